This is an optimization exercise on Yosys and OpenROAD, whose aim is small area, a short achievable clock period and few clock cycles per item, not a production implementation.
RTL that was checked went through simulation tests only; none was proved equivalent to the original.
The runs stand in the order in which they began. Some may have run side by side, so a run need not build on the results above it, and the first need not be the original design.
Some runs may be left out. An edit can pass the tests and still lose a function that they never use.
Only the layout flow was run in runs 2 to 7, 9, 17, 19 and 25 to 27; the RTL was not checked for function there.
No activity file was given, so power comes from the tool's default toggle rates.

$ cat flow/run.sh
#!/bin/bash
# synth_recipe.tcl (not shown) runs the flow's synth.tcl, then flattens the netlist and writes it again
# the make line also repeats each setting of config.mk as NAME=value (left out here)
make -C /OpenROAD-flow-scripts/flow DESIGN_CONFIG=/design/flow/config.mk WORK_HOME=/design/flow/orfs CLKGATE_MAP_FILE= SYNTH_SCRIPT=/design/flow/synth_recipe.tcl finish
$ cat flow/config.mk
export PLATFORM = sky130hd
export DESIGN_NAME = edge_xlate
export DESIGN_NICKNAME = edge_xlate
export VERILOG_FILES = /design/flow/design.v
export SDC_FILE = /design/flow/constraint.sdc
export NUM_CORES = 4
export LEC_CHECK = 0
export CAP_MARGIN = 20
export CORE_MARGIN = 2
export CORE_UTILIZATION = 40
export SLEW_MARGIN = 20
$ cat flow/constraint.sdc
create_clock -name core_clock -period 16.0 [get_ports {clk}]
set_input_delay 3.2000 -clock core_clock [delete_from_list [all_inputs] [get_ports {clk}]]
set_output_delay 3.2000 -clock core_clock [all_outputs]
set_load 0.01 [all_outputs]
$ cat flow/design.v
module edge_xlate (
    input  wire        clk,
    input  wire        rst,
    input  wire        in_valid,
    output wire        in_ready,
    input  wire [23:0] in_ipu,       
    input  wire [23:0] in_gain,      
    input  wire [15:0] in_offset,    
    input  wire [14:0] in_h,         
    input  wire [14:0] in_delta,     
    output reg         out_valid,
    input  wire        out_ready,
    output reg  [11:0] out_ue,
    output reg  [11:0] out_le,
    output reg         out_sat
);
    localparam NB = 39;    
    localparam [1:0] S_IDLE = 2'd0, S_DIV = 2'd1, S_EDGE = 2'd2, S_OUT = 2'd3;
    reg [1:0]  state;
    reg [5:0]  count;
    reg        neg;           
    reg [NB-1:0] num;         
    reg [25:0] rem;           
    reg [24:0] den;           
    reg signed [15:0] offset;
    reg signed [15:0] hd;
    assign in_ready = (state == S_IDLE);
    wire signed [39:0] n_s = ($signed({{16{in_ipu[23]}}, in_ipu}) <<< 15)
                           + $signed({16'd0, in_gain});
    wire [39:0] n_abs = n_s[39] ? -n_s : n_s;
    wire signed [15:0] hdiff = $signed({1'b0, in_h}) - $signed({1'b0, in_delta});
    wire signed [15:0] hd_in = (hdiff < 16'sd16) ? 16'sd16 : hdiff;
    wire [25:0] rem_sh  = {rem[24:0], num[NB-1]};
    wire [26:0] rem_sub = {1'b0, rem_sh} - {2'b0, den};
    wire        q_bit   = ~rem_sub[26];
    wire signed [40:0] q_mag = $signed({2'b0, num});
    wire signed [40:0] q     = neg ? -q_mag - ((rem != 26'd0) ? 41'sd1 : 41'sd0) : q_mag;
    wire signed [41:0] c   = $signed({{26{offset[15]}}, offset}) + q;
    wire signed [41:0] hdx = $signed({{26{hd[15]}}, hd});
    wire signed [41:0] ue0 = (c + hdx + 42'sd8) >>> 4;
    wire signed [41:0] le0 = (c - hdx + 42'sd8) >>> 4;
    function signed [11:0] sat12(input signed [41:0] v);
        if (v > 42'sd2047)
            sat12 = 12'sd2047;
        else if (v < -42'sd2048)
            sat12 = -12'sd2048;
        else
            sat12 = v[11:0];
    endfunction
    wire signed [11:0] ue1 = sat12(ue0);
    wire signed [11:0] le1 = sat12(le0);
    wire               s1  = ($signed({{30{ue1[11]}}, ue1}) != ue0) ||
                             ($signed({{30{le1[11]}}, le1}) != le0);
    wire signed [12:0] gap = $signed({ue1[11], ue1}) - $signed({le1[11], le1});
    wire               narrow = (gap < 13'sd2);
    always @(posedge clk) begin
        if (rst) begin
            state     <= S_IDLE;
            out_valid <= 1'b0;
        end else begin
            case (state)
                S_IDLE: if (in_valid) begin
                    neg    <= n_s[39];
                    num    <= n_abs[NB-1:0];
                    rem    <= 26'd0;
                    den    <= {in_gain, 1'b0};
                    offset <= $signed(in_offset);
                    hd     <= hd_in;
                    count  <= 6'd0;
                    state  <= S_DIV;
                end
                S_DIV: begin
                    rem   <= q_bit ? rem_sub[25:0] : rem_sh;
                    num   <= {num[NB-2:0], q_bit};
                    count <= count + 6'd1;
                    if (count == NB - 1)
                        state <= S_EDGE;
                end
                S_EDGE: begin
                    out_valid <= 1'b1;
                    out_sat   <= s1 | narrow;
                    if (narrow) begin
                        if (ue1 == 12'sd2047) begin
                            out_ue <= ue1;
                            out_le <= 12'sd2045;
                        end else begin
                            out_ue <= le1 + 12'sd2;
                            out_le <= le1;
                        end
                    end else begin
                        out_ue <= ue1;
                        out_le <= le1;
                    end
                    state <= S_OUT;
                end
                S_OUT: if (out_ready) begin
                    out_valid <= 1'b0;
                    state     <= S_IDLE;
                end
            endcase
        end
    end
endmodule
==> results of run 1 <==
==> cells by family after synthesis <==
logic type / after synthesis / share of synthesized area (%)
adders and majority gates: 310 / 18.2
xor gates and xnor gates: 212 / 8.68
other: 1 / 0.0175
and+or+nand+nor: 882 / 20.7
AOI/OAI and AO/OA: 778 / 23.5
muxes: 36 / 1.74
buffers and inverters: 306 / 5.51
DFF: 156 / 21.7
==> layout make-up <==
cell class	count	area, um2	share of cell area, %
Timing Repair Buffer	138	1340	5.60
Multi-Input combinational cell	2219	15700	65.4
Inverter	234	878	3.66
Clock buffer	17	425	1.77
Tap cell	688	861	3.59
Sequential cell	156	4650	19.4
Clock inverter	14	148	0.615
==> critical path, delay by kind of cell, from the launching register on <==
family          cells  cell delay, ns
compound gates     27            6.13
xor+xnor            4            0.72
flops               1            0.42
buf+inv             2            0.10
mux                 2            0.50
fa+ha+maj           7            1.77
simple gates       15            4.05
==> per-stage QoR <==
stage	area (um2)	setup slack [ns]	utilization, %
after CTS	24000	2.09	45.4
after detailed placement	23400	2.16	44.3
after floorplan	21500	4.42	-
final	24000	2.07	45.4
after global routing	24000	0.933	45.4
after global placement	23400	2.36	44.3
==> Yosys cell counts (25+ instances only) <==
cell      count
nand2b_1     32
nand3_1      74
o21bai_1     27
mux2i_1      26
o21a_1       25
edfxtp_1    153
inv_1       234
a21boi_0     28
a21o_1       80
nand2_1     266
o21ai_0     229
nor2_1      178
and2_1       33
a21oi_1     188
nor3_1       48
nor2b_1      29
clkbuf_1     50
and3_1       27
or3_1        25
xor2_1       83
ha_1        305
nand4_1      48
xnor2_1     128
==> flip-flops by register name, indices dropped and copies added, names as in the netlist <==
name and cells:
out_sat 1, rem 26, count 6, neg 1, out_ue 12, out_le 12
offset 16, state 2, hd 16, num 39, den 24, out_valid 1
==> final timing paths <==
path | from | to | slack (ns) | depth (start not counted)
max reg2reg | rem[7] | out_ue[11] | 2.07 | 57
min | out_valid | out_valid | 0.52 | 2
min reg2reg | out_valid | out_valid | 0.52 | 2
max | rem[7] | out_ue[11] | 2.07 | 57
==> layer usage <==
metal	global-route usage, %	wire, um	part of all wire (%)
met1	26.2	26700	45
met2	36.6	28100	48
met3	2.62	2240	3.8
met4	8.18	1840	3.1
met5	0	0	0
==> flow_summary.toml, run 1 <==
[place]
place_inst = 3434
port_buffers = 124
dpl.hpwl_um = 48200
gp_congestion = 0.974

[setup_path]
path_class = "reg2reg"
critPathMaxStageDelay_ns = 0.56
worstPathRequired_ns = 16.23
crit_arrival_ns = 14.17
endpoint_kind = "flop"
crit_fanout = 11
startpoint_type = "flop"
slowest_stage = "o311ai_0"

[cells_and_area]
fin_cells = 3466
area_growth_pct = 11.7
drive_gt1_share_pct = 4.32
final_common_cell = "ha_1"
diodes = 0
final_net_count = 3173
final_cell_mix = "ha_1 (304), nand2_1 (266), inv_1 (234), o21ai_0 (228), a21oi_1 (188)"
nFillCells = 5139

[run_status]
status = "timing/DRC/antenna clean"

[sta]
tns_ns = 0
finalMaxSlewViolations = 0
skew_ns = 0.0189
tightestPinTransition_ns = 0.960
hold_viol = 0
setup-violations-final = 0
rsz0062_at_grt = "no"
min_period_over_period_pct = 87.1
fmax_ghz = 0.0718
hold_ws_ns = 0.517
relSlewSlack_pct = 35.7
finalCriticalPeriod_ns = 13.93

[grt]
overflow = 0
antenna_found_initial = 0
grtUsageTotal_pct = 21.0
grt_pass1_wl_um = 95500
grt_max_degree = 96
first_global_vias = 19100

[logic_synthesis]
seq_area_frac_synth_pct = 21.7
syn_area_per_cell_um2 = 8.01
synth_top_cell_by_area = "edfxtp_1"
synth_edf_count = 153
netlist_instances = 2681
ys_top_cells_by_area = "edfxtp_1 (21%), ha_1 (18%), o21ai_0 (5.3%), xnor2_1 (5.2%), nand2_1 (4.6%)"
synth.distinct_cells = 112
synth_area_mm2 = 0.0215
ys_ff_latch = 156
async_flop_share_pct = 0
ys.flop_type = "edfxtp_1"
synth.top_cell.area_share_pct = 21.4
synth.net_count = 3088
yosysWarnings = 1

[route]
wl_per_cell_um = 17.0
vias = 19600
drc = 0
drt-initial-drc-count = 1281
drtAntennaViolNets = 0
routed_via_density = 5.65
routed_wirelength_um = 58900
dr.pass1.iters = 6

[clock_tree]
cts.clk_slew.worst_paths_ns = 0.07
cts_made_buffers = 17
worst_skew_pair.late_latency_ns = 0.49
clockRootBuffer = "clkbuf_16"
clockBufferDepth = 2
cts_max_level = 4
cts_hold_buf = 0
cts_tree = "done"
cts-resized-gates = 0
clkSinkCount = 156
cts_setup_buffers = 0

[floorplanning]
io_pins = 125
rows = 84
core_mm2 = 0.0529
die_x_um = 236
die-area_mm2 = 0.0556
start_util_pct = 40.6
die_y_um = 236

[hold_path]
holdCritPathClass = "reg2reg"

[run]
drv_cap = 0
Testbench counts, summed over its fixed seeds: cycles 201,600, items 4,800.
Power of run 1 is not shown: default switching activity piles up to over one toggle a cycle in this logic, so the estimate is an artifact.
==> run 2, diff against run 1 <==
==> flow/design.v (replaced) <==
module edge_xlate (
    input  wire        clk,
    input  wire        rst,
    input  wire        in_valid,
    output wire        in_ready,
    input  wire [23:0] in_ipu,       
    input  wire [23:0] in_gain,      
    input  wire [15:0] in_offset,    
    input  wire [14:0] in_h,         
    input  wire [14:0] in_delta,     
    output reg         out_valid,
    input  wire        out_ready,
    output reg  [11:0] out_ue,
    output reg  [11:0] out_le,
    output reg         out_sat
);
    localparam K  = 3;           
    localparam NC = 18 / K;      
    reg        busy;             
    reg        tail;             
    reg [4:0]  cnt;
    reg        neg;              
    reg [22:0] rem;              
    reg [17:0] qr;               
    reg [22:0] g;
    reg signed [15:0] offset;
    reg [14:0] hd;
    assign in_ready = ~busy & ~(tail & out_valid);
    wire take = in_valid & in_ready;
    wire [23:0] ipu_abs = in_ipu[23] ? -in_ipu : in_ipu;
    wire [15:0] hdiff   = {1'b0, in_h} - {1'b0, in_delta};
    wire [14:0] hd_in   = (hdiff[15] || hdiff[14:4] == 11'd0) ? 15'd16 : hdiff[14:0];
    reg [22:0] r_n;
    reg [17:0] q_n;
    reg [23:0] t;
    reg [24:0] s;
    reg        rnd;
    integer i;
    always @* begin
        r_n = rem;
        q_n = qr;
        for (i = 0; i < K; i = i + 1) begin
            rnd = (i == K - 1) && (cnt == NC - 1);
            t   = {r_n, q_n[16] & ~rnd};
            s   = {1'b0, t} + {1'b0, ~{1'b0, g}} + {24'd0, ~(rnd & neg)};
            q_n = {q_n[16:0], s[24]};
            r_n = s[24] ? s[22:0] : t[22:0];
        end
    end
    wire [18:0] qx  = {2'b00, qr[17:1]} ^ {19{neg}};    
    wire        ci  = qr[0] ^ neg;
    wire signed [19:0] qs  = $signed({qx[18], qx});
    wire signed [19:0] ofs = offset;
    wire signed [19:0] hds = $signed({5'd0, hd});
    wire signed [19:0] us  = ofs + hds + qs + 20'sd8 + $signed({19'd0, ci});
    wire signed [19:0] ls  = ofs - hds + qs + 20'sd8 + $signed({19'd0, ci});
    wire u_hi = ~us[19] & (us[18:15] != 4'b0000);
    wire u_lo =  us[19] & (us[18:15] != 4'b1111);
    wire l_hi = ~ls[19] & (ls[18:15] != 4'b0000);
    wire l_lo =  ls[19] & (ls[18:15] != 4'b1111);
    wire [11:0] ue1 = u_hi ? 12'h7ff : u_lo ? 12'h800 : us[15:4];
    wire [11:0] le1 = l_hi ? 12'h7ff : l_lo ? 12'h800 : ls[15:4];
    wire n_hi = u_hi & (l_hi | (ls[19:5] == 15'h3ff));           
    wire n_lo = l_lo & (u_lo | (us[19:5] == 15'h7c00));          
    wire emit = tail & (~out_valid | out_ready);
    always @(posedge clk) begin
        if (rst) begin
            busy      <= 1'b0;
            tail      <= 1'b0;
            out_valid <= 1'b0;
        end else begin
            if (emit) begin
                out_valid <= 1'b1;
                out_ue    <= n_lo ? 12'h802 : ue1;
                out_le    <= n_hi ? 12'h7fd : le1;
                out_sat   <= u_hi | u_lo | l_hi | l_lo;
                tail      <= 1'b0;
            end else if (out_ready)
                out_valid <= 1'b0;
            if (busy) begin
                rem <= r_n;
                qr  <= q_n;
                cnt <= cnt + 5'd1;
                if (cnt == NC - 1) begin
                    busy <= 1'b0;
                    tail <= 1'b1;
                end
            end
            if (take) begin
                busy   <= 1'b1;
                cnt    <= 5'd0;
                neg    <= in_ipu[23];
                rem    <= {2'b00, ipu_abs[23:3]};
                qr     <= {1'b0, ipu_abs[2:0], 14'd0};
                g      <= in_gain[22:0];
                offset <= in_offset;
                hd     <= hd_in;
            end
        end
    end
endmodule
==> run 2 against run 1 <==
Still clean. Count of clock-buffer cells in the layout rose by 2. Clock skew shrank 0.0092 ns. Worst hold slack got worse by 0.032 ns. Utilization rose by 2.4 points. Via count down 46%. Design area down 35%. Global-route usage fell by 1.7 points.
==> flow_summary.toml, run 2 <==
[run_status]
status = "timing/DRC/antenna clean"

[logic_synthesis]
synth_common_cells = "ha_1 (161), inv_1 (160), edfxtp_1 (126), nor2_1 (107), nand2_1 (92)"
synth_area_mm2 = 0.0132
ys_ff_latch = 129
synth.net_count = 1722
yosysMostFrequentCell = "ha_1"
synth.top_cell.area_share_pct = 28.6
async_flop_share_pct = 0
ys.flop_type = "edfxtp_1"
yosysWarnings = 1
synth_edf_count = 126
syn_area_per_cell_um2 = 9.24
synth_top_cell_by_area = "edfxtp_1"
synth.distinct_cells = 88
netlist_instances = 1429
ys_top_cells_by_area = "edfxtp_1 (29%), ha_1 (15%), xnor2_1 (5.7%), fa_1 (5.2%), inv_1 (4.5%)"
seq_area_frac_synth_pct = 29.1

[run]
drv_cap = 0

[cells_and_area]
multiInputGateArea_mm2 = 0.00862
final_net_count = 1839
regArea_mm2 = 0.00384
final_cell_mix = "ha_1 (161), inv_1 (160), edfxtp_1 (126), clkdlybuf4s50_1 (123), nor2_1 (106)"
largestRegisters = "g (23), rem (23), qr (18)"
fin_cells = 2001
drive_gt1_share_pct = 5.71
final_common_cell = "ha_1"
diodes = 0
nFillCells = 3132
area_growth_pct = 17.6

[route]
drt-initial-drc-count = 604
wl_per_cell_um = 16.1
vias = 10600
dr.pass1.iters = 5
drc = 0
routed_via_density = 5.30
routed_wirelength_um = 32100
drtAntennaViolNets = 0

[sta]
finalCriticalPeriod_ns = 9.65
fmax_ghz = 0.104
rsz0062_at_grt = "no"
min_period_over_period_pct = 60.3
hold_viol = 0
relSlewSlack_pct = 43.5
tightestPinTransition_ns = 0.847
setup-violations-final = 0
skew_ns = 0.00962
tns_ns = 0
finalMaxSlewViolations = 0

[setup_path]
critPathTopFamily = "compound AO/OA/AOI/OAI gates"
path_class = "reg2reg"
crit_fanout = 27
path_buf_inv = 2
critPathMaxStageDelay_ns = 0.75
slowest_stage = "o21a_1"
endpoint_kind = "flop"
crit_arrival_ns = 9.82
startpoint_type = "flop"
worstPathRequired_ns = 16.17

[clock_tree]
cts-resized-gates = 0
cts.clk_slew.worst_paths_ns = 0.06
cts_made_buffers = 17
cts_tree = "done"
clockRootBuffer = "clkbuf_16"
cts_hold_buf = 0
clkSinkCount = 129
worst_skew_pair.late_latency_ns = 0.44
clockBufferDepth = 2
cts_setup_buffers = 0
cts_max_level = 4

[place]
gp_congestion = 0.934
port_buffers = 123
place_inst = 1969
dpl.hpwl_um = 25800

[floorplanning]
io_pins = 125
start_util_pct = 40.6
core_mm2 = 0.0325
die_x_um = 186
rows = 66
die-area_mm2 = 0.0345
die_y_um = 186

[grt]
first_global_vias = 10300
grtUsageTotal_pct = 19.2
grt_pass1_wl_um = 51800
overflow = 0
grt_max_degree = 53
antenna_found_initial = 2

[hold_path]
holdCritPathClass = "reg2reg"
## run 2: final cells by class
| class | count | share of cell area (%) |
|---|---|---|
| well taps | 442 | 3.56 |
| repair buffers | 133 | 8.41 |
| multi-input cells | 1104 | 55.5 |
| inverters | 161 | 3.89 |
| flip-flops and latches | 129 | 24.7 |
| clock buffers | 19 | 2.79 |
| clock inverters | 13 | 1.12 |
## run 2: layer usage
metal / vias to the layer above / GRT usage [%] / part of all wire [%]
met3: 33 / 3.60 / 4.5
met4: 4 / 5.86 / 1.9
met2: 202 / 31.1 / 45
li1: 5343 / - / -
met5: - / 0 / 0.084
met1: 5020 / 26.1 / 48
## run 2: metrics by stage
step | area [um2] | hold slack [ns] | worst slack, ns | utilization (%)
after floorplan | 13200 | 0.443 | 8.37 | -
after global placement | 14900 | 0.463 | 6.52 | 45.9
after detailed placement | 14900 | 0.477 | 6.46 | 45.9
after CTS | 15500 | 0.485 | 6.42 | 47.7
after global routing | 15500 | 0.510 | 6.00 | 47.7
final | 15500 | 0.485 | 6.35 | 47.7
## run 2: worst reg2reg max path, delay by kind of cell, from the launching register on
kind | cells | cell delay (ns)
adders and majority gates | 4 | 1.49
muxes | 2 | 0.68
buffers and inverters | 2 | 0.65
and+or+nand+nor | 7 | 1.08
DFF | 1 | 0.47
AOI/OAI and AO/OA | 17 | 5.01
## run 2: worst paths after layout
check                           slack, ns  cells past startpoint  from      end
worst max-delay path                 6.35                     32  g[0]  rem[13]
worst min-delay path                 0.48                      2  busy     busy
worst max register to register       6.35                     32  g[0]  rem[13]
worst min register to register       0.48                      2  busy     busy
## run 2: kinds of logic after synthesis
kind of cell / count (synthesis) / synth area share, %
compound gates: 366 / 18.5
xor+xnor: 126 / 8.41
fa+ha+maj: 195 / 20.4
buf+inv: 196 / 5.94
flops: 129 / 29.1
mux: 49 / 4.04
simple gates: 368 / 13.6
Power of run 2 is left out for the same reason.
==> run 3, diff against run 2 <==
--- a/flow/design.v
+++ b/flow/design.v
@@ -15,5 +15,5 @@
     output reg         out_sat
 );
-    localparam K  = 3;           
+    localparam K  = 2;           
     localparam NC = 18 / K;      
     reg        busy;             
==> run 3 against run 2 <==
Still clean. Die area shrank 7.9%. Worst hold slack worse by 0.0082 ns. Sequential share of layout area is 2.0 points higher. Critical path type unchanged. Critical endpoint is now rem[15]. Largest cell class unchanged.
==> flow_summary.toml, run 3 <==
[power]
swShare_pct = 44.4
p_leak_nw = 6.02
vdd_ir_drop_max_v = 0.0000921
power.share.clock_pct = 17.3
p_comb_share_pct = 61.7
intPower_mw = 1.24
powerDensity_mw_per_mm2 = 155
p_sw_mw = 0.992
pwr-share-seq_pct = 21.0

[logic_synthesis]
async_flop_share_pct = 0
synth_common_cells = "inv_1 (153), ha_1 (138), edfxtp_1 (126), nand2_1 (102), nor2_1 (87)"
synth_top_cell_by_area = "edfxtp_1"
synth_area_mm2 = 0.0121
netlist_instances = 1306
yosysWarnings = 1
seq_area_frac_synth_pct = 31.7
ys_top_cells_by_area = "edfxtp_1 (31%), ha_1 (14%), fa_1 (5.4%), xnor2_1 (5.1%), inv_1 (4.7%)"
yosysMostFrequentCell = "inv_1"
synth_edf_count = 126
synth.distinct_cells = 82
syn_area_per_cell_um2 = 9.29
ys_ff_latch = 129
synth.top_cell.area_share_pct = 31.2
synth.net_count = 1575
ys.flop_type = "edfxtp_1"

[setup_path]
crit_fanout = 41
crit_top_cell = "a21oi_1"
path_class = "reg2reg"
crit_path_cell_trace = "ha_1 > fa_1 > nand2b_1 > a21oi_1 > o21ai_1 > o311ai_2 > a221oi_4 > buf_4 > nor2_1 > a21oi_1 > fa_1 > nor2b_1 > o31a_1 > o21ai_1 > a2111oi_2 > o211ai_1 > a21oi_1 > or2_1 > nor2_1 > a221o_1"
timing.rr.end = "rem[15]"
reg2reg_depth = 20
critPathMaxStageDelay_ns = 0.76
endpoint_kind = "flop"
critPathTopFamily = "compound AO/OA/AOI/OAI gates"
worstPathRequired_ns = 16.19
worstSetupStartpoint = "g[0]"
path_depth = 20
slowest_stage = "or2_1"
path_buf_inv = 1
r2r_slack_ns = 9.05
startpoint_type = "flop"
crit_arrival_ns = 7.14
endpoint = "rem[15]"
crit-reg2reg-launch = "g[0]"

[place]
gp_congestion = 0.898
place_inst = 1794
dpl.hpwl_um = 23300
preCtsSetupSlack_ns = 8.84
port_buffers = 123

[cells_and_area]
drive_gt1_share_pct = 4.88
final_cell_mix = "inv_1 (153), ha_1 (138), edfxtp_1 (126), clkdlybuf4s50_1 (123), nand2_1 (101)"
largestRegisters = "g (23), rem (23), qr (18)"
diodes = 0
area_growth_pct = 18.4
final_common_cell = "inv_1"
fin_cells = 1825
final_net_count = 1692
nFillCells = 2832

[grt]
first_global_vias = 9422
antenna_found_initial = 0
grtUsageTotal_pct = 19.3
grt_pass1_wl_um = 48000
overflow = 0
grt_max_degree = 57

[clock_tree]
worst_skew_pair.late_latency_ns = 0.44
cts_setup_buffers = 0
cts.clk_slew.worst_paths_ns = 0.06
cts_made_buffers = 17
clockRootBuffer = "clkbuf_16"
cts_hold_buf = 0
cts_max_level = 4
clockBufferDepth = 2
cts_tree = "done"
cts-resized-gates = 0
clkSinkCount = 129

[sta]
relSlewSlack_pct = 32.8
min_period_over_period_pct = 43.5
finalMaxSlewViolations = 0
tns_ns = 0
rsz0062_at_grt = "no"
skew_ns = 0.0140
finalCriticalPeriod_ns = 6.95
hold_viol = 0
fmax_ghz = 0.144
tightestPinTransition_ns = 1.01
finalWorstSetupSlack_ns = 9.05
setup-violations-final = 0

[floorplanning]
core_mm2 = 0.0298
start_util_pct = 40.7
die-area_mm2 = 0.0318
die_x_um = 178
rows = 63
io_pins = 125
die_y_um = 178

[route]
routed_via_density = 5.29
drc = 0
drtAntennaViolNets = 0
routed_wirelength_um = 29800
dr.pass1.iters = 5
drt-initial-drc-count = 596
vias = 9655
wl_per_cell_um = 16.3

[run_status]
status = "timing/DRC/antenna clean"

[hold_path]
holdCritPathClass = "reg2reg"
min_from = "busy"
whs_path_depth = 2

[run]
drv_cap = 0
==> run 3: logic make-up (layout without fill, tap and decap cells) <==
| family | Yosys count | in the layout | synth area share, % |
|---|---|---|---|
| AND/OR/NAND/NOR | 366 | 366 | 15.1 |
| flip-flops | 129 | 129 | 31.7 |
| multiplexers | 15 | 15 | 1.28 |
| XOR/XNOR | 107 | 107 | 7.78 |
| buffers and inverters | 184 | 313 | 5.90 |
| adder cells (fa/ha/maj) | 171 | 171 | 19.7 |
| AO/OA/AOI/OAI | 334 | 334 | 18.6 |
==> run 3: final cells by class <==
| class | instances | area, um2 | share of cell area [%] |
|---|---|---|---|
| Sequential cell | 129 | 3840 | 26.7 |
| Multi-Input combinational cell | 993 | 7620 | 53.0 |
| Clock buffer | 18 | 429 | 2.99 |
| Inverter | 153 | 574 | 4.00 |
| Timing Repair Buffer | 129 | 1280 | 8.88 |
| Clock inverter | 13 | 141 | 0.984 |
| Tap cell | 390 | 488 | 3.40 |
==> run 3: through the flow <==
stage,util (%),hold WS [ns],total power [mW],instance area (um2)
6_report,48.2,0.477,2.23,14400
2_1_floorplan,-,0.443,1.53,12100
5_1_grt,48.2,0.521,2.43,14400
4_1_cts,48.2,0.479,2.23,14400
3_5_place_dp,46.3,0.470,1.83,13800
3_3_place_gp,46.3,0.463,1.81,13800
==> run 3: worst min-delay path, delay by kind of cell, from the launching register on <==
family / cells / cell delay (ns)
flip-flops: 1 / 0.32
AND/OR/NAND/NOR: 1 / 0.06
AO/OA/AOI/OAI: 1 / 0.05
==> run 3: power by group through the flow <==
stage,clock network [mW],logic [mW],registers [mW]
2_1_floorplan,0,1.06,0.469
3_3_place_gp,0,1.33,0.476
3_5_place_dp,0,1.35,0.476
4_1_cts,0.394,1.36,0.469
5_1_grt,0.407,1.55,0.473
6_report,0.386,1.38,0.469
==> run 3: worst min-delay path by stage <==
stage / to / slack (ns)
3_3_place_gp: busy / 0.46
6_report: busy / 0.48
3_5_place_dp: busy / 0.47
4_1_cts: busy / 0.48
5_1_grt: busy / 0.52
2_1_floorplan: busy / 0.44
==> run 3: layer usage <==
metal	global-route usage (%)	vias to the layer above	wire (um)
met2	31.5	183	13600
met1	26.2	4536	14500
li1	-	4909	-
met4	4.88	0	481
met3	3.84	27	1160
met5	0	-	0
==> run 4, diff against run 3 <==
--- a/flow/design.v
+++ b/flow/design.v
@@ -15,9 +15,7 @@
     output reg         out_sat
 );
-    localparam K  = 2;           
-    localparam NC = 18 / K;      
     reg        busy;             
     reg        tail;             
-    reg [4:0]  cnt;
+    reg [3:0]  cnt;              
     reg        neg;              
     reg [22:0] rem;              
@@ -31,21 +29,20 @@
     wire [15:0] hdiff   = {1'b0, in_h} - {1'b0, in_delta};
     wire [14:0] hd_in   = (hdiff[15] || hdiff[14:4] == 11'd0) ? 15'd16 : hdiff[14:0];
-    reg [22:0] r_n;
-    reg [17:0] q_n;
-    reg [23:0] t;
-    reg [24:0] s;
-    reg        rnd;
-    integer i;
-    always @* begin
-        r_n = rem;
-        q_n = qr;
-        for (i = 0; i < K; i = i + 1) begin
-            rnd = (i == K - 1) && (cnt == NC - 1);
-            t   = {r_n, q_n[16] & ~rnd};
-            s   = {1'b0, t} + {1'b0, ~{1'b0, g}} + {24'd0, ~(rnd & neg)};
-            q_n = {q_n[16:0], s[24]};
-            r_n = s[24] ? s[22:0] : t[22:0];
-        end
-    end
+    wire        last = (cnt == 4'd8);
+    wire        tw   = last & neg;       
+    wire [24:0] t    = {rem, qr[17:16]};
+    wire [25:0] t26  = {1'b0, t};
+    wire [25:0] ng   = ~{3'b000, g};
+    wire [25:0] n2g  = ~{2'b00, g, 1'b0};
+    wire [25:0] d1   = t26 + ng + {25'd0, ~tw};           
+    wire [25:0] d2   = t26 + n2g + 26'd1;                 
+    wire [25:0] cs_s = t26 ^ ng ^ n2g;                    
+    wire [25:0] cs_c = (t26 & ng) | (t26 & n2g) | (ng & n2g);
+    wire [25:0] d3   = cs_s + {cs_c[24:0], 1'b1} + {25'd0, ~tw};
+    wire        ge1  = ~d1[25];
+    wire        ge2  = ~d2[25];
+    wire        ge3  = ~d3[25];
+    wire [1:0]  dig  = {ge2, ge3 | (ge1 & ~ge2)};
+    wire [22:0] r_n  = ge3 ? d3[22:0] : ge2 ? d2[22:0] : ge1 ? d1[22:0] : t[22:0];
     wire [18:0] qx  = {2'b00, qr[17:1]} ^ {19{neg}};    
     wire        ci  = qr[0] ^ neg;
@@ -80,7 +77,7 @@
             if (busy) begin
                 rem <= r_n;
-                qr  <= q_n;
-                cnt <= cnt + 5'd1;
-                if (cnt == NC - 1) begin
+                qr  <= {qr[15:0], dig};
+                cnt <= cnt + 4'd1;
+                if (last) begin
                     busy <= 1'b0;
                     tail <= 1'b1;
@@ -89,8 +86,8 @@
             if (take) begin
                 busy   <= 1'b1;
-                cnt    <= 5'd0;
+                cnt    <= 4'd0;
                 neg    <= in_ipu[23];
                 rem    <= {2'b00, ipu_abs[23:3]};
-                qr     <= {1'b0, ipu_abs[2:0], 14'd0};
+                qr     <= {ipu_abs[2:0], 15'd0};
                 g      <= in_gain[22:0];
                 offset <= in_offset;
==> run 4 against run 3 <==
Register-to-register slack gained 1.7 ns. Critical path depth down 11. Wire length increased by 15%. Flip-flop and latch count is 1 lower. Critical endpoint is now rem[16]. Largest power group unchanged.
==> flow_summary.toml, run 4 <==
[logic_synthesis]
synth_top_cell_by_area = "edfxtp_1"
synth_common_cells = "ha_1 (166), inv_1 (166), edfxtp_1 (125), a21oi_1 (105), nor2_1 (96)"
synth_edf_count = 125
seq_area_frac_synth_pct = 28.6
ys_ff_latch = 128
ys_top_cells_by_area = "edfxtp_1 (28%), ha_1 (16%), fa_1 (8.4%), xnor2_1 (5.2%), inv_1 (4.7%)"
ys.flop_type = "edfxtp_1"
syn_area_per_cell_um2 = 9.31
netlist_instances = 1435
synth.top_cell.area_share_pct = 28.1
synth.net_count = 1755
synth.distinct_cells = 73
yosysWarnings = 1
async_flop_share_pct = 0
synth_area_mm2 = 0.0134

[grt]
first_global_vias = 10500
grt_max_degree = 50
antenna_found_initial = 0
grt_pass1_wl_um = 55000
overflow = 0
grtUsageTotal_pct = 19.8

[sta]
finalMaxSlewViolations = 0
finalCriticalPeriod_ns = 6.54
min_period_over_period_pct = 40.9
fmax_ghz = 0.153
tns_ns = 0
skew_ns = 0.0124
rsz0062_at_grt = "no"
relSlewSlack_pct = 34.9
hold_ws_ns = 0.511
setup-violations-final = 0
tightestPinTransition_ns = 0.970
hold_viol = 0

[cells_and_area]
drive_gt1_share_pct = 3.89
final_cell_mix = "inv_1 (166), ha_1 (166), edfxtp_1 (125), clkdlybuf4s50_1 (123), a21oi_1 (105)"
nFillCells = 3120
area_growth_pct = 17.4
diodes = 0
final_net_count = 1877
largestRegisters = "g (23), rem (23), qr (18)"
fin_area_mm2 = 0.0157

[floorplanning]
die_x_um = 187
die_y_um = 187
io_pins = 125
core_mm2 = 0.0327
rows = 66
die-area_mm2 = 0.0349
start_util_pct = 40.8

[power]
p_comb_share_pct = 56.7
intPower_mw = 1.09
p_leak_nw = 6.68
powerDensity_mw_per_mm2 = 123
vdd_ir_drop_max_v = 0.0000869
swShare_pct = 43.3
pwr-share-seq_pct = 23.8
p_sw_mw = 0.834
total_power_mw = 1.92
power.share.clock_pct = 19.6

[setup_path]
crit_path_cell_trace = "clkdlybuf4s50_1 > or4_1 > nor4_1 > nand3_1 > or4_1 > o41ai_1 > xor2_1 > nor2_1 > a211o_1"
worstSetupStartpoint = "in_ipu[2]"
crit-reg2reg-launch = "neg"
crit_arrival_ns = 6.73
path_class = "in2reg"
crit_fanout = 5
endpoint_kind = "flop"
timing.rr.end = "out_ue[1]"
startpoint_type = "input port"
critPathMaxStageDelay_ns = 0.61
crit_top_cell = "or4_1"
worstPathRequired_ns = 16.19
endpoint = "rem[16]"
slowest_stage = "or4_1"
reg2reg_depth = 16
r2r_slack_ns = 10.76

[clock_tree]
cts_setup_buffers = 0
clockBufferDepth = 2
clockRootBuffer = "clkbuf_16"
cts_tree = "done"
worst_skew_pair.late_latency_ns = 0.45
cts-resized-gates = 0
cts_max_level = 4
cts_made_buffers = 17
clkSinkCount = 128
cts.clk_slew.worst_paths_ns = 0.06
cts_hold_buf = 0

[place]
dpl.hpwl_um = 27400
placed_area_mm2 = 0.0151
gp_congestion = 0.943
port_buffers = 123

[route]
drc = 0
wl_per_cell_um = 16.9
dr.pass1.iters = 7
drt-initial-drc-count = 666
routed_via_density = 5.35
routed_wirelength_um = 34100
vias = 10800
drtAntennaViolNets = 0

[hold_path]
holdCritPathClass = "reg2reg"

[run]
drv_cap = 0

[run_status]
status = "timing/DRC/antenna clean"
run 4: cell types whose count changed after synthesis, moves of 11 or more:
| cell | previous run | this run |
|---|---|---|
| xor2_1 | 36 | 56 |
| fa_1 | 33 | 56 |
| nand2_1 | 102 | 69 |
| a21oi_1 | 70 | 105 |
| inv_1 | 153 | 166 |
| ha_1 | 138 | 166 |
| nand3_1 | 15 | 26 |
| o21ai_0 | 73 | 39 |
| and3_1 | 6 | 18 |
| o21ai_1 | 14 | 47 |
run 4: layer usage:
layer,up-vias,part of all wire (%),GRT usage (%)
met5,-,0,0
met3,45,3.4,3.03
met4,0,2.1,6.11
li1,5381,-,-
met2,211,48,33.7
met1,5127,47,26.0
run 4: metrics by stage:
stage | util, % | cells | setup WS, ns
after floorplan | - | 1435 | 9.54
after global placement | 46.3 | 1980 | 9.13
after detailed placement | 46.3 | 1980 | 9.02
after CTS | 47.9 | 2012 | 9.50
after global routing | 47.9 | 2012 | 9.29
final | 47.9 | 2012 | 9.46
run 4: final cells by class:
type / instances / area [um2] / share of cell area [%]
clock buffers: 17 / 425 / 2.71
multi-input cells: 1111 / 8840 / 56.4
inverters: 167 / 627 / 4.00
well taps: 442 / 553 / 3.53
flip-flops and latches: 128 / 3810 / 24.3
repair buffers: 132 / 1300 / 8.28
clock inverters: 15 / 125 / 0.798
run 4: logic make-up after synthesis:
| group | synth area share [%] |
|---|---|
| AO/OA/AOI/OAI | 18.3 |
| AND/OR/NAND/NOR | 13.4 |
| adder cells (fa/ha/maj) | 23.9 |
| buffers and inverters | 5.53 |
| XOR/XNOR | 8.92 |
| flip-flops | 28.6 |
| multiplexers | 1.34 |
run 4: worst min path at each step:
stage | slack (ns) | from | end | cells past startpoint
after floorplan | 0.47 | busy | busy | 2
after global placement | 0.51 | busy | busy | 2
after detailed placement | 0.51 | busy | busy | 2
after CTS | 0.52 | busy | busy | 2
after global routing | 0.55 | tail | out_valid | 2
final | 0.51 | busy | busy | 2
run 4: power by group through the flow:
stage                     Sequential (mW)  Combinational (mW)  Clock, mW
after CTS                           0.457                1.09      0.383
after global placement              0.463                1.06          0
after floorplan                     0.452               0.816          0
final                               0.457                1.09      0.377
after global routing                0.461                1.22      0.397
after detailed placement            0.463                1.08          0
run 4: worst max-delay path, delay by kind of cell:
kind / cells / cell delay [ns]
XOR/XNOR: 1 / 0.31
AND/OR/NAND/NOR: 5 / 2.09
AO/OA/AOI/OAI: 2 / 0.63
buffers and inverters: 1 / 0.50
==> run 5, diff against run 4 <==
==> flow/design.v (replaced) <==
module edge_xlate (
    input  wire        clk,
    input  wire        rst,
    input  wire        in_valid,
    output wire        in_ready,
    input  wire [23:0] in_ipu,       
    input  wire [23:0] in_gain,      
    input  wire [15:0] in_offset,    
    input  wire [14:0] in_h,         
    input  wire [14:0] in_delta,     
    output reg         out_valid,
    input  wire        out_ready,
    output reg  [11:0] out_ue,
    output reg  [11:0] out_le,
    output reg         out_sat
);
    localparam K  = 2;           
    localparam NC = 18 / K;      
    reg        busy;             
    reg        tail;             
    reg [4:0]  cnt;
    reg        neg;              
    reg [22:0] rem;              
    reg [17:0] qr;               
    reg [22:0] g;
    reg signed [15:0] offset;
    reg [14:0] hd;
    assign in_ready = ~busy & (~tail | out_ready);
    wire take = in_valid & in_ready;
    wire [23:0] ipu_abs = in_ipu[23] ? -in_ipu : in_ipu;
    wire [15:0] hdiff   = {1'b0, in_h} - {1'b0, in_delta};
    wire [14:0] hd_in   = (hdiff[15] || hdiff[14:4] == 11'd0) ? 15'd16 : hdiff[14:0];
    reg [22:0] r_n;
    reg [17:0] q_n;
    reg [23:0] t;
    reg [24:0] s;
    reg        rnd;
    integer i;
    always @* begin
        r_n = rem;
        q_n = qr;
        for (i = 0; i < K; i = i + 1) begin
            rnd = (i == K - 1) && (cnt == NC - 1);
            t   = {r_n, q_n[16] & ~rnd};
            s   = {1'b0, t} + {1'b0, ~{1'b0, g}} + {24'd0, ~(rnd & neg)};
            q_n = {q_n[16:0], s[24]};
            r_n = s[24] ? s[22:0] : t[22:0];
        end
    end
    wire [18:0] qx  = {2'b00, qr[17:1]} ^ {19{neg}};    
    wire        ci  = qr[0] ^ neg;
    wire signed [19:0] qs  = $signed({qx[18], qx});
    wire signed [19:0] ofs = offset;
    wire signed [19:0] hds = $signed({5'd0, hd});
    wire signed [19:0] us  = ofs + hds + qs + 20'sd8 + $signed({19'd0, ci});
    wire signed [19:0] ls  = ofs - hds + qs + 20'sd8 + $signed({19'd0, ci});
    wire u_hi = ~us[19] & (us[18:15] != 4'b0000);
    wire u_lo =  us[19] & (us[18:15] != 4'b1111);
    wire l_hi = ~ls[19] & (ls[18:15] != 4'b0000);
    wire l_lo =  ls[19] & (ls[18:15] != 4'b1111);
    wire [11:0] ue1 = u_hi ? 12'h7ff : u_lo ? 12'h800 : us[15:4];
    wire [11:0] le1 = l_hi ? 12'h7ff : l_lo ? 12'h800 : ls[15:4];
    wire n_hi = u_hi & (l_hi | (ls[19:5] == 15'h3ff));           
    wire n_lo = l_lo & (u_lo | (us[19:5] == 15'h7c00));          
    always @* begin
        out_valid = tail;
        out_ue    = n_lo ? 12'h802 : ue1;
        out_le    = n_hi ? 12'h7fd : le1;
        out_sat   = u_hi | u_lo | l_hi | l_lo;
    end
    always @(posedge clk) begin
        if (rst) begin
            busy      <= 1'b0;
            tail      <= 1'b0;
        end else begin
            if (out_ready)
                tail <= 1'b0;
            if (busy) begin
                rem <= r_n;
                qr  <= q_n;
                cnt <= cnt + 5'd1;
                if (cnt == NC - 1) begin
                    busy <= 1'b0;
                    tail <= 1'b1;
                end
            end
            if (take) begin
                busy   <= 1'b1;
                cnt    <= 5'd0;
                neg    <= in_ipu[23];
                rem    <= {2'b00, ipu_abs[23:3]};
                qr     <= {1'b0, ipu_abs[2:0], 14'd0};
                g      <= in_gain[22:0];
                offset <= in_offset;
                hd     <= hd_in;
            end
        end
    end
endmodule
==> run 5 against run 4 <==
Sequential share of layout area fell by 0.20 points. Global-route usage is 1.6 points lower. Flip-flop and latch count shrank 25. Clock power shrank 41%. Critical endpoint is now out_le[7]. Highest routed layer unchanged. Via count is 19% lower.
==> flow_summary.toml, run 5 <==
[floorplanning]
io_pins = 125
die_x_um = 168
start_util_pct = 40.5
die-area_mm2 = 0.0284
rows = 60
core_mm2 = 0.0267
die_y_um = 168

[clock_tree]
cts.clk_slew.worst_paths_ns = 0.07
cts_made_buffers = 9
worst_skew_pair.late_latency_ns = 0.36
cts_setup_buffers = 0
clkSinkCount = 103
cts_max_level = 3
cts_hold_buf = 0
clockRootBuffer = "clkbuf_16"
cts-resized-gates = 0
clockBufferDepth = 2
cts_tree = "done"

[sta]
tightestPinTransition_ns = 1.03
hold_ws_ns = 0.500
relSlewSlack_pct = 31.4
setup-violations-final = 0
skew_ns = 0.00785
rsz0062_at_grt = "no"
hold_viol = 0
finalCriticalPeriod_ns = 9.42
fmax_ghz = 0.106
tns_ns = 0
min_period_over_period_pct = 58.8
finalMaxSlewViolations = 0

[logic_synthesis]
synth_edf_count = 101
yosysMostFrequentCell = "inv_1"
seq_area_frac_synth_pct = 28.4
ys_top_cells_by_area = "edfxtp_1 (28%), ha_1 (16%), xnor2_1 (7.2%), fa_1 (6.1%), inv_1 (5.1%)"
synth.top_cell.area_share_pct = 28.0
ys.flop_type = "edfxtp_1"
ys_ff_latch = 103
netlist_instances = 1200
yosysWarnings = 1
syn_area_per_cell_um2 = 9.02
synth.distinct_cells = 67
synth_area_mm2 = 0.0108
synth_top_cell_by_area = "edfxtp_1"
synth.net_count = 1469
async_flop_share_pct = 0
synth_common_cells = "inv_1 (148), ha_1 (138), nor2_1 (106), edfxtp_1 (101), xnor2_1 (89)"

[cells_and_area]
final_cell_mix = "inv_1 (148), ha_1 (138), clkdlybuf4s50_1 (123), nor2_1 (104), edfxtp_1 (101)"
final_common_cell = "inv_1"
area_growth_pct = 17.7
drive_gt1_share_pct = 3.72
largestRegisters = "g (23), rem (23), qr (18)"
final_net_count = 1583
fin_area_mm2 = 0.0127
diodes = 0

[power]
powerDensity_mw_per_mm2 = 166
vdd_ir_drop_max_v = 0.000107
p_leak_nw = 5.43

[setup_path]
crit_fanout = 14
crit_path_cell_trace = "buf_4 > xnor2_1 > fa_1 > ha_1 > ha_1 > o211a_1 > a211oi_1 > a31oi_4 > a311oi_4 > nor4_4 > a2111oi_4 > o21ba_1 > xnor2_1 > and4_1 > nor2_1 > o21ai_0 > clkdlybuf4s50_1"
endpoint_kind = "output pin"
worstPathRequired_ns = 12.80
path_class = "reg2out"
critPathMaxStageDelay_ns = 0.58
crit_arrival_ns = 6.22
slowest_stage = "nor2_1"
path_buf_inv = 2
startpoint_type = "flop"
critPathTopFamily = "compound AO/OA/AOI/OAI gates"
r2r_slack_ns = 8.90

[route]
routed_wirelength_um = 25300
routed_via_density = 5.24
drt-initial-drc-count = 405
wl_per_cell_um = 15.2
vias = 8686
dr.pass1.iters = 5
drtAntennaViolNets = 0
drc = 0

[hold_path]
holdCritPathClass = "reg2reg"

[grt]
grt_pass1_wl_um = 41800
grt_max_degree = 63
overflow = 0
first_global_vias = 8603
antenna_found_initial = 0
grtUsageTotal_pct = 18.2

[place]
dpl.hpwl_um = 20700
placed_area_mm2 = 0.0125
port_buffers = 123
gp_congestion = 0.875

[run_status]
status = "timing/DRC/antenna clean"

[run]
drv_cap = 0
run 5: final cells by class:
type,instances,area (um2)
Inverter,148,556
Fill cell,2541,14000
Tap cell,341,427
Timing Repair Buffer,130,1280
Clock buffer,10,229
Clock inverter,5,58.8
Multi-Input combinational cell,922,7110
Sequential cell,103,3070
run 5: kinds of logic (layout without fill, tap and decap cells):
logic type / count (synthesis) / after routing / synth area share, %
mux: 13 / 13 / 1.29
flops: 103 / 103 / 28.4
xor+xnor: 125 / 125 / 10.1
buf+inv: 175 / 293 / 6.08
simple gates: 340 / 340 / 15.4
compound gates: 273 / 273 / 16.6
fa+ha+maj: 171 / 171 / 22.1
run 5: layer usage:
| layer | vias up | GRT usage [%] | routed length (um) |
|---|---|---|---|
| met5 | - | 0 | 0 |
| met2 | 126 | 31.3 | 12000 |
| met4 | 0 | 5.58 | 510 |
| li1 | 4427 | - | - |
| met1 | 4103 | 24.2 | 12200 |
| met3 | 30 | 1.78 | 643 |
run 5: worst register-to-register path: cells and delay by family, from the launching register on:
kind | cells | cell delay [ns]
multiplexers | 1 | 0.43
flip-flops | 1 | 0.49
buffers and inverters | 2 | 0.70
adder cells (fa/ha/maj) | 3 | 1.05
AND/OR/NAND/NOR | 4 | 1.26
AO/OA/AOI/OAI | 13 | 2.95
run 5: path summary, 6_finish.rpt:
| check | start | to | cells after the start |
|---|---|---|---|
| setup / recovery | neg | out_le[7] | 17 |
| hold / removal | busy | busy | 2 |
| setup reg to reg | g[0] | rem[21] | 23 |
| hold reg to reg | busy | busy | 2 |
run 5: report_power, final:
group / switching [mW] / internal, mW
registers: 0.0246 / 0.370
clock network: 0.101 / 0.121
logic: 0.826 / 0.671
run 5: metrics by stage:
stage | instances | utilization (%) | worst slack (ns) | power, mW
2_1_floorplan | 1200 | - | 7.64 | 1.52
3_3_place_gp | 1644 | 46.6 | 7.03 | 1.86
3_5_place_dp | 1644 | 46.6 | 6.98 | 1.88
4_1_cts | 1659 | 47.7 | 6.59 | 2.12
5_1_grt | 1659 | 47.7 | 6.21 | 2.31
6_report | 1659 | 47.7 | 6.58 | 2.11
==> run 6, diff against run 5 <==
==> flow/design.v (replaced) <==
module edge_xlate (
    input  wire        clk,
    input  wire        rst,
    input  wire        in_valid,
    output wire        in_ready,
    input  wire [23:0] in_ipu,       
    input  wire [23:0] in_gain,      
    input  wire [15:0] in_offset,    
    input  wire [14:0] in_h,         
    input  wire [14:0] in_delta,     
    output reg         out_valid,
    input  wire        out_ready,
    output reg  [11:0] out_ue,
    output reg  [11:0] out_le,
    output reg         out_sat
);
    reg        busy;             
    reg        tail;             
    reg [3:0]  cnt;              
    reg        neg;              
    reg [22:0] rem;              
    reg [17:0] qr;               
    reg [22:0] gn;               
    reg signed [15:0] offset;
    reg [14:0] hd;
    assign in_ready = ~busy & ~(tail & out_valid);
    wire take = in_valid & in_ready;
    wire        s_in    = in_ipu[23];
    wire [23:0] ipu_x   = in_ipu ^ {24{s_in}};
    wire [15:0] hdiff   = {1'b0, in_h} - {1'b0, in_delta};
    wire [14:0] hd_in   = (hdiff[15] || hdiff[14:4] == 11'd0) ? 15'd16 : hdiff[14:0];
    wire        last = (cnt == 4'd8);
    wire [24:0] t    = {rem, qr[17:16]};
    wire [25:0] t26  = {1'b0, t};
    wire [25:0] ng   = {3'b111, gn};                      
    wire [25:0] n2g  = {2'b11, gn, 1'b1};                 
    wire [25:0] d1   = t26 + ng + 26'd1;                  
    wire [25:0] d2   = t26 + n2g + 26'd1;                 
    wire [25:0] cs_s = t26 ^ ng ^ n2g;                    
    wire [25:0] cs_c = (t26 & ng) | (t26 & n2g) | (ng & n2g);
    wire [25:0] d3   = cs_s + {cs_c[24:0], 1'b1} + 26'd1;
    wire        ge1  = ~d1[25];
    wire        ge2  = ~d2[25];
    wire        ge3  = ~d3[25];
    wire [1:0]  dig  = {ge2, ge3 | (ge1 & ~ge2)};
    wire [22:0] r_n  = ge3 ? d3[22:0] : ge2 ? d2[22:0] : ge1 ? d1[22:0] : t[22:0];
    wire signed [19:0] qs  = $signed({{3{neg}}, qr[17:1]});    
    wire signed [19:0] ofs = offset;
    wire signed [19:0] hds = $signed({5'd0, hd});
    wire signed [19:0] us  = ofs + hds + qs + 20'sd8 + $signed({19'd0, qr[0]});
    wire signed [19:0] ls  = ofs - hds + qs + 20'sd8 + $signed({19'd0, qr[0]});
    wire u_hi = ~us[19] & (us[18:15] != 4'b0000);
    wire u_lo =  us[19] & (us[18:15] != 4'b1111);
    wire l_hi = ~ls[19] & (ls[18:15] != 4'b0000);
    wire l_lo =  ls[19] & (ls[18:15] != 4'b1111);
    wire [11:0] ue1 = u_hi ? 12'h7ff : u_lo ? 12'h800 : us[15:4];
    wire [11:0] le1 = l_hi ? 12'h7ff : l_lo ? 12'h800 : ls[15:4];
    wire n_hi = u_hi & (l_hi | (ls[19:5] == 15'h3ff));           
    wire n_lo = l_lo & (u_lo | (us[19:5] == 15'h7c00));          
    wire emit = tail & (~out_valid | out_ready);
    always @(posedge clk) begin
        rem <= r_n;
        cnt <= cnt + 4'd1;
        if (busy)
            qr <= {qr[15:0], dig ^ {2{neg}}};
        if (take) begin
            cnt    <= 4'd0;
            neg    <= s_in;
            rem    <= {2'b00, ipu_x[23:3]};
            qr     <= {ipu_x[2:0], {15{s_in}}};
            gn     <= ~in_gain[22:0];
            offset <= in_offset;
            hd     <= hd_in;
        end
        if (rst) begin
            busy      <= 1'b0;
            tail      <= 1'b0;
            out_valid <= 1'b0;
        end else begin
            if (emit) begin
                out_valid <= 1'b1;
                out_ue    <= n_lo ? 12'h802 : ue1;
                out_le    <= n_hi ? 12'h7fd : le1;
                out_sat   <= u_hi | u_lo | l_hi | l_lo;
                tail      <= 1'b0;
            end else if (out_ready)
                out_valid <= 1'b0;
            if (busy & last) begin
                busy <= 1'b0;
                tail <= 1'b1;
            end
            if (take)
                busy <= 1'b1;
        end
    end
endmodule
==> run 6 against run 5 <==
Setup slack improved by 3.4 ns. Worst hold slack got worse by 0.033 ns. Critical endpoint is now hd[4]. Wire length increased by 28%. Sequential power increased by about 30%. Critical path depth decreased by 4. Largest cell class unchanged. Non-clock buffer count decreased by 1.
==> flow_summary.toml, run 6 <==
[clock_tree]
cts_max_level = 4
cts_hold_buf = 0
worst_skew_pair.late_latency_ns = 0.44
clockRootBuffer = "clkbuf_16"
clkSinkCount = 128
cts_made_buffers = 17
cts_setup_buffers = 0
cts_tree = "done"
cts.clk_slew.worst_paths_ns = 0.06
cts-resized-gates = 0
clockBufferDepth = 2

[hold_path]
min_from = "cnt[0]"
holdCritPathClass = "reg2reg"

[floorplanning]
die_y_um = 185
die_x_um = 185
core_mm2 = 0.0324
start_util_pct = 40.4
die-area_mm2 = 0.0341
io_pins = 125
rows = 66

[grt]
overflow = 0
first_global_vias = 10300
grtUsageTotal_pct = 19.7
antenna_found_initial = 0
grt_max_degree = 92
grt_pass1_wl_um = 52800

[route]
drtAntennaViolNets = 0
routed_wirelength_um = 32500
drc = 0
vias = 10600
drt-initial-drc-count = 653
dr.pass1.iters = 4
routed_via_density = 5.33
wl_per_cell_um = 16.3

[logic_synthesis]
yosysWarnings = 1
ys_ff_latch = 128
synth.net_count = 1742
synth.distinct_cells = 75
netlist_instances = 1423
synth_area_mm2 = 0.0131
seq_area_frac_synth_pct = 27.1
synth.top_cell.area_share_pct = 22.5
yosysMostFrequentCell = "inv_1"
ys_top_cells_by_area = "edfxtp_1 (23%), ha_1 (16%), fa_1 (8.6%), inv_1 (5.1%), dfxtp_1 (4.6%)"
synth_edf_count = 98
ys.flop_type = "edfxtp_1"
async_flop_share_pct = 0
synth_common_cells = "inv_1 (176), ha_1 (165), o21ai_0 (103), edfxtp_1 (98), a21oi_1 (91)"
syn_area_per_cell_um2 = 9.18
synth_top_cell_by_area = "edfxtp_1"

[sta]
tightestPinTransition_ns = 1.01
hold_viol = 0
tns_ns = 0
setup-violations-final = 0
finalMaxSlewViolations = 0
relSlewSlack_pct = 32.5
rsz0062_at_grt = "no"
finalCriticalPeriod_ns = 6.06
skew_ns = 0.00896
min_period_over_period_pct = 37.9
fmax_ghz = 0.165

[setup_path]
startpoint_type = "input port"
crit-reg2reg-launch = "qr[17]"
crit_fanout = 5
worstSetupStartpoint = "in_h[0]"
worstPathRequired_ns = 16.19
endpoint_kind = "flop"
crit_arrival_ns = 6.25
path_class = "in2reg"

[cells_and_area]
diodes = 0
largestRegisters = "gn (23), rem (23), qr (18)"
final_net_count = 1857
final_common_cell = "inv_1"
area_growth_pct = 17.5
post-route-util_pct = 47.4
final_cell_mix = "inv_1 (175), ha_1 (165), clkdlybuf4s50_1 (122), o21ai_0 (103), edfxtp_1 (98)"
drive_gt1_share_pct = 4.45

[run]
drv_cap = 0

[power]
p_leak_nw = 6.71
vdd_ir_drop_max_v = 0.0000999
powerDensity_mw_per_mm2 = 187

[run_status]
status = "timing/DRC/antenna clean"

[place]
gp_congestion = 0.870
port_buffers = 123
dpl.hpwl_um = 25600
run 6: cell count changes after synthesis, moves of 23 or more:
cell     delta
o21ai_0    +51
xnor2_1    -29
a21o_1     +28
dfxtp_1    +28
inv_1      +28
ha_1       +27
fa_1       +23
nor2_1     -23
run 6: final timing paths:
path / slack, ns / depth (start not counted) / end
setup / recovery: 9.94 / 13 / hd[4]
hold reg to reg: 0.47 / 1 / cnt[0]
hold / removal: 0.47 / 1 / cnt[0]
setup reg to reg: 10.98 / 14 / rem[16]
run 6: cell families after synthesis:
kind of cell,Yosys count,synth area share [%]
DFF,128,27.1
xor gates and xnor gates,112,7.51
muxes,23,1.86
adders and majority gates,221,24.4
and+or+nand+nor,308,11.8
AOI/OAI and AO/OA,422,21.3
buffers and inverters,209,6.06
run 6: critical path: stages:
cell	delay, ns
clkdlybuf4s50_1	0.46
inv_1	0.04
ha_1	0.23
fa_1	0.39
nor2b_1	0.16
o21ai_0	0.12
a21oi_1	0.28
o2111ai_1	0.21
a21oi_1	0.30
nor3_1	0.11
o2111ai_1	0.18
and4b_1	0.27
or2_2	0.30
run 6: area by class of cell:
cell class / count / area (um2)
Fill cell: 3114 / 17000
Clock buffer: 17 / 425
Sequential cell: 128 / 3540
Tap cell: 442 / 553
Inverter: 176 / 662
Timing Repair Buffer: 129 / 1290
Multi-Input combinational cell: 1086 / 8740
Clock inverter: 15 / 144
run 6: report_power, final:
part           internal [mW]  switching, mW  leakage (nW)
Sequential             0.440         0.0719          1.18
Combinational          0.831           1.15          5.26
Clock                  0.205          0.174         0.268
Total                   1.48           1.39          6.71
run 6: per-layer routing:
metal  routed length, um  GRT usage (%)  share of wire [%]
met1               16100           28.1                 49
met2               14700           31.2                 45
met3                1350           3.16                4.2
met4                 386           4.67                1.2
met5                   0              0                  0
run 6: per-stage QoR:
stage	setup slack, ns	total power, mW	hold WS (ns)	instances	area, um2
6_report	9.94	2.87	0.467	1993	15400
5_1_grt	9.67	3.14	0.520	1993	15400
4_1_cts	9.93	2.87	0.473	1992	15300
3_5_place_dp	9.45	2.46	0.455	1960	14800
3_3_place_gp	9.48	2.44	0.446	1960	14800
2_1_floorplan	10.20	2.01	0.430	1423	13100
==> run 7, diff against run 6 <==
--- a/flow/design.v
+++ b/flow/design.v
@@ -20,16 +20,17 @@
     reg        neg;              
     reg [22:0] rem;              
+    reg [2:0]  db;               
     reg [17:0] qr;               
     reg [22:0] gn;               
     reg signed [15:0] offset;
-    reg [14:0] hd;
+    reg [14:0] hd;               
     assign in_ready = ~busy & ~(tail & out_valid);
     wire take = in_valid & in_ready;
     wire        s_in    = in_ipu[23];
     wire [23:0] ipu_x   = in_ipu ^ {24{s_in}};
-    wire [15:0] hdiff   = {1'b0, in_h} - {1'b0, in_delta};
-    wire [14:0] hd_in   = (hdiff[15] || hdiff[14:4] == 11'd0) ? 15'd16 : hdiff[14:0];
+    wire [15:0] hdiff   = {1'b0, hd} - {1'b0, qr[14:0]};
+    wire [14:0] hd_n    = (hdiff[15] || hdiff[14:4] == 11'd0) ? 15'd16 : hdiff[14:0];
     wire        last = (cnt == 4'd8);
-    wire [24:0] t    = {rem, qr[17:16]};
+    wire [24:0] t    = {rem, db[2:1]};
     wire [25:0] t26  = {1'b0, t};
     wire [25:0] ng   = {3'b111, gn};                      
@@ -62,14 +63,18 @@
         rem <= r_n;
         cnt <= cnt + 4'd1;
+        db  <= {db[0], neg, neg};
         if (busy)
             qr <= {qr[15:0], dig ^ {2{neg}}};
+        if (busy && cnt == 4'd0)
+            hd <= hd_n;
         if (take) begin
             cnt    <= 4'd0;
             neg    <= s_in;
             rem    <= {2'b00, ipu_x[23:3]};
-            qr     <= {ipu_x[2:0], {15{s_in}}};
+            db     <= ipu_x[2:0];
+            qr     <= {3'b000, in_delta};
             gn     <= ~in_gain[22:0];
             offset <= in_offset;
-            hd     <= hd_in;
+            hd     <= in_h;
         end
         if (rst) begin
==> run 7 against run 6 <==
Worst hold slack got worse by 0.018 ns. Sequential share of layout area fell by 0.26 points. Setup slack improved by 0.71 ns. Largest power group unchanged.
==> flow_summary.toml, run 7 <==
[route]
drt-initial-drc-count = 747
drtAntennaViolNets = 0
routed_via_density = 5.40
vias = 11000
dr.pass1.iters = 5
drc = 0
wl_per_cell_um = 16.8
routed_wirelength_um = 34300

[hold_path]
holdCritPathClass = "reg2reg"
whs_path_depth = 2

[power]
p_sw_mw = 1.55
p_comb_share_pct = 71.8
intPower_mw = 1.64
vdd_ir_drop_max_v = 0.0000957
powerDensity_mw_per_mm2 = 203
power.share.clock_pct = 11.3
p_leak_nw = 6.73
pwr-share-seq_pct = 16.9
swShare_pct = 48.6

[run_status]
status = "timing/DRC/antenna clean"

[grt]
grtUsageTotal_pct = 20.0
first_global_vias = 11100
grt_max_degree = 75
grt_pass1_wl_um = 56200
antenna_found_initial = 2
overflow = 0

[clock_tree]
cts_made_buffers = 17
cts_tree = "done"
worst_skew_pair.late_latency_ns = 0.44
cts_hold_buf = 0
cts_max_level = 4
clockBufferDepth = 2
cts.clk_slew.worst_paths_ns = 0.05
cts_setup_buffers = 0
cts-resized-gates = 0
clockRootBuffer = "clkbuf_16"
clkSinkCount = 131

[sta]
finalMaxSlewViolations = 0
finalCriticalPeriod_ns = 5.35
rsz0062_at_grt = "no"
tns_ns = 0
skew_ns = 0.0109
fmax_ghz = 0.187
tightestPinTransition_ns = 0.921
relSlewSlack_pct = 38.6
min_period_over_period_pct = 33.4
hold_viol = 0
hold_ws_ns = 0.450
setup-violations-final = 0

[place]
dpl.hpwl_um = 27700
gp_congestion = 0.937
port_buffers = 123

[logic_synthesis]
async_flop_share_pct = 0
ys_top_cells_by_area = "edfxtp_1 (21%), ha_1 (15%), fa_1 (8.4%), dfxtp_1 (5.4%), inv_1 (4.6%)"
seq_area_frac_synth_pct = 26.7
yosysWarnings = 1
ys.flop_type = "edfxtp_1"
synth.net_count = 1775
synth.top_cell.area_share_pct = 21.3
syn_area_per_cell_um2 = 9.20
netlist_instances = 1456
synth_edf_count = 95
synth_top_cell_by_area = "edfxtp_1"
ys_ff_latch = 131
synth.distinct_cells = 92
synth_area_mm2 = 0.0134
synth_common_cells = "ha_1 (165), inv_1 (164), a21oi_1 (110), edfxtp_1 (95), o21ai_0 (90)"
yosysMostFrequentCell = "ha_1"

[setup_path]
crit_arrival_ns = 5.65
startpoint_type = "input port"
reg2reg_depth = 14
endpoint_kind = "flop"
crit_fanout = 34
worstPathRequired_ns = 16.30
path_class = "in2reg"

[floorplanning]
io_pins = 125
rows = 67
die_x_um = 187
start_util_pct = 40.2
die-area_mm2 = 0.0350
die_y_um = 187
core_mm2 = 0.0333

[cells_and_area]
final_cell_mix = "ha_1 (165), inv_1 (163), clkdlybuf4s50_1 (123), a21oi_1 (110), edfxtp_1 (95)"
drive_gt1_share_pct = 5.15
final_net_count = 1897
final_common_cell = "ha_1"
largestRegisters = "gn (23), rem (23), qr (18)"
area_growth_pct = 17.0

[run]
drv_cap = 0
==> run 7: changes by cell type in the layout (fill, tap and decap cells not counted), moves of 6 or more <==
cell,change
a21o_1,-16
a21oi_1,+19
a22o_1,+9
dfxtp_1,+6
inv_1,-12
nand2_1,+17
nor3_1,+9
o21ai_0,-14
o221ai_1,+6
or3_1,+6
xor2_1,-8
==> run 7: layout make-up <==
| type | instances | area [um2] |
|---|---|---|
| repair buffers | 131 | 1290 |
| diodes | 2 | 5.00 |
| multi-input cells | 1133 | 9080 |
| clock buffers | 22 | 475 |
| clock inverters | 10 | 57.6 |
| well taps | 448 | 561 |
| inverters | 164 | 618 |
| fillers | 3232 | 17600 |
| flip-flops and latches | 131 | 3570 |
==> run 7: path summary, 6_finish.rpt <==
check | slack, ns | endpoint | from
max reg2reg | 11.44 | out_le[1] | hd[4]
min | 0.45 | db[2] | db[0]
max | 10.65 | hd[0] | in_valid
min reg2reg | 0.45 | db[2] | db[0]
==> run 7: critical path: stages <==
cell and delay (ns):
clkdlybuf4s50_1 0.40, nand2_1 0.05, buf_4 0.39, o21ai_0 0.15
a21oi_1 0.71, inv_1 0.19, a21oi_1 0.35, a22o_1 0.19
==> run 7: logic make-up (layout without fill, tap and decap cells) <==
kind of cell	Yosys count	after routing	share of synthesized area [%]
compound gates	421	421	21.5
simple gates	359	359	13.6
fa+ha+maj	221	221	23.8
buf+inv	192	327	5.52
flops	131	131	26.7
xor+xnor	108	108	7.06
mux	24	24	1.88
other cells	0	2	0
==> run 7: power groups by stage <==
stage / Combinational (mW) / Sequential (mW) / Clock [mW]
6_report: 2.29 / 0.538 / 0.359
4_1_cts: 2.28 / 0.538 / 0.370
5_1_grt: 2.56 / 0.549 / 0.381
3_5_place_dp: 2.26 / 0.545 / 0
2_1_floorplan: 1.78 / 0.514 / 0
3_3_place_gp: 2.24 / 0.544 / 0
==> run 7: through the flow <==
step	total power [mW]	cells	utilization, %	worst slack [ns]	cell area, um2
after floorplan	2.30	1456	-	10.42	13400
after global placement	2.78	2007	45.5	10.25	15100
after detailed placement	2.80	2007	45.5	10.23	15100
after CTS	3.19	2039	47.1	10.70	15700
after global routing	3.49	2039	47.1	10.48	15700
final	3.18	2041	47.1	10.65	15700
==> run 7: routing by layer <==
layer	up-vias	part of all wire, %	GRT usage, %
li1	5519	-	-
met1	5187	45	25.5
met2	271	48	34.0
met3	52	4.6	3.77
met4	0	2.6	6.99
met5	-	0	0
==> run 8, diff against run 7 <==
--- a/flow/design.v
+++ b/flow/design.v
@@ -59,5 +59,5 @@
     wire n_hi = u_hi & (l_hi | (ls[19:5] == 15'h3ff));           
     wire n_lo = l_lo & (u_lo | (us[19:5] == 15'h7c00));          
-    wire emit = tail & (~out_valid | out_ready);
+    wire emit = tail & ~out_valid;
     always @(posedge clk) begin
         rem <= r_n;
@@ -68,5 +68,5 @@
         if (busy && cnt == 4'd0)
             hd <= hd_n;
-        if (take) begin
+        if (in_ready) begin
             cnt    <= 4'd0;
             neg    <= s_in;
==> run 8 against run 7 <==
Critical path depth decreased by 3. Via count is 6.5% lower. Worst hold slack better by 0.0079 ns. Global-route usage fell by 0.73 points. Utilization increased by 0.65 points. Critical endpoint is now in_ready. Fmax decreased by 5.9%. Sequential share of layout area rose by 0.86 points. Combinational power down 17%.
==> flow_summary.toml, run 8 <==
[cells_and_area]
final_net_count = 1841
drive_gt1_share_pct = 4.36
fin_cells = 1938
nFillCells = 3013
area_growth_pct = 17.3
largestRegisters = "gn (23), rem (23), qr (18)"
final_cell_mix = "inv_1 (173), ha_1 (165), clkdlybuf4s50_1 (122), a21oi_1 (114), edfxtp_1 (95)"
post-route-util_pct = 47.7
final_common_cell = "inv_1"

[grt]
overflow = 0
antenna_found_initial = 1
grt_max_degree = 72
grt_pass1_wl_um = 51200
first_global_vias = 10100
grtUsageTotal_pct = 19.3

[setup_path]
r2r_slack_ns = 11.37
crit-reg2reg-launch = "gn[1]"
path_depth = 5
timing.rr.end = "qr[0]"
crit_fanout = 38
critPathMaxStageDelay_ns = 0.63
worstPathRequired_ns = 12.80
endpoint_kind = "output pin"
path_buf_inv = 3
slowest_stage = "clkdlybuf4s50_1"
critPathTopFamily = "buffers and inverters"
startpoint_type = "flop"
path_class = "reg2out"
reg2reg_depth = 15
crit_path_cell_trace = "nand2_1 > nand2b_1 > buf_4 > inv_4 > clkdlybuf4s50_1"
crit_arrival_ns = 2.48

[clock_tree]
cts_tree = "done"
clkSinkCount = 131
worst_skew_pair.late_latency_ns = 0.44
cts.clk_slew.worst_paths_ns = 0.06
cts_max_level = 4
cts-resized-gates = 0
cts_made_buffers = 17
clockBufferDepth = 2
clockRootBuffer = "clkbuf_16"
cts_hold_buf = 0
cts_setup_buffers = 0

[route]
drtAntennaViolNets = 0
wl_per_cell_um = 16.1
dr.pass1.iters = 5
routed_wirelength_um = 31300
routed_via_density = 5.32
drt-initial-drc-count = 693
drc = 0
vias = 10300

[place]
place_inst = 1905
port_buffers = 123
dpl.hpwl_um = 25000
gp_congestion = 0.888

[logic_synthesis]
synth_area_mm2 = 0.0129
yosysMostFrequentCell = "inv_1"
yosysWarnings = 1
netlist_instances = 1408
ys.flop_type = "edfxtp_1"
async_flop_share_pct = 0
ys_top_cells_by_area = "edfxtp_1 (22%), ha_1 (16%), fa_1 (8.7%), xnor2_1 (5.7%), dfxtp_1 (5.6%)"
synth.net_count = 1727
synth.top_cell.area_share_pct = 22.2
synth_common_cells = "inv_1 (174), ha_1 (165), a21oi_1 (114), edfxtp_1 (95), o21ai_0 (91)"
ys_ff_latch = 131
synth_edf_count = 95
syn_area_per_cell_um2 = 9.14
synth.distinct_cells = 77
seq_area_frac_synth_pct = 27.8
synth_top_cell_by_area = "edfxtp_1"

[power]
powerDensity_mw_per_mm2 = 185
total_power_mw = 2.79
p_leak_nw = 6.61
vdd_ir_drop_max_v = 0.0000828

[sta]
min_period_over_period_pct = 35.5
finalMaxSlewViolations = 0
tightestPinTransition_ns = 0.929
fmax_ghz = 0.176
relSlewSlack_pct = 37.6
rsz0062_at_grt = "no"
hold_viol = 0
setup-violations-final = 0
skew_ns = 0.0113
tns_ns = 0
finalCriticalPeriod_ns = 5.68

[floorplanning]
core_mm2 = 0.0316
start_util_pct = 40.7
die_y_um = 183
io_pins = 125
die_x_um = 183
rows = 65
die-area_mm2 = 0.0336

[hold_path]
holdCritPathClass = "reg2reg"
min_to = "qr[17]"
min_from = "qr[15]"
whs_path_depth = 2

[run]
drv_cap = 0

[run_status]
status = "timing/DRC/antenna clean"
-- run 8: changes by cell type in the layout (fill, tap and decap cells not counted), sizes merged, moves of 8 or more --
cell and change:
nor3 -24, xnor2 +21, a21o +17, xor2 -15
inv +12, nand2 -11, o21a -11, mux2i -8
-- run 8: how the worst max path moves through the flow --
stage | start | end | slack, ns
3_5_place_dp | out_valid | in_ready | 10.76
4_1_cts | out_valid | in_ready | 10.29
6_report | out_valid | in_ready | 10.32
5_1_grt | out_valid | in_ready | 10.19
3_3_place_gp | out_valid | in_ready | 10.80
2_1_floorplan | out_valid | in_ready | 10.23
-- run 8: cell families after synthesis --
logic type	synth area share [%]
AO/OA/AOI/OAI	21.4
AND/OR/NAND/NOR	11.2
adder cells (fa/ha/maj)	24.7
buffers and inverters	6.30
flip-flops	27.8
XOR/XNOR	7.82
multiplexers	0.719
-- run 8: per-stage QoR --
step	area, um2	hold slack [ns]	worst slack, ns
2_1_floorplan	12900	0.425	10.23
5_1_grt	15100	0.486	10.19
3_3_place_gp	14500	0.441	10.80
6_report	15100	0.457	10.32
4_1_cts	15100	0.460	10.29
3_5_place_dp	14500	0.445	10.76
-- run 8: final cells by class --
cell class | instances | area (um2) | area share, %
tap | 402 | 503 | 3.33
multi-input combinational | 1065 | 8500 | 56.3
clock inverter | 14 | 129 | 0.853
antenna | 1 | 2.50 | 0.0166
sequential | 131 | 3570 | 23.7
timing repair buffer | 133 | 1300 | 8.62
inverter | 174 | 656 | 4.34
clock buffer | 18 | 439 | 2.91
-- run 8: layer usage --
layer | up-vias | track usage (%) | part of all wire, %
met3 | 27 | 2.98 | 3.6
met2 | 209 | 32.9 | 48
met4 | 0 | 5.38 | 1.5
li1 | 5268 | - | -
met5 | - | 0 | 0
met1 | 4804 | 25.4 | 47
-- run 8: power by group --
part / total (mW) / internal (mW) / switching (mW) / leakage, nW
Sequential: 0.510 / 0.437 / 0.0733 / 1.25
Clock: 0.385 / 0.219 / 0.166 / 0.263
Combinational: 1.90 / 0.819 / 1.08 / 5.10
-- run 8: worst register-to-register path, cell delays in order, from the launching register on --
cell      delay, ns
edfxtp_1       0.55
fa_1           0.48
inv_1          0.07
ha_1           0.19
inv_1          0.07
fa_1           0.42
a211oi_1       0.36
o21ai_1        0.23
a311oi_1       0.26
o21ai_1        0.20
a211o_1        0.33
a311o_1        0.31
buf_4          0.27
a21o_1         0.27
xnor2_1        0.24
a21oi_1        0.11
Testbench counts for the RTL of run 8, summed over its fixed seeds: cycles 48,016, items 4,800.
==> run 9, diff against run 8 <==
--- a/flow/design.v
+++ b/flow/design.v
@@ -15,22 +15,25 @@
     output reg         out_sat
 );
+    reg        first;            
     reg        busy;             
     reg        tail;             
     reg [3:0]  cnt;              
+    reg [22:0] rem;              
+    reg [3:0]  db;               
+    reg [22:0] gn;               
     reg        neg;              
-    reg [22:0] rem;              
-    reg [2:0]  db;               
     reg [17:0] qr;               
-    reg [22:0] gn;               
     reg signed [15:0] offset;
     reg [14:0] hd;               
-    assign in_ready = ~busy & ~(tail & out_valid);
-    wire take = in_valid & in_ready;
-    wire        s_in    = in_ipu[23];
-    wire [23:0] ipu_x   = in_ipu ^ {24{s_in}};
-    wire [15:0] hdiff   = {1'b0, hd} - {1'b0, qr[14:0]};
-    wire [14:0] hd_n    = (hdiff[15] || hdiff[14:4] == 11'd0) ? 15'd16 : hdiff[14:0];
-    wire        last = (cnt == 4'd8);
-    wire [24:0] t    = {rem, db[2:1]};
+    wire last = (cnt == 4'd8);
+    wire load = (busy ? last : ~first) & ~tail & ~out_valid;
+    assign in_ready = first;
+    wire take = first & in_valid;
+    wire emit = tail & ~out_valid;
+    wire        s_in  = in_ipu[23];
+    wire [23:0] ipu_x = in_ipu ^ {24{s_in}};
+    wire [15:0] hdiff = {1'b0, hd} - {1'b0, qr[16:2]};
+    wire [14:0] hd_n  = (hdiff[15] || hdiff[14:4] == 11'd0) ? 15'd16 : hdiff[14:0];
+    wire [24:0] t    = {rem, db[3:2]};
     wire [25:0] t26  = {1'b0, t};
     wire [25:0] ng   = {3'b111, gn};                      
@@ -59,42 +62,48 @@
     wire n_hi = u_hi & (l_hi | (ls[19:5] == 15'h3ff));           
     wire n_lo = l_lo & (u_lo | (us[19:5] == 15'h7c00));          
-    wire emit = tail & ~out_valid;
     always @(posedge clk) begin
-        rem <= r_n;
-        cnt <= cnt + 4'd1;
-        db  <= {db[0], neg, neg};
-        if (busy)
-            qr <= {qr[15:0], dig ^ {2{neg}}};
-        if (busy && cnt == 4'd0)
-            hd <= hd_n;
-        if (in_ready) begin
-            cnt    <= 4'd0;
+        if (load) begin
+            rem <= {2'b00, ipu_x[23:3]};
+            db  <= {ipu_x[2:0], s_in};
+            gn  <= ~in_gain[22:0];
+        end else begin
+            rem <= r_n;
+            db  <= {db[1:0], db[0], db[0]};
+        end
+        cnt <= first ? 4'd1 : cnt + 4'd1;
+        if (first) begin
+            qr     <= {1'b0, in_delta, dig ^ {2{s_in}}};
             neg    <= s_in;
-            rem    <= {2'b00, ipu_x[23:3]};
-            db     <= ipu_x[2:0];
-            qr     <= {3'b000, in_delta};
-            gn     <= ~in_gain[22:0];
             offset <= in_offset;
             hd     <= in_h;
+        end else if (busy) begin
+            qr <= {qr[15:0], dig ^ {2{neg}}};
+            if (cnt == 4'd1)
+                hd <= hd_n;
+        end
+        if (emit) begin
+            out_ue  <= n_lo ? 12'h802 : ue1;
+            out_le  <= n_hi ? 12'h7fd : le1;
+            out_sat <= u_hi | u_lo | l_hi | l_lo;
         end
         if (rst) begin
+            first     <= 1'b0;
             busy      <= 1'b0;
             tail      <= 1'b0;
             out_valid <= 1'b0;
         end else begin
-            if (emit) begin
-                out_valid <= 1'b1;
-                out_ue    <= n_lo ? 12'h802 : ue1;
-                out_le    <= n_hi ? 12'h7fd : le1;
-                out_sat   <= u_hi | u_lo | l_hi | l_lo;
-                tail      <= 1'b0;
-            end else if (out_ready)
-                out_valid <= 1'b0;
-            if (busy & last) begin
-                busy <= 1'b0;
-                tail <= 1'b1;
-            end
+            first <= load & in_valid;
             if (take)
                 busy <= 1'b1;
+            else if (last)
+                busy <= 1'b0;
+            if (busy & last)
+                tail <= 1'b1;
+            else if (emit)
+                tail <= 1'b0;
+            if (emit)
+                out_valid <= 1'b1;
+            else if (out_ready)
+                out_valid <= 1'b0;
         end
     end
==> run 9 against run 8 <==
Non-clock buffer count is 2 lower. Sequential share of layout area is 0.59 points higher. Combinational power shrank 13%. Final cell count is 0.93% lower. Fmax increased by 9.9%. Utilization about the same. Global-route usage is 0.43 points higher. Critical path depth is 12 higher. Critical path type is now reg2reg.
==> flow_summary.toml, run 9 <==
[logic_synthesis]
synth_area_mm2 = 0.0127
synth.distinct_cells = 67
synth_edf_count = 98
synth-simple-area-share_pct = 11.6
synth.top_cell.area_share_pct = 23.1
netlist_instances = 1385
ys_ff_latch = 133
synth_common_cells = "ha_1 (166), inv_1 (158), a21oi_1 (106), o21ai_0 (99), edfxtp_1 (98)"
synth_compound_area_share_pct = 19.7
yosysMostFrequentCell = "ha_1"
synthMuxAreaShare_pct = 1.20
async_flop_share_pct = 0
synthAdderAreaFrac_pct = 25.1
syn_area_per_cell_um2 = 9.20
synth_xor_area_share_pct = 8.18
synth_top_cell_by_area = "edfxtp_1"
synth_comb_area_leader = "adder cells"
seq_area_frac_synth_pct = 28.6
ys_top_cells_by_area = "edfxtp_1 (23%), ha_1 (16%), fa_1 (8.8%), dfxtp_1 (5.5%), inv_1 (4.7%)"
yosysWarnings = 1
synth.net_count = 1705
ys.flop_type = "edfxtp_1"

[clock_tree]
clockBufferDepth = 2
cts_setup_buffers = 0
worst_skew_pair.late_latency_ns = 0.45
cts_made_buffers = 17
cts_hold_buf = 0
cts-resized-gates = 0
cts_max_level = 4
clkSinkCount = 133
cts_tree = "done"
clockRootBuffer = "clkbuf_16"
cts.clk_slew.worst_paths_ns = 0.07

[sta]
tns_ns = 0
hold_viol = 0
finalCriticalPeriod_ns = 5.17
finalMaxSlewViolations = 0
tightestPinTransition_ns = 0.986
relSlewSlack_pct = 33.4
skew_ns = 0.0133
setup-violations-final = 0
finalWorstSetupSlack_ns = 10.83
min_period_over_period_pct = 32.3
rsz0062_at_grt = "no"
fmax_ghz = 0.193

[power]
powerDensity_mw_per_mm2 = 173
p_leak_nw = 6.64
total_power_mw = 2.59
vdd_ir_drop_max_v = 0.0000903

[setup_path]
path_class = "reg2reg"
crit_fanout = 10
crit_arrival_ns = 5.47
reg2reg_depth = 17
r2r_slack_ns = 10.83
endpoint_kind = "flop"
startpoint_type = "flop"
timing.rr.end = "out_le[4]"
worstPathRequired_ns = 16.30
endpoint = "out_le[4]"
worstSetupStartpoint = "qr[3]"
crit-reg2reg-launch = "qr[3]"

[floorplanning]
die_x_um = 182
die_y_um = 182
rows = 65
io_pins = 125
start_util_pct = 40.5
die-area_mm2 = 0.0333
core_mm2 = 0.0315

[route]
vias = 10200
routed_wirelength_um = 31700
drt-initial-drc-count = 690
drc = 0
drtAntennaViolNets = 0
wl_per_cell_um = 16.5
routed_via_density = 5.32
dr.pass1.iters = 5

[run_status]
status = "timing/DRC/antenna clean"

[grt]
first_global_vias = 10200
overflow = 0
grtUsageTotal_pct = 19.7
antenna_found_initial = 0
grt_max_degree = 71
grt_pass1_wl_um = 51800

[cells_and_area]
largestRegisters = "gn (23), rem (23), qr (18)"
post-route-util_pct = 47.7
final_common_cell = "ha_1"
diodes = 0
drive_gt1_share_pct = 3.95
area_growth_pct = 17.9
final_cell_mix = "ha_1 (166), inv_1 (157), clkdlybuf4s50_1 (122), a21oi_1 (106), o21ai_0 (99)"
final_net_count = 1825
fin_cells = 1920

[run]
drv_cap = 0

[hold_path]
holdCritPathClass = "reg2reg"

[place]
preCtsSetupSlack_ns = 10.86
dpl.hpwl_um = 25000
place_inst = 1888
gp_congestion = 0.920
port_buffers = 123
==> run 9: layout make-up <==
| type | count | area (um2) |
|---|---|---|
| Fill cell | 3009 | 16400 |
| Sequential cell | 133 | 3640 |
| Timing Repair Buffer | 131 | 1290 |
| Tap cell | 402 | 503 |
| Clock buffer | 20 | 437 |
| Multi-Input combinational cell | 1062 | 8400 |
| Clock inverter | 12 | 154 |
| Inverter | 160 | 601 |
==> run 9: worst max-delay path: stages (launching register included) <==
cell	delay (ns)
edfxtp_1	0.32
inv_1	0.13
fa_1	0.41
inv_1	0.08
fa_1	0.43
ha_1	0.31
nand3_1	0.07
o21ai_0	0.46
nand3_1	0.21
a21oi_1	0.26
nor2_1	0.11
o21ai_0	0.46
a2bb2oi_1	0.30
a21oi_1	0.12
xor2_1	0.27
clkinv_1	0.24
a21oi_1	0.69
a21o_1	0.15
==> run 9: cell families (layout without fill, tap and decap cells) <==
| group | after synthesis | after routing |
|---|---|---|
| flip-flops | 133 | 133 |
| buffers and inverters | 190 | 323 |
| AND/OR/NAND/NOR | 310 | 310 |
| multiplexers | 15 | 15 |
| adder cells (fa/ha/maj) | 222 | 222 |
| XOR/XNOR | 119 | 119 |
| AO/OA/AOI/OAI | 396 | 396 |
==> run 9: how the worst min path moves through the flow <==
stage / from / endpoint / depth (start not counted)
6_report: cnt[0] / cnt[0] / 1
5_1_grt: cnt[0] / cnt[0] / 1
4_1_cts: cnt[0] / cnt[0] / 1
3_5_place_dp: cnt[0] / cnt[0] / 1
3_3_place_gp: cnt[0] / cnt[0] / 1
2_1_floorplan: cnt[0] / cnt[0] / 1
==> run 9: power by group <==
part / internal (mW) / switching [mW] / total (mW) / leakage [nW]
Clock: 0.246 / 0.167 / 0.412 / 0.293
Combinational: 0.715 / 0.948 / 1.66 / 5.12
Sequential: 0.445 / 0.0716 / 0.517 / 1.22
==> run 9: per-stage QoR <==
step | hold slack [ns] | cell area, um2
CTS | 0.465 | 15000
floorplan | 0.416 | 12700
global route | 0.486 | 15000
global placement | 0.437 | 14400
detailed placement | 0.450 | 14400
finish | 0.461 | 15000
==> run 9: routing by layer <==
metal / GRT usage (%) / share of wire [%] / vias to the layer above
met5: 0 / 0 / -
met4: 5.77 / 2.1 / 0
met3: 3.41 / 4.1 / 28
met2: 33.7 / 47 / 207
met1: 25.5 / 47 / 4804
li1: - / - / 5177
==> run 10, diff against run 9 <==
--- a/flow/design.v
+++ b/flow/design.v
@@ -24,5 +24,5 @@
     reg        neg;              
     reg [17:0] qr;               
-    reg signed [15:0] offset;
+    reg signed [16:0] ofs8;      
     reg [14:0] hd;               
     wire last = (cnt == 4'd8);
@@ -49,9 +49,12 @@
     wire [1:0]  dig  = {ge2, ge3 | (ge1 & ~ge2)};
     wire [22:0] r_n  = ge3 ? d3[22:0] : ge2 ? d2[22:0] : ge1 ? d1[22:0] : t[22:0];
-    wire signed [19:0] qs  = $signed({{3{neg}}, qr[17:1]});    
-    wire signed [19:0] ofs = offset;
-    wire signed [19:0] hds = $signed({5'd0, hd});
-    wire signed [19:0] us  = ofs + hds + qs + 20'sd8 + $signed({19'd0, qr[0]});
-    wire signed [19:0] ls  = ofs - hds + qs + 20'sd8 + $signed({19'd0, qr[0]});
+    wire [19:0] qs  = {{3{neg}}, qr[17:1]};
+    wire [19:0] ofx = {{3{ofs8[16]}}, ofs8};
+    wire [19:0] hdx = {5'd0, hd};
+    wire [19:0] cu  = (ofx & hdx) | (ofx & qs) | (hdx & qs);
+    wire [19:0] cl  = (ofx & ~hdx) | (ofx & qs) | (~hdx & qs);
+    wire [19:0] su  = ofx ^ hdx ^ qs;
+    wire [19:0] us  = su + {cu[18:0], qr[0]};
+    wire [19:0] ls  = ~su + {cl[18:0], qr[0]} + 20'd1;
     wire u_hi = ~us[19] & (us[18:15] != 4'b0000);
     wire u_lo =  us[19] & (us[18:15] != 4'b1111);
@@ -75,5 +78,5 @@
             qr     <= {1'b0, in_delta, dig ^ {2{s_in}}};
             neg    <= s_in;
-            offset <= in_offset;
+            ofs8   <= {in_offset[15], in_offset} + 17'd8;
             hd     <= in_h;
         end else if (busy) begin
==> run 10 against run 9 <==
Total power rose by 0.37%. Worst hold slack about the same. Utilization up 0.28 points. Global-route usage increased by 0.64 points. Clock power shrank 7.0%. Critical path depth fell by 16. Sequential share of layout area is 0.13 points lower. Synthesized cell count grew 2.3%. Via count up 6.0%. Clock skew up 0.0021 ns.
==> flow_summary.toml, run 10 <==
[sta]
hold_viol = 0
finalMaxSlewViolations = 0
relSlewSlack_pct = 26.9
finalCriticalPeriod_ns = 4.62
rsz0062_at_grt = "no"
tightestPinTransition_ns = 1.09
setup-violations-final = 0
tns_ns = 0
hold_ws_ns = 0.461
fmax_ghz = 0.217
skew_ns = 0.0154
min_period_over_period_pct = 28.8

[route]
routed_via_density = 5.54
met3_length_um = 1200
dr.pass1.iters = 5
vias = 10800
routed_wirelength_um = 33900
wl_per_cell_um = 17.4
highest_layer = "met4"
drc = 0
drtAntennaViolNets = 0
wl_met1_um = 15200
wl_met2_um = 16700
drt-initial-drc-count = 702

[cells_and_area]
fin_cells = 1953
area_growth_pct = 17.4
final_cell_mix = "inv_1 (128), ha_1 (128), clkdlybuf4s50_1 (123), nand2_1 (101), o21ai_0 (100)"
largestRegisters = "gn (23), rem (23), qr (18)"
final_net_count = 1817
regArea_mm2 = 0.00367
fin_area_mm2 = 0.0152
multiInputGateArea_mm2 = 0.00871
drive_gt1_share_pct = 5.36
nFillCells = 3080

[setup_path]
slowest_stage = "clkdlybuf4s50_1"
crit_arrival_ns = 1.42
critPathTopFamily = "buffers and inverters"
critPathMaxStageDelay_ns = 0.57
path_class = "reg2out"
worstPathRequired_ns = 12.80
path_depth = 1
endpoint_kind = "output pin"
reg2reg_depth = 15
path_buf_inv = 1
startpoint_type = "flop"
crit_fanout = 5
r2r_slack_ns = 11.49
crit_path_cell_trace = "clkdlybuf4s50_1"

[floorplanning]
die_x_um = 184
io_pins = 125
core_mm2 = 0.0317
die_y_um = 184
die-area_mm2 = 0.0339
start_util_pct = 40.9
rows = 65

[clock_tree]
cts_tree = "done"
clockRootBuffer = "clkbuf_16"
clockBufferDepth = 2
cts_setup_buffers = 0
cts_made_buffers = 17
cts.clk_slew.worst_paths_ns = 0.07
clkSinkCount = 134
worst_skew_pair.late_latency_ns = 0.45
cts-resized-gates = 0
cts_max_level = 4
cts_hold_buf = 0

[logic_synthesis]
async_flop_share_pct = 0
ys_top_cells_by_area = "edfxtp_1 (23%), ha_1 (12%), fa_1 (8.6%), dfxtp_1 (5.4%), xnor2_1 (5.2%)"
synth.net_count = 1699
synth.distinct_cells = 82
synth_top_cell_by_area = "edfxtp_1"
ys_ff_latch = 134
ys.flop_type = "edfxtp_1"
synth_edf_count = 99
seq_area_frac_synth_pct = 28.3
yosysWarnings = 1
netlist_instances = 1417
syn_area_per_cell_um2 = 9.16
synth_common_cells = "ha_1 (128), inv_1 (128), nand2_1 (101), o21ai_0 (100), edfxtp_1 (99)"
synth_area_mm2 = 0.0130
synth.top_cell.area_share_pct = 22.9

[run]
drv_cap = 0

[grt]
first_global_vias = 10500
grt_pass1_wl_um = 54000
overflow = 0
antenna_found_initial = 2
grtUsageTotal_pct = 20.4
grt_max_degree = 69

[place]
placed_area_mm2 = 0.0147
gp_congestion = 0.903
dpl.hpwl_um = 27100
port_buffers = 123
place_inst = 1918

[run_status]
status = "timing/DRC/antenna clean"

[power]
vdd_ir_drop_max_v = 0.0000875
total_power_mw = 2.60
powerDensity_mw_per_mm2 = 171
p_leak_nw = 6.25

[hold_path]
whs_path_depth = 1
holdCritPathClass = "reg2reg"
[run 10: changes by cell type in the layout (fill, tap and decap cells not counted), moves of 10 or more]
| cell | before | now |
|---|---|---|
| o22ai_1 | 6 | 16 |
| xnor2_1 | 65 | 77 |
| ha_1 | 166 | 128 |
| inv_1 | 157 | 128 |
| o31ai_1 | 4 | 14 |
| a21oi_1 | 106 | 85 |
| nor2_1 | 81 | 91 |
[run 10: report_power, final]
part | internal, mW | switching [mW] | leakage (nW)
combinational | 0.732 | 0.961 | 4.75
clock | 0.205 | 0.178 | 0.277
sequential | 0.445 | 0.0808 | 1.23
total | 1.38 | 1.22 | 6.25
[run 10: worst paths after layout]
kind         startpoint   endpoint
min              cnt[0]     cnt[0]
max           out_valid  out_valid
min reg2reg      cnt[0]     cnt[0]
max reg2reg       gn[1]     rem[0]
[run 10: metrics by stage]
stage,setup WS [ns],utilization (%)
floorplan,11.47,-
global placement,11.06,46.2
detailed placement,11.03,46.3
CTS,11.36,48.0
global route,11.09,48.0
finish,11.38,48.0
[run 10: cells by family (layout without fill, tap and decap cells)]
logic type / Yosys count / count (layout) / share of synthesized area [%]
other: 0 / 3 / 0
adders and majority gates: 185 / 185 / 21.1
DFF: 134 / 134 / 28.3
and+or+nand+nor: 352 / 352 / 13.0
AOI/OAI and AO/OA: 441 / 441 / 23.0
muxes: 17 / 17 / 1.38
xor gates and xnor gates: 126 / 126 / 8.51
buffers and inverters: 162 / 293 / 4.73
[run 10: routing by layer]
metal  track usage, %  vias up
met1             25.7     5107
met5                0        -
li1                 -     5410
met3             2.79       49
met2             35.8      259
met4             6.72        0
[run 10: cell type report]
type	instances	area share (%)
clock inverter	15	0.846
inverter	128	3.15
timing repair buffer	133	8.58
multi-input combinational	1121	57.2
tap	402	3.30
sequential	134	24.1
antenna	3	0.0493
clock buffer	17	2.79
Testbench counts for the RTL of run 10, summed over its fixed seeds: cycles 43,224, items 4,800.
==> run 11, diff against run 10 <==
--- a/flow/config.mk
+++ b/flow/config.mk
@@ -9,3 +9,5 @@
 export CORE_MARGIN = 2
 export CORE_UTILIZATION = 40
+export CTS_BUF_LIST = sky130_fd_sc_hd__clkbuf_8
+export CTS_CLUSTER_SIZE = 30
 export SLEW_MARGIN = 20
==> run 11 against run 10 <==
Non-clock buffer count is the same. Register-to-register slack worse by 0.03 ns. Wire length is 0.28% lower. Critical path type unchanged. Largest cell class unchanged. Largest power group unchanged.
==> flow_summary.toml, run 11 <==
[run_status]
status = "timing/DRC/antenna clean"

[logic_synthesis]
synth_xor_area_share_pct = 8.51
synth.net_count = 1699
seq_area_frac_synth_pct = 28.3
synth.top_cell.area_share_pct = 22.9
synth_top_cell_by_area = "edfxtp_1"
synth-simple-area-share_pct = 13.0
synth_edf_count = 99
synth_area_mm2 = 0.0130
ys_ff_latch = 134
syn_area_per_cell_um2 = 9.16
async_flop_share_pct = 0
synth_comb_area_leader = "compound AO/OA/AOI/OAI gates"
netlist_instances = 1417
ys_top_cells_by_area = "edfxtp_1 (23%), ha_1 (12%), fa_1 (8.6%), dfxtp_1 (5.4%), xnor2_1 (5.2%)"
ys.flop_type = "edfxtp_1"
yosysWarnings = 1
synth_common_cells = "ha_1 (128), inv_1 (128), nand2_1 (101), o21ai_0 (100), edfxtp_1 (99)"
synth.distinct_cells = 82
synth_compound_area_share_pct = 23.0
synthAdderAreaFrac_pct = 21.1
synthMuxAreaShare_pct = 1.38

[route]
drc = 0
wl_per_cell_um = 17.3
routed_via_density = 5.56
dr.pass1.iters = 5
drtAntennaViolNets = 0
routed_wirelength_um = 33800
drt-initial-drc-count = 755
vias = 10800

[clock_tree]
cts_setup_buffers = 0
cts.clk_slew.worst_paths_ns = 0.09
clockRootBuffer = "clkbuf_8"
clockBufferDepth = 2
cts_made_buffers = 17
worst_skew_pair.late_latency_ns = 0.49
cts_tree = "done"
cts_hold_buf = 0
cts-resized-gates = 0
cts_max_level = 4
clkSinkCount = 134

[setup_path]
slowest_stage = "clkdlybuf4s50_1"
r2r_slack_ns = 11.46
crit_fanout = 5
crit_path_cell_trace = "clkdlybuf4s50_1"
path_class = "reg2out"
path_depth = 1
timing.rr.end = "rem[0]"
endpoint_kind = "output pin"
startpoint_type = "flop"
crit_arrival_ns = 1.46
path_buf_inv = 1
reg2reg_depth = 15
crit-reg2reg-launch = "gn[1]"
critPathMaxStageDelay_ns = 0.57
critPathTopFamily = "buffers and inverters"
worstPathRequired_ns = 12.80

[power]
powerDensity_mw_per_mm2 = 166
p_leak_nw = 6.16
vdd_ir_drop_max_v = 0.0000832

[grt]
antenna_found_initial = 1
grtUsageTotal_pct = 20.4
overflow = 0
first_global_vias = 10500
grt_max_degree = 69
grt_pass1_wl_um = 54100

[sta]
finalMaxSlewViolations = 0
relSlewSlack_pct = 27.5
skew_ns = 0.0202
fmax_ghz = 0.215
tightestPinTransition_ns = 1.08
rsz0062_at_grt = "no"
hold_viol = 0
min_period_over_period_pct = 29.1
tns_ns = 0
finalCriticalPeriod_ns = 4.66
setup-violations-final = 0

[cells_and_area]
final_net_count = 1817
post-route-util_pct = 47.4
fin_area_mm2 = 0.0150
area_growth_pct = 15.9
drive_gt1_share_pct = 5.36
largestRegisters = "gn (23), rem (23), qr (18)"
fin_cells = 1951
final_cell_mix = "inv_1 (128), ha_1 (128), clkdlybuf4s50_1 (123), nand2_1 (101), o21ai_0 (100)"

[floorplanning]
start_util_pct = 40.9
core_mm2 = 0.0317
die_y_um = 184
io_pins = 125
die-area_mm2 = 0.0339
rows = 65
die_x_um = 184

[hold_path]
min_to = "cnt[0]"
whs_path_depth = 1
min_from = "cnt[0]"
holdCritPathClass = "reg2reg"

[place]
place_inst = 1918
placed_area_mm2 = 0.0147
dpl.hpwl_um = 27100
port_buffers = 123
gp_congestion = 0.903

[run]
drv_cap = 0
==> run 11: through the flow <==
stage / total power [mW] / setup WS, ns / hold slack, ns
2_1_floorplan: 1.82 / 11.47 / 0.412
3_3_place_gp: 2.19 / 11.06 / 0.431
3_5_place_dp: 2.21 / 11.03 / 0.447
4_1_cts: 2.50 / 11.31 / 0.467
5_1_grt: 2.73 / 11.08 / 0.493
6_report: 2.50 / 11.34 / 0.465
==> run 11: final cells by class <==
| type | instances | area (um2) |
|---|---|---|
| tap | 402 | 503 |
| clock buffer | 17 | 234 |
| inverter | 128 | 480 |
| sequential | 134 | 3670 |
| fill | 3100 | 16700 |
| clock inverter | 15 | 129 |
| antenna | 1 | 2.50 |
| multi-input combinational | 1121 | 8710 |
| timing repair buffer | 133 | 1310 |
==> run 11: power breakdown <==
group          switching (mW)  internal, mW
sequential             0.0806         0.445
clock                   0.164         0.114
combinational           0.961         0.732
==> run 11: cell families (layout without fill, tap and decap cells) <==
kind of cell | Yosys count | count (layout)
buffers and inverters | 162 | 293
AND/OR/NAND/NOR | 352 | 352
multiplexers | 17 | 17
XOR/XNOR | 126 | 126
flip-flops | 134 | 134
AO/OA/AOI/OAI | 441 | 441
adder cells (fa/ha/maj) | 185 | 185
other | 0 | 1
==> run 11: worst max-delay path by stage <==
stage,startpoint,end,slack (ns)
floorplan,in_ipu[23],qr[0],11.47
global placement,in_offset[5],ofs8[14],11.06
detailed placement,in_offset[5],ofs8[14],11.03
CTS,out_valid,out_valid,11.31
global route,gn[1],rem[0],11.08
finish,out_valid,out_valid,11.34
==> run 11: routing by layer <==
layer,vias up,GRT usage (%),wire [um]
li1,5400,-,-
met1,5113,25.9,15200
met2,293,36.0,16700
met3,36,3.10,1330
met4,0,5.54,708
met5,-,0,0
==> run 12, diff against run 11 <==
==> flow/design.v (replaced) <==
module edge_xlate (
    input  wire        clk,
    input  wire        rst,
    input  wire        in_valid,
    output wire        in_ready,
    input  wire [23:0] in_ipu,       
    input  wire [23:0] in_gain,      
    input  wire [15:0] in_offset,    
    input  wire [14:0] in_h,         
    input  wire [14:0] in_delta,     
    output reg         out_valid,
    input  wire        out_ready,
    output reg  [11:0] out_ue,
    output reg  [11:0] out_le,
    output reg         out_sat
);
    reg        run;              
    reg        rdy;              
    reg [3:0]  cnt;              
    reg        tail_u;           
    reg        tail_l;           
    reg        f_hi;             
    reg        f_lo;             
    reg [22:0] rem;              
    reg [3:0]  db;               
    reg [22:0] gn;               
    reg [1:0]  dp;               
    reg        neg;              
    reg [18:0] qr;               
    reg signed [16:0] ofs8;      
    reg [14:0] hd;               
    wire last = (cnt == 4'd8);
    wire load = (run ? last : 1'b1) & ~tail_u & ~tail_l & ~out_valid;
    assign in_ready = rdy;
    wire take = rdy & in_valid;
    wire        s_in  = in_ipu[23];
    wire [23:0] ipu_x = in_ipu ^ {24{s_in}};
    wire [15:0] hdiff = {1'b0, hd} - {1'b0, qr[18:4]};
    wire [14:0] hd_n  = (hdiff[15] || hdiff[14:4] == 11'd0) ? 15'd16 : hdiff[14:0];
    wire [24:0] t    = {rem, db[3:2]};
    wire [25:0] t26  = {1'b0, t};
    wire [25:0] ng   = {3'b111, gn};                      
    wire [25:0] n2g  = {2'b11, gn, 1'b1};                 
    wire [25:0] d1   = t26 + ng + 26'd1;                  
    wire [25:0] d2   = t26 + n2g + 26'd1;                 
    wire [25:0] cs_s = t26 ^ ng ^ n2g;                    
    wire [25:0] cs_c = (t26 & ng) | (t26 & n2g) | (ng & n2g);
    wire [25:0] d3   = cs_s + {cs_c[24:0], 1'b1} + 26'd1;
    wire        ge1  = ~d1[25];
    wire        ge2  = ~d2[25];
    wire        ge3  = ~d3[25];
    wire [1:0]  dig  = {ge2, ge3 | (ge1 & ~ge2)};
    wire [22:0] r_n  = ge3 ? d3[22:0] : ge2 ? d2[22:0] : ge1 ? d1[22:0] : t[22:0];
    wire [19:0] qs  = {{3{neg}}, qr[17:1]};
    wire [19:0] ofx = {{3{ofs8[16]}}, ofs8};
    wire [19:0] hdx = {{5{tail_l}}, hd};
    wire [19:0] cs  = ofx ^ hdx ^ qs;
    wire [19:0] cc  = (ofx & hdx) | (ofx & qs) | (hdx & qs);
    wire [19:0] e   = cs + {cc[18:0], qr[0]} + {19'd0, tail_l};
    wire e_hi = ~e[19] & (e[18:15] != 4'b0000);        
    wire e_lo =  e[19] & (e[18:15] != 4'b1111);        
    wire [11:0] e_sat = e_hi ? 12'h7ff : e_lo ? 12'h800 : e[15:4];
    wire n_hi = f_hi & (e_hi | (e[19:5] == 15'h3ff));    
    wire n_lo = e_lo & f_lo;                              
    always @(posedge clk) begin
        if (load) begin
            rem <= {2'b00, ipu_x[23:3]};
            db  <= {ipu_x[2:0], s_in};
            gn  <= ~in_gain[22:0];
        end else begin
            rem <= r_n;
            db  <= {db[1:0], db[0], db[0]};
        end
        cnt <= load ? 4'd0 : cnt + 4'd1;
        dp  <= dig ^ {2{db[0]}};
        if (rdy) begin
            qr   <= {in_delta, dp, dig ^ {2{db[0]}}};
            neg  <= db[0];
            ofs8 <= {in_offset[15], in_offset} + 17'd8;
            hd   <= in_h;
        end else if (run & ~rdy & (cnt != 4'd0)) begin
            qr <= {qr[16:0], dig ^ {2{neg}}};
            if (cnt == 4'd2)
                hd <= hd_n;
        end
        if (tail_u & ~out_valid) begin
            out_ue  <= e_sat;
            out_sat <= e_hi | e_lo;
            f_hi    <= e_hi;
            f_lo    <= e_lo | (e[19:5] == 15'h7c00);
            hd      <= ~hd;
        end
        if (tail_l) begin
            out_le  <= n_hi ? 12'h7fd : e_sat;
            if (n_lo)
                out_ue <= 12'h802;
            out_sat <= out_sat | e_hi | e_lo;
        end
        if (rst) begin
            run       <= 1'b0;
            rdy       <= 1'b0;
            tail_u    <= 1'b0;
            tail_l    <= 1'b0;
            out_valid <= 1'b0;
        end else begin
            if (load)
                run <= in_valid;
            else if (last | (rdy & ~in_valid))
                run <= 1'b0;
            rdy <= run & (cnt == 4'd0) & ~load;
            if (run & last)
                tail_u <= 1'b1;
            else if (~out_valid)
                tail_u <= 1'b0;
            tail_l <= tail_u & ~out_valid;
            if (tail_l)
                out_valid <= 1'b1;
            else if (out_ready)
                out_valid <= 1'b0;
        end
    end
endmodule
==> flow/flow/run.sh (new file) <==
#!/bin/bash
# The standard layout (standard.sh, unchanged synthesis), except that
# the input and output ports are buffered with buf_1 cells instead of the
# delay buffers buffer_ports picks by default. Each tool's output is in the
# ORFS logs under orfs/logs; standard.log holds make's own output.
set -o pipefail
export BUFFER_PORTS_ARGS="-buffer_cell sky130_fd_sc_hd__buf_1"
bash standard.sh > standard.log 2>&1
==> flow/standard.sh (new file) <==
#!/bin/bash
# synth_recipe.tcl (not shown) runs the flow's synth.tcl, then flattens the netlist and writes it again
# the make line also repeats each setting of config.mk as NAME=value (left out here)
make -C /OpenROAD-flow-scripts/flow DESIGN_CONFIG=/design/flow/config.mk WORK_HOME=/design/flow/orfs CLKGATE_MAP_FILE= SYNTH_SCRIPT=/design/flow/synth_recipe.tcl "${@:-finish}"
--- a/flow/config.mk
+++ b/flow/config.mk
@@ -9,5 +9,3 @@
 export CORE_MARGIN = 2
 export CORE_UTILIZATION = 40
-export CTS_BUF_LIST = sky130_fd_sc_hd__clkbuf_8
-export CTS_CLUSTER_SIZE = 30
 export SLEW_MARGIN = 20
removed: flow/run.sh
==> run 12 against run 11 <==
Still clean. Combinational power down 15%. Clock power up 56%. Design area down 11%. Global-route usage up 0.081 points. Setup slack better by 0.25 ns. Register-to-register slack better by 0.13 ns. Count of clock-buffer cells in the layout up 7. Non-clock buffer count down 2. Critical path depth up 13. Via count down 8.7%. Synthesized cell count down 10%. Utilization down 2.0 points. Critical path type is now reg2reg. Highest routed layer unchanged.
==> flow_summary.toml, run 12 <==
[grt]
grtUsageTotal_pct = 20.5
overflow = 0
antenna_found_initial = 1
grt_max_degree = 74
first_global_vias = 9704
grt_pass1_wl_um = 50400

[logic_synthesis]
synth.top_cell.area_share_pct = 23.0
ys_ff_latch = 140
synth_area_mm2 = 0.0119
async_flop_share_pct = 0
seq_area_frac_synth_pct = 31.2
synth.distinct_cells = 88
synth_edf_count = 91
synth_top_cell_by_area = "edfxtp_1"
synth.net_count = 1522
netlist_instances = 1271
synth_common_cells = "ha_1 (109), nand2_1 (96), edfxtp_1 (91), inv_1 (89), a21oi_1 (83)"
yosysWarnings = 1
yosysMostFrequentCell = "ha_1"
syn_area_per_cell_um2 = 9.36
ys.flop_type = "edfxtp_1"
ys_top_cells_by_area = "edfxtp_1 (23%), ha_1 (11%), dfxtp_1 (8.2%), fa_1 (7.4%), xnor2_1 (5.3%)"

[clock_tree]
clockRootBuffer = "clkbuf_16"
cts_tree = "done"
cts_max_level = 4
cts.clk_slew.worst_paths_ns = 0.07
cts-resized-gates = 0
worst_skew_pair.late_latency_ns = 0.44
cts_setup_buffers = 0
clkSinkCount = 140
cts_made_buffers = 17
clockBufferDepth = 2
cts_hold_buf = 0

[sta]
tns_ns = 0
min_period_over_period_pct = 27.6
tightestPinTransition_ns = 0.993
skew_ns = 0.0139
relSlewSlack_pct = 33.8
hold_ws_ns = 0.451
hold_viol = 0
rsz0062_at_grt = "no"
finalMaxSlewViolations = 0
setup-violations-final = 0
finalCriticalPeriod_ns = 4.41
fmax_ghz = 0.227

[setup_path]
timing.rr.end = "rem[11]"
crit_fanout = 18
endpoint_kind = "flop"
startpoint_type = "flop"
worstPathRequired_ns = 16.35
path_class = "reg2reg"
r2r_slack_ns = 11.59
reg2reg_depth = 14
worstSetupStartpoint = "gn[1]"
crit-reg2reg-launch = "gn[1]"
endpoint = "rem[11]"
crit_arrival_ns = 4.76

[floorplanning]
start_util_pct = 40.4
core_mm2 = 0.0295
die_y_um = 176
io_pins = 125
die-area_mm2 = 0.0311
rows = 63
die_x_um = 176

[cells_and_area]
final_net_count = 1636
fin_area_mm2 = 0.0134
area_growth_pct = 12.5
final_cell_mix = "buf_1 (122), ha_1 (109), nand2_1 (96), edfxtp_1 (91), inv_1 (89)"
nFillCells = 2926
final_common_cell = "buf_1"
drive_gt1_share_pct = 5.36
largestRegisters = "gn (23), rem (23), qr (19)"

[route]
drt-initial-drc-count = 654
drtAntennaViolNets = 0
vias = 9903
wl_met2_um = 14700
highest_layer = "met4"
routed_via_density = 5.54
met3_length_um = 1300
wl_met1_um = 14400
wl_per_cell_um = 17.3
drc = 0
routed_wirelength_um = 30900
dr.pass1.iters = 6

[run_status]
status = "timing/DRC/antenna clean"

[power]
powerDensity_mw_per_mm2 = 178
p_leak_nw = 5.28
vdd_ir_drop_max_v = 0.0000813

[place]
port_buffers = 123
gp_congestion = 0.895
placed_area_mm2 = 0.0127
dpl.hpwl_um = 23600

[run]
drv_cap = 0

[hold_path]
whs_path_depth = 2
holdCritPathClass = "reg2reg"
-- run 12: power breakdown --
group	total [mW]	internal, mW	leakage, nW	switching [mW]
combinational	1.43	0.605	3.71	0.827
sequential	0.521	0.448	1.27	0.0724
clock	0.432	0.266	0.309	0.166
-- run 12: layout make-up --
class                   instances  area (um2)  area share [%]
diodes                          1        2.50          0.0187
clock buffers                  24         536            4.00
clock inverters                 8         100           0.748
inverters                      93         349            2.61
multi-input cells            1002        7670            57.3
flip-flops and latches        140        3710            27.8
well taps                     390         488            3.65
repair buffers                131         523            3.91
-- run 12: worst min-delay path by stage --
stage | from | to
final | db[1] | db[3]
after global routing | out_ue[0] | out_ue[0]
after CTS | db[1] | db[3]
after detailed placement | db[1] | db[3]
after global placement | db[1] | db[3]
after floorplan | db[1] | db[3]
-- run 12: through the flow --
stage | total power [mW] | setup WS, ns | instances | util [%]
final | 2.38 | 11.59 | 1789 | 45.4
after global placement | 1.92 | 11.44 | 1756 | 43.2
after global routing | 2.60 | 11.23 | 1789 | 45.4
after floorplan | 1.64 | 11.68 | 1271 | -
after CTS | 2.38 | 11.58 | 1788 | 45.4
after detailed placement | 1.93 | 11.41 | 1756 | 43.2
-- run 12: critical path: stages (launching register included) --
cell and delay (ns):
edfxtp_1 0.57, fa_1 0.49, inv_1 0.08, ha_1 0.18
inv_1 0.06, fa_1 0.43, a211oi_1 0.31, o21ai_0 0.22
nand4_1 0.20, a21o_1 0.19, a21oi_1 0.11, o22a_1 0.58
nor2_2 0.51, o21ai_0 0.16, o31ai_1 0.23
-- run 12: cell families (layout without fill, tap and decap cells) --
logic type      count (synthesis)  after routing  share of synthesized area, %
compound gates                397            397                          22.8
xor+xnor                      116            116                          8.54
fa+ha+maj                     153            153                          18.9
buf+inv                       129            256                          4.30
flops                         140            140                          31.2
mux                            14             14                          1.24
other cells                     0              1                             0
simple gates                  322            322                          13.0
-- run 12: layer usage --
layer	track usage (%)	vias to the layer above
li1	-	4912
met1	27.5	4679
met2	34.4	283
met3	2.95	29
met4	5.85	0
met5	0	-
Testbench counts for the RTL of run 12, summed over its fixed seeds: cycles 43,232, items 4,800.
==> run 13, diff against run 12 <==
==> flow/run.sh (new file) <==
#!/bin/bash
# synth_recipe.tcl (not shown) runs the flow's synth.tcl, then flattens the netlist and writes it again
# the make line also repeats each setting of config.mk as NAME=value (left out here)
make -C /OpenROAD-flow-scripts/flow DESIGN_CONFIG=/design/flow/config.mk WORK_HOME=/design/flow/orfs CLKGATE_MAP_FILE= SYNTH_SCRIPT=/design/flow/synth_recipe.tcl finish
removed: flow/flow/run.sh
removed: flow/standard.sh
==> run 13 against run 12 <==
Still clean. Flip-flop and latch count stayed put. Die area stayed put. Wire length is 0.38% higher. First-iteration DRC count is 14% lower. Critical endpoint is now in_ready. Largest power group unchanged.
==> flow_summary.toml, run 13 <==
[logic_synthesis]
seq_area_frac_synth_pct = 31.2
synth_common_cells = "ha_1 (109), nand2_1 (96), edfxtp_1 (91), inv_1 (89), a21oi_1 (83)"
syn_area_per_cell_um2 = 9.36
synth_edf_count = 91
yosysWarnings = 1
yosysMostFrequentCell = "ha_1"
ys_ff_latch = 140
ys.flop_type = "edfxtp_1"
synth_top_cell_by_area = "edfxtp_1"
synth_area_mm2 = 0.0119
synth.net_count = 1522
netlist_instances = 1271
synth.distinct_cells = 88
synth.top_cell.area_share_pct = 23.0
ys_top_cells_by_area = "edfxtp_1 (23%), ha_1 (11%), dfxtp_1 (8.2%), fa_1 (7.4%), xnor2_1 (5.3%)"
async_flop_share_pct = 0

[sta]
hold_viol = 0
setup-violations-final = 0
fmax_ghz = 0.213
relSlewSlack_pct = 35.5
rsz0062_at_grt = "no"
finalMaxSlewViolations = 0
min_period_over_period_pct = 29.4
tns_ns = 0
skew_ns = 0.0119
finalCriticalPeriod_ns = 4.70
tightestPinTransition_ns = 0.967

[clock_tree]
cts_tree = "done"
clockBufferDepth = 2
cts.clk_slew.worst_paths_ns = 0.07
cts-resized-gates = 0
cts_setup_buffers = 0
cts_hold_buf = 0
clkSinkCount = 140
clockRootBuffer = "clkbuf_16"
cts_max_level = 4
worst_skew_pair.late_latency_ns = 0.43
cts_made_buffers = 17

[cells_and_area]
final_net_count = 1637
diodes = 0
fin_area_mm2 = 0.0141
final_cell_mix = "clkdlybuf4s50_1 (123), ha_1 (109), nand2_1 (96), edfxtp_1 (91), inv_1 (89)"
nFillCells = 2859
largestRegisters = "gn (23), rem (23), qr (19)"
area_growth_pct = 18.4
drive_gt1_share_pct = 5.29
final_common_cell = "clkdlybuf4s50_1"

[setup_path]
crit_fanout = 9
path_buf_inv = 1
critPathMaxStageDelay_ns = 0.59
path_class = "reg2out"
endpoint_kind = "output pin"
slowest_stage = "clkdlybuf4s50_1"
critPathTopFamily = "buffers and inverters"
startpoint_type = "flop"
crit_arrival_ns = 1.50
worstPathRequired_ns = 12.80
crit_path_cell_trace = "clkdlybuf4s50_1"

[floorplanning]
rows = 63
core_mm2 = 0.0295
die-area_mm2 = 0.0311
start_util_pct = 40.4
io_pins = 125
die_y_um = 176
die_x_um = 176

[power]
power.share.clock_pct = 16.5
vdd_ir_drop_max_v = 0.0000782
powerDensity_mw_per_mm2 = 167
p_leak_nw = 5.58
intPower_mw = 1.29
p_sw_mw = 1.07
p_comb_share_pct = 61.4
pwr-share-seq_pct = 22.1
swShare_pct = 45.4

[place]
port_buffers = 123
placed_area_mm2 = 0.0135
dpl.hpwl_um = 23900
gp_congestion = 0.855

[route]
routed_via_density = 5.48
dr.pass1.iters = 6
vias = 9809
drt-initial-drc-count = 560
drc = 0
routed_wirelength_um = 31000
wl_per_cell_um = 17.3
drtAntennaViolNets = 0

[grt]
grt_max_degree = 67
antenna_found_initial = 0
overflow = 0
first_global_vias = 9724
grt_pass1_wl_um = 50100
grtUsageTotal_pct = 20.4

[run_status]
status = "timing/DRC/antenna clean"

[run]
drv_cap = 0

[hold_path]
holdCritPathClass = "reg2reg"
run 13: cell counts after synthesis:
No cell type changed its count.
run 13: per-layer routing:
layer | wire, um | track usage, %
met1 | 14500 | 27.2
met2 | 14600 | 34.6
met3 | 1360 | 3.14
met4 | 555 | 4.96
met5 | 0 | 0
run 13: final timing paths:
path                            slack (ns)  cells after the start   from        to
worst max register to register       11.46                     14  gn[1]   rem[11]
worst min-delay path                  0.45                      2  db[1]     db[3]
worst min register to register        0.45                      2  db[1]     db[3]
worst max-delay path                 11.30                      1    rdy  in_ready
run 13: worst reg2reg max path, stage by stage, from the launching register on:
cell and delay (ns):
edfxtp_1 0.57, fa_1 0.49, inv_1 0.07, ha_1 0.20
inv_1 0.07, fa_1 0.44, a211oi_1 0.34, o21ai_0 0.23
nand4_1 0.20, a21o_1 0.18, a21oi_1 0.11, o22a_1 0.58
nor2_2 0.54, o21ai_0 0.18, o31ai_1 0.24
run 13: final cells by class:
| class | count | area [um2] | share of cell area (%) |
|---|---|---|---|
| tap | 390 | 488 | 3.46 |
| clock buffer | 20 | 458 | 3.25 |
| inverter | 93 | 350 | 2.49 |
| multi-input combinational | 1002 | 7670 | 54.5 |
| timing repair buffer | 132 | 1300 | 9.22 |
| clock inverter | 12 | 104 | 0.737 |
| sequential | 140 | 3710 | 26.4 |
run 13: cell families (layout without fill, tap and decap cells):
family | after synthesis | count (layout) | synth area share (%)
compound gates | 397 | 397 | 22.8
xor+xnor | 116 | 116 | 8.54
fa+ha+maj | 153 | 153 | 18.9
buf+inv | 129 | 257 | 4.30
flops | 140 | 140 | 31.2
mux | 14 | 14 | 1.24
simple gates | 322 | 322 | 13.0
run 13: through the flow:
step | utilization [%] | std cells | setup WS (ns) | power (mW) | hold slack [ns]
4_1_cts | 47.8 | 1789 | 11.27 | 2.36 | 0.455
3_3_place_gp | 45.9 | 1757 | 11.07 | 1.94 | 0.414
5_1_grt | 47.8 | 1789 | 11.07 | 2.56 | 0.468
6_report | 47.8 | 1789 | 11.30 | 2.35 | 0.446
3_5_place_dp | 45.9 | 1757 | 11.07 | 1.96 | 0.446
2_1_floorplan | - | 1271 | 11.68 | 1.64 | 0.401
run 13: power by group through the flow:
stage,logic (mW),clock network (mW),registers (mW)
final,1.45,0.389,0.519
after global routing,1.62,0.412,0.530
after CTS,1.44,0.398,0.520
after detailed placement,1.43,0,0.528
after global placement,1.42,0,0.528
after floorplan,1.14,0,0.504
==> run 14, diff against run 13 <==
--- a/flow/design.v
+++ b/flow/design.v
@@ -28,4 +28,5 @@
     reg        neg;              
     reg [18:0] qr;               
+    reg        hb;               
     reg signed [16:0] ofs8;      
     reg [14:0] hd;               
@@ -36,6 +37,18 @@
     wire        s_in  = in_ipu[23];
     wire [23:0] ipu_x = in_ipu ^ {24{s_in}};
-    wire [15:0] hdiff = {1'b0, hd} - {1'b0, qr[18:4]};
-    wire [14:0] hd_n  = (hdiff[15] || hdiff[14:4] == 11'd0) ? 15'd16 : hdiff[14:0];
+    wire       c2   = (cnt == 4'd2);
+    wire       c3   = (cnt == 4'd3);
+    wire [4:0] h_a  = c2 ? hd[4:0] : c3 ? hd[9:5] : hd[14:10];
+    wire [4:0] h_b  = ~(c2 ? qr[18:14] : c3 ? qr[15:11] : qr[12:8]);
+    reg  [5:0] h_c;
+    reg  [4:0] h_s;
+    integer k;
+    always @* begin
+        h_c[0] = c2 | hb;
+        for (k = 0; k < 5; k = k + 1) begin
+            h_s[k]   = h_a[k] ^ h_b[k] ^ h_c[k];
+            h_c[k+1] = (h_a[k] & h_b[k]) | (h_a[k] & h_c[k]) | (h_b[k] & h_c[k]);
+        end
+    end
     wire [24:0] t    = {rem, db[3:2]};
     wire [25:0] t26  = {1'b0, t};
@@ -75,5 +88,5 @@
         dp  <= dig ^ {2{db[0]}};
         if (rdy) begin
-            qr   <= {in_delta, dp, dig ^ {2{db[0]}}};
+            qr   <= {in_delta[4:0], in_delta[9:5], in_delta[14:10], dp, dig ^ {2{db[0]}}};
             neg  <= db[0];
             ofs8 <= {in_offset[15], in_offset} + 17'd8;
@@ -81,6 +94,18 @@
         end else if (run & ~rdy & (cnt != 4'd0)) begin
             qr <= {qr[16:0], dig ^ {2{neg}}};
-            if (cnt == 4'd2)
-                hd <= hd_n;
+            if (c2) begin
+                hd[4:0] <= h_s;
+                hb      <= h_c[5];
+            end
+            if (c3) begin
+                hd[9:5] <= h_s;
+                hb      <= h_c[5];
+            end
+            if (cnt == 4'd4) begin
+                hd[14:10] <= h_s;
+                hb        <= h_c[5];
+            end
+            if (cnt == 4'd5 && (~hb || hd[14:4] == 11'd0))
+                hd <= 15'd16;
         end
         if (tail_u & ~out_valid) begin
==> flow/flow/run.sh (new file) <==
#!/bin/bash
# The standard layout (standard.sh, unchanged synthesis), except that
# the input and output ports are buffered with buf_1 cells instead of the
# delay buffers buffer_ports picks by default. Each tool's output is in the
# ORFS logs under orfs/logs; standard.log holds make's own output.
set -o pipefail
export BUFFER_PORTS_ARGS="-buffer_cell sky130_fd_sc_hd__buf_1"
bash standard.sh > standard.log 2>&1
==> flow/standard.sh (new file) <==
#!/bin/bash
# synth_recipe.tcl (not shown) runs the flow's synth.tcl, then flattens the netlist and writes it again
# the make line also repeats each setting of config.mk as NAME=value (left out here)
make -C /OpenROAD-flow-scripts/flow DESIGN_CONFIG=/design/flow/config.mk WORK_HOME=/design/flow/orfs CLKGATE_MAP_FILE= SYNTH_SCRIPT=/design/flow/synth_recipe.tcl "${@:-finish}"
removed: flow/run.sh
==> run 14 against run 13 <==
First-iteration DRC count is 20% higher. Setup slack got worse by 0.22 ns. Register-to-register slack got worse by 0.38 ns. Fmax fell by 4.4%. Critical endpoint is now rem[18]. Sequential share of layout area is 3.0 points higher. Still clean on timing, DRC and antenna. Synthesized area fell by 4.6%. Worst hold slack got worse by 0.0071 ns. Combinational power is 8% lower. Utilization decreased by 1.9 points.
==> flow_summary.toml, run 14 <==
[setup_path]
startpoint_type = "flop"
worstPathRequired_ns = 16.30
slowest_stage = "nand3_1"
r2r_slack_ns = 11.08
crit_arrival_ns = 5.22
crit_path_cell_trace = "fa_1 > inv_1 > ha_1 > inv_1 > fa_1 > a211oi_1 > o21ai_1 > a41o_1 > a31o_2 > a21oi_1 > o21a_1 > buf_4 > nand3_1 > o221ai_1 > a21oi_1"
endpoint_kind = "flop"
path_class = "reg2reg"
critPathMaxStageDelay_ns = 0.59
crit_fanout = 16

[power]
p_leak_nw = 5.11
p_sw_mw = 1.02
p_comb_share_pct = 58.9
swShare_pct = 44.9
pwr-share-seq_pct = 23.1
powerDensity_mw_per_mm2 = 177
total_power_mw = 2.26
power.share.clock_pct = 18.0
vdd_ir_drop_max_v = 0.000106
intPower_mw = 1.25

[logic_synthesis]
syn_area_per_cell_um2 = 9.61
ys_ff_latch = 141
synth.net_count = 1423
yosysMostFrequentCell = "ha_1"
synth.top_cell.area_share_pct = 24.3
ys_top_cells_by_area = "edfxtp_1 (24%), ha_1 (10%), dfxtp_1 (8.6%), fa_1 (8.5%), xnor2_1 (5.1%)"
async_flop_share_pct = 0
synth.distinct_cells = 71
synth_common_cells = "ha_1 (95), nor2_1 (93), edfxtp_1 (92), a21oi_1 (91), nand2_1 (73)"
seq_area_frac_synth_pct = 33.0
synth_top_cell_by_area = "edfxtp_1"
synth_edf_count = 92
yosysWarnings = 1
synth_area_mm2 = 0.0114
netlist_instances = 1182
ys.flop_type = "edfxtp_1"

[sta]
tightestPinTransition_ns = 1.01
finalCriticalPeriod_ns = 4.92
rsz0062_at_grt = "no"
hold_viol = 0
relSlewSlack_pct = 32.3
min_period_over_period_pct = 30.8
setup-violations-final = 0
skew_ns = 0.0140
finalWorstSetupSlack_ns = 11.08
fmax_ghz = 0.203
finalMaxSlewViolations = 0
hold_ws_ns = 0.439
tns_ns = 0

[grt]
grtUsageTotal_pct = 20.5
overflow = 0
grt_max_degree = 56
first_global_vias = 8862
antenna_found_initial = 0
grt_pass1_wl_um = 46800

[clock_tree]
cts-resized-gates = 0
clockBufferDepth = 2
clkSinkCount = 141
cts_tree = "done"
cts_max_level = 4
cts_made_buffers = 17
worst_skew_pair.late_latency_ns = 0.44
clockRootBuffer = "clkbuf_16"
cts_hold_buf = 0
cts.clk_slew.worst_paths_ns = 0.07
cts_setup_buffers = 0

[route]
routed_via_density = 5.55
routed_wirelength_um = 30200
drc = 0
drt-initial-drc-count = 672
wl_per_cell_um = 17.9
vias = 9340
drtAntennaViolNets = 0
dr.pass1.iters = 6

[run]
drv_cap = 0

[floorplanning]
io_pins = 125
die-area_mm2 = 0.0297
die_x_um = 172
rows = 61
start_util_pct = 40.8
die_y_um = 172
core_mm2 = 0.0279

[cells_and_area]
area_growth_pct = 12.5
diodes = 0
post-route-util_pct = 45.8
final_common_cell = "buf_1"
final_cell_mix = "buf_1 (122), ha_1 (95), nor2_1 (93), edfxtp_1 (92), a21oi_1 (91)"
final_net_count = 1534
largestRegisters = "gn (23), rem (23), qr (19)"
fin_area_mm2 = 0.0128
fin_cells = 1684
drive_gt1_share_pct = 5.67

[place]
preCtsSetupSlack_ns = 11.13
placed_area_mm2 = 0.0122
port_buffers = 123
dpl.hpwl_um = 23300
gp_congestion = 0.914
place_inst = 1652

[hold_path]
holdCritPathClass = "reg2reg"

[run_status]
status = "timing/DRC/antenna clean"
==> run 14: kinds of logic after synthesis <==
family | after synthesis | share of synthesized area (%)
fa+ha+maj | 143 | 18.9
mux | 38 | 3.55
xor+xnor | 100 | 7.71
compound gates | 340 | 19.8
buf+inv | 110 | 3.82
simple gates | 310 | 13.2
flops | 141 | 33.0
==> run 14: cell type report <==
class	instances	area, um2
Clock buffer	19	464
Inverter	72	270
Multi-Input combinational cell	931	7180
Timing Repair Buffer	130	515
Fill cell	2748	15100
Tap cell	378	473
Clock inverter	13	128
Sequential cell	141	3740
==> run 14: path summary, 6_finish.rpt <==
| kind | cells after the start | startpoint | endpoint |
|---|---|---|---|
| hold reg to reg | 2 | db[1] | db[3] |
| setup / recovery | 15 | gn[1] | rem[18] |
| setup reg to reg | 15 | gn[1] | rem[18] |
| hold / removal | 2 | db[1] | db[3] |
==> run 14: worst max-delay path: cells and delay by family, from the launching register on <==
family | cells | cell delay [ns]
compound gates | 8 | 2.14
fa+ha+maj | 3 | 1.08
buf+inv | 3 | 0.40
flops | 1 | 0.57
simple gates | 1 | 0.59
==> run 14: metal layers <==
layer	global-route usage (%)	part of all wire, %
met1	27.9	47
met2	33.6	47
met3	3.30	4.6
met4	5.96	1.8
met5	0	0
==> run 14: power by group through the flow <==
stage | clock (mW) | combinational, mW | sequential, mW
global placement | 0 | 1.30 | 0.530
global route | 0.427 | 1.48 | 0.532
detailed placement | 0 | 1.31 | 0.530
floorplan | 0 | 1.03 | 0.508
CTS | 0.413 | 1.32 | 0.523
finish | 0.406 | 1.33 | 0.522
Testbench counts for the RTL of run 14, summed over its fixed seeds: cycles 43,232, items 4,800.
==> run 15, diff against run 14 <==
==> flow/flow/run.sh (replaced) <==
#!/bin/bash
# The standard layout (standard.sh, unchanged synthesis and SDC), with
# two optimisation settings changed:
#  - the input and output ports are buffered with buf_1 cells instead of the
#    delay buffers buffer_ports picks by default;
#  - repair_timing aims for a setup slack of 11.6 ns on the 16 ns clock, so
#    that it sizes the gates of the longest paths.
# Each tool's output is in the ORFS logs under orfs/logs; standard.log holds
# make's own output.
set -o pipefail
export BUFFER_PORTS_ARGS="-buffer_cell sky130_fd_sc_hd__buf_1"
export SETUP_SLACK_MARGIN=11.6
bash standard.sh > standard.log 2>&1
==> run 15 against run 14 <==
Worst hold slack got worse by 0.0041 ns. Largest cell class unchanged. Sequential power about the same. Via count is essentially flat. Clock skew shrank 0.0057 ns. Still clean on timing, DRC and antenna. Non-clock buffer count is 3 higher. Register-to-register slack gained 0.72 ns. Design area grew 0.69%.
==> flow_summary.toml, run 15 <==
[setup_path]
timing.rr.end = "rem[6]"
worstPathRequired_ns = 12.80
crit_fanout = 5
reg2reg_depth = 13
path_buf_inv = 1
critPathTopFamily = "flip-flops"
crit-reg2reg-launch = "gn[1]"
endpoint_kind = "output pin"
startpoint_type = "flop"
crit_arrival_ns = 1.07
slowest_stage = "dfxtp_1"
r2r_slack_ns = 11.80
critPathMaxStageDelay_ns = 0.44
path_class = "reg2out"
crit_path_cell_trace = "buf_1"

[logic_synthesis]
ys_ff_latch = 141
synth.top_cell.area_share_pct = 24.3
ys_top_cells_by_area = "edfxtp_1 (24%), ha_1 (10%), dfxtp_1 (8.6%), fa_1 (8.5%), xnor2_1 (5.1%)"
seq_area_frac_synth_pct = 33.0
netlist_instances = 1182
synth.distinct_cells = 71
async_flop_share_pct = 0
synth_common_cells = "ha_1 (95), nor2_1 (93), edfxtp_1 (92), a21oi_1 (91), nand2_1 (73)"
syn_area_per_cell_um2 = 9.61
yosysWarnings = 1
yosysMostFrequentCell = "ha_1"
synth.net_count = 1423
synth_area_mm2 = 0.0114
ys.flop_type = "edfxtp_1"
synth_edf_count = 92
synth_top_cell_by_area = "edfxtp_1"

[route]
drtAntennaViolNets = 0
routed_wirelength_um = 30100
wl_per_cell_um = 17.8
drc = 0
routed_via_density = 5.53
dr.pass1.iters = 5
vias = 9331
drt-initial-drc-count = 805

[floorplanning]
io_pins = 125
die_y_um = 172
die-area_mm2 = 0.0297
rows = 61
die_x_um = 172
core_mm2 = 0.0279
start_util_pct = 40.8

[sta]
tightestPinTransition_ns = 1.02
min_period_over_period_pct = 26.7
relSlewSlack_pct = 32.1
finalCriticalPeriod_ns = 4.27
fmax_ghz = 0.234
finalMaxSlewViolations = 0
skew_ns = 0.00823
rsz0062_at_grt = "yes"
hold_viol = 0
tns_ns = 0
setup-violations-final = 0

[grt]
first_global_vias = 8774
overflow = 0
grt_max_degree = 56
grt_pass1_wl_um = 46800
grtUsageTotal_pct = 20.6
antenna_found_initial = 1

[cells_and_area]
largestRegisters = "gn (23), rem (23), qr (19)"
final_common_cell = "buf_1"
post-route-util_pct = 46.2
final_cell_mix = "buf_1 (122), ha_1 (95), nor2_1 (93), edfxtp_1 (92), a21oi_1 (90)"
drive_gt1_share_pct = 6.95
final_net_count = 1537
nFillCells = 2691
diodes = 0
area_growth_pct = 13.3
fin_area_mm2 = 0.0129

[hold_path]
min_from = "db[1]"
whs_path_depth = 2
holdCritPathClass = "reg2reg"
min_to = "db[3]"

[run]
drv_cap = 0

[power]
powerDensity_mw_per_mm2 = 178
vdd_ir_drop_max_v = 0.000111
total_power_mw = 2.28
power.share.clock_pct = 18.0
swShare_pct = 45.5
pwr-share-seq_pct = 22.9
intPower_mw = 1.24
p_comb_share_pct = 59.1
p_sw_mw = 1.04
p_leak_nw = 5.12

[place]
gp_congestion = 0.918
placed_area_mm2 = 0.0122
port_buffers = 123
dpl.hpwl_um = 23100

[run_status]
status = "timing/DRC/antenna clean"

[clock_tree]
cts_max_level = 4
clkSinkCount = 141
worst_skew_pair.late_latency_ns = 0.45
cts_made_buffers = 17
clockBufferDepth = 2
cts.clk_slew.worst_paths_ns = 0.07
cts_tree = "done"
clockRootBuffer = "clkbuf_16"
run 15: changes by cell type in the layout (fill, tap and decap cells not counted), moves of 2 or more:
cell	delta
buf_4	+3
o21ai_0	-2
nand2_2	+2
inv_8	+5
a211oi_1	-5
clkinv_2	-2
nand2_1	-2
a211oi_2	+5
run 15: power groups by stage:
stage	logic, mW	registers [mW]	clock network (mW)
after floorplan	1.03	0.508	0
after global placement	1.29	0.532	0
after detailed placement	1.31	0.531	0
after CTS	1.33	0.523	0.417
after global routing	1.50	0.533	0.429
final	1.35	0.524	0.410
run 15: cell families (layout without fill, tap and decap cells):
family	Yosys count	in the layout	share of synthesized area (%)
AO/OA/AOI/OAI	340	340	19.8
adder cells (fa/ha/maj)	143	143	18.9
AND/OR/NAND/NOR	310	310	13.2
flip-flops	141	141	33.0
multiplexers	38	38	3.55
XOR/XNOR	100	100	7.71
buffers and inverters	110	237	3.82
run 15: worst max path at each step:
stage,start,endpoint,slack [ns],cells past startpoint
floorplan,in_ipu[23],rem[17],11.69,4
global placement,gn[1],rem[12],11.13,15
detailed placement,gn[1],rem[12],11.06,15
CTS,qr[8],out_le[0],11.63,11
global route,qr[2],out_le[0],11.57,11
finish,out_valid,out_valid,11.73,1
run 15: timing repair:
action / in CTS / in global routing
hold buffers: 0 / 0
pin swaps: 0 / 2
gates cloned: 0 / 0
endpoints found under the setup margin: 31 / 34
setup buffers: 2 / 0
resized for setup: 8 / 10
run 15: cell type report:
type                       count  area, um2  area share, %
sequential                   141       3750           29.1
multi-input combinational    931       7240           56.3
clock inverter                15        166           1.29
clock buffer                  17        425           3.31
timing repair buffer         133        538           4.18
inverter                      72        270           2.10
tap                          378        473           3.68
run 15: layer usage:
| metal | wire (um) | global-route usage (%) | vias up | part of all wire, % |
|---|---|---|---|---|
| met5 | 13 | 0 | - | 0.043 |
| met4 | 372 | 4.90 | 2 | 1.2 |
| met3 | 1660 | 3.57 | 37 | 5.5 |
| li1 | - | - | 4572 | - |
| met1 | 14100 | 28.8 | 4470 | 47 |
| met2 | 14000 | 33.0 | 250 | 46 |
run 15: per-stage QoR:
stage | instances | hold WS [ns] | worst slack, ns
after detailed placement | 1653 | 0.415 | 11.06
after global routing | 1687 | 0.484 | 11.57
after global placement | 1653 | 0.413 | 11.13
after floorplan | 1182 | 0.401 | 11.69
after CTS | 1687 | 0.433 | 11.63
final | 1687 | 0.434 | 11.73
==> run 16, diff against run 15 <==
--- a/flow/config.mk
+++ b/flow/config.mk
@@ -9,3 +9,5 @@
 export CORE_MARGIN = 2
 export CORE_UTILIZATION = 40
+export CTS_BUF_LIST = sky130_fd_sc_hd__clkbuf_8
+export CTS_CLUSTER_SIZE = 30
 export SLEW_MARGIN = 20
==> run 16 against run 15 <==
Still clean. Via count decreased by 0.40%. Count of clock-buffer cells in the layout unchanged. Setup slack got worse by 0.035 ns. Flip-flop and latch count unchanged. Design area decreased by 1.4%. Clock skew increased by 0.0052 ns. Clock power decreased by 26%. Utilization decreased by 0.67 points. Global-route usage decreased by 0.19 points. Fmax decreased by 0.82%. Critical path type unchanged.
==> flow_summary.toml, run 16 <==
[setup_path]
crit_fanout = 5
worstPathRequired_ns = 12.80
timing.rr.end = "rem[15]"
path_buf_inv = 1
endpoint = "out_valid"
worstSetupStartpoint = "out_valid"
slowest_stage = "dfxtp_1"
reg2reg_depth = 13
crit_path_cell_trace = "buf_1"
critPathMaxStageDelay_ns = 0.46
r2r_slack_ns = 11.74
critPathTopFamily = "flip-flops"
endpoint_kind = "output pin"
crit-reg2reg-launch = "gn[1]"
startpoint_type = "flop"
path_class = "reg2out"
crit_arrival_ns = 1.11
path_depth = 1

[logic_synthesis]
yosysMostFrequentCell = "ha_1"
ys.flop_type = "edfxtp_1"
synth_area_mm2 = 0.0114
async_flop_share_pct = 0
syn_area_per_cell_um2 = 9.61
ys_ff_latch = 141
ys_top_cells_by_area = "edfxtp_1 (24%), ha_1 (10%), dfxtp_1 (8.6%), fa_1 (8.5%), xnor2_1 (5.1%)"
synthMuxAreaShare_pct = 3.55
synth_xor_area_share_pct = 7.71
synth_edf_count = 92
yosysWarnings = 1
synth.top_cell.area_share_pct = 24.3
netlist_instances = 1182
synthAdderAreaFrac_pct = 18.9
seq_area_frac_synth_pct = 33.0
synth_common_cells = "ha_1 (95), nor2_1 (93), edfxtp_1 (92), a21oi_1 (91), nand2_1 (73)"
synth_comb_area_leader = "compound AO/OA/AOI/OAI gates"
synth.net_count = 1423
synth-simple-area-share_pct = 13.2
synth.distinct_cells = 71
synth_compound_area_share_pct = 19.8
synth_top_cell_by_area = "edfxtp_1"

[cells_and_area]
final_common_cell = "buf_1"
drive_gt1_share_pct = 7.03
area_growth_pct = 11.6
final_net_count = 1537
largestRegisters = "gn (23), rem (23), qr (19)"
post-route-util_pct = 45.5
diodes = 0
final_cell_mix = "buf_1 (122), ha_1 (95), nor2_1 (93), edfxtp_1 (92), a21oi_1 (90)"
nFillCells = 2728

[clock_tree]
clkSinkCount = 141
cts_max_level = 4
cts.clk_slew.worst_paths_ns = 0.10
cts_tree = "done"
worst_skew_pair.late_latency_ns = 0.48
clockRootBuffer = "clkbuf_8"
clockBufferDepth = 2
cts_made_buffers = 17

[hold_path]
whs_path_depth = 2
holdCritPathClass = "reg2reg"

[place]
port_buffers = 123
dpl.hpwl_um = 23100
preCtsSetupSlack_ns = 11.06
gp_congestion = 0.918

[run]
drv_cap = 0

[sta]
setup-violations-final = 0
rsz0062_at_grt = "yes"
hold_viol = 0
tns_ns = 0
fmax_ghz = 0.232
finalCriticalPeriod_ns = 4.31
finalMaxSlewViolations = 0
min_period_over_period_pct = 26.9
tightestPinTransition_ns = 1.03
relSlewSlack_pct = 31.3
hold_ws_ns = 0.440
finalWorstSetupSlack_ns = 11.69
skew_ns = 0.0135

[floorplanning]
core_mm2 = 0.0279
io_pins = 125
die_y_um = 172
die-area_mm2 = 0.0297
rows = 61
die_x_um = 172
start_util_pct = 40.8

[grt]
grt_max_degree = 56
grt_pass1_wl_um = 46600
first_global_vias = 8766
antenna_found_initial = 1
overflow = 0
grtUsageTotal_pct = 20.4

[run_status]
status = "timing/DRC/antenna clean"

[route]
drt-initial-drc-count = 786
vias = 9294
drtAntennaViolNets = 0
wl_per_cell_um = 17.7
routed_via_density = 5.51
drc = 0
dr.pass1.iters = 5
routed_wirelength_um = 29900

[power]
vdd_ir_drop_max_v = 0.000113
powerDensity_mw_per_mm2 = 172
p_leak_nw = 5.04
[run 16: cell counts after synthesis]
No cell type changed its count.
[run 16: what timing repair did]
action                     CTS  global route
setup endpoints to repair   32            34
gates resized for setup      8            11
setup buffers                2             0
pin swaps                    0             1
hold buffers                 0             0
[run 16: report_power, final]
group,internal (mW),switching (mW),total (mW)
Sequential,0.452,0.0718,0.523
Combinational,0.570,0.782,1.35
Clock,0.131,0.172,0.303
Total,1.15,1.03,2.18
[run 16: through the flow]
step,std cells,cell area [um2],power [mW]
3_3_place_gp,1653,12200,1.83
6_report,1687,12700,2.18
3_5_place_dp,1653,12200,1.84
4_1_cts,1687,12600,2.16
5_1_grt,1687,12700,2.36
2_1_floorplan,1182,11400,1.54
[run 16: layout make-up]
type	count	area [um2]	area share, %
clock buffer	17	234	1.85
clock inverter	15	166	1.31
inverter	72	270	2.13
multi-input combinational	931	7240	57.2
sequential	141	3750	29.6
tap	378	473	3.73
timing repair buffer	133	538	4.25
[run 16: worst register-to-register path: cells and delay by family (launching register included)]
| kind | cells | cell delay (ns) |
|---|---|---|
| flops | 1 | 0.46 |
| compound gates | 8 | 1.82 |
| buf+inv | 2 | 0.41 |
| fa+ha+maj | 2 | 0.98 |
| simple gates | 1 | 0.45 |
[run 16: worst min path at each step]
stage	from	to	slack, ns
2_1_floorplan	db[1]	db[3]	0.40
3_3_place_gp	db[1]	db[3]	0.41
3_5_place_dp	db[1]	db[3]	0.42
4_1_cts	db[1]	db[3]	0.44
5_1_grt	db[1]	db[3]	0.49
6_report	db[1]	db[3]	0.44
[run 16: cell families after synthesis]
| kind of cell | count (synthesis) |
|---|---|
| AOI/OAI and AO/OA | 340 |
| muxes | 38 |
| adders and majority gates | 143 |
| and+or+nand+nor | 310 |
| DFF | 141 |
| buffers and inverters | 110 |
| xor gates and xnor gates | 100 |
[run 16: layer usage]
| metal | share of wire (%) | track usage, % | up-vias |
|---|---|---|---|
| met4 | 1.3 | 4.90 | 2 |
| met5 | 0.037 | 0 | - |
| li1 | - | - | 4576 |
| met1 | 47 | 28.9 | 4460 |
| met2 | 47 | 33.0 | 227 |
| met3 | 4.6 | 2.68 | 29 |
==> run 17, diff against run 16 <==
==> flow/design.v (replaced) <==
module edge_xlate (
    input  wire        clk,
    input  wire        rst,
    input  wire        in_valid,
    output wire        in_ready,
    input  wire [23:0] in_ipu,       
    input  wire [23:0] in_gain,      
    input  wire [15:0] in_offset,    
    input  wire [14:0] in_h,         
    input  wire [14:0] in_delta,     
    output reg         out_valid,
    input  wire        out_ready,
    output reg  [11:0] out_ue,
    output reg  [11:0] out_le,
    output reg         out_sat
);
    reg        turn;             
    reg        rturn;            
    reg  [1:0] tail_u;           
    reg        tail_l;           
    reg        f_hi;             
    reg        f_lo;             
    wire [1:0]  free, claim, rdy, done;
    wire [17:0] q0, q1;
    wire [1:0]  neg;
    wire [16:0] ofs0, ofs1;
    wire [14:0] hd0, hd1;
    wire idle_port = ~|claim & ~|tail_u & ~tail_l;
    wire [1:0] ld  = free & {turn, ~turn} & {2{idle_port}};
    wire go = in_valid & (~out_valid | out_ready);
    assign in_ready = |rdy;
    wire take = in_ready & in_valid;
    wire ph_u = tail_u[rturn] & ~out_valid & ~tail_l;
    wire [1:0] flip = {2{ph_u}} & {rturn, ~rturn};
    edge_xlate_div u0 (
        .clk(clk), .rst(rst), .ld(ld[0]), .go(go), .in_valid(in_valid),
        .in_ipu(in_ipu), .in_gain(in_gain), .in_offset(in_offset), .in_h(in_h), .in_delta(in_delta),
        .flip(flip[0]), .free(free[0]), .claim(claim[0]), .rdy(rdy[0]), .done(done[0]),
        .q(q0), .neg(neg[0]), .ofs8(ofs0), .hd(hd0));
    edge_xlate_div u1 (
        .clk(clk), .rst(rst), .ld(ld[1]), .go(go), .in_valid(in_valid),
        .in_ipu(in_ipu), .in_gain(in_gain), .in_offset(in_offset), .in_h(in_h), .in_delta(in_delta),
        .flip(flip[1]), .free(free[1]), .claim(claim[1]), .rdy(rdy[1]), .done(done[1]),
        .q(q1), .neg(neg[1]), .ofs8(ofs1), .hd(hd1));
    wire [17:0] qr   = rturn ? q1 : q0;
    wire        ng   = rturn ? neg[1] : neg[0];
    wire [16:0] ofs8 = rturn ? ofs1 : ofs0;
    wire [14:0] hd   = rturn ? hd1 : hd0;
    wire [19:0] qs  = {{3{ng}}, qr[17:1]};
    wire [19:0] ofx = {{3{ofs8[16]}}, ofs8};
    wire [19:0] hdx = {{5{tail_l}}, hd};
    wire [19:0] cs  = ofx ^ hdx ^ qs;
    wire [19:0] cc  = (ofx & hdx) | (ofx & qs) | (hdx & qs);
    wire [19:0] e   = cs + {cc[18:0], qr[0]} + {19'd0, tail_l};
    wire e_hi = ~e[19] & (e[18:15] != 4'b0000);        
    wire e_lo =  e[19] & (e[18:15] != 4'b1111);        
    wire [11:0] e_sat = e_hi ? 12'h7ff : e_lo ? 12'h800 : e[15:4];
    wire n_hi = f_hi & (e_hi | (e[19:5] == 15'h3ff));    
    wire n_lo = e_lo & f_lo;                              
    always @(posedge clk) begin
        if (ph_u) begin
            out_ue  <= e_sat;
            out_sat <= e_hi | e_lo;
            f_hi    <= e_hi;
            f_lo    <= e_lo | (e[19:5] == 15'h7c00);
        end
        if (tail_l) begin
            out_le  <= n_hi ? 12'h7fd : e_sat;
            if (n_lo)
                out_ue <= 12'h802;
            out_sat <= out_sat | e_hi | e_lo;
        end
        if (rst) begin
            turn      <= 1'b0;
            rturn     <= 1'b0;
            tail_u    <= 2'b00;
            tail_l    <= 1'b0;
            out_valid <= 1'b0;
        end else begin
            if (take)
                turn <= ~turn;
            tail_u <= (tail_u & ~flip) | done;
            tail_l <= ph_u;
            if (tail_l) begin
                out_valid <= 1'b1;
                rturn     <= ~rturn;
            end else if (out_ready)
                out_valid <= 1'b0;
        end
    end
endmodule
module edge_xlate_div (
    input  wire        clk,
    input  wire        rst,
    input  wire        ld,           
    input  wire        go,           
    input  wire        in_valid,
    input  wire [23:0] in_ipu,
    input  wire [23:0] in_gain,
    input  wire [15:0] in_offset,
    input  wire [14:0] in_h,
    input  wire [14:0] in_delta,
    input  wire        flip,         
    output wire        free,         
    output wire        claim,        
    output reg         rdy,          
    output wire        done,         
    output wire [17:0] q,            
    output reg         neg,          
    output reg  [16:0] ofs8,         
    output reg  [14:0] hd            
);
    reg        run;              
    reg [3:0]  cnt;              
    reg [22:0] rem;              
    reg [3:0]  db;               
    reg [22:0] gn;               
    reg [1:0]  dp;               
    reg [18:0] qr;               
    reg        hb;               
    wire last = (cnt == 4'd8);
    assign free  = run ? last : 1'b1;
    assign claim = (run & (cnt == 4'd0)) | rdy;
    assign done  = run & last;
    assign q     = qr[17:0];
    wire        s_in  = in_ipu[23];
    wire [23:0] ipu_x = in_ipu ^ {24{s_in}};
    wire       c2   = (cnt == 4'd2);
    wire       c3   = (cnt == 4'd3);
    wire [4:0] h_a  = c2 ? hd[4:0] : c3 ? hd[9:5] : hd[14:10];
    wire [4:0] h_b  = ~(c2 ? qr[18:14] : c3 ? qr[15:11] : qr[12:8]);
    reg  [5:0] h_c;
    reg  [4:0] h_s;
    integer k;
    always @* begin
        h_c[0] = c2 | hb;
        for (k = 0; k < 5; k = k + 1) begin
            h_s[k]   = h_a[k] ^ h_b[k] ^ h_c[k];
            h_c[k+1] = (h_a[k] & h_b[k]) | (h_a[k] & h_c[k]) | (h_b[k] & h_c[k]);
        end
    end
    wire [24:0] t    = {rem, db[3:2]};
    wire [25:0] t26  = {1'b0, t};
    wire [25:0] ng   = {3'b111, gn};                      
    wire [25:0] n2g  = {2'b11, gn, 1'b1};                 
    wire [25:0] d1   = t26 + ng + 26'd1;                  
    wire [25:0] d2   = t26 + n2g + 26'd1;                 
    wire [25:0] cs_s = t26 ^ ng ^ n2g;                    
    wire [25:0] cs_c = (t26 & ng) | (t26 & n2g) | (ng & n2g);
    wire [25:0] d3   = cs_s + {cs_c[24:0], 1'b1} + 26'd1;
    wire        ge1  = ~d1[25];
    wire        ge2  = ~d2[25];
    wire        ge3  = ~d3[25];
    wire [1:0]  dig  = {ge2, ge3 | (ge1 & ~ge2)};
    wire [22:0] r_n  = ge3 ? d3[22:0] : ge2 ? d2[22:0] : ge1 ? d1[22:0] : t[22:0];
    always @(posedge clk) begin
        if (ld) begin
            rem <= {2'b00, ipu_x[23:3]};
            db  <= {ipu_x[2:0], s_in};
            gn  <= ~in_gain[22:0];
        end else begin
            rem <= r_n;
            db  <= {db[1:0], db[0], db[0]};
        end
        cnt <= ld ? 4'd0 : cnt + 4'd1;
        dp  <= dig ^ {2{db[0]}};
        if (rdy) begin
            qr   <= {in_delta[4:0], in_delta[9:5], in_delta[14:10], dp, dig ^ {2{db[0]}}};
            neg  <= db[0];
            ofs8 <= {in_offset[15], in_offset} + 17'd8;
            hd   <= in_h;
        end else if (run & (cnt != 4'd0)) begin
            qr <= {qr[16:0], dig ^ {2{neg}}};
            if (c2) begin
                hd[4:0] <= h_s;
                hb      <= h_c[5];
            end
            if (c3) begin
                hd[9:5] <= h_s;
                hb      <= h_c[5];
            end
            if (cnt == 4'd4) begin
                hd[14:10] <= h_s;
                hb        <= h_c[5];
            end
            if (cnt == 4'd5 && (~hb || hd[14:4] == 11'd0))
                hd <= 15'd16;
        end
        if (flip)
            hd <= ~hd;
        if (rst) begin
            run <= 1'b0;
            rdy <= 1'b0;
        end else begin
            if (ld)
                run <= go;
            else if (last | (rdy & ~in_valid))
                run <= 1'b0;
            rdy <= run & (cnt == 4'd0) & ~ld;
        end
    end
endmodule
==> run 17 against run 16 <==
Still clean on timing, DRC and antenna. First-iteration DRC count increased by 47%. Synthesized area increased by 82%. Sequential share of layout area shrank 0.82 points. Wire length is 100% higher. Critical path type unchanged. Largest cell class unchanged.
==> flow_summary.toml, run 17 <==
[setup_path]
startpoint_type = "flop"
path_class = "reg2out"
r2r_slack_ns = 11.58
endpoint_kind = "output pin"
worstPathRequired_ns = 12.80
crit_fanout = 3
crit_arrival_ns = 1.30

[cells_and_area]
final_net_count = 2620
final_common_cell = "a21oi_1"
area_growth_pct = 14.9
diodes = 0
final_cell_mix = "a21oi_1 (212), edfxtp_1 (169), ha_1 (162), nor2_1 (159), nand2_1 (130)"
nFillCells = 4922
drive_gt1_share_pct = 13.5
post-route-util_pct = 46.4

[route]
dr.pass1.iters = 6
vias = 17000
drtAntennaViolNets = 0
wl_per_cell_um = 20.4
routed_wirelength_um = 60900
drc = 0
routed_via_density = 5.70
drt-initial-drc-count = 1156

[sta]
finalMaxSlewViolations = 0
finalCriticalPeriod_ns = 4.50
fmax_ghz = 0.222
hold_viol = 0
relSlewSlack_pct = 25.6
rsz0062_at_grt = "yes"
skew_ns = 0.0411
min_period_over_period_pct = 28.1
tns_ns = 0
tightestPinTransition_ns = 1.11
setup-violations-final = 0

[logic_synthesis]
syn_area_per_cell_um2 = 9.73
synth.net_count = 2465
synth_top_cell_by_area = "edfxtp_1"
yosysWarnings = 2
ys_top_cells_by_area = "edfxtp_1 (25%), ha_1 (10%), dfxtp_1 (8.4%), fa_1 (7.6%), mux2_2 (5.4%)"
ys.flop_type = "edfxtp_1"
synth.distinct_cells = 88
synth_edf_count = 169
yosysMostFrequentCell = "a21oi_1"
synth_area_mm2 = 0.0206
synth.top_cell.area_share_pct = 24.6
synth_common_cells = "a21oi_1 (220), ha_1 (170), edfxtp_1 (169), nor2_1 (163), nand2_1 (134)"
netlist_instances = 2119
seq_area_frac_synth_pct = 33.0
ys_ff_latch = 255
async_flop_share_pct = 0

[grt]
overflow = 0
grtUsageTotal_pct = 22.6
grt_pass1_wl_um = 94600
antenna_found_initial = 0
grt_max_degree = 44
first_global_vias = 17200

[run_status]
status = "timing/DRC/antenna clean"

[run]
drv_cap = 0

[floorplanning]
core_mm2 = 0.0511
die_y_um = 231
rows = 83
start_util_pct = 40.4
io_pins = 125
die_x_um = 231
die-area_mm2 = 0.0534

[clock_tree]
clockRootBuffer = "clkbuf_8"
cts.clk_slew.worst_paths_ns = 0.06
cts_tree = "done"
cts_max_level = 2
clkSinkCount = 255
clockBufferDepth = 3
cts_made_buffers = 45
worst_skew_pair.late_latency_ns = 0.63

[place]
port_buffers = 123
dpl.hpwl_um = 45100
gp_congestion = 0.949

[hold_path]
holdCritPathClass = "reg2reg"
## run 17: cell types whose count changed after synthesis, sizes merged, moves of 37 or more
| cell | change |
|---|---|
| inv | +38 |
| dfxtp | +37 |
| a21o | +37 |
| ha | +75 |
| nand2 | +61 |
| o21ai | +41 |
| a21oi | +133 |
| nor2 | +70 |
| mux2 | +82 |
| edfxtp | +77 |
## run 17: through the flow
stage	std cells	setup slack, ns	hold slack (ns)	instance area, um2
floorplan	2119	11.59	0.401	20600
global placement	2872	10.42	0.412	21800
detailed placement	2872	10.43	0.420	21800
CTS	2975	11.45	0.439	23200
global route	2990	11.45	0.466	23700
finish	2990	11.50	0.439	23700
## run 17: routing by layer
metal	GRT usage, %	routed length (um)	vias to the layer above	share of wire [%]
li1	-	-	8158	-
met1	26.8	24800	8248	41
met2	41.2	30800	486	51
met3	2.83	2900	140	4.8
met4	8.97	2450	0	4.0
met5	0	0	-	0
## run 17: what timing repair did
| item | CTS | global route |
|---|---|---|
| resized for setup | 47 | 76 |
| endpoints found under the hold margin | 0 | 0 |
| setup buffers | 13 | 15 |
| cloned | 7 | 0 |
| pin swaps | 8 | 22 |
| hold buffers | 0 | 0 |
| setup endpoints to repair | 47 | 53 |
## run 17: worst paths after layout
path	from	end	cells after the start
min reg2reg	u1.db[1]	u1.db[3]	2
max	u0.rdy	in_ready	4
min	u1.db[1]	u1.db[3]	2
max reg2reg	rturn	out_le[0]	15
## run 17: final cells by class
| class | instances | area (um2) | area share (%) |
|---|---|---|---|
| multi-input cells | 1688 | 13600 | 57.6 |
| inverters | 110 | 433 | 1.83 |
| clock inverters | 31 | 150 | 0.634 |
| repair buffers | 174 | 1090 | 4.62 |
| clock buffers | 52 | 716 | 3.02 |
| well taps | 680 | 851 | 3.59 |
| flip-flops and latches | 255 | 6810 | 28.7 |
## run 17: cell families (layout without fill, tap and decap cells)
| group | after synthesis | after routing | synth area share (%) |
|---|---|---|---|
| AO/OA/AOI/OAI | 632 | 632 | 19.8 |
| XOR/XNOR | 158 | 158 | 6.71 |
| adder cells (fa/ha/maj) | 248 | 248 | 17.9 |
| buffers and inverters | 176 | 367 | 3.43 |
| flip-flops | 255 | 255 | 33.0 |
| multiplexers | 154 | 154 | 8.08 |
| AND/OR/NAND/NOR | 496 | 496 | 11.2 |
## run 17: worst max-delay path: stages, from the launching register on
cell and delay, ns:
dfxtp_4 0.35, buf_12 0.13, clkinv_8 0.04, nand2_4 0.05
buf_6 0.12
Power of run 17 is not shown: the default activity estimate is doubtful for this run.
==> run 18, diff against run 17 <==
--- a/flow/design.v
+++ b/flow/design.v
@@ -17,9 +17,11 @@
     reg        turn;             
     reg        rturn;            
+    reg  [1:0] rsel;             
+    reg        rdy_q;            
     reg  [1:0] tail_u;           
     reg        tail_l;           
     reg        f_hi;             
     reg        f_lo;             
-    wire [1:0]  free, claim, rdy, done;
+    wire [1:0]  free, claim, rdy, rdy_n, done;
     wire [17:0] q0, q1;
     wire [1:0]  neg;
@@ -29,5 +31,5 @@
     wire [1:0] ld  = free & {turn, ~turn} & {2{idle_port}};
     wire go = in_valid & (~out_valid | out_ready);
-    assign in_ready = |rdy;
+    assign in_ready = rdy_q;
     wire take = in_ready & in_valid;
     wire ph_u = tail_u[rturn] & ~out_valid & ~tail_l;
@@ -36,15 +38,15 @@
         .clk(clk), .rst(rst), .ld(ld[0]), .go(go), .in_valid(in_valid),
         .in_ipu(in_ipu), .in_gain(in_gain), .in_offset(in_offset), .in_h(in_h), .in_delta(in_delta),
-        .flip(flip[0]), .free(free[0]), .claim(claim[0]), .rdy(rdy[0]), .done(done[0]),
+        .flip(flip[0]), .free(free[0]), .claim(claim[0]), .rdy(rdy[0]), .rdy_n(rdy_n[0]), .done(done[0]),
         .q(q0), .neg(neg[0]), .ofs8(ofs0), .hd(hd0));
     edge_xlate_div u1 (
         .clk(clk), .rst(rst), .ld(ld[1]), .go(go), .in_valid(in_valid),
         .in_ipu(in_ipu), .in_gain(in_gain), .in_offset(in_offset), .in_h(in_h), .in_delta(in_delta),
-        .flip(flip[1]), .free(free[1]), .claim(claim[1]), .rdy(rdy[1]), .done(done[1]),
+        .flip(flip[1]), .free(free[1]), .claim(claim[1]), .rdy(rdy[1]), .rdy_n(rdy_n[1]), .done(done[1]),
         .q(q1), .neg(neg[1]), .ofs8(ofs1), .hd(hd1));
-    wire [17:0] qr   = rturn ? q1 : q0;
-    wire        ng   = rturn ? neg[1] : neg[0];
-    wire [16:0] ofs8 = rturn ? ofs1 : ofs0;
-    wire [14:0] hd   = rturn ? hd1 : hd0;
+    wire [17:0] qr   = ({18{rsel[1]}} & q1)   | ({18{rsel[0]}} & q0);
+    wire        ng   = (rsel[1] & neg[1])      | (rsel[0] & neg[0]);
+    wire [16:0] ofs8 = ({17{rsel[1]}} & ofs1) | ({17{rsel[0]}} & ofs0);
+    wire [14:0] hd   = ({15{rsel[1]}} & hd1)  | ({15{rsel[0]}} & hd0);
     wire [19:0] qs  = {{3{ng}}, qr[17:1]};
     wire [19:0] ofx = {{3{ofs8[16]}}, ofs8};
@@ -74,4 +76,6 @@
             turn      <= 1'b0;
             rturn     <= 1'b0;
+            rsel      <= 2'b01;
+            rdy_q     <= 1'b0;
             tail_u    <= 2'b00;
             tail_l    <= 1'b0;
@@ -80,4 +84,5 @@
             if (take)
                 turn <= ~turn;
+            rdy_q <= |rdy_n;
             tail_u <= (tail_u & ~flip) | done;
             tail_l <= ph_u;
@@ -85,4 +90,5 @@
                 out_valid <= 1'b1;
                 rturn     <= ~rturn;
+                rsel      <= {rsel[0], rsel[1]};
             end else if (out_ready)
                 out_valid <= 1'b0;
@@ -105,4 +111,5 @@
     output wire        claim,        
     output reg         rdy,          
+    output wire        rdy_n,        
     output wire        done,         
     output wire [17:0] q,            
@@ -123,4 +130,5 @@
     assign claim = (run & (cnt == 4'd0)) | rdy;
     assign done  = run & last;
+    assign rdy_n = run & (cnt == 4'd0) & ~ld & ~rst;
     assign q     = qr[17:0];
     wire        s_in  = in_ipu[23];
@@ -197,5 +205,5 @@
             else if (last | (rdy & ~in_valid))
                 run <= 1'b0;
-            rdy <= run & (cnt == 4'd0) & ~ld;
+            rdy <= rdy_n;
         end
     end
==> run 18 against run 17 <==
Critical path depth shrank 3. Non-clock buffer count fell by 17. Sequential share of layout area increased by 1.2 points. Critical endpoint is now out_sat. Count of clock-buffer cells in the layout is 6 higher. Fmax rose by 3.3%. Wire length down 6.2%. Design area decreased by 3.1%. Register-to-register slack improved by 0.16 ns. Critical path type unchanged. Clock skew fell by 0.0086 ns. Worst hold slack better by 0.013 ns. Utilization down 1.3 points.
==> flow_summary.toml, run 18 <==
[logic_synthesis]
synth-simple-area-share_pct = 11.0
synth_edf_count = 169
synth_compound_area_share_pct = 22.5
yosysMostFrequentCell = "a21oi_1"
synth_comb_area_leader = "compound AO/OA/AOI/OAI gates"
synth_top_cell_by_area = "edfxtp_1"
synth_common_cells = "a21oi_1 (195), ha_1 (170), edfxtp_1 (169), nor2_1 (141), nand2_1 (126)"
yosysWarnings = 2
seq_area_frac_synth_pct = 33.4
async_flop_share_pct = 0
netlist_instances = 2091
synthMuxAreaShare_pct = 4.87
synth.distinct_cells = 90
synth_xor_area_share_pct = 6.87
ys.flop_type = "edfxtp_1"
ys_top_cells_by_area = "edfxtp_1 (25%), ha_1 (10%), dfxtp_1 (8.7%), fa_1 (7.6%), a21oi_1 (4.8%)"
synthAdderAreaFrac_pct = 18.0
ys_ff_latch = 258
synth.net_count = 2437
synth.top_cell.area_share_pct = 24.7
syn_area_per_cell_um2 = 9.81
synth_area_mm2 = 0.0205

[sta]
hold_viol = 0
tns_ns = 0
setup-violations-final = 0
relSlewSlack_pct = 30.3
min_period_over_period_pct = 27.2
skew_ns = 0.0324
rsz0062_at_grt = "yes"
fmax_ghz = 0.230
finalMaxSlewViolations = 0
tightestPinTransition_ns = 1.04
finalCriticalPeriod_ns = 4.35

[setup_path]
slowest_stage = "edfxtp_1"
endpoint_kind = "output pin"
crit_arrival_ns = 1.15
worstSetupStartpoint = "out_sat"
path_buf_inv = 1
worstPathRequired_ns = 12.80
critPathMaxStageDelay_ns = 0.40
critPathTopFamily = "flip-flops"
r2r_slack_ns = 11.74
crit_path_cell_trace = "clkbuf_2"
startpoint_type = "flop"
path_class = "reg2out"
timing.rr.end = "out_le[0]"
crit_fanout = 2
reg2reg_depth = 15
crit-reg2reg-launch = "rsel[1]"

[place]
placed_area_mm2 = 0.0216
dpl.hpwl_um = 43700
gp_congestion = 0.911
port_buffers = 123

[cells_and_area]
multiInputGateArea_mm2 = 0.0131
nFillCells = 4895
final_common_cell = "a21oi_1"
final_cell_mix = "a21oi_1 (195), edfxtp_1 (169), ha_1 (167), nor2_1 (140), nand2_1 (124)"
regArea_mm2 = 0.00687
diodes = 0
area_growth_pct = 11.9
fin_area_mm2 = 0.0230
final_net_count = 2569
drive_gt1_share_pct = 9.73

[grt]
grt_max_degree = 55
overflow = 0
first_global_vias = 16500
antenna_found_initial = 0
grtUsageTotal_pct = 21.1
grt_pass1_wl_um = 88800

[hold_path]
min_to = "u0.db[3]"
holdCritPathClass = "reg2reg"
whs_path_depth = 2
min_from = "u0.db[1]"

[clock_tree]
worst_skew_pair.late_latency_ns = 0.62
cts_made_buffers = 46
clockBufferDepth = 3
cts_max_level = 2
clkSinkCount = 258
cts_hold_buf = 0
cts_tree = "done"
clockRootBuffer = "clkbuf_8"
cts.clk_slew.worst_paths_ns = 0.07

[floorplanning]
die_y_um = 231
core_mm2 = 0.0510
die_x_um = 231
die-area_mm2 = 0.0531
rows = 83
io_pins = 125
start_util_pct = 40.2

[route]
routed_wirelength_um = 57100
routed_via_density = 5.72
drtAntennaViolNets = 0
wl_per_cell_um = 19.4
vias = 16800
dr.pass1.iters = 6
drt-initial-drc-count = 1177
drc = 0

[run]
drv_cap = 0

[run_status]
status = "timing/DRC/antenna clean"
run 18: cell types whose count changed in the layout (fill, tap and decap cells not counted), sizes merged, moves of 8 or more:
cell    delta
or3        +8
a22o      +50
a21oi     -24
mux2      -48
buf       -13
nor2      -21
inv       -16
a211oi    +17
xnor2      +9
mux2i     -13
o31a       -8
run 18: cell type report:
type                       instances  share of cell area [%]
clock inverter                    27                   0.910
multi-input combinational       1662                    57.1
clock buffer                      58                    3.48
sequential                       258                    29.9
timing repair buffer             157                    3.34
inverter                          98                    1.60
tap                              680                    3.70
run 18: worst max-delay path by stage:
stage / depth (start not counted) / slack, ns / end
floorplan: 5 / 11.62 / u0.ofs8[15]
global placement: 16 / 10.93 / out_le[0]
detailed placement: 16 / 10.83 / out_le[0]
CTS: 15 / 11.58 / out_le[0]
global route: 15 / 11.52 / out_le[0]
finish: 1 / 11.65 / out_sat
run 18: logic make-up (layout without fill, tap and decap cells):
logic type / count (synthesis) / in the layout
flip-flops: 258 / 258
buffers and inverters: 172 / 340
AND/OR/NAND/NOR: 475 / 476
multiplexers: 93 / 93
XOR/XNOR: 161 / 161
adder cells (fa/ha/maj): 248 / 248
AO/OA/AOI/OAI: 684 / 684
run 18: per-layer routing:
| metal | global-route usage (%) | wire length (um) | vias up |
|---|---|---|---|
| met5 | 0 | 0 | - |
| met4 | 7.94 | 2120 | 0 |
| met3 | 2.96 | 2680 | 121 |
| met2 | 36.8 | 27900 | 504 |
| met1 | 26.4 | 24500 | 8119 |
| li1 | - | - | 8084 |
run 18: repair_timing:
item	CTS	global route
setup buffers	4	16
gates cloned	0	1
endpoints found under the setup margin	53	67
gates resized for setup	19	26
pin swaps	0	3
run 18: stage by stage:
| step | utilization, % | hold slack (ns) | setup slack [ns] | instances |
|---|---|---|---|---|
| floorplan | - | 0.401 | 11.62 | 2091 |
| global placement | 42.4 | 0.421 | 10.93 | 2834 |
| detailed placement | 42.4 | 0.433 | 10.83 | 2834 |
| CTS | 44.6 | 0.474 | 11.58 | 2923 |
| global route | 45.0 | 0.506 | 11.52 | 2940 |
| finish | 45.0 | 0.452 | 11.65 | 2940 |
Testbench counts for the RTL of run 18, summed over its fixed seeds: cycles 21,656, items 4,800.
Power of run 18 is not shown: the default activity estimate is doubtful for this run.
==> run 19, diff against run 18 <==
--- a/flow/design.v
+++ b/flow/design.v
@@ -15,38 +15,48 @@
     output reg         out_sat
 );
-    reg        turn;             
-    reg        rturn;            
-    reg  [1:0] rsel;             
-    reg        rdy_q;            
-    reg  [1:0] tail_u;           
-    reg        tail_l;           
-    reg        f_hi;             
-    reg        f_lo;             
-    wire [1:0]  free, claim, rdy, rdy_n, done;
-    wire [17:0] q0, q1;
-    wire [1:0]  neg;
-    wire [16:0] ofs0, ofs1;
-    wire [14:0] hd0, hd1;
+    localparam N = 3;            
+    reg  [N-1:0] turn;           
+    reg  [N-1:0] rsel;           
+    reg          rdy_q;          
+    reg  [N-1:0] tail_u;         
+    reg          tail_l;         
+    reg          f_hi;           
+    reg          f_lo;           
+    wire [N-1:0]    free, claim, rdy, rdy_n, done, neg;
+    wire [N*18-1:0] q_all;
+    wire [N*17-1:0] ofs_all;
+    wire [N*15-1:0] hd_all;
     wire idle_port = ~|claim & ~|tail_u & ~tail_l;
-    wire [1:0] ld  = free & {turn, ~turn} & {2{idle_port}};
+    wire [N-1:0] ld = free & turn & {N{idle_port}};
     wire go = in_valid & (~out_valid | out_ready);
     assign in_ready = rdy_q;
-    wire take = in_ready & in_valid;
-    wire ph_u = tail_u[rturn] & ~out_valid & ~tail_l;
-    wire [1:0] flip = {2{ph_u}} & {rturn, ~rturn};
-    edge_xlate_div u0 (
-        .clk(clk), .rst(rst), .ld(ld[0]), .go(go), .in_valid(in_valid),
-        .in_ipu(in_ipu), .in_gain(in_gain), .in_offset(in_offset), .in_h(in_h), .in_delta(in_delta),
-        .flip(flip[0]), .free(free[0]), .claim(claim[0]), .rdy(rdy[0]), .rdy_n(rdy_n[0]), .done(done[0]),
-        .q(q0), .neg(neg[0]), .ofs8(ofs0), .hd(hd0));
-    edge_xlate_div u1 (
-        .clk(clk), .rst(rst), .ld(ld[1]), .go(go), .in_valid(in_valid),
-        .in_ipu(in_ipu), .in_gain(in_gain), .in_offset(in_offset), .in_h(in_h), .in_delta(in_delta),
-        .flip(flip[1]), .free(free[1]), .claim(claim[1]), .rdy(rdy[1]), .rdy_n(rdy_n[1]), .done(done[1]),
-        .q(q1), .neg(neg[1]), .ofs8(ofs1), .hd(hd1));
-    wire [17:0] qr   = ({18{rsel[1]}} & q1)   | ({18{rsel[0]}} & q0);
-    wire        ng   = (rsel[1] & neg[1])      | (rsel[0] & neg[0]);
-    wire [16:0] ofs8 = ({17{rsel[1]}} & ofs1) | ({17{rsel[0]}} & ofs0);
-    wire [14:0] hd   = ({15{rsel[1]}} & hd1)  | ({15{rsel[0]}} & hd0);
+    wire take = rdy_q & in_valid;
+    wire ph_u = |(tail_u & rsel) & ~out_valid & ~tail_l;
+    wire [N-1:0] flip = {N{ph_u}} & rsel;
+    genvar gi;
+    generate
+        for (gi = 0; gi < N; gi = gi + 1) begin : dv
+            edge_xlate_div u (
+                .clk(clk), .rst(rst), .ld(ld[gi]), .go(go), .in_valid(in_valid),
+                .in_ipu(in_ipu), .in_gain(in_gain), .in_offset(in_offset), .in_h(in_h), .in_delta(in_delta),
+                .flip(flip[gi]), .free(free[gi]), .claim(claim[gi]), .rdy(rdy[gi]), .rdy_n(rdy_n[gi]),
+                .done(done[gi]), .q(q_all[gi*18 +: 18]), .neg(neg[gi]),
+                .ofs8(ofs_all[gi*17 +: 17]), .hd(hd_all[gi*15 +: 15]));
+        end
+    endgenerate
+    reg [17:0] qr;
+    reg        ng;
+    reg [16:0] ofs8;
+    reg [14:0] hd;
+    integer j;
+    always @* begin
+        qr = 18'd0; ng = 1'b0; ofs8 = 17'd0; hd = 15'd0;
+        for (j = 0; j < N; j = j + 1) begin
+            qr   = qr   | ({18{rsel[j]}} & q_all[j*18 +: 18]);
+            ng   = ng   | (rsel[j] & neg[j]);
+            ofs8 = ofs8 | ({17{rsel[j]}} & ofs_all[j*17 +: 17]);
+            hd   = hd   | ({15{rsel[j]}} & hd_all[j*15 +: 15]);
+        end
+    end
     wire [19:0] qs  = {{3{ng}}, qr[17:1]};
     wire [19:0] ofx = {{3{ofs8[16]}}, ofs8};
@@ -74,21 +84,19 @@
         end
         if (rst) begin
-            turn      <= 1'b0;
-            rturn     <= 1'b0;
-            rsel      <= 2'b01;
+            turn      <= {{(N-1){1'b0}}, 1'b1};
+            rsel      <= {{(N-1){1'b0}}, 1'b1};
             rdy_q     <= 1'b0;
-            tail_u    <= 2'b00;
+            tail_u    <= {N{1'b0}};
             tail_l    <= 1'b0;
             out_valid <= 1'b0;
         end else begin
             if (take)
-                turn <= ~turn;
-            rdy_q <= |rdy_n;
+                turn <= {turn[N-2:0], turn[N-1]};
+            rdy_q  <= |rdy_n;
             tail_u <= (tail_u & ~flip) | done;
             tail_l <= ph_u;
             if (tail_l) begin
                 out_valid <= 1'b1;
-                rturn     <= ~rturn;
-                rsel      <= {rsel[0], rsel[1]};
+                rsel      <= {rsel[N-2:0], rsel[N-1]};
             end else if (out_ready)
                 out_valid <= 1'b0;
==> run 19 against run 18 <==
Now fails the layout checks on capacitance limit, slew limit. Critical path depth stayed put. Worst hold slack worse by 0.012 ns. Die area grew 44%. First-iteration DRC count increased by 93%. Flip-flop and latch count increased by 114. Register-to-register slack lost 0.06 ns.
==> flow_summary.toml, run 19 <==
[setup_path]
path_buf_inv = 1
startpoint_type = "flop"
critPathTopFamily = "flip-flops"
crit_arrival_ns = 1.24
worstPathRequired_ns = 12.80
slowest_stage = "edfxtp_1"
endpoint_kind = "output pin"
crit_fanout = 2
critPathMaxStageDelay_ns = 0.39
path_class = "reg2out"
crit_path_cell_trace = "clkbuf_2"

[clock_tree]
cts.clk_slew.worst_paths_ns = 0.06
clockRootBuffer = "clkbuf_8"
cts_made_buffers = 73
clkSinkCount = 372
worst_skew_pair.late_latency_ns = 0.70
clockBufferDepth = 3
cts_tree = "done"
cts_hold_buf = 0
cts_max_level = 3

[route]
drt-initial-drc-count = 2270
routed_via_density = 5.83
vias = 24800
drtAntennaViolNets = 0
routed_wirelength_um = 89300
dr.pass1.iters = 9
drc = 0
wl_per_cell_um = 21.0

[cells_and_area]
final_common_cell = "a21oi_1"
largestRegisters = "dv.u.gn (69), dv.u.rem (69), dv.u.qr (57)"
final_cell_mix = "a21oi_1 (325), edfxtp_1 (246), ha_1 (240), inv_1 (210), nand2_1 (210)"
final_net_count = 3688
area_growth_pct = 11.9
nFillCells = 7102
drive_gt1_share_pct = 11.3

[logic_synthesis]
synth.net_count = 3549
seq_area_frac_synth_pct = 33.5
async_flop_share_pct = 0
ys_top_cells_by_area = "edfxtp_1 (25%), ha_1 (10%), dfxtp_1 (8.5%), fa_1 (7.3%), a21oi_1 (5.5%)"
ys_ff_latch = 372
synth.top_cell.area_share_pct = 24.9
synth_area_mm2 = 0.0296
synth_common_cells = "a21oi_1 (328), edfxtp_1 (246), ha_1 (245), nand2_1 (211), nor2_1 (192)"
yosysMostFrequentCell = "a21oi_1"
synth_edf_count = 246
yosysWarnings = 2
synth_top_cell_by_area = "edfxtp_1"
ys.flop_type = "edfxtp_1"
synth.distinct_cells = 94
netlist_instances = 3098
syn_area_per_cell_um2 = 9.56

[sta]
hold_viol = 0
tns_ns = 0
finalMaxSlewViolations = 4
rsz0062_at_grt = "yes"
tightestPinTransition_ns = 2.16
fmax_ghz = 0.225
finalCriticalPeriod_ns = 4.44
relSlewSlack_pct = -48.0
setup-violations-final = 0
skew_ns = 0.0500
min_period_over_period_pct = 27.8

[run_status]
status = "finished with violations"
so.violations = "capacitance limit, slew limit"

[place]
port_buffers = 123
gp_congestion = 0.925
dpl.hpwl_um = 66400

[grt]
overflow = 0
grtUsageTotal_pct = 22.6
first_global_vias = 23900
grt_pass1_wl_um = 137000
antenna_found_initial = 4
grt_max_degree = 57

[floorplanning]
start_util_pct = 40.5
die_y_um = 276
rows = 99
die-area_mm2 = 0.0763
io_pins = 125
die_x_um = 276
core_mm2 = 0.0731

[run]
drv_cap = 1

[hold_path]
holdCritPathClass = "reg2reg"
run 19: per-stage QoR:
| stage | area, um2 | cells | utilization [%] | hold WS, ns | worst slack, ns |
|---|---|---|---|---|---|
| 5_1_grt | 33100 | 4255 | 45.3 | 0.466 | 11.51 |
| 2_1_floorplan | 29600 | 3098 | - | 0.401 | 11.62 |
| 4_1_cts | 32700 | 4227 | 44.7 | 0.441 | 11.53 |
| 6_report | 33100 | 4256 | 45.4 | 0.440 | 11.56 |
| 3_3_place_gp | 31000 | 4087 | 42.4 | 0.420 | 10.73 |
| 3_5_place_dp | 31000 | 4087 | 42.4 | 0.418 | 10.70 |
run 19: path summary, 6_finish.rpt:
path,depth (start not counted),end,start,slack [ns]
min,2,dv[0].u.db[3],dv[0].u.db[1],0.44
max,1,out_sat,out_sat,11.56
min reg2reg,2,dv[0].u.db[3],dv[0].u.db[1],0.44
max reg2reg,14,out_le[10],rsel[1],11.68
run 19: cell families after synthesis:
family                     count (synthesis)  synth area share [%]
AOI/OAI and AO/OA                       1049                  23.6
and+or+nand+nor                          703                  11.1
DFF                                      372                  33.5
adders and majority gates                353                  17.6
buffers and inverters                    306                  4.14
xor gates and xnor gates                 210                  6.21
muxes                                    105                  3.81
run 19: repair_timing:
item	4_1_cts	5_1_grt
setup endpoints to repair	75	104
resized for setup	71	68
cloned	2	1
setup buffers	6	25
pin swaps	7	14
endpoints found under the hold margin	0	0
run 19: cell type report:
class	count	area, um2	share of cell area (%)
Clock buffer	83	1140	3.45
Sequential cell	372	9950	30.0
Tap cell	959	1200	3.62
Multi-Input combinational cell	2423	18800	56.8
Inverter	188	706	2.13
Antenna cell	3	7.51	0.0227
Timing Repair Buffer	179	1010	3.05
Clock inverter	49	303	0.914
run 19: metal layers:
metal,vias up,GRT usage (%),wire length [um]
met4,4,8.81,3370
met1,11900,29.4,38400
met2,808,37.7,42200
li1,11900,-,-
met3,177,3.38,5310
met5,-,0,27
Power of run 19 is not shown: the default activity estimate is doubtful for this run.
==> run 20, diff against run 19 <==
==> flow/design.v: back to that of run 18 <==
==> flow/flow/run.sh (replaced) <==
#!/bin/bash
# The standard layout (standard.sh, unchanged synthesis and SDC), with
# three optimisation settings changed:
#  - the input and output ports are buffered with buf_1 cells instead of the
#    delay buffers buffer_ports picks by default;
#  - repair_timing aims for a setup slack of 11.6 ns on the 16 ns clock, so
#    that it sizes the gates of the longest paths;
#  - clock tree synthesis uses clkbuf_4 cells and no dummy loads.
# Each tool's output is in the ORFS logs under orfs/logs; standard.log holds
# make's own output.
set -o pipefail
export BUFFER_PORTS_ARGS="-buffer_cell sky130_fd_sc_hd__buf_1"
export SETUP_SLACK_MARGIN=11.6
export CTS_ARGS="-sink_clustering_enable -repair_clock_nets -buf_list sky130_fd_sc_hd__clkbuf_4 -sink_clustering_size 16 -dont_use_dummy_load"
bash standard.sh > standard.log 2>&1
--- a/flow/config.mk
+++ b/flow/config.mk
@@ -9,5 +9,3 @@
 export CORE_MARGIN = 2
 export CORE_UTILIZATION = 40
-export CTS_BUF_LIST = sky130_fd_sc_hd__clkbuf_8
-export CTS_CLUSTER_SIZE = 30
 export SLEW_MARGIN = 20
==> run 20 against run 19 <==
Now clean on timing, DRC and antenna. Utilization fell by 0.89 points. Synthesized area fell by 31%. Sequential share of layout area rose by 0.36 points. Synthesized cell count fell by 33%. Final cell count fell by 31%. Clock skew rose by 0.043 ns. Register-to-register slack improved by 0.09 ns.
==> flow_summary.toml, run 20 <==
[clock_tree]
cts_max_level = 3
cts_tree = "done"
clockRootBuffer = "clkbuf_4"
cts.clk_slew.worst_paths_ns = 0.06
cts_made_buffers = 71
worst_skew_pair.late_latency_ns = 0.75
clkSinkCount = 258
clockBufferDepth = 3
cts_hold_buf = 0

[setup_path]
crit_fanout = 2
path_class = "reg2out"
critPathMaxStageDelay_ns = 0.39
endpoint_kind = "output pin"
crit-reg2reg-launch = "rsel[1]"
startpoint_type = "flop"
crit_arrival_ns = 1.28
worstPathRequired_ns = 12.80
path_depth = 1
crit_path_cell_trace = "clkbuf_2"
reg2reg_depth = 15
timing.rr.end = "out_le[0]"
slowest_stage = "edfxtp_1"
r2r_slack_ns = 11.77
critPathTopFamily = "flip-flops"
path_buf_inv = 1

[logic_synthesis]
netlist_instances = 2091
syn_area_per_cell_um2 = 9.81
synth.net_count = 2437
seq_area_frac_synth_pct = 33.4
synth_edf_count = 169
yosysMostFrequentCell = "a21oi_1"
synth_common_cells = "a21oi_1 (195), ha_1 (170), edfxtp_1 (169), nor2_1 (141), nand2_1 (126)"
synth_top_cell_by_area = "edfxtp_1"
ys_ff_latch = 258
async_flop_share_pct = 0
synth.distinct_cells = 90
ys.flop_type = "edfxtp_1"
ys_top_cells_by_area = "edfxtp_1 (25%), ha_1 (10%), dfxtp_1 (8.7%), fa_1 (7.6%), a21oi_1 (4.8%)"
yosysWarnings = 2
synth.top_cell.area_share_pct = 24.7
synth_area_mm2 = 0.0205

[place]
dpl.hpwl_um = 43700
port_buffers = 123
gp_congestion = 0.911

[sta]
finalMaxSlewViolations = 0
rsz0062_at_grt = "yes"
tightestPinTransition_ns = 1.06
hold_viol = 0
finalCriticalPeriod_ns = 4.48
tns_ns = 0
skew_ns = 0.0928
relSlewSlack_pct = 29.5
setup-violations-final = 0
min_period_over_period_pct = 28.0
fmax_ghz = 0.223

[hold_path]
min_from = "u0.db[1]"
whs_path_depth = 2
holdCritPathClass = "reg2reg"
min_to = "u0.db[3]"

[route]
drc = 0
routed_wirelength_um = 56900
wl_per_cell_um = 19.4
vias = 16800
drt-initial-drc-count = 1197
routed_via_density = 5.74
drtAntennaViolNets = 0
dr.pass1.iters = 6

[cells_and_area]
final_common_cell = "a21oi_1"
area_growth_pct = 10.5
final_cell_mix = "a21oi_1 (195), edfxtp_1 (169), ha_1 (167), nor2_1 (140), nand2_1 (124)"
final_net_count = 2598
nFillCells = 4913
drive_gt1_share_pct = 11.4

[floorplanning]
start_util_pct = 40.2
die-area_mm2 = 0.0531
die_x_um = 231
core_mm2 = 0.0510
rows = 83
io_pins = 125
die_y_um = 231

[grt]
grt_pass1_wl_um = 89600
antenna_found_initial = 1
overflow = 0
grt_max_degree = 55
grtUsageTotal_pct = 21.3
first_global_vias = 16800

[run_status]
status = "timing/DRC/antenna clean"

[run]
drv_cap = 0
[run 20: cell count changes after synthesis, moves of 48 or more]
cell | before | now
a21oi_1 | 328 | 195
a222oi_1 | 52 | 0
a22o_1 | 2 | 50
edfxtp_1 | 246 | 169
ha_1 | 245 | 170
inv_1 | 185 | 97
nand2_1 | 211 | 126
nor2_1 | 192 | 141
o21ai_0 | 178 | 105
[run 20: how the worst max path moves through the flow]
stage / startpoint / endpoint / slack (ns)
after floorplan: in_offset[3] / u0.ofs8[15] / 11.62
after global placement: rsel[0] / out_le[0] / 10.93
after detailed placement: rsel[0] / out_le[0] / 10.83
after CTS: out_sat / out_sat / 11.42
after global routing: out_sat / out_sat / 11.41
final: out_sat / out_sat / 11.52
[run 20: cell type report]
class	instances	area (um2)	area share [%]
multi-input combinational	1662	13100	57.9
sequential	258	6890	30.4
timing repair buffer	161	912	4.02
tap	680	851	3.75
clock buffer	71	533	2.35
inverter	98	368	1.62
antenna	1	2.50	0.0110
[run 20: metal layers]
metal  part of all wire, %  up-vias  track usage [%]
li1                      -     8141                -
met1                    43     8071             26.4
met2                    49      491             37.2
met3                   4.6      116             3.13
met4                   3.2        0             8.25
met5                     0        -                0
[run 20: worst min-delay path: stages, from the launching register on]
cell	delay [ns]
dfxtp_1	0.30
nand2_1	0.04
o21ai_0	0.05
[run 20: cells by family (layout without fill, tap and decap cells)]
logic type	Yosys count	in the layout	share of synthesized area, %
compound gates	684	684	22.5
xor+xnor	161	161	6.87
fa+ha+maj	248	248	18.0
buf+inv	172	330	3.36
flops	258	258	33.4
mux	93	93	4.87
other cells	0	1	0
simple gates	475	476	11.0
[run 20: through the flow]
stage	area (um2)	hold WS (ns)	utilization (%)	worst slack, ns	cells
after global routing	22700	0.386	44.5	11.41	2931
after detailed placement	21600	0.433	42.4	10.83	2834
final	22700	0.360	44.5	11.52	2931
after global placement	21600	0.421	42.4	10.93	2834
after CTS	22400	0.346	44.0	11.42	2914
after floorplan	20500	0.401	-	11.62	2091
[run 20: repair_timing]
item	CTS	global route
setup buffers	8	16
endpoints found under the setup margin	75	94
resized for setup	63	31
gates cloned	1	0
pin swaps	1	5
hold endpoints to repair	0	0
Testbench counts for the RTL of run 20, summed over its fixed seeds: cycles 21,656, items 4,800.
Power of run 20 is not shown: the default activity estimate is doubtful for this run.
==> run 21, diff against run 20 <==
==> flow/flow/run.sh (replaced) <==
#!/bin/bash
# The standard layout (standard.sh, unchanged synthesis and SDC), with
# two optimisation settings changed:
#  - the input and output ports are buffered with buf_1 cells instead of the
#    delay buffers buffer_ports picks by default;
#  - repair_timing aims for a setup slack of 11.6 ns on the 16 ns clock, so
#    that it sizes the gates of the longest paths.
# Each tool's output is in the ORFS logs under orfs/logs; standard.log holds
# make's own output.
set -o pipefail
export BUFFER_PORTS_ARGS="-buffer_cell sky130_fd_sc_hd__buf_1"
export SETUP_SLACK_MARGIN=11.6
bash standard.sh > standard.log 2>&1
--- a/flow/config.mk
+++ b/flow/config.mk
@@ -8,4 +8,6 @@
 export CAP_MARGIN = 20
 export CORE_MARGIN = 2
-export CORE_UTILIZATION = 40
+export CORE_UTILIZATION = 60
+export CTS_BUF_LIST = sky130_fd_sc_hd__clkbuf_8
+export CTS_CLUSTER_SIZE = 30
 export SLEW_MARGIN = 20
==> run 21 against run 20 <==
Highest routed layer unchanged. First-iteration DRC count grew 7.5%. Worst hold slack gained 0.077 ns. Clock skew shrank 0.073 ns. Utilization grew 23 points. Largest cell class unchanged. Setup slack gained 0.12 ns. Via count grew 2.2%. Synthesized cell count is the same. Sequential share of layout area is essentially flat. Critical path depth is the same. Non-clock buffer count shrank 7. Die area shrank 33%. Synthesized area is the same.
==> flow_summary.toml, run 21 <==
[cells_and_area]
final_common_cell = "a21oi_1"
area_growth_pct = 10.1
final_net_count = 2568
diodes = 0
drive_gt1_share_pct = 9.51
multiInputGateArea_mm2 = 0.0132
final_cell_mix = "a21oi_1 (194), edfxtp_1 (169), ha_1 (167), nor2_1 (139), nand2_1 (124)"
nFillCells = 2757
regArea_mm2 = 0.00687

[grt]
first_global_vias = 16900
overflow = 0
antenna_found_initial = 0
grtUsageTotal_pct = 31.9
grt_max_degree = 54
grt_pass1_wl_um = 89500

[setup_path]
path_class = "reg2out"
critPathMaxStageDelay_ns = 0.40
slowest_stage = "edfxtp_1"
r2r_slack_ns = 11.74
path_buf_inv = 1
critPathTopFamily = "flip-flops"
crit_path_cell_trace = "clkbuf_2"
worstSetupStartpoint = "out_le[10]"
startpoint_type = "flop"
timing.rr.end = "u1.hd[14]"
crit-reg2reg-launch = "u1.cnt[0]"
endpoint_kind = "output pin"
endpoint = "out_le[10]"
worstPathRequired_ns = 12.80
crit_arrival_ns = 1.16
path_depth = 1
crit_fanout = 1
reg2reg_depth = 12

[logic_synthesis]
synth_area_mm2 = 0.0205
yosysMostFrequentCell = "a21oi_1"
synth.net_count = 2437
ys_ff_latch = 258
seq_area_frac_synth_pct = 33.4
netlist_instances = 2091
ys.flop_type = "edfxtp_1"
ys_top_cells_by_area = "edfxtp_1 (25%), ha_1 (10%), dfxtp_1 (8.7%), fa_1 (7.6%), a21oi_1 (4.8%)"
synth.top_cell.area_share_pct = 24.7
synth.distinct_cells = 90
synth_common_cells = "a21oi_1 (195), ha_1 (170), edfxtp_1 (169), nor2_1 (141), nand2_1 (126)"
syn_area_per_cell_um2 = 9.81
async_flop_share_pct = 0
yosysWarnings = 2
synth_edf_count = 169
synth_top_cell_by_area = "edfxtp_1"

[route]
dr.pass1.iters = 6
wl_per_cell_um = 21.3
routed_wirelength_um = 57600
drtAntennaViolNets = 0
routed_via_density = 6.35
drt-initial-drc-count = 1287
vias = 17200
drc = 0

[sta]
tns_ns = 0
min_period_over_period_pct = 27.3
skew_ns = 0.0199
rsz0062_at_grt = "yes"
finalMaxSlewViolations = 0
tightestPinTransition_ns = 1.10
setup-violations-final = 0
hold_viol = 0
finalCriticalPeriod_ns = 4.36
fmax_ghz = 0.229
relSlewSlack_pct = 24.8

[clock_tree]
cts_max_level = 2
clkSinkCount = 258
cts_made_buffers = 46
cts.clk_slew.worst_paths_ns = 0.06
worst_skew_pair.late_latency_ns = 0.63
clockRootBuffer = "clkbuf_8"
cts_tree = "done"
clockBufferDepth = 3
cts_hold_buf = 0

[hold_path]
holdCritPathClass = "reg2reg"
min_from = "u0.db[1]"
whs_path_depth = 2

[floorplanning]
die_x_um = 189
core_mm2 = 0.0336
rows = 67
io_pins = 125
start_util_pct = 61.0
die_y_um = 189
die-area_mm2 = 0.0357

[place]
gp_congestion = 0.919
port_buffers = 123
dpl.hpwl_um = 43200

[run_status]
status = "timing/DRC/antenna clean"

[run]
drv_cap = 0
## run 21: cell counts after synthesis
Identical to the previous run, type by type.
## run 21: worst min path at each step
stage / end
3_5_place_dp: u0.db[3]
6_report: u0.db[3]
5_1_grt: u0.db[3]
2_1_floorplan: u0.db[3]
3_3_place_gp: u1.db[3]
4_1_cts: u0.db[3]
## run 21: worst register-to-register path, delay by kind of cell, from the launching register on
family,cells,cell delay [ns]
compound gates,3,0.58
simple gates,1,0.20
fa+ha+maj,6,2.54
mux,1,0.20
flops,1,0.40
buf+inv,1,0.09
## run 21: routing by layer
metal / track usage (%) / vias to the layer above / wire length, um
met3: 3.95 / 180 / 3410
li1: - / 8097 / -
met5: 0 / - / 0
met4: 19.0 / 0 / 3530
met1: 40.1 / 8244 / 23800
met2: 53.1 / 664 / 26900
## run 21: stage by stage
stage / hold slack (ns) / util, % / area [um2] / instances / worst slack (ns)
4_1_cts: 0.437 / 66.4 / 22300 / 2692 / 11.60
3_3_place_gp: 0.417 / 63.5 / 21300 / 2601 / 10.91
2_1_floorplan: 0.401 / - / 20500 / 2091 / 11.62
3_5_place_dp: 0.423 / 63.5 / 21300 / 2601 / 10.81
6_report: 0.437 / 67.2 / 22600 / 2708 / 11.64
5_1_grt: 0.468 / 67.2 / 22600 / 2708 / 11.60
## run 21: logic make-up (layout without fill, tap and decap cells)
| logic type | Yosys count | count (layout) | synth area share, % |
|---|---|---|---|
| and+or+nand+nor | 475 | 477 | 11.0 |
| adders and majority gates | 248 | 248 | 18.0 |
| AOI/OAI and AO/OA | 684 | 685 | 22.5 |
| DFF | 258 | 258 | 33.4 |
| xor gates and xnor gates | 161 | 161 | 6.87 |
| muxes | 93 | 93 | 4.87 |
| buffers and inverters | 172 | 338 | 3.36 |
## run 21: cell type report
| type | count | share of cell area, % |
|---|---|---|
| multi-input combinational | 1664 | 58.3 |
| timing repair buffer | 154 | 3.27 |
| clock buffer | 54 | 3.29 |
| clock inverter | 32 | 0.648 |
| inverter | 98 | 1.63 |
| tap | 448 | 2.48 |
| sequential | 258 | 30.4 |
## run 21: what timing repair did
item	CTS	global route
pin swaps	2	7
endpoints found under the setup margin	60	64
resized for setup	24	24
setup buffers	4	14
cloned	1	2
Power of run 21 is not shown: the default activity estimate is doubtful for this run.
==> run 22, diff against run 21 <==
==> flow/flow/run.sh (replaced) <==
#!/bin/bash
# The standard layout (standard.sh, unchanged synthesis and SDC), with
# two optimisation settings changed:
#  - the input and output ports are buffered with buf_1 cells instead of the
#    delay buffers buffer_ports picks by default;
#  - repair_timing aims for a setup slack of 11.9 ns on the 16 ns clock, so
#    that it sizes the gates of the longest paths.
# Each tool's output is in the ORFS logs under orfs/logs; standard.log holds
# make's own output.
set -o pipefail
export BUFFER_PORTS_ARGS="-buffer_cell sky130_fd_sc_hd__buf_1"
export SETUP_SLACK_MARGIN=11.9
bash standard.sh > standard.log 2>&1
--- a/flow/config.mk
+++ b/flow/config.mk
@@ -8,5 +8,5 @@
 export CAP_MARGIN = 20
 export CORE_MARGIN = 2
-export CORE_UTILIZATION = 60
+export CORE_UTILIZATION = 40
 export CTS_BUF_LIST = sky130_fd_sc_hd__clkbuf_8
 export CTS_CLUSTER_SIZE = 30
==> run 22 against run 21 <==
Clock skew grew 0.018 ns. Via count shrank 0.81%. Setup slack gained 0.0093 ns. Largest cell class unchanged. Count of clock-buffer cells in the layout shrank 4. Critical path type unchanged. Critical endpoint is now out_le[2]. Register-to-register slack gained 0.20 ns. First-iteration DRC count shrank 21%. Highest routed layer unchanged. Die area grew 49%.
==> flow_summary.toml, run 22 <==
[run_status]
status = "timing/DRC/antenna clean"

[logic_synthesis]
yosysMostFrequentCell = "a21oi_1"
synthAdderAreaFrac_pct = 18.0
synth_edf_count = 169
ys_ff_latch = 258
ys_top_cells_by_area = "edfxtp_1 (25%), ha_1 (10%), dfxtp_1 (8.7%), fa_1 (7.6%), a21oi_1 (4.8%)"
async_flop_share_pct = 0
yosysWarnings = 2
ys.flop_type = "edfxtp_1"
synth_comb_area_leader = "compound AO/OA/AOI/OAI gates"
synth_area_mm2 = 0.0205
netlist_instances = 2091
synth.net_count = 2437
seq_area_frac_synth_pct = 33.4
synth_xor_area_share_pct = 6.87
syn_area_per_cell_um2 = 9.81
synth-simple-area-share_pct = 11.0
synth_compound_area_share_pct = 22.5
synthMuxAreaShare_pct = 4.87
synth.top_cell.area_share_pct = 24.7
synth_common_cells = "a21oi_1 (195), ha_1 (170), edfxtp_1 (169), nor2_1 (141), nand2_1 (126)"
synth_top_cell_by_area = "edfxtp_1"
synth.distinct_cells = 90

[setup_path]
path_buf_inv = 1
slowest_stage = "edfxtp_1"
critPathTopFamily = "flip-flops"
path_class = "reg2out"
endpoint_kind = "output pin"
crit_path_cell_trace = "clkbuf_2"
startpoint_type = "flop"
critPathMaxStageDelay_ns = 0.37
reg2reg_depth = 13
worstPathRequired_ns = 12.80
crit_arrival_ns = 1.15
crit_fanout = 1
path_depth = 1

[grt]
met1_usage_pct = 26.8
grtUsageTotal_pct = 21.5
grt-busiest-layer = "met2"
antenna_found_initial = 0
grt.met2_usage_pct = 37.9
grt_max_degree = 55
grt_pass1_wl_um = 91000
overflow = 0
first_global_vias = 17000
grt_use_met3_pct = 2.57

[sta]
finalMaxSlewViolations = 0
hold_ws_ns = 0.446
skew_ns = 0.0382
min_period_over_period_pct = 27.2
tightestPinTransition_ns = 1.17
hold_viol = 0
finalCriticalPeriod_ns = 4.35
setup-violations-final = 0
rsz0062_at_grt = "yes"
relSlewSlack_pct = 19.9
fmax_ghz = 0.230
tns_ns = 0

[cells_and_area]
final_cell_mix = "a21oi_1 (188), edfxtp_1 (169), ha_1 (162), nor2_1 (138), nand2_1 (124)"
fin_cells = 2960
diodes = 0
area_growth_pct = 14.9
final_common_cell = "a21oi_1"
fin_area_mm2 = 0.0236
final_net_count = 2589
drive_gt1_share_pct = 13.6

[route]
wl_per_cell_um = 20.1
drt-initial-drc-count = 1023
routed_wirelength_um = 59400
drc = 0
dr.pass1.iters = 7
vias = 17000
routed_via_density = 5.76
drtAntennaViolNets = 0

[clock_tree]
worst_skew_pair.late_latency_ns = 0.64
clockRootBuffer = "clkbuf_8"
cts_tree = "done"
clkSinkCount = 258
cts.clk_slew.worst_paths_ns = 0.07
cts_made_buffers = 46
clockBufferDepth = 3
cts_max_level = 2
cts_hold_buf = 0

[floorplanning]
die_y_um = 231
core_mm2 = 0.0510
rows = 83
die-area_mm2 = 0.0531
die_x_um = 231
io_pins = 125
start_util_pct = 40.2

[hold_path]
whs_path_depth = 2
holdCritPathClass = "reg2reg"

[place]
gp_congestion = 0.906
place_inst = 2834
placed_area_mm2 = 0.0217
dpl.hpwl_um = 44300
port_buffers = 123

[run]
drv_cap = 0
-- run 22: cell counts after synthesis --
Identical to the previous run, type by type.
-- run 22: cells by family (layout without fill, tap and decap cells) --
group	after synthesis	count (layout)
AO/OA/AOI/OAI	684	685
XOR/XNOR	161	161
flip-flops	258	258
multiplexers	93	93
AND/OR/NAND/NOR	475	478
buffers and inverters	172	357
adder cells (fa/ha/maj)	248	248
-- run 22: cell type report --
class | instances | area [um2]
clock buffers | 50 | 688
clock inverters | 35 | 188
fillers | 4787 | 27400
inverters | 98 | 368
multi-input cells | 1665 | 13500
flip-flops and latches | 258 | 6890
well taps | 680 | 851
repair buffers | 174 | 1130
-- run 22: what timing repair did --
item / 4_1_cts / 5_1_grt
endpoints found under the setup margin: 105 / 89
resized for setup: 87 / 69
cloned: 3 / 6
setup buffers: 16 / 16
pin swaps: 4 / 25
-- run 22: final timing paths --
path,end,slack [ns],from
worst max-delay path,out_le[2],11.65,out_le[2]
worst min-delay path,u0.db[3],0.45,u0.db[1]
worst max register to register,f_lo,11.94,rsel[1]
worst min register to register,u0.db[3],0.45,u0.db[1]
-- run 22: metal layers --
| metal | vias up | wire length, um |
|---|---|---|
| li1 | 8143 | - |
| met3 | 130 | 2730 |
| met2 | 514 | 29200 |
| met4 | 0 | 2200 |
| met5 | - | 0 |
| met1 | 8259 | 25300 |
-- run 22: per-stage QoR --
| step | util (%) | setup slack (ns) |
|---|---|---|
| after global routing | 46.2 | 11.61 |
| after global placement | 42.5 | 11.05 |
| final | 46.2 | 11.65 |
| after detailed placement | 42.5 | 11.00 |
| after CTS | 45.2 | 11.59 |
| after floorplan | - | 11.69 |
Power of run 22 is not shown: the default activity estimate is doubtful for this run.
==> run 23, diff against run 22 <==
==> flow/flow/run.sh (replaced) <==
#!/bin/bash
# The standard layout (standard.sh, unchanged synthesis and SDC), with
# three optimisation settings changed:
#  - the input and output ports are buffered with buf_1 cells instead of the
#    delay buffers buffer_ports picks by default;
#  - repair_timing aims for a setup slack of 11.6 ns on the 16 ns clock, so
#    that it sizes the gates of the longest paths;
#  - clock tree synthesis uses clkbuf_16 cells and no dummy loads.
# Each tool's output is in the ORFS logs under orfs/logs; standard.log holds
# make's own output.
set -o pipefail
export BUFFER_PORTS_ARGS="-buffer_cell sky130_fd_sc_hd__buf_1"
export SETUP_SLACK_MARGIN=11.6
export CTS_ARGS="-sink_clustering_enable -repair_clock_nets -buf_list sky130_fd_sc_hd__clkbuf_16 -sink_clustering_size 30 -dont_use_dummy_load"
bash standard.sh > standard.log 2>&1
--- a/flow/config.mk
+++ b/flow/config.mk
@@ -9,5 +9,3 @@
 export CORE_MARGIN = 2
 export CORE_UTILIZATION = 40
-export CTS_BUF_LIST = sky130_fd_sc_hd__clkbuf_8
-export CTS_CLUSTER_SIZE = 30
 export SLEW_MARGIN = 20
==> run 23 against run 22 <==
Register-to-register slack worse by 0.25 ns. Synthesized area is the same. Wire length fell by 4.5%. Count of clock-buffer cells in the layout shrank 21. Non-clock buffer count shrank 14. Global-route usage fell by 0.78 points. Flip-flop and latch count did not move. Fmax grew 0.49%. Final cell count shrank 2.5%. Synthesized cell count unchanged. Via count down 1.9%. Clock skew increased by 0.032 ns. Critical endpoint is now out_sat.
==> flow_summary.toml, run 23 <==
[cells_and_area]
final_net_count = 2555
regArea_mm2 = 0.00687
diodes = 0
post-route-util_pct = 44.5
final_cell_mix = "a21oi_1 (195), edfxtp_1 (169), ha_1 (168), nor2_1 (140), nand2_1 (124)"
drive_gt1_share_pct = 7.88
nFillCells = 4895
area_growth_pct = 10.6
multiInputGateArea_mm2 = 0.0131
final_common_cell = "a21oi_1"

[route]
routed_wirelength_um = 56700
drtAntennaViolNets = 0
wl_per_cell_um = 19.6
dr.pass1.iters = 5
routed_via_density = 5.79
vias = 16700
drc = 0
drt-initial-drc-count = 1159

[logic_synthesis]
synth_comb_area_leader = "compound AO/OA/AOI/OAI gates"
synth_xor_area_share_pct = 6.87
synth.net_count = 2437
seq_area_frac_synth_pct = 33.4
synth_area_mm2 = 0.0205
synthAdderAreaFrac_pct = 18.0
synth_edf_count = 169
syn_area_per_cell_um2 = 9.81
ys_top_cells_by_area = "edfxtp_1 (25%), ha_1 (10%), dfxtp_1 (8.7%), fa_1 (7.6%), a21oi_1 (4.8%)"
synth_common_cells = "a21oi_1 (195), ha_1 (170), edfxtp_1 (169), nor2_1 (141), nand2_1 (126)"
async_flop_share_pct = 0
synth.distinct_cells = 90
synth_compound_area_share_pct = 22.5
yosysMostFrequentCell = "a21oi_1"
synth-simple-area-share_pct = 11.0
yosysWarnings = 2
synth_top_cell_by_area = "edfxtp_1"
netlist_instances = 2091
synthMuxAreaShare_pct = 4.87
synth.top_cell.area_share_pct = 24.7
ys.flop_type = "edfxtp_1"
ys_ff_latch = 258

[setup_path]
path_class = "reg2out"
crit_arrival_ns = 1.13
startpoint_type = "flop"
critPathTopFamily = "flip-flops"
crit_path_cell_trace = "buf_1"
path_buf_inv = 1
worstPathRequired_ns = 12.80
endpoint_kind = "output pin"
crit_fanout = 2
slowest_stage = "edfxtp_1"
critPathMaxStageDelay_ns = 0.40

[place]
port_buffers = 123
gp_congestion = 0.911
dpl.hpwl_um = 43700

[clock_tree]
clockBufferDepth = 3
clockRootBuffer = "clkbuf_16"
cts_hold_buf = 0
worst_skew_pair.late_latency_ns = 0.59
cts.clk_slew.worst_paths_ns = 0.06
clkSinkCount = 258
cts_tree = "done"
cts_made_buffers = 29
cts_max_level = 1

[sta]
finalMaxSlewViolations = 0
relSlewSlack_pct = 30.7
setup-violations-final = 0
fmax_ghz = 0.231
min_period_over_period_pct = 27.1
tns_ns = 0
hold_ws_ns = 0.425
tightestPinTransition_ns = 1.04
rsz0062_at_grt = "yes"
hold_viol = 0
skew_ns = 0.0698
finalCriticalPeriod_ns = 4.33

[floorplanning]
core_mm2 = 0.0510
die_x_um = 231
die_y_um = 231
rows = 83
io_pins = 125
start_util_pct = 40.2
die-area_mm2 = 0.0531

[grt]
first_global_vias = 16400
grt_max_degree = 55
overflow = 0
grt_pass1_wl_um = 88400
antenna_found_initial = 0
grtUsageTotal_pct = 20.8

[run_status]
status = "timing/DRC/antenna clean"

[hold_path]
holdCritPathClass = "reg2reg"

[run]
drv_cap = 0
[run 23: cell counts after synthesis]
No cell type changed its count.
[run 23: final cells by class]
| type | instances | share of cell area, % |
|---|---|---|
| Multi-Input combinational cell | 1662 | 57.7 |
| Sequential cell | 258 | 30.3 |
| Tap cell | 680 | 3.75 |
| Timing Repair Buffer | 160 | 3.44 |
| Clock buffer | 29 | 3.20 |
| Inverter | 98 | 1.62 |
[run 23: per-layer routing]
layer  vias to the layer above  global-route usage, %  wire [um]
li1                       8041                      -          -
met1                      8124                   26.5      24600
met2                       453                   37.2      28200
met3                        98                   1.85       2200
met4                         0                   6.15       1680
met5                         -                      0          0
[run 23: worst paths after layout]
path / startpoint / endpoint / slack [ns] / depth (start not counted)
max reg2reg: rsel[1] / out_le[1] / 11.69 / 15
min: u0.db[1] / u0.db[3] / 0.43 / 2
max: out_sat / out_sat / 11.67 / 1
min reg2reg: u0.db[1] / u0.db[3] / 0.43 / 2
[run 23: kinds of logic after synthesis]
group	Yosys count
compound gates	684
xor+xnor	161
fa+ha+maj	248
buf+inv	172
flops	258
mux	93
simple gates	475
[run 23: tightest hold or removal path, stage by stage (launching register included)]
cell	delay, ns
dfxtp_1	0.30
nand2_1	0.04
o21ai_0	0.05
[run 23: timing repair]
action	in CTS	in global routing
setup endpoints to repair	48	62
resized for setup	16	21
gates cloned	0	1
setup buffers	3	20
pin swaps	0	5
[run 23: stage by stage]
step           cells  cell area (um2)  setup slack (ns)
2_1_floorplan   2091            20500             11.62
3_3_place_gp    2834            21600             10.93
3_5_place_dp    2834            21600             10.83
4_1_cts         2866            22400             11.58
5_1_grt         2887            22700             11.48
6_report        2887            22700             11.67
Power of run 23 is not shown: the default activity estimate is doubtful for this run.
==> run 24, diff against run 23 <==
==> flow/flow/run.sh (replaced) <==
#!/bin/bash
# The standard layout (standard.sh, unchanged synthesis and SDC), with
# three optimisation settings changed:
#  - the input and output ports are buffered with buf_1 cells instead of the
#    delay buffers buffer_ports picks by default;
#  - repair_timing aims for a setup slack of 11.6 ns on the 16 ns clock, so
#    that it sizes the gates of the longest paths;
#  - clock tree synthesis uses clkbuf_8 cells and no dummy loads.
# Each tool's output is in the ORFS logs under orfs/logs; standard.log holds
# make's own output.
set -o pipefail
export BUFFER_PORTS_ARGS="-buffer_cell sky130_fd_sc_hd__buf_1"
export SETUP_SLACK_MARGIN=11.6
export CTS_ARGS="-sink_clustering_enable -repair_clock_nets -buf_list sky130_fd_sc_hd__clkbuf_8 -sink_clustering_size 20 -dont_use_dummy_load"
bash standard.sh > standard.log 2>&1
==> run 24 against run 23 <==
First-iteration DRC count is 4.3% higher. Utilization is 0.17 points lower. Non-clock buffer count stayed put. Count of clock-buffer cells in the layout is 17 higher. Worst hold slack better by 0.049 ns. Critical path depth stayed put. Still clean.
==> flow_summary.toml, run 24 <==
[run_status]
status = "timing/DRC/antenna clean"

[sta]
skew_ns = 0.0785
finalMaxSlewViolations = 0
setup-violations-final = 0
hold_ws_ns = 0.474
finalCriticalPeriod_ns = 4.34
fmax_ghz = 0.230
relSlewSlack_pct = 31.2
rsz0062_at_grt = "yes"
tightestPinTransition_ns = 1.03
min_period_over_period_pct = 27.1
finalWorstSetupSlack_ns = 11.66
hold_viol = 0
tns_ns = 0

[setup_path]
path_buf_inv = 1
crit_arrival_ns = 1.14
reg2reg_depth = 15
critPathTopFamily = "flip-flops"
crit-reg2reg-launch = "rsel[1]"
worstPathRequired_ns = 12.80
path_class = "reg2out"
crit_fanout = 2
slowest_stage = "dfxtp_1"
startpoint_type = "flop"
crit_path_cell_trace = "buf_1"
endpoint_kind = "output pin"
r2r_slack_ns = 11.71
critPathMaxStageDelay_ns = 0.33
timing.rr.end = "out_le[0]"

[hold_path]
whs_path_depth = 1
holdCritPathClass = "reg2reg"
min_to = "u1.cnt[0]"
min_from = "u1.cnt[0]"

[grt]
first_global_vias = 16500
antenna_found_initial = 0
grt-busiest-layer = "met2"
grt_use_met3_pct = 2.89
overflow = 0
grt.met2_usage_pct = 36.7
met1_usage_pct = 26.5
grt_pass1_wl_um = 88700
grt_max_degree = 55
grtUsageTotal_pct = 21.0

[route]
drt-initial-drc-count = 1209
wl_per_cell_um = 19.6
drc = 0
routed_via_density = 5.74
routed_wirelength_um = 57000
vias = 16700
drtAntennaViolNets = 0
dr.pass1.iters = 7

[cells_and_area]
area_growth_pct = 10.2
drive_gt1_share_pct = 8.86
final_net_count = 2572
final_common_cell = "a21oi_1"
post-route-util_pct = 44.3
diodes = 0
final_cell_mix = "a21oi_1 (195), edfxtp_1 (169), ha_1 (168), nor2_1 (140), nand2_1 (124)"

[place]
dpl.hpwl_um = 43700
preCtsSetupSlack_ns = 10.83
port_buffers = 123
gp_congestion = 0.911

[logic_synthesis]
synth.net_count = 2437
synth_common_cells = "a21oi_1 (195), ha_1 (170), edfxtp_1 (169), nor2_1 (141), nand2_1 (126)"
ys_top_cells_by_area = "edfxtp_1 (25%), ha_1 (10%), dfxtp_1 (8.7%), fa_1 (7.6%), a21oi_1 (4.8%)"
ys.flop_type = "edfxtp_1"
synth.top_cell.area_share_pct = 24.7
async_flop_share_pct = 0
synth_top_cell_by_area = "edfxtp_1"
synth.distinct_cells = 90
synth_area_mm2 = 0.0205
synth_edf_count = 169
yosysMostFrequentCell = "a21oi_1"
yosysWarnings = 2
seq_area_frac_synth_pct = 33.4
ys_ff_latch = 258
netlist_instances = 2091
syn_area_per_cell_um2 = 9.81

[clock_tree]
clockBufferDepth = 3
cts_tree = "done"
clkSinkCount = 258
cts_max_level = 2
cts.clk_slew.worst_paths_ns = 0.06
clockRootBuffer = "clkbuf_8"
worst_skew_pair.late_latency_ns = 0.62
cts_made_buffers = 46
cts_hold_buf = 0

[run]
drv_cap = 0

[floorplanning]
core_mm2 = 0.0510
die_y_um = 231
die_x_um = 231
rows = 83
io_pins = 125
die-area_mm2 = 0.0531
start_util_pct = 40.2
[run 24: cell counts after synthesis]
No cell type changed its count.
[run 24: worst max-delay path by stage]
stage | startpoint | slack (ns) | depth (start not counted) | end
after CTS | rsel[1] | 11.58 | 15 | out_le[0]
final | out_ue[1] | 11.66 | 1 | out_ue[1]
after detailed placement | rsel[0] | 10.83 | 16 | out_le[0]
after floorplan | in_offset[3] | 11.62 | 5 | u0.ofs8[15]
after global placement | rsel[0] | 10.93 | 16 | out_le[0]
after global routing | rsel[1] | 11.52 | 15 | out_le[0]
[run 24: worst register-to-register path, stage by stage, from the launching register on]
cell and delay [ns]:
dfxtp_4 0.42, buf_12 0.19, a22o_1 0.27, fa_1 0.51
ha_1 0.41, a21o_1 0.20, a21o_1 0.20, a31oi_4 0.22
o31a_1 0.26, nand2_1 0.11, or3_1 0.42, o31ai_4 0.30
or3_4 0.21, inv_1 0.08, a21oi_1 0.17, nand2_1 0.07
[run 24: logic make-up (layout without fill, tap and decap cells)]
group                    Yosys count  count (layout)  synth area share, %
AND/OR/NAND/NOR                  475             476                 11.0
AO/OA/AOI/OAI                    684             684                 22.5
XOR/XNOR                         161             161                 6.87
buffers and inverters            172             304                 3.36
multiplexers                      93              93                 4.87
adder cells (fa/ha/maj)          248             248                 18.0
flip-flops                       258             258                 33.4
[run 24: metal layers]
metal | vias to the layer above | share of wire, %
li1 | 8061 | -
met1 | 8026 | 43
met2 | 459 | 49
met3 | 111 | 4.3
met4 | 0 | 3.7
met5 | - | 0
[run 24: metrics by stage]
stage	cells	instance area (um2)
after floorplan	2091	20500
after global placement	2834	21600
after detailed placement	2834	21600
after CTS	2884	22300
after global routing	2904	22600
final	2904	22600
[run 24: layout make-up]
class | count | area (um2)
Clock buffer | 46 | 633
Inverter | 98 | 368
Fill cell | 4929 | 28400
Multi-Input combinational cell | 1662 | 13100
Sequential cell | 258 | 6870
Timing Repair Buffer | 160 | 786
Tap cell | 680 | 851
[run 24: what timing repair did]
action / in CTS / in global routing
endpoints found under the setup margin: 52 / 64
pin swaps: 0 / 4
resized for setup: 18 / 24
setup buffers: 4 / 19
cloned: 0 / 1
Power of run 24 is not shown: the default activity estimate is doubtful for this run.
==> run 25, diff against run 24 <==
--- a/flow/design.v
+++ b/flow/design.v
@@ -15,38 +15,55 @@
     output reg         out_sat
 );
-    reg        turn;             
-    reg        rturn;            
-    reg  [1:0] rsel;             
-    reg        rdy_q;            
-    reg  [1:0] tail_u;           
-    reg        tail_l;           
-    reg        f_hi;             
-    reg        f_lo;             
-    wire [1:0]  free, claim, rdy, rdy_n, done;
-    wire [17:0] q0, q1;
-    wire [1:0]  neg;
-    wire [16:0] ofs0, ofs1;
-    wire [14:0] hd0, hd1;
+    localparam N = 3;            
+    reg  [N-1:0] turn;           
+    reg  [N-1:0] rsel;           
+    reg          rdy_q;          
+    reg  [N-1:0] tail_u;         
+    reg          tail_l;         
+    reg          f_hi;           
+    reg          f_lo;           
+    wire [N-1:0]    free, claim, rdy, rdy_n, done, neg;
+    wire [N*18-1:0] q_all;
+    wire [N*17-1:0] ofs_all;
+    wire [N*15-1:0] hd_all;
     wire idle_port = ~|claim & ~|tail_u & ~tail_l;
-    wire [1:0] ld  = free & {turn, ~turn} & {2{idle_port}};
+    wire [N-1:0] ld = free & turn & {N{idle_port}};
     wire go = in_valid & (~out_valid | out_ready);
     assign in_ready = rdy_q;
-    wire take = in_ready & in_valid;
-    wire ph_u = tail_u[rturn] & ~out_valid & ~tail_l;
-    wire [1:0] flip = {2{ph_u}} & {rturn, ~rturn};
+    wire take = rdy_q & in_valid;
+    wire ph_u = |(tail_u & rsel) & ~out_valid & ~tail_l;
+    wire [N-1:0] flip = {N{ph_u}} & rsel;
     edge_xlate_div u0 (
         .clk(clk), .rst(rst), .ld(ld[0]), .go(go), .in_valid(in_valid),
         .in_ipu(in_ipu), .in_gain(in_gain), .in_offset(in_offset), .in_h(in_h), .in_delta(in_delta),
-        .flip(flip[0]), .free(free[0]), .claim(claim[0]), .rdy(rdy[0]), .rdy_n(rdy_n[0]), .done(done[0]),
-        .q(q0), .neg(neg[0]), .ofs8(ofs0), .hd(hd0));
+        .flip(flip[0]), .free(free[0]), .claim(claim[0]), .rdy(rdy[0]), .rdy_n(rdy_n[0]),
+        .done(done[0]), .q(q_all[17:0]), .neg(neg[0]),
+        .ofs8(ofs_all[16:0]), .hd(hd_all[14:0]));
     edge_xlate_div u1 (
         .clk(clk), .rst(rst), .ld(ld[1]), .go(go), .in_valid(in_valid),
         .in_ipu(in_ipu), .in_gain(in_gain), .in_offset(in_offset), .in_h(in_h), .in_delta(in_delta),
-        .flip(flip[1]), .free(free[1]), .claim(claim[1]), .rdy(rdy[1]), .rdy_n(rdy_n[1]), .done(done[1]),
-        .q(q1), .neg(neg[1]), .ofs8(ofs1), .hd(hd1));
-    wire [17:0] qr   = ({18{rsel[1]}} & q1)   | ({18{rsel[0]}} & q0);
-    wire        ng   = (rsel[1] & neg[1])      | (rsel[0] & neg[0]);
-    wire [16:0] ofs8 = ({17{rsel[1]}} & ofs1) | ({17{rsel[0]}} & ofs0);
-    wire [14:0] hd   = ({15{rsel[1]}} & hd1)  | ({15{rsel[0]}} & hd0);
+        .flip(flip[1]), .free(free[1]), .claim(claim[1]), .rdy(rdy[1]), .rdy_n(rdy_n[1]),
+        .done(done[1]), .q(q_all[35:18]), .neg(neg[1]),
+        .ofs8(ofs_all[33:17]), .hd(hd_all[29:15]));
+    edge_xlate_div u2 (
+        .clk(clk), .rst(rst), .ld(ld[2]), .go(go), .in_valid(in_valid),
+        .in_ipu(in_ipu), .in_gain(in_gain), .in_offset(in_offset), .in_h(in_h), .in_delta(in_delta),
+        .flip(flip[2]), .free(free[2]), .claim(claim[2]), .rdy(rdy[2]), .rdy_n(rdy_n[2]),
+        .done(done[2]), .q(q_all[53:36]), .neg(neg[2]),
+        .ofs8(ofs_all[50:34]), .hd(hd_all[44:30]));
+    reg [17:0] qr;
+    reg        ng;
+    reg [16:0] ofs8;
+    reg [14:0] hd;
+    integer j;
+    always @* begin
+        qr = 18'd0; ng = 1'b0; ofs8 = 17'd0; hd = 15'd0;
+        for (j = 0; j < N; j = j + 1) begin
+            qr   = qr   | ({18{rsel[j]}} & q_all[j*18 +: 18]);
+            ng   = ng   | (rsel[j] & neg[j]);
+            ofs8 = ofs8 | ({17{rsel[j]}} & ofs_all[j*17 +: 17]);
+            hd   = hd   | ({15{rsel[j]}} & hd_all[j*15 +: 15]);
+        end
+    end
     wire [19:0] qs  = {{3{ng}}, qr[17:1]};
     wire [19:0] ofx = {{3{ofs8[16]}}, ofs8};
@@ -74,21 +91,19 @@
         end
         if (rst) begin
-            turn      <= 1'b0;
-            rturn     <= 1'b0;
-            rsel      <= 2'b01;
+            turn      <= {{(N-1){1'b0}}, 1'b1};
+            rsel      <= {{(N-1){1'b0}}, 1'b1};
             rdy_q     <= 1'b0;
-            tail_u    <= 2'b00;
+            tail_u    <= {N{1'b0}};
             tail_l    <= 1'b0;
             out_valid <= 1'b0;
         end else begin
             if (take)
-                turn <= ~turn;
-            rdy_q <= |rdy_n;
+                turn <= {turn[N-2:0], turn[N-1]};
+            rdy_q  <= |rdy_n;
             tail_u <= (tail_u & ~flip) | done;
             tail_l <= ph_u;
             if (tail_l) begin
                 out_valid <= 1'b1;
-                rturn     <= ~rturn;
-                rsel      <= {rsel[0], rsel[1]};
+                rsel      <= {rsel[N-2:0], rsel[N-1]};
             end else if (out_ready)
                 out_valid <= 1'b0;
==> run 25 against run 24 <==
The layout now fails its checks (capacitance limit, slew limit). Highest routed layer is now met5. Synthesized area is 44% higher. Clock skew increased by 0.024 ns. Non-clock buffer count increased by 10. Count of clock-buffer cells in the layout is 27 higher. Design area up 44%. Sequential share of layout area rose by 0.20 points. Critical path depth unchanged. Global-route usage rose by 1.2 points. Final cell count up 44%.
==> flow_summary.toml, run 25 <==
[sta]
finalMaxSlewViolations = 4
tightestPinTransition_ns = 2.11
relSlewSlack_pct = -44.5
setup-violations-final = 0
hold_viol = 0
min_period_over_period_pct = 27.6
tns_ns = 0
finalCriticalPeriod_ns = 4.42
rsz0062_at_grt = "yes"
fmax_ghz = 0.226
skew_ns = 0.102

[route]
routed_via_density = 5.85
drt-initial-drc-count = 2008
wl_per_cell_um = 20.9
routed_wirelength_um = 87600
dr.pass1.iters = 10
wl_met2_um = 41600
drc = 0
wl_met1_um = 38300
highest_layer = "met5"
vias = 24500
drtAntennaViolNets = 0
met3_length_um = 4780

[setup_path]
crit-reg2reg-launch = "u2.gn[1]"
critPathMaxStageDelay_ns = 0.38
path_class = "reg2out"
critPathTopFamily = "flip-flops"
crit_arrival_ns = 1.22
startpoint_type = "flop"
slowest_stage = "edfxtp_1"
crit_path_cell_trace = "buf_1"
worstPathRequired_ns = 12.80
path_buf_inv = 1
r2r_slack_ns = 11.76
reg2reg_depth = 14
timing.rr.end = "u2.rem[16]"
crit_fanout = 2
endpoint_kind = "output pin"

[floorplanning]
start_util_pct = 40.5
die_y_um = 276
rows = 99
die-area_mm2 = 0.0763
die_x_um = 276
core_mm2 = 0.0731
io_pins = 125

[run]
drv_cap = 1

[hold_path]
min_to = "u2.db[3]"
whs_path_depth = 2
min_from = "u2.db[1]"
holdCritPathClass = "reg2reg"

[clock_tree]
cts_max_level = 3
clkSinkCount = 372
clockBufferDepth = 3
cts_tree = "done"
cts_made_buffers = 73
clockRootBuffer = "clkbuf_8"
worst_skew_pair.late_latency_ns = 0.70
cts.clk_slew.worst_paths_ns = 0.05

[logic_synthesis]
synth_area_mm2 = 0.0296
yosysWarnings = 2
synth_top_cell_by_area = "edfxtp_1"
seq_area_frac_synth_pct = 33.5
syn_area_per_cell_um2 = 9.56
synth_common_cells = "a21oi_1 (328), edfxtp_1 (246), ha_1 (245), nand2_1 (211), nor2_1 (192)"
ys_ff_latch = 372
async_flop_share_pct = 0
synth.top_cell.area_share_pct = 24.9
synth_edf_count = 246
netlist_instances = 3098
yosysMostFrequentCell = "a21oi_1"
ys_top_cells_by_area = "edfxtp_1 (25%), ha_1 (10%), dfxtp_1 (8.5%), fa_1 (7.3%), a21oi_1 (5.5%)"
ys.flop_type = "edfxtp_1"
synth.distinct_cells = 94
synth.net_count = 3549

[grt]
grt_max_degree = 57
grtUsageTotal_pct = 22.2
first_global_vias = 23600
grt_pass1_wl_um = 134000
antenna_found_initial = 4
overflow = 0

[cells_and_area]
drive_gt1_share_pct = 9.74
nFillCells = 7153
multiInputGateArea_mm2 = 0.0187
post-route-util_pct = 44.5
final_net_count = 3678
final_common_cell = "a21oi_1"
regArea_mm2 = 0.00994
final_cell_mix = "a21oi_1 (326), edfxtp_1 (246), ha_1 (244), nand2_1 (211), nor2_1 (188)"
area_growth_pct = 9.71

[place]
port_buffers = 123
gp_congestion = 0.912
dpl.hpwl_um = 66200

[run_status]
so.violations = "capacitance limit, slew limit"
status = "finished with violations"
==> run 25: changes by cell type after synthesis, sizes merged, moves of 73 or more <==
cell    previous run  this run
a21oi            200       332
edfxtp           169       246
ha               170       245
inv               97       186
nand2            127       211
o21ai            111       184
==> run 25: worst max-delay path by stage <==
stage	to	cells after the start	start	slack [ns]
2_1_floorplan	u0.rem[8]	4	in_ipu[23]	11.62
3_3_place_gp	out_le[1]	14	rsel[0]	10.85
3_5_place_dp	out_le[1]	14	rsel[0]	10.93
4_1_cts	out_sat	1	out_sat	11.53
5_1_grt	out_le[1]	14	rsel[1]	11.50
6_report	out_sat	1	out_sat	11.58
==> run 25: what timing repair did <==
item                                    4_1_cts  5_1_grt
pin swaps                                     5        9
setup buffers                                 1       21
cloned                                        0        2
hold buffers                                  0        0
endpoints found under the setup margin       78       93
gates resized for setup                      58       49
==> run 25: routing by layer <==
metal,vias to the layer above,track usage (%)
met5,-,0
met4,4,7.99
met3,158,3.49
met2,729,37.4
met1,11700,28.9
li1,11900,-
==> run 25: kinds of logic after synthesis <==
family / count (synthesis) / share of synthesized area (%)
fa+ha+maj: 353 / 17.6
mux: 105 / 3.81
compound gates: 1049 / 23.6
flops: 372 / 33.5
xor+xnor: 210 / 6.21
simple gates: 703 / 11.1
buf+inv: 306 / 4.14
==> run 25: worst reg2reg max path, cell delays in order, from the launching register on <==
cell	delay [ns]
edfxtp_1	0.51
fa_1	0.51
inv_1	0.07
ha_1	0.18
inv_1	0.07
fa_1	0.48
a211oi_1	0.28
o21ai_0	0.20
a31oi_2	0.33
o211ai_1	0.28
nand3_2	0.28
a31oi_2	0.11
buf_4	0.33
a2111oi_1	0.36
a311oi_1	0.10
==> run 25: per-stage QoR <==
stage | setup slack, ns | hold WS (ns) | cell area [um2] | cells
final | 11.58 | 0.424 | 32500 | 4186
after global routing | 11.50 | 0.464 | 32500 | 4185
after CTS | 11.53 | 0.428 | 32100 | 4161
after detailed placement | 10.93 | 0.416 | 31000 | 4087
after global placement | 10.85 | 0.415 | 31000 | 4087
after floorplan | 11.62 | 0.401 | 29600 | 3098
==> run 25: area by class of cell <==
class | instances | area share (%)
timing repair buffer | 170 | 2.78
inverter | 188 | 2.17
clock buffer | 73 | 3.09
antenna | 2 | 0.0154
sequential | 372 | 30.6
multi-input combinational | 2422 | 57.7
tap | 959 | 3.69
Power of run 25 is not shown: the default activity estimate is doubtful for this run.
==> run 26, diff against run 25 <==
--- a/flow/flow/run.sh
+++ b/flow/flow/run.sh
@@ -4,5 +4,5 @@
 #  - the input and output ports are buffered with buf_1 cells instead of the
 #    delay buffers buffer_ports picks by default;
-#  - repair_timing aims for a setup slack of 11.6 ns on the 16 ns clock, so
+#  - repair_timing aims for a setup slack of 11.4 ns on the 16 ns clock, so
 #    that it sizes the gates of the longest paths;
 #  - clock tree synthesis uses clkbuf_8 cells and no dummy loads.
@@ -11,5 +11,5 @@
 set -o pipefail
 export BUFFER_PORTS_ARGS="-buffer_cell sky130_fd_sc_hd__buf_1"
-export SETUP_SLACK_MARGIN=11.6
+export SETUP_SLACK_MARGIN=11.4
 export CTS_ARGS="-sink_clustering_enable -repair_clock_nets -buf_list sky130_fd_sc_hd__clkbuf_8 -sink_clustering_size 20 -dont_use_dummy_load"
 bash standard.sh > standard.log 2>&1
==> run 26 against run 25 <==
The run now finishes clean. Clock skew shrank 0.0066 ns. Setup slack worse by 0.068 ns. Synthesized cell count is the same. Utilization fell by 0.50 points. First-iteration DRC count increased by 2.7%. Fmax down 1.5%. Global-route usage shrank 0.090 points. Critical path depth rose by 13. Critical endpoint is now out_le[1].
==> flow_summary.toml, run 26 <==
[run_status]
status = "timing/DRC/antenna clean"

[grt]
grt_use_met3_pct = 3.57
met1_usage_pct = 28.7
grt_pass1_wl_um = 133000
grtUsageTotal_pct = 22.1
grt.met2_usage_pct = 37.0
grt-busiest-layer = "met2"
antenna_found_initial = 4
overflow = 0
first_global_vias = 23300
grt_max_degree = 57

[clock_tree]
cts_max_level = 3
cts_made_buffers = 70
clkSinkCount = 372
cts_hold_buf = 0
clockBufferDepth = 3
cts_tree = "done"
cts.clk_slew.worst_paths_ns = 0.06
worst_skew_pair.late_latency_ns = 0.67
clockRootBuffer = "clkbuf_8"

[cells_and_area]
fin_cells = 4169
regArea_mm2 = 0.00992
area_growth_pct = 8.48
post-route-util_pct = 44.0
final_common_cell = "a21oi_1"
drive_gt1_share_pct = 7.48
final_net_count = 3660
final_cell_mix = "a21oi_1 (327), edfxtp_1 (246), ha_1 (245), nand2_1 (211), nor2_1 (191)"
nFillCells = 7207
multiInputGateArea_mm2 = 0.0186

[logic_synthesis]
synth_area_mm2 = 0.0296
async_flop_share_pct = 0
yosysMostFrequentCell = "a21oi_1"
netlist_instances = 3098
synth.top_cell.area_share_pct = 24.9
synth.net_count = 3549
synth_top_cell_by_area = "edfxtp_1"
yosysWarnings = 2
synth_edf_count = 246
synth_common_cells = "a21oi_1 (328), edfxtp_1 (246), ha_1 (245), nand2_1 (211), nor2_1 (192)"
synth.distinct_cells = 94
ys_top_cells_by_area = "edfxtp_1 (25%), ha_1 (10%), dfxtp_1 (8.5%), fa_1 (7.3%), a21oi_1 (5.5%)"
syn_area_per_cell_um2 = 9.56
ys_ff_latch = 372
ys.flop_type = "edfxtp_1"
seq_area_frac_synth_pct = 33.5

[setup_path]
crit_arrival_ns = 4.90
crit_fanout = 35
worstPathRequired_ns = 16.42
path_class = "reg2reg"
endpoint_kind = "flop"
startpoint_type = "flop"

[floorplanning]
start_util_pct = 40.5
core_mm2 = 0.0731
die_x_um = 276
die-area_mm2 = 0.0763
rows = 99
io_pins = 125
die_y_um = 276

[sta]
fmax_ghz = 0.223
hold_viol = 0
skew_ns = 0.0957
tns_ns = 0
finalCriticalPeriod_ns = 4.49
setup-violations-final = 0
finalMaxSlewViolations = 0
rsz0062_at_grt = "yes"
min_period_over_period_pct = 28.0
tightestPinTransition_ns = 1.02
relSlewSlack_pct = 31.7

[route]
drt-initial-drc-count = 2063
wl_per_cell_um = 20.9
routed_via_density = 5.88
vias = 24500
dr.pass1.iters = 6
drc = 0
drtAntennaViolNets = 0
routed_wirelength_um = 86900

[run]
drv_cap = 0

[place]
place_inst = 4089
port_buffers = 123
dpl.hpwl_um = 66600
gp_congestion = 0.928

[hold_path]
holdCritPathClass = "reg2reg"
## run 26: cell count changes in the layout (fill, tap and decap cells not counted), sizes merged
cell,before,now
buf,161,155
a31o,11,9
diode,2,3
clkbuf,82,72
## run 26: final cells by class
| cell class | instances | area share [%] |
|---|---|---|
| multi-input combinational | 2420 | 57.9 |
| sequential | 372 | 30.9 |
| tap | 959 | 3.73 |
| clock buffer | 70 | 3.00 |
| timing repair buffer | 157 | 2.28 |
| inverter | 188 | 2.20 |
| antenna | 3 | 0.0234 |
## run 26: repair_timing
| action | in CTS | in global routing |
|---|---|---|
| resized for setup | 6 | 24 |
| setup buffers | 0 | 6 |
| endpoints found under the hold margin | 0 | 0 |
| pin swaps | 4 | 4 |
| setup endpoints to repair | 29 | 55 |
## run 26: metrics by stage
step	setup WS [ns]	area, um2	hold slack [ns]
after global routing	11.35	32100	0.469
after global placement	10.94	31000	0.415
after CTS	11.38	32000	0.435
after detailed placement	10.93	31000	0.422
final	11.51	32100	0.431
after floorplan	11.57	29600	0.401
## run 26: path summary, 6_finish.rpt
check,from,to,slack [ns],depth (start not counted)
min reg2reg,u1.db[1],u1.db[3],0.43,2
max reg2reg,rsel[1],out_le[1],11.51,14
min,u1.db[1],u1.db[3],0.43,2
max,rsel[1],out_le[1],11.51,14
## run 26: critical path, cell delays in order (launching register included)
cell and delay, ns:
dfxtp_2 0.47, buf_6 0.28, a222oi_1 0.55, inv_1 0.13
fa_1 0.48, ha_1 0.28, a211oi_1 0.32, o21ai_1 0.19
nand3_2 0.19, a31oi_2 0.14, o2111ai_1 0.24, a41oi_2 0.27
a31o_4 0.40, a21boi_2 0.22, nor2_1 0.09
## run 26: routing by layer
metal | part of all wire, % | wire length, um | vias to the layer above
met3 | 5.7 | 4940 | 164
met2 | 48 | 41400 | 748
met4 | 3.7 | 3250 | 4
met5 | 0.036 | 31 | -
met1 | 43 | 37300 | 11800
li1 | - | - | 11800
## run 26: kinds of logic after synthesis
group                    after synthesis  synth area share (%)
AND/OR/NAND/NOR                      703                  11.1
adder cells (fa/ha/maj)              353                  17.6
buffers and inverters                306                  4.14
XOR/XNOR                             210                  6.21
multiplexers                         105                  3.81
flip-flops                           372                  33.5
AO/OA/AOI/OAI                       1049                  23.6
Power of run 26 is not shown: the default activity estimate is doubtful for this run.
==> run 27, diff against run 26 <==
--- a/flow/flow/run.sh
+++ b/flow/flow/run.sh
@@ -4,5 +4,5 @@
 #  - the input and output ports are buffered with buf_1 cells instead of the
 #    delay buffers buffer_ports picks by default;
-#  - repair_timing aims for a setup slack of 11.4 ns on the 16 ns clock, so
+#  - repair_timing aims for a setup slack of 11.7 ns on the 16 ns clock, so
 #    that it sizes the gates of the longest paths;
 #  - clock tree synthesis uses clkbuf_8 cells and no dummy loads.
@@ -11,5 +11,5 @@
 set -o pipefail
 export BUFFER_PORTS_ARGS="-buffer_cell sky130_fd_sc_hd__buf_1"
-export SETUP_SLACK_MARGIN=11.4
+export SETUP_SLACK_MARGIN=11.7
 export CTS_ARGS="-sink_clustering_enable -repair_clock_nets -buf_list sky130_fd_sc_hd__clkbuf_8 -sink_clustering_size 20 -dont_use_dummy_load"
 bash standard.sh > standard.log 2>&1
==> run 27 against run 26 <==
Now fails the layout checks on capacitance limit, slew limit. Non-clock buffer count up 25. Final cell count grew 0.67%. Via count up 1.1%. Register-to-register slack better by 0.17 ns. Global-route usage up 0.43 points. Clock skew increased by 0.023 ns. Fmax increased by 1.9%. Wire length increased by 2.6%. Synthesized area unchanged. Synthesized cell count unchanged. Critical path type is now reg2out.
==> flow_summary.toml, run 27 <==
[setup_path]
crit_path_cell_trace = "clkbuf_2"
worstPathRequired_ns = 12.80
critPathTopFamily = "flip-flops"
crit_arrival_ns = 1.20
slowest_stage = "edfxtp_1"
crit_fanout = 1
critPathMaxStageDelay_ns = 0.37
path_class = "reg2out"
startpoint_type = "flop"
path_buf_inv = 1
endpoint_kind = "output pin"

[logic_synthesis]
synth_compound_area_share_pct = 23.6
netlist_instances = 3098
ys.flop_type = "edfxtp_1"
synth_xor_area_share_pct = 6.21
ys_ff_latch = 372
yosysMostFrequentCell = "a21oi_1"
seq_area_frac_synth_pct = 33.5
ys_top_cells_by_area = "edfxtp_1 (25%), ha_1 (10%), dfxtp_1 (8.5%), fa_1 (7.3%), a21oi_1 (5.5%)"
synth_area_mm2 = 0.0296
synthAdderAreaFrac_pct = 17.6
synth.distinct_cells = 94
synth.top_cell.area_share_pct = 24.9
synth_edf_count = 246
synth_comb_area_leader = "compound AO/OA/AOI/OAI gates"
synthMuxAreaShare_pct = 3.81
synth_common_cells = "a21oi_1 (328), edfxtp_1 (246), ha_1 (245), nand2_1 (211), nor2_1 (192)"
async_flop_share_pct = 0
synth-simple-area-share_pct = 11.1
syn_area_per_cell_um2 = 9.56
yosysWarnings = 2
synth.net_count = 3549
synth_top_cell_by_area = "edfxtp_1"

[run_status]
so.violations = "capacitance limit, slew limit"
status = "finished with violations"

[clock_tree]
cts_max_level = 3
clockBufferDepth = 3
worst_skew_pair.late_latency_ns = 0.68
clockRootBuffer = "clkbuf_8"
clkSinkCount = 372
cts_tree = "done"
cts_made_buffers = 73
cts.clk_slew.worst_paths_ns = 0.06
cts_hold_buf = 0

[sta]
finalMaxSlewViolations = 4
skew_ns = 0.119
tightestPinTransition_ns = 1.71
rsz0062_at_grt = "yes"
finalCriticalPeriod_ns = 4.40
fmax_ghz = 0.227
tns_ns = 0
min_period_over_period_pct = 27.5
setup-violations-final = 0
relSlewSlack_pct = -14.0
hold_viol = 0

[floorplanning]
start_util_pct = 40.5
io_pins = 125
rows = 99
die_y_um = 276
die-area_mm2 = 0.0763
die_x_um = 276
core_mm2 = 0.0731

[cells_and_area]
final_net_count = 3690
final_common_cell = "a21oi_1"
final_cell_mix = "a21oi_1 (326), edfxtp_1 (246), ha_1 (240), nand2_1 (209), nor2_1 (188)"
regArea_mm2 = 0.00996
multiInputGateArea_mm2 = 0.0189
area_growth_pct = 10.9
drive_gt1_share_pct = 10.8
nFillCells = 7100

[route]
drt-initial-drc-count = 2356
routed_wirelength_um = 89200
routed_via_density = 5.91
wl_per_cell_um = 21.2
drtAntennaViolNets = 0
drc = 0
vias = 24800
dr.pass1.iters = 8

[place]
dpl.hpwl_um = 66400
port_buffers = 123
gp_congestion = 0.906

[grt]
first_global_vias = 24000
grtUsageTotal_pct = 22.5
overflow = 0
grt_pass1_wl_um = 137000
grt_max_degree = 57
antenna_found_initial = 3

[hold_path]
holdCritPathClass = "reg2reg"

[run]
drv_cap = 1
run 27: changes by cell type in the layout (fill, tap and decap cells not counted), moves of 6 or more:
cell / change
buf_1: -26
buf_4: +22
dfxtp_1: -20
dfxtp_2: +14
buf_6: +12
clkbuf_2: +10
dfxtp_4: +6
run 27: cells by family after synthesis:
| family | after synthesis |
|---|---|
| fa+ha+maj | 353 |
| compound gates | 1049 |
| mux | 105 |
| simple gates | 703 |
| flops | 372 |
| xor+xnor | 210 |
| buf+inv | 306 |
run 27: cell type report:
cell class / count / area share, %
Multi-Input combinational cell: 2422 / 57.5
Timing Repair Buffer: 182 / 3.37
Antenna cell: 1 / 0.00762
Clock buffer: 73 / 3.06
Tap cell: 959 / 3.65
Inverter: 188 / 2.15
Sequential cell: 372 / 30.3
run 27: final timing paths:
path                            slack (ns)        end  cells past startpoint  startpoint
worst min register to register        0.44   u2.db[3]                      2    u2.db[1]
worst max-delay path                 11.60  out_le[8]                      1   out_le[8]
worst max register to register       11.68  out_le[1]                     13     rsel[0]
worst min-delay path                  0.44   u2.db[3]                      2    u2.db[1]
run 27: per-stage QoR:
stage	utilization (%)	instances	hold slack [ns]	worst slack [ns]	cell area, um2
6_report	45.0	4197	0.437	11.60	32900
3_3_place_gp	42.4	4088	0.420	11.00	31000
3_5_place_dp	42.4	4088	0.432	10.99	31000
4_1_cts	44.3	4172	0.435	11.54	32400
2_1_floorplan	-	3098	0.401	11.76	29600
5_1_grt	45.0	4197	0.466	11.54	32900
run 27: timing repair:
action	4_1_cts	5_1_grt
hold endpoints to repair	0	0
setup endpoints to repair	100	98
gates cloned	1	2
pin swaps	8	15
gates resized for setup	89	73
setup buffers	10	22
run 27: per-layer routing:
layer / vias up / GRT usage [%] / wire, um
met1: 11900 / 29.4 / 38700
li1: 11900 / - / -
met3: 175 / 3.19 / 4770
met5: - / 0 / 23
met4: 4 / 9.16 / 3670
met2: 787 / 37.6 / 42000
Power of run 27 is not shown: the default activity estimate is doubtful for this run.

[static timing again, ports no longer ideal]
The results above use ideal ports. As a check the final layouts listed here were re-extracted and re-timed, cells and wires unchanged.
Step 1 sets driving cells, clkbuf_16 on the clock port and buf_2 on the other inputs (assumed; they add their load-dependent delay and slew).
Step 2 times the ports against the registers' clock, not the clock port: input delays grow and output delays shrink by t, the midpoint of the rising clock arrivals with the driver on.
a / b / c = no drivers / after step 1 / after step 2; a / b = the first two.
run	t, ns	setup slack, ns	worst setup path after step 2	latest minus earliest clock arrival (ns)
run 1	0.544	2.066 / 2.066 / 2.066	register to register	0.022 / 0.022
run 2	0.487	6.349 / 6.349 / 6.349	register to register	0.011 / 0.011
run 3	0.483	9.048 / 9.048 / 8.844	input to register	0.014 / 0.014
run 4	0.496	9.461 / 9.489 / 8.992	input to register	0.013 / 0.013
run 5	0.395	6.584 / 6.540 / 6.935	register to output	0.008 / 0.008
run 6	0.491	9.940 / 9.968 / 9.476	input to register	0.009 / 0.009
run 7	0.486	10.655 / 10.680 / 10.194	input to register	0.011 / 0.011
run 8	0.486	10.321 / 10.269 / 10.755	register to output	0.012 / 0.012
run 9	0.489	10.831 / 10.831 / 10.831	register to register	0.013 / 0.014
run 10	0.490	11.385 / 11.335 / 10.986	input to register	0.015 / 0.015
run 11	0.526	11.339 / 11.292 / 11.007	input to register	0.023 / 0.023
run 12	0.481	11.589 / 11.589 / 11.394	input to register	0.015 / 0.014
run 13	0.474	11.296 / 11.247 / 11.051	input to register	0.012 / 0.012
run 14	0.485	11.078 / 11.078 / 11.078	register to register	0.016 / 0.016
run 15	0.493	11.730 / 11.680 / 11.380	input to register	0.009 / 0.009
run 16	0.512	11.694 / 11.652 / 11.386	input to register	0.013 / 0.014
run 17	0.657	11.501 / 11.455 / 11.090	input to register	0.044 / 0.043
run 18	0.659	11.647 / 11.592 / 11.155	input to register	0.037 / 0.037
run 19	0.747	11.555 / 11.485 / 10.904	input to register	0.062 / 0.062
run 20	0.765	11.517 / 11.459 / 11.162	input to register	0.094 / 0.095
run 21	0.670	11.639 / 11.587 / 11.064	input to register	0.020 / 0.020
run 22	0.671	11.648 / 11.592 / 11.349	input to register	0.048 / 0.047
run 23	0.612	11.669 / 11.612 / 11.156	input to register	0.071 / 0.072
run 24	0.635	11.657 / 11.601 / 11.167	input to register	0.082 / 0.083
run 25	0.714	11.582 / 11.515 / 10.875	input to register	0.108 / 0.108
run 26	0.693	11.514 / 11.449 / 10.877	input to register	0.101 / 0.101
run 27	0.689	11.598 / 11.537 / 11.143	input to register	0.125 / 0.125
For run 25, which loses most, drivers alone change the setup slack by -0.067 ns; drivers and shift together by -0.707 ns.
